This design comes from an exercise in tuning for small area on the open sky130 flow, not from production work. RTL that was checked went through simulation tests only; none was proved equivalent to the original. Runs are listed by start time; runs that overlapped did not see each other's results, and the first one shown may already differ from the original design. Not every run is shown, and edits may drop behaviour that the tests do not exercise. Only the layout flow was run in runs 1 and 4; the RTL was not checked for function there. The flow treats the clock pin as an ideal source, which a real chip does not have. Power is estimated from default activity; no workload was simulated.

`flow/design.v`:
```
module slrx (
    input             clk,
    input             rst,           
    input             in_valid,      
    input      [9:0]  in_cg,
    output reg        sync,          
    output reg        cell_valid,    
    output reg        cell_link,     
    output reg [63:0] cell_hdr,      
    output reg [71:0] cell_payload,  
    output reg [31:0] cv_cnt,        
    output reg [31:0] crc_cnt,       
    output reg [31:0] stomp_cnt,     
    output reg [31:0] rx_cells,      
    output reg [15:0] abort_cnt,     
    output reg [15:0] loss_cnt       
);
    function [5:0] enc6_minus(input [4:0] x);
        case (x)
            5'd0:  enc6_minus = 6'b100111;
            5'd1:  enc6_minus = 6'b011101;
            5'd2:  enc6_minus = 6'b101101;
            5'd3:  enc6_minus = 6'b110001;
            5'd4:  enc6_minus = 6'b110101;
            5'd5:  enc6_minus = 6'b101001;
            5'd6:  enc6_minus = 6'b011001;
            5'd7:  enc6_minus = 6'b111000;
            5'd8:  enc6_minus = 6'b111001;
            5'd9:  enc6_minus = 6'b100101;
            5'd10: enc6_minus = 6'b010101;
            5'd11: enc6_minus = 6'b110100;
            5'd12: enc6_minus = 6'b001101;
            5'd13: enc6_minus = 6'b101100;
            5'd14: enc6_minus = 6'b011100;
            5'd15: enc6_minus = 6'b010111;
            5'd16: enc6_minus = 6'b011011;
            5'd17: enc6_minus = 6'b100011;
            5'd18: enc6_minus = 6'b010011;
            5'd19: enc6_minus = 6'b110010;
            5'd20: enc6_minus = 6'b001011;
            5'd21: enc6_minus = 6'b101010;
            5'd22: enc6_minus = 6'b011010;
            5'd23: enc6_minus = 6'b111010;
            5'd24: enc6_minus = 6'b110011;
            5'd25: enc6_minus = 6'b100110;
            5'd26: enc6_minus = 6'b010110;
            5'd27: enc6_minus = 6'b110110;
            5'd28: enc6_minus = 6'b001110;
            5'd29: enc6_minus = 6'b101110;
            5'd30: enc6_minus = 6'b011110;
            default: enc6_minus = 6'b101011;
        endcase
    endfunction
    function [2:0] ones6(input [5:0] v);
        ones6 = {2'd0, v[0]} + {2'd0, v[1]} + {2'd0, v[2]} +
                {2'd0, v[3]} + {2'd0, v[4]} + {2'd0, v[5]};
    endfunction
    function [2:0] ones4(input [3:0] v);
        ones4 = {2'd0, v[0]} + {2'd0, v[1]} + {2'd0, v[2]} + {2'd0, v[3]};
    endfunction
    function rd_after6(input [5:0] v, input rd);
        if (ones6(v) > 3'd3)          rd_after6 = 1'b1;
        else if (ones6(v) < 3'd3)     rd_after6 = 1'b0;
        else if (v == 6'b000111)      rd_after6 = 1'b1;
        else if (v == 6'b111000)      rd_after6 = 1'b0;
        else                          rd_after6 = rd;
    endfunction
    function rd_after4(input [3:0] v, input rd);
        if (ones4(v) > 3'd2)          rd_after4 = 1'b1;
        else if (ones4(v) < 3'd2)     rd_after4 = 1'b0;
        else if (v == 4'b0011)        rd_after4 = 1'b1;
        else if (v == 4'b1100)        rd_after4 = 1'b0;
        else                          rd_after4 = rd;
    endfunction
    function [5:0] enc6(input [4:0] x, input rd);
        reg [5:0] c;
        begin
            c = enc6_minus(x);
            if (rd && (ones6(c) != 3'd3 || x == 5'd7))
                c = ~c;
            enc6 = c;
        end
    endfunction
    function [3:0] enc4(input [2:0] y, input [4:0] x, input rd);
        reg [3:0] c;
        begin
            case (y)
                3'd0: c = 4'b1011;
                3'd1: c = 4'b1001;
                3'd2: c = 4'b0101;
                3'd3: c = 4'b1100;
                3'd4: c = 4'b1101;
                3'd5: c = 4'b1010;
                3'd6: c = 4'b0110;
                default: begin
                    if ((!rd && (x == 5'd17 || x == 5'd18 || x == 5'd20)) ||
                        ( rd && (x == 5'd11 || x == 5'd13 || x == 5'd14)))
                        c = 4'b0111;    
                    else
                        c = 4'b1110;    
                end
            endcase
            if (rd && (ones4(c) != 3'd2 || y == 3'd3))
                c = ~c;
            enc4 = c;
        end
    endfunction
    function [9:0] enc10(input [7:0] d, input rd);
        reg [5:0] c6;
        begin
            c6 = enc6(d[4:0], rd);
            enc10 = {c6, enc4(d[7:5], d[4:0], rd_after6(c6, rd))};
        end
    endfunction
    localparam [9:0] K28_5_N = 10'b001111_1010, K28_5_P = 10'b110000_0101;
    localparam [9:0] K27_7_N = 10'b110110_1000, K27_7_P = 10'b001001_0111;
    localparam [9:0] K29_7_N = 10'b101110_1000, K29_7_P = 10'b010001_0111;
    localparam [9:0] K30_7_N = 10'b011110_1000, K30_7_P = 10'b100001_0111;
    reg rd;                      
    reg [4:0] dec_x;
    reg [2:0] dec_y;
    reg       dec_hit6;
    reg [7:0] dec_byte;
    reg       is_data, is_comma, is_sdc, is_sdl, is_abort, is_cv;
    reg       rd_next;
    integer   i;
    always @* begin
        dec_x = 5'd0;
        dec_hit6 = 1'b0;
        for (i = 0; i < 32; i = i + 1) begin
            if (in_cg[9:4] == enc6(i[4:0], 1'b0) || in_cg[9:4] == enc6(i[4:0], 1'b1)) begin
                dec_x = i[4:0];
                dec_hit6 = 1'b1;
            end
        end
        case (in_cg[3:0])
            4'b1011, 4'b0100:                   dec_y = 3'd0;
            4'b1001:                            dec_y = 3'd1;
            4'b0101:                            dec_y = 3'd2;
            4'b1100, 4'b0011:                   dec_y = 3'd3;
            4'b1101, 4'b0010:                   dec_y = 3'd4;
            4'b1010:                            dec_y = 3'd5;
            4'b0110:                            dec_y = 3'd6;
            default:                            dec_y = 3'd7;
        endcase
        dec_byte = {dec_y, dec_x};
        is_data  = dec_hit6 && (enc10(dec_byte, rd) == in_cg);
        is_comma = in_cg == (rd ? K28_5_P : K28_5_N);
        is_sdc   = in_cg == (rd ? K27_7_P : K27_7_N);
        is_sdl   = in_cg == (rd ? K29_7_P : K29_7_N);
        is_abort = in_cg == (rd ? K30_7_P : K30_7_N);
        is_cv    = !(is_data || is_comma || is_sdc || is_sdl || is_abort);
        rd_next  = rd_after4(in_cg[3:0], rd_after6(in_cg[9:4], rd));
    end
    reg        armed;            
    reg [5:0]  acq_cnt;          
    reg [30:0] cv_win;           
    reg [5:0]  comma_gap;        
    wire [31:0] cv_win_next = {cv_win, is_cv};    
    reg  [5:0]  cv_in_win;
    always @* begin
        cv_in_win = 6'd0;
        for (i = 0; i < 32; i = i + 1)
            cv_in_win = cv_in_win + {5'd0, cv_win_next[i]};
    end
    wire lose_sync = sync && ((cv_in_win >= 6'd4) ||
                              (!is_comma && comma_gap == 6'd63));
    reg        in_cell;
    reg [4:0]  idx;              
    reg        cur_link;
    reg [7:0]  buf_bytes [1:18];
    reg [15:0] crc;
    function [15:0] crc16_byte(input [15:0] c, input [7:0] d);
        reg [15:0] r;
        integer k;
        begin
            r = c ^ {d, 8'h00};
            for (k = 0; k < 8; k = k + 1)
                r = r[15] ? ((r << 1) ^ 16'h1021) : (r << 1);
            crc16_byte = r;
        end
    endfunction
    reg [63:0] asm_hdr;
    reg [71:0] asm_payload;
    always @* begin
        for (i = 0; i < 8; i = i + 1)
            asm_hdr[8*i +: 8] = buf_bytes[1 + i];
        for (i = 0; i < 9; i = i + 1)
            asm_payload[8*i +: 8] = buf_bytes[9 + i];
    end
    wire [15:0] got_crc   = {dec_byte, buf_bytes[18]};
    wire [3:0]  asm_type  = asm_hdr[15:12];
    always @(posedge clk) begin
        if (rst) begin
            rd         <= 1'b0;
            sync       <= 1'b0;
            armed      <= 1'b0;
            acq_cnt    <= 6'd0;
            cv_win     <= 31'd0;
            comma_gap  <= 6'd0;
            in_cell    <= 1'b0;
            idx        <= 5'd1;
            crc        <= 16'hFFFF;
            cell_valid <= 1'b0;
            cv_cnt     <= 32'd0;
            crc_cnt    <= 32'd0;
            stomp_cnt  <= 32'd0;
            rx_cells   <= 32'd0;
            abort_cnt  <= 16'd0;
            loss_cnt   <= 16'd0;
        end else begin
            cell_valid <= 1'b0;
            if (in_valid) begin
                rd <= rd_next;
                if (!sync) begin
                    if (is_cv) begin
                        armed   <= 1'b0;
                        acq_cnt <= 6'd0;
                    end else if (armed) begin
                        if (acq_cnt == 6'd63) begin
                            sync      <= 1'b1;
                            armed     <= 1'b0;
                            acq_cnt   <= 6'd0;
                            cv_win    <= 31'd0;
                            comma_gap <= 6'd0;
                        end else begin
                            acq_cnt <= acq_cnt + 6'd1;
                        end
                    end else if (is_comma) begin
                        armed   <= 1'b1;
                        acq_cnt <= 6'd0;
                    end
                end else begin
                    if (is_cv)
                        cv_cnt <= cv_cnt + 32'd1;
                    cv_win    <= cv_win_next[30:0];
                    comma_gap <= is_comma ? 6'd0 : comma_gap + 6'd1;
                    if (lose_sync) begin
                        sync    <= 1'b0;
                        in_cell <= 1'b0;
                        if (loss_cnt != 16'hFFFF)
                            loss_cnt <= loss_cnt + 16'd1;
                    end else if (is_cv) begin
                        in_cell <= 1'b0;
                    end else if (is_sdc || is_sdl) begin
                        if (in_cell)
                            crc_cnt <= crc_cnt + 32'd1;      
                        in_cell  <= 1'b1;
                        idx      <= 5'd1;
                        cur_link <= is_sdl;
                        crc      <= 16'hFFFF;
                    end else if (is_abort) begin
                        if (in_cell && abort_cnt != 16'hFFFF)
                            abort_cnt <= abort_cnt + 16'd1;
                        in_cell <= 1'b0;
                    end else if (is_comma) begin
                        if (in_cell)
                            crc_cnt <= crc_cnt + 32'd1;      
                        in_cell <= 1'b0;
                    end else if (in_cell) begin
                        if (idx <= 5'd18)
                            buf_bytes[idx] <= dec_byte;
                        if (idx <= 5'd17)
                            crc <= crc16_byte(crc, dec_byte);
                        if (idx == 5'd19) begin
                            in_cell <= 1'b0;
                            if (got_crc == crc) begin
                                rx_cells <= rx_cells + 32'd1;
                                if (asm_type < 4'hA) begin
                                    cell_valid   <= 1'b1;
                                    cell_link    <= cur_link;
                                    cell_hdr     <= asm_hdr;
                                    cell_payload <= asm_payload;
                                end
                            end else if (got_crc == (crc ^ 16'hFFFF)) begin
                                stomp_cnt <= stomp_cnt + 32'd1;
                            end else begin
                                crc_cnt <= crc_cnt + 32'd1;
                            end
                        end else begin
                            idx <= idx + 5'd1;
                        end
                    end
                end
            end
        end
    end
endmodule
```
`flow/run.sh`:
```
#!/bin/bash
# synth_recipe.tcl (not shown) runs the flow's synth.tcl, then flattens the netlist and writes it again
# the make line also repeats each setting of config.mk as NAME=value (left out here)
make -C /OpenROAD-flow-scripts/flow DESIGN_CONFIG=/design/flow/config.mk WORK_HOME=/design/flow/orfs CLKGATE_MAP_FILE= SYNTH_SCRIPT=/design/flow/synth_recipe.tcl finish
```
`flow/config.mk`:
```
export PLATFORM = sky130hd
export DESIGN_NAME = slrx
export DESIGN_NICKNAME = slrx
export VERILOG_FILES = /design/flow/design.v
export SDC_FILE = /design/flow/constraint.sdc
export NUM_CORES = 4
export LEC_CHECK = 0
export CAP_MARGIN = 20
export CORE_MARGIN = 2
export CORE_UTILIZATION = 40
export SLEW_MARGIN = 20
```
`flow/constraint.sdc`:
```
create_clock -name core_clock -period 25.0 [get_ports {clk}]
set_input_delay 5.0000 -clock core_clock [delete_from_list [all_inputs] [get_ports {clk}]]
set_output_delay 5.0000 -clock core_clock [all_outputs]
set_load 0.01 [all_outputs]
```
==> Implementation_results.wiki, run 1 <==
{| class="wikitable"
! Metric !! Value
|-
| Library cells used by synthesis || 90
|-
| Biggest area contributors in the synthesized netlist || edfxtp_1, dfxtp_1, nor2_1, fa_1, xnor2_1
|-
| Filler cell count in the final layout || 5148
|-
| Max VDD drop || 0.0470 mV
|-
| Worst-Margin Slew || 1.02 ns
|-
| Worst endpoint required time || 25.51 ns
|-
| Wire length of the first global-routing pass || 92400 um
|-
| Number of antenna repair diodes || 0
|-
| Arrival time of data at the critical path endpoint || 24.16 ns
|-
| Number of synthesized flops with an enable pin || 282
|-
| Wirelength per Cell || 18.4 um
|-
| Top layer used by detailed routing || met4
|-
| Standard cell with the maximum stage delay on the critical path || clkdlybuf4s50_1
|-
| Final setup violation count || 0
|-
| Vias in the first global route || 16300
|-
| Routability-driven placement congestion ratio || 0.852
|-
| Rel. slew slack || 32.3%
|-
| CTS Buffer Depth || 3
|-
| RSZ-0062 raised after global routing || no
|-
| Fraction of synthesis flops using an asynchronous set or reset pin || 0%
|-
| CTS Hold Buffers Added || 0
|-
| Tightest Hold Check Type || reg -> reg
|-
| Clock Latency Late Sink || 0.61 ns
|-
| Synth-to-Final Area Change || 24.4%
|-
| Fraction of layout cells with a size suffix above 1 || 7.79%
|-
| Core Util, Final || 50.0%
|-
| Synthesis warning total || 1
|-
| Yosys reg bits || 511
|-
| Cell family contributing the most delay on the critical path || adder cells
|-
| Result of the run || finished clean
|-
| All-layer global routing usage || 19.4%
|-
| WL met3 || 4600 um
|-
| Routed length on met1 || 25000 um
|-
| Startpoint kind of the worst setup timing path || input pin
|-
| Level count of the clock H-tree || 2
|-
| Mapped Cells || 2076
|-
| Antenna viol nets, final || 0
|-
| Overall die area || 0.0597 mm^2
|-
| Pin count of the biggest net entering global routing || 88
|-
| Max-cap viol count || 0
|-
| Leakage power of the design || 9.78 nW
|-
| Boundary Pins || 312
|-
| Post-route cell area || 0.0288 mm^2
|-
| Mapped Avg Cell Area || 11.1 um^2
|-
| Classification of the worst setup path || in -> reg
|-
| Power density over cell area || 66.2 mW/mm^2
|-
| Starting density of the core || 40.2%
|-
| Post-synth top flop || edfxtp_1
|-
| Cell area after synthesis || 0.0231 mm^2
|-
| Placed wire-length estimate || 41100 um
|-
| Post-Route Setup TNS || 0 ns
|-
| Net count of the finished layout || 2466
|-
| TritonCTS sink count || 511
|-
| FMAX || 42.3 MHz
|-
| Count of final hold-check violations || 0
|-
| Yosys top cell area share || 36.6%
|-
| Count of buffer and inverter cells on the critical path || 15
|-
| TritonCTS clock tree || done
|-
| Overall power of the completed layout || 1.90 mW
|-
| Multi-input combinational cell area || 0.00927 mm^2
|-
| Mapped Nets || 2168
|-
| Kind of end point of the critical path || register
|-
| Number of antenna violations at the first check in global routing || 0
|-
| Number of buffers added on ports || 311
|-
| Core ar. || 0.0575 mm^2
|-
| Die extent in y || 244 um
|-
| Number of DRC violations after detailed routing || 0
|-
| Vias/cell || 5.33
|-
| Standard-cell rows || 88
|-
| Count of non-filler cells in the finished layout || 3179
|-
| Total number of vias || 16900
|-
| Clock-pin transition on the worst setup and hold timing paths || 0.06 ns
|-
| Cell with the most instances on the worst path || fa_1
|-
| Slowest Stage Delay on Critical Path || 0.70 ns
|-
| Post CTS Setup Buffer Count || 0
|-
| Die width || 244 um
|-
| Detailed-route wire length || 58500 um
|-
| Minimum clock period after layout || 23.65 ns
|-
| Total of cells resized after clock tree synthesis || 0
|-
| Number of buffers created by CTS || 54
|-
| Number of slew-limit violations in the final report || 0
|-
| DP Area || 0.0270 mm^2
|-
| DR WL met2 || 27500 um
|-
| Initial drt markers || 932
|-
| Leftover overflow at the end of global routing || 0
|-
| Root buffer cell || clkbuf_16
|-
| Sequential element share of the synthesized area || 56.5%
|-
| Iteration count of the initial detailed-routing pass || 5
|-
| Max Clock Skew || 0.0250 ns
|-
| Final worst path period share || 94.6%
|-
| Number of placed instances with taps included || 3083
|-
| Worst Path Max Fanout || 23
|-
| Library cell occupying the most area in the post-synthesis netlist || edfxtp_1
|-
| Sequential Area || 0.0131 mm^2
|}
## final timing paths
check | start | end | slack [ns] | cells after the start
worst max register to register | rd$_SDFFE_PP0P_ | stomp_cnt[14]$_SDFFE_PP0P_ | 11.03 | 50
worst min-delay path | buf_bytes[7][1]$_DFFE_PP_ | cell_hdr[49]$_DFFE_PP_ | 0.41 | 0
worst max-delay path | in_cg[4] | stomp_cnt[14]$_SDFFE_PP0P_ | 1.35 | 72
worst min register to register | buf_bytes[7][1]$_DFFE_PP_ | cell_hdr[49]$_DFFE_PP_ | 0.41 | 0
## worst register-to-register path: cells and delay by family, from the launching register on
family / cells / cell delay [ns]
buf+inv: 8 / 0.68
compound gates: 8 / 2.09
xor+xnor: 3 / 0.41
fa+ha+maj: 15 / 6.03
flops: 1 / 0.60
simple gates: 15 / 3.89
mux: 1 / 0.19
## report_power, final
part           switching (mW)  total, mW  internal (mW)
Clock                   0.322      0.766          0.444
Combinational           0.160      0.249         0.0884
Sequential           0.000822      0.889          0.888
Total                   0.483       1.90           1.42
## cell type report
type / count / share of cell area [%]
clock buffer: 78 / 5.43
timing repair buffer: 332 / 11.6
multi-input combinational: 1359 / 32.2
clock inverter: 18 / 0.522
sequential: 511 / 45.4
inverter: 116 / 1.52
tap: 765 / 3.33
## logic make-up (layout without fill, tap and decap cells)
group	after synthesis	after routing	synth area share [%]
muxes	54	54	2.59
DFF	511	511	56.5
buffers and inverters	206	544	3.60
adders and majority gates	79	79	5.38
AOI/OAI and AO/OA	333	333	10.1
xor gates and xnor gates	111	111	4.20
and+or+nand+nor	782	782	17.7
## per-stage QoR
stage          hold slack (ns)  worst slack, ns
6_report                 0.407             1.35
5_1_grt                  0.414            0.120
4_1_cts                  0.406             1.12
3_5_place_dp             0.405            0.514
3_3_place_gp             0.402             1.09
2_1_floorplan            0.400            0.355
## synth_stat cells (41+ instances only)
cell type / count
a21oi_1: 95
nor2_1: 198
ha_1: 45
or3_1: 41
o21ai_0: 61
nor3_1: 53
xnor2_1: 71
nand2_1: 110
nor2b_1: 53
inv_1: 110
nand4_1: 43
dfxtp_1: 229
and3_1: 52
nand3_1: 81
clkbuf_1: 62
edfxtp_1: 282
## layer usage
layer  track usage (%)  vias to the layer above
met5                 0                        -
met4              5.04                        0
met2              32.0                      516
met1              24.9                     8221
li1                  -                     8112
met3              5.67                       87
## registers in the layout (all words and copies together), names as in the netlist
name / cells
stomp_cnt: 32
crc: 16
comma_gap: 6
cell_payload: 72
cv_cnt: 32
cv_win: 31
armed: 1
cell_link: 1
crc_cnt: 32
rd: 1
loss_cnt: 16
cur_link: 1
acq_cnt: 6
sync: 1
abort_cnt: 16
idx: 5
buf_bytes: 144
rx_cells: 32
cell_valid: 1
cell_hdr: 64
in_cell: 1
## cells in the final DEF (no fill, tap or decap), types with 15 or more instances in the layout
master and n:
edfxtp_1 282, mux2_2 32, nand2b_1 23, o31ai_1 15
clkdlybuf4s50_1 307, and2_1 18, inv_1 110, nor2b_1 53
xnor2_1 71, a22o_1 31, a211oi_1 22, nor3_1 53
o21ai_0 61, ha_1 45, nor2_1 195, and3_1 52
clkbuf_16 55, a21oi_1 94, dfxtp_1 229, fa_1 34
nor4_1 28, or3_1 41, or4_1 26, buf_4 17
nand4_1 43, nand3_1 81, nand2_1 110, xor2_1 40
==> run 2, diff against run 1 <==
==> flow/design.v (replaced) <==
module slrx (
    input             clk,
    input             rst,           
    input             in_valid,      
    input      [9:0]  in_cg,
    output reg        sync,          
    output reg        cell_valid,    
    output            cell_link,     
    output     [63:0] cell_hdr,      
    output     [71:0] cell_payload,  
    output reg [31:0] cv_cnt,        
    output reg [31:0] crc_cnt,       
    output reg [31:0] stomp_cnt,     
    output reg [31:0] rx_cells,      
    output reg [15:0] abort_cnt,     
    output reg [15:0] loss_cnt       
);
    reg rd;                      
    wire [5:0] c6 = in_cg[9:4];
    wire [3:0] c4 = in_cg[3:0];
    wire [2:0] n6 = c6[0] + c6[1] + c6[2] + c6[3] + c6[4] + c6[5];
    wire [2:0] n4 = c4[0] + c4[1] + c4[2] + c4[3];
    wire v6n = (n6 == 3'd4 && c6 != 6'b001111 && c6 != 6'b111100) ||
               (n6 == 3'd3 && c6 != 6'b000111);
    wire v6p = (n6 == 3'd2 && c6 != 6'b110000 && c6 != 6'b000011) ||
               (n6 == 3'd3 && c6 != 6'b111000);
    wire rd6 = (n6 > 3'd3) ? 1'b1 : (n6 < 3'd3) ? 1'b0 :
               (c6 == 6'b000111) ? 1'b1 : (c6 == 6'b111000) ? 1'b0 : rd;
    wire rd_next = (n4 > 3'd2) ? 1'b1 : (n4 < 3'd2) ? 1'b0 :
                   (c4 == 4'b0011) ? 1'b1 : (c4 == 4'b1100) ? 1'b0 : rd6;
    reg [4:0] dx;
    always @* begin
        case (c6)
            6'b000101: dx = 5'd23;
            6'b000110: dx = 5'd8;
            6'b000111: dx = 5'd7;
            6'b001001: dx = 5'd27;
            6'b001010: dx = 5'd4;
            6'b001011: dx = 5'd20;
            6'b001100: dx = 5'd24;
            6'b001101: dx = 5'd12;
            6'b001110: dx = 5'd28;
            6'b010001: dx = 5'd29;
            6'b010010: dx = 5'd2;
            6'b010011: dx = 5'd18;
            6'b010100: dx = 5'd31;
            6'b010101: dx = 5'd10;
            6'b010110: dx = 5'd26;
            6'b010111: dx = 5'd15;
            6'b011000: dx = 5'd0;
            6'b011001: dx = 5'd6;
            6'b011010: dx = 5'd22;
            6'b011011: dx = 5'd16;
            6'b011100: dx = 5'd14;
            6'b011101: dx = 5'd1;
            6'b011110: dx = 5'd30;
            6'b100001: dx = 5'd30;
            6'b100010: dx = 5'd1;
            6'b100011: dx = 5'd17;
            6'b100100: dx = 5'd16;
            6'b100101: dx = 5'd9;
            6'b100110: dx = 5'd25;
            6'b100111: dx = 5'd0;
            6'b101000: dx = 5'd15;
            6'b101001: dx = 5'd5;
            6'b101010: dx = 5'd21;
            6'b101011: dx = 5'd31;
            6'b101100: dx = 5'd13;
            6'b101101: dx = 5'd2;
            6'b101110: dx = 5'd29;
            6'b110001: dx = 5'd3;
            6'b110010: dx = 5'd19;
            6'b110011: dx = 5'd24;
            6'b110100: dx = 5'd11;
            6'b110101: dx = 5'd4;
            6'b110110: dx = 5'd27;
            6'b111000: dx = 5'd7;
            6'b111001: dx = 5'd8;
            6'b111010: dx = 5'd23;
            default:   dx = 5'd0;
        endcase
    end
    reg [2:0] dy;
    reg       v4;
    wire a7n = (dx == 5'd17 || dx == 5'd18 || dx == 5'd20);
    wire a7p = (dx == 5'd11 || dx == 5'd13 || dx == 5'd14);
    always @* begin
        case (c4)
            4'b1011: begin dy = 3'd0; v4 = !rd6;       end
            4'b0100: begin dy = 3'd0; v4 =  rd6;       end
            4'b1001: begin dy = 3'd1; v4 = 1'b1;       end
            4'b0101: begin dy = 3'd2; v4 = 1'b1;       end
            4'b1100: begin dy = 3'd3; v4 = !rd6;       end
            4'b0011: begin dy = 3'd3; v4 =  rd6;       end
            4'b1101: begin dy = 3'd4; v4 = !rd6;       end
            4'b0010: begin dy = 3'd4; v4 =  rd6;       end
            4'b1010: begin dy = 3'd5; v4 = 1'b1;       end
            4'b0110: begin dy = 3'd6; v4 = 1'b1;       end
            4'b1110: begin dy = 3'd7; v4 = !rd6 && !a7n; end
            4'b0111: begin dy = 3'd7; v4 = !rd6 &&  a7n; end
            4'b0001: begin dy = 3'd7; v4 =  rd6 && !a7p; end
            4'b1000: begin dy = 3'd7; v4 =  rd6 &&  a7p; end
            default: begin dy = 3'd7; v4 = 1'b0;       end
        endcase
    end
    wire [7:0] dec_byte = {dy, dx};
    wire is_data  = (rd ? v6p : v6n) && v4;
    wire is_comma = in_cg == (rd ? 10'b110000_0101 : 10'b001111_1010);
    wire is_sdc   = in_cg == (rd ? 10'b001001_0111 : 10'b110110_1000);
    wire is_sdl   = in_cg == (rd ? 10'b010001_0111 : 10'b101110_1000);
    wire is_abort = in_cg == (rd ? 10'b100001_0111 : 10'b011110_1000);
    wire is_start = is_sdc || is_sdl;
    wire is_cv    = !(is_data || is_comma || is_start || is_abort);
    reg        armed;            
    reg [5:0]  gcnt;             
    reg [4:0]  age1, age2, age3;   
    function [4:0] age_inc(input [4:0] a);
        age_inc = (a == 5'd31) ? 5'd31 : a + 5'd1;
    endfunction
    wire lose_sync = (is_cv && age3 != 5'd31) || (!is_comma && gcnt == 6'd63);
    reg        in_cell;
    reg [4:0]  pos;              
    reg        cur_link;
    reg [135:0] cbuf;            
    reg [15:0] crc;
    function [15:0] crc16_byte(input [15:0] c, input [7:0] d);
        reg [15:0] r;
        integer k;
        begin
            r = c ^ {d, 8'h00};
            for (k = 0; k < 8; k = k + 1)
                r = r[15] ? ((r << 1) ^ 16'h1021) : (r << 1);
            crc16_byte = r;
        end
    endfunction
    wire pos_body = !(pos[4:1] == 4'b1111);     
    wire pos_b18  = pos == 5'd30;
    wire pos_b19  = pos == 5'd31;
    wire [15:0] chk   = {crc[15:8] ^ dec_byte, crc[7:0]};
    wire crc_good     = chk == 16'h0000;
    wire crc_stomp    = chk == 16'hFFFF;
    assign cell_hdr     = cbuf[63:0];
    assign cell_payload = cbuf[135:64];
    assign cell_link    = cur_link;
    wire frame   = in_valid && sync && !lose_sync;   
    wire judge   = frame && in_cell && is_data && pos_b19;
    always @(posedge clk) begin
        if (in_valid) begin
            if (is_start) begin
                pos      <= 5'd13;
                crc      <= 16'hFFFF;
                cur_link <= is_sdl;
            end else begin
                pos <= pos + 5'd1;
                if (pos_body)
                    crc <= crc16_byte(crc, dec_byte);
                else
                    crc[7:0] <= crc[7:0] ^ dec_byte;
            end
            if (pos_body)
                cbuf <= {dec_byte, cbuf[135:8]};
        end
    end
    always @(posedge clk) begin
        if (!sync || (in_valid && sync && (lose_sync || !is_data || pos_b19)))
            in_cell <= 1'b0;
        if (frame && is_start)
            in_cell <= 1'b1;
    end
    always @(posedge clk) begin
        if (!sync) begin
            age1 <= 5'd31;
            age2 <= 5'd31;
            age3 <= 5'd31;
        end else if (in_valid) begin
            if (is_cv) begin
                age1 <= 5'd0;
                age2 <= age_inc(age1);
                age3 <= age_inc(age2);
            end else begin
                age1 <= age_inc(age1);
                age2 <= age_inc(age2);
                age3 <= age_inc(age3);
            end
        end
    end
    always @(posedge clk) begin
        if (in_valid)
            gcnt <= (sync ? is_comma : (is_cv || !armed)) ? 6'd0 : gcnt + 6'd1;
    end
    always @(posedge clk) begin
        if (rst) begin
            sync       <= 1'b0;
            armed      <= 1'b0;
            rd         <= 1'b0;
            cell_valid <= 1'b0;
            cv_cnt     <= 32'd0;
            crc_cnt    <= 32'd0;
            stomp_cnt  <= 32'd0;
            rx_cells   <= 32'd0;
            abort_cnt  <= 16'd0;
            loss_cnt   <= 16'd0;
        end else begin
            cell_valid <= judge && crc_good && cbuf[15:12] < 4'hA;
            if (in_valid) begin
                rd <= rd_next;
                if (!sync) begin
                    if (is_cv)
                        armed <= 1'b0;
                    else if (armed) begin
                        if (gcnt == 6'd63) begin
                            sync  <= 1'b1;
                            armed <= 1'b0;
                        end
                    end else if (is_comma)
                        armed <= 1'b1;
                end else begin
                    if (is_cv)
                        cv_cnt <= cv_cnt + 32'd1;
                    if (lose_sync) begin
                        sync <= 1'b0;
                        if (loss_cnt != 16'hFFFF)
                            loss_cnt <= loss_cnt + 16'd1;
                    end
                end
            end
            if (frame && in_cell) begin
                if (is_start || is_comma || (judge && !crc_good && !crc_stomp))
                    crc_cnt <= crc_cnt + 32'd1;
                if (is_abort && abort_cnt != 16'hFFFF)
                    abort_cnt <= abort_cnt + 16'd1;
                if (judge && crc_good)
                    rx_cells <= rx_cells + 32'd1;
                if (judge && crc_stomp)
                    stomp_cnt <= stomp_cnt + 32'd1;
            end
        end
    end
endmodule
==> Implementation_results.wiki, run 2 <==
{| class="wikitable"
! Metric !! Value
|-
| Worst slack after detailed placement || 13.89 ns (was 0.514 ns)
|-
| Yosys reg bits || 344 (was 511)
|-
| Post-route cell area || 0.0209 mm^2 (was 0.0288 mm^2)
|-
| Tightest Hold Check Type || reg -> reg (unchanged)
|-
| Mapped Cells || 1600 (was 2076)
|-
| Number of buffers added on ports || 311 (unchanged)
|-
| TritonCTS sink count || 344 (was 511)
|-
| Die width || 205 um (was 244 um)
|-
| Worst Path Max Fanout || 40 (was 23)
|-
| Result of the run || finished clean (unchanged)
|-
| Number of antenna violations at the first check in global routing || 0 (unchanged)
|-
| Iteration count of the initial detailed-routing pass || 6 (was 5)
|-
| Number of antenna repair diodes || 0 (unchanged)
|-
| Number of slew-limit violations in the final report || 0 (unchanged)
|-
| Pin count of the biggest net entering global routing || 96 (was 88)
|-
| Overall power of the completed layout || 1.46 mW (was 1.90 mW)
|-
| Mapped Avg Cell Area || 10.1 um^2 (was 11.1 um^2)
|-
| Leakage power of the design || 7.23 nW (was 9.78 nW)
|-
| Boundary Pins || 312 (unchanged)
|-
| Worst-Margin Slew || 1.06 ns (was 1.02 ns)
|-
| Kind of end point of the critical path || register (unchanged)
|-
| Number of buffers created by CTS || 39 (was 54)
|-
| All-layer global routing usage || 19.8% (was 19.4%)
|-
| Synthesis warning total || 1 (unchanged)
|-
| Post-synth top cells || dfxtp_1, edfxtp_1, nand2_1, a21oi_1, nor2_1 (was edfxtp_1, dfxtp_1, nor2_1, inv_1, nand2_1)
|-
| Placed wire-length estimate || 30700 um (was 41100 um)
|-
| Library cells used by synthesis || 88 (was 90)
|-
| Cell family contributing the most delay on the critical path || adder cells (unchanged)
|-
| Initial drt markers || 878 (was 932)
|-
| Root buffer cell || clkbuf_16 (unchanged)
|-
| Classification of the worst setup path || in -> reg (unchanged)
|-
| Minimum clock period after layout || 10.60 ns (was 23.65 ns)
|-
| Slowest Stage Delay on Critical Path || 0.76 ns (was 0.70 ns)
|-
| Count of final hold-check violations || 0 (unchanged)
|-
| Fraction of layout cells with a size suffix above 1 || 6.33% (was 7.79%)
|-
| Max VDD drop || 0.0496 mV (was 0.0470 mV)
|-
| Fraction of the mapped netlist area in compound gates || 13.4% (was 10.1%)
|-
| Mux cell area share after synthesis || 1.71% (was 2.59%)
|-
| Number of placed instances with taps included || 2367 (was 3083)
|-
| Power density over cell area || 69.7 mW/mm^2 (was 66.2 mW/mm^2)
|-
| Worst-path cell chain || clkdlybuf4s50_1, fa_1, inv_1, fa_1, inv_1, ha_1, inv_1, fa_1, nor2b_1, nor2b_1, a21oi_1, o221ai_1, o2111a_1, o211a_1, o221ai_4, buf_4, nand3_1, or3_1, mux2_1
|-
| Number of synthesized flops with an enable pin || 164 (was 282)
|-
| RSZ-0062 raised after global routing || no (unchanged)
|-
| Worst endpoint required time || 25.42 ns (was 25.51 ns)
|-
| Library cell occupying the most area in the post-synthesis netlist || edfxtp_1 (unchanged)
|-
| Top library cells by usage in the layout, fill and taps aside || clkdlybuf4s50_1, dfxtp_1, edfxtp_1 (was clkdlybuf4s50_1, edfxtp_1, dfxtp_1)
|-
| Post CTS Setup Buffer Count || 0 (unchanged)
|-
| Most common cell in the synthesized netlist || dfxtp_1 (was edfxtp_1)
|-
| Post-Route Setup TNS || 0 ns (unchanged)
|-
| Adder and majority cell fraction of the synthesized area || 2.42% (was 5.38%)
|-
| Final worst path period share || 42.4% (was 94.6%)
|-
| CTS Hold Buffers Added || 0 (unchanged)
|-
| CTS Buffer Depth || 3 (unchanged)
|-
| Post-synth top flop || dfxtp_1 (was edfxtp_1)
|-
| Wire length of the first global-routing pass || 66000 um (was 92400 um)
|-
| Synth-to-Final Area Change || 29.6% (was 24.4%)
|-
| Multi-input combinational cell area || 0.00703 mm^2 (was 0.00927 mm^2)
|-
| Leftover overflow at the end of global routing || 0 (unchanged)
|-
| Clock-pin transition on the worst setup and hold timing paths || 0.06 ns (about the same)
|-
| Vias/cell || 5.42 (was 5.33)
|-
| Number of DRC violations after detailed routing || 0 (unchanged)
|-
| Overall die area || 0.0420 mm^2 (was 0.0597 mm^2)
|-
| Simple-gate portion of the synthesized area || 21.3% (was 17.7%)
|-
| Total of cells resized after clock tree synthesis || 0 (unchanged)
|-
| FMAX || 94.3 MHz (was 42.3 MHz)
|-
| Sequential element share of the synthesized area || 52.9% (was 56.5%)
|-
| Clock Latency Late Sink || 0.55 ns (was 0.61 ns)
|-
| Net count of the finished layout || 1924 (was 2466)
|-
| Most common library cell in the layout ignoring fill and taps || clkdlybuf4s50_1 (unchanged)
|-
| Yosys top cell area share || 30.5% (was 36.6%)
|-
| Synthesized-area fraction occupied by xor and xnor cells || 4.67% (was 4.20%)
|-
| Biggest area contributors in the synthesized netlist || edfxtp_1, dfxtp_1, a21oi_1, or3_1, xnor2_1 (was edfxtp_1, dfxtp_1, nor2_1, fa_1, xnor2_1)
|-
| Max-cap viol count || 0 (unchanged)
|-
| Cell area after synthesis || 0.0161 mm^2 (was 0.0231 mm^2)
|-
| Starting density of the core || 40.6% (was 40.2%)
|-
| Die extent in y || 205 um (was 244 um)
|-
| Final setup violation count || 0 (unchanged)
|-
| Wirelength per Cell || 17.7 um (was 18.4 um)
|-
| Core ar. || 0.0397 mm^2 (was 0.0575 mm^2)
|-
| Vias in the first global route || 11800 (was 16300)
|-
| Mapped Nets || 1641 (was 2168)
|-
| Main combinational cell family by area after synthesis || simple AND/OR/NAND/NOR gates (unchanged)
|-
| Detailed-route wire length || 43100 um (was 58500 um)
|-
| Setup slack of the critical path after layout || 14.40 ns (was 1.35 ns)
|-
| Filler cell count in the final layout || 3580 (was 5148)
|-
| Arrival time of data at the critical path endpoint || 11.02 ns (was 24.16 ns)
|-
| Count of buffer and inverter cells on the critical path || 5 (was 15)
|-
| Standard cell with the maximum stage delay on the critical path || nand3_1 (was clkdlybuf4s50_1)
|-
| Standard-cell rows || 73 (was 88)
|-
| Level count of the clock H-tree || 2 (unchanged)
|-
| Fraction of synthesis flops using an asynchronous set or reset pin || 0% (unchanged)
|-
| Sequential Area || 0.00853 mm^2 (was 0.0131 mm^2)
|-
| Max reg flops || 136 (was 144)
|-
| TritonCTS clock tree || done (unchanged)
|-
| Rel. slew slack || 29.3% (was 32.3%)
|-
| Startpoint kind of the worst setup timing path || input pin (unchanged)
|-
| Max Clock Skew || 0.0218 ns (was 0.0250 ns)
|-
| Total number of vias || 13200 (was 16900)
|-
| Count of non-filler cells in the finished layout || 2438 (was 3179)
|-
| Routability-driven placement congestion ratio || 0.829 (was 0.852)
|-
| Register containing the most flip-flops in the final layout || cbuf (was buf_bytes)
|-
| DP Area || 0.0196 mm^2 (was 0.0270 mm^2)
|-
| Antenna viol nets, final || 0 (unchanged)
|}
run 2: changes by cell type in the layout (fill, tap and decap cells not counted), moves of 17 or more:
| cell | before | now |
|---|---|---|
| nor2_1 | 195 | 110 |
| mux2_2 | 32 | 7 |
| dfxtp_1 | 229 | 180 |
| nor3_1 | 53 | 19 |
| or3_1 | 41 | 77 |
| fa_1 | 34 | 4 |
| a22o_1 | 31 | 0 |
| edfxtp_1 | 282 | 164 |
| ha_1 | 45 | 24 |
| a21oi_1 | 94 | 111 |
| o21ai_0 | 61 | 92 |
| nor2b_1 | 53 | 26 |
| inv_1 | 110 | 61 |
run 2: path summary, 6_finish.rpt:
kind,startpoint,endpoint,slack [ns],cells after the start
worst min register to register,cbuf[85]$_DFFE_PP_,cbuf[77]$_DFFE_PP_,0.43,0
worst max register to register,rd$_SDFFE_PP0P_,rx_cells[12]$_SDFFE_PP0P_,20.62,10
worst max-delay path,in_cg[5],rx_cells[12]$_SDFFE_PP0P_,14.40,19
worst min-delay path,cbuf[85]$_DFFE_PP_,cbuf[77]$_DFFE_PP_,0.43,0
run 2: through the flow:
| step | utilization, % | hold WS (ns) |
|---|---|---|
| detailed placement | 49.5 | 0.431 |
| CTS | 52.6 | 0.432 |
| global placement | 49.5 | 0.429 |
| finish | 52.6 | 0.434 |
| floorplan | - | 0.456 |
| global route | 52.6 | 0.439 |
run 2: cell families (layout without fill, tap and decap cells):
family                     after synthesis  count (layout)
AOI/OAI and AO/OA                      339             339
buffers and inverters                  144             457
muxes                                   25              25
xor gates and xnor gates                86              86
adders and majority gates               29              29
DFF                                    344             344
and+or+nand+nor                        633             633
run 2: power breakdown:
group          switching, mW  internal (mW)  leakage, nW
logic                  0.127          0.103         3.58
clock network          0.230          0.332        0.607
registers             0.0249          0.640         3.05
total                  0.382           1.08         7.23
run 2: routing by layer:
layer	global-route usage (%)	up-vias	wire [um]
met3	4.52	55	2790
met5	0	-	0
met2	31.5	369	20000
li1	-	6445	-
met1	26.7	6338	19100
met4	6.11	0	1160
run 2: cell type report:
type	count	area share, %
clock buffers	51	5.08
clock inverters	20	0.910
flip-flops and latches	344	40.8
multi-input cells	1112	33.6
repair buffers	323	15.3
well taps	525	3.14
inverters	63	1.13
==> run 3, diff against run 2 <==
--- a/flow/config.mk
+++ b/flow/config.mk
@@ -9,3 +9,4 @@
 export CORE_MARGIN = 2
-export CORE_UTILIZATION = 40
+export CORE_UTILIZATION = 60
+export CTS_BUF_LIST = sky130_fd_sc_hd__clkbuf_4 sky130_fd_sc_hd__clkbuf_2
 export SLEW_MARGIN = 20
==> Implementation_results.wiki, run 3 <==
{| class="wikitable"
! Metric !! Value
|-
| Result of the run || finished clean (unchanged)
|-
| Level count of the clock H-tree || 3 (was 2)
|-
| Cell area after synthesis || 0.0161 mm^2 (unchanged)
|-
| Mapped Nets || 1641 (unchanged)
|-
| Tightest Hold Check Type || reg -> reg (unchanged)
|-
| Max reg flops || 136 (unchanged)
|-
| Most common cell in the synthesized netlist || dfxtp_1 (unchanged)
|-
| Number of cells traversed by the worst register-to-register path || 10 (unchanged)
|-
| TritonCTS sink count || 344 (unchanged)
|-
| Library cells used by synthesis || 88 (unchanged)
|-
| Most common library cell in the layout ignoring fill and taps || clkdlybuf4s50_1 (unchanged)
|-
| Mapped Avg Cell Area || 10.1 um^2 (unchanged)
|-
| Post-synth top cells || dfxtp_1, edfxtp_1, nand2_1, a21oi_1, nor2_1 (unchanged)
|-
| Worst Path Max Fanout || 40 (unchanged)
|-
| Synthesis warning total || 1 (unchanged)
|-
| Biggest area contributors in the synthesized netlist || edfxtp_1, dfxtp_1, a21oi_1, or3_1, xnor2_1 (unchanged)
|-
| Starting density of the core || 60.5% (was 40.6%)
|-
| Register containing the most flip-flops in the final layout || cbuf (unchanged)
|-
| RSZ-0062 raised after global routing || no (unchanged)
|-
| Number of synthesized flops with an enable pin || 164 (unchanged)
|-
| Detailed-route wire length || 41500 um (was 43100 um)
|-
| Standard-cell rows || 60 (was 73)
|-
| Initial drt markers || 1035 (was 878)
|-
| Rel. slew slack || 36.4% (was 29.3%)
|-
| Final setup violation count || 0 (unchanged)
|-
| Core ar. || 0.0267 mm^2 (was 0.0397 mm^2)
|-
| Die width || 168 um (was 205 um)
|-
| Vias/cell || 5.85 (was 5.42)
|-
| Net count of the finished layout || 1975 (was 1924)
|-
| Root buffer cell || clkbuf_4 (was clkbuf_16)
|-
| Max VDD drop || 0.0455 mV (was 0.0496 mV)
|-
| Number of antenna violations at the first check in global routing || 1 (was 0)
|-
| Yosys top cell area share || 30.5% (unchanged)
|-
| Number of slew-limit violations in the final report || 0 (unchanged)
|-
| Arrival time of data at the critical path endpoint || 11.12 ns (was 11.02 ns)
|-
| Synth-to-Final Area Change || 27.8% (was 29.6%)
|-
| Die extent in y || 168 um (was 205 um)
|-
| Relative contribution of combinational cells to total power || 16.7% (was 15.8%)
|-
| Clock Latency Late Sink || 0.76 ns (was 0.55 ns)
|-
| Vias in the first global route || 12600 (was 11800)
|-
| Routability-driven placement congestion ratio || 0.884 (was 0.829)
|-
| Placed wire-length estimate || 28900 um (was 30700 um)
|-
| Post-synth top flop || dfxtp_1 (unchanged)
|-
| Switching portion of total power || 28.0% (was 26.2%)
|-
| FMAX || 95.0 MHz (was 94.3 MHz)
|-
| Minimum clock period after layout || 10.53 ns (was 10.60 ns)
|-
| Power share of the sequential group || 47.5% (was 45.7%)
|-
| Total number of vias || 13700 (was 13200)
|-
| TritonCTS clock tree || done (unchanged)
|-
| Clock-pin transition on the worst setup and hold timing paths || 0.06 ns (about the same)
|-
| All-layer global routing usage || 28.2% (was 19.8%)
|-
| Classification of the worst setup path || in -> reg (unchanged)
|-
| CTS Buffer Depth || 3 (unchanged)
|-
| Library cell occupying the most area in the post-synthesis netlist || edfxtp_1 (unchanged)
|-
| Overall die area || 0.0282 mm^2 (was 0.0420 mm^2)
|-
| Wirelength per Cell || 17.7 um (about the same)
|-
| Kind of end point of the critical path || register (unchanged)
|-
| Yosys reg bits || 344 (unchanged)
|-
| Number of buffers created by CTS || 90 (was 39)
|-
| Fraction of layout cells with a size suffix above 1 || 10.7% (was 6.33%)
|-
| Wire length of the first global-routing pass || 64300 um (was 66000 um)
|-
| Number of buffers added on ports || 311 (unchanged)
|-
| Boundary Pins || 312 (unchanged)
|-
| Worst endpoint required time || 25.60 ns (was 25.42 ns)
|-
| Post CTS Setup Buffer Count || 0 (unchanged)
|-
| Final worst path period share || 42.1% (was 42.4%)
|-
| Filler cell count in the final layout || 1887 (was 3580)
|-
| Worst-Margin Slew || 0.954 ns (was 1.06 ns)
|-
| Post-Route Setup TNS || 0 ns (unchanged)
|-
| Antenna viol nets, final || 0 (unchanged)
|-
| Worst hold slack || 0.396 ns (was 0.434 ns)
|-
| Switching power of the nets || 0.392 mW (was 0.382 mW)
|-
| Count of final hold-check violations || 0 (unchanged)
|-
| Int Power || 1.01 mW (was 1.08 mW)
|-
| Iteration count of the initial detailed-routing pass || 7 (was 6)
|-
| Standard cell with the maximum stage delay on the critical path || nand3_1 (unchanged)
|-
| Total of cells resized after clock tree synthesis || 0 (unchanged)
|-
| Clock network power share || 35.8% (was 38.5%)
|-
| Number of DRC violations after detailed routing || 0 (unchanged)
|-
| Power density over cell area || 68.0 mW/mm^2 (was 69.7 mW/mm^2)
|-
| Leftover overflow at the end of global routing || 0 (unchanged)
|-
| Max Clock Skew || 0.0585 ns (was 0.0218 ns)
|-
| CTS Hold Buffers Added || 0 (unchanged)
|-
| Pin count of the biggest net entering global routing || 83 (was 96)
|-
| Max-cap viol count || 0 (unchanged)
|-
| Sequential element share of the synthesized area || 52.9% (unchanged)
|-
| Startpoint kind of the worst setup timing path || input pin (unchanged)
|-
| Top library cells by usage in the layout, fill and taps aside || clkdlybuf4s50_1, dfxtp_1, edfxtp_1 (unchanged)
|-
| Mapped Cells || 1600 (unchanged)
|-
| Slowest Stage Delay on Critical Path || 0.76 ns (about the same)
|-
| Hold Path Depth || 0 (unchanged)
|-
| Fraction of synthesis flops using an asynchronous set or reset pin || 0% (unchanged)
|-
| Leakage power of the design || 7.34 nW (was 7.23 nW)
|-
| Worst-path cell chain || clkdlybuf4s50_1, fa_1, inv_1, fa_1, inv_1, ha_1, inv_1, fa_1, nor2b_1, nor2b_1, a21oi_1, o221ai_1, o2111a_1, o211a_1, o221ai_4, buf_4, nand3_1, or3_1, mux2_1 (unchanged)
|}
run 3: cell counts after synthesis:
Identical to the previous run, type by type.
run 3: power by group through the flow:
stage	sequential, mW	combinational, mW	clock (mW)
6_report	0.666	0.234	0.502
5_1_grt	0.669	0.253	0.540
4_1_cts	0.665	0.232	0.513
3_5_place_dp	0.677	0.230	0
3_3_place_gp	0.674	0.224	0
2_1_floorplan	0.680	0.149	0
run 3: cell type report:
class                   instances  area, um^2  share of cell area [%]
flip-flops and latches        344        8530                    41.4
clock buffers                 140        1050                    5.10
diodes                          1        2.50                  0.0121
well taps                     341         427                    2.07
clock inverters                22         141                   0.686
inverters                      63         236                    1.15
repair buffers                323        3200                    15.5
multi-input cells            1112        7040                    34.1
run 3: cell families (layout without fill, tap and decap cells):
group / Yosys count / count (layout) / synth area share [%]
AO/OA/AOI/OAI: 339 / 339 / 13.4
XOR/XNOR: 86 / 86 / 4.67
adder cells (fa/ha/maj): 29 / 29 / 2.42
buffers and inverters: 144 / 548 / 3.66
flip-flops: 344 / 344 / 52.9
multiplexers: 25 / 25 / 1.71
other: 0 / 1 / 0
AND/OR/NAND/NOR: 633 / 633 / 21.3
run 3: worst paths after layout:
check	startpoint	endpoint	slack, ns
worst min-delay path	cbuf[113]$_DFFE_PP_	cbuf[105]$_DFFE_PP_	0.40
worst min register to register	cbuf[113]$_DFFE_PP_	cbuf[105]$_DFFE_PP_	0.40
worst max register to register	rd$_SDFFE_PP0P_	rx_cells[14]$_SDFFE_PP0P_	20.57
worst max-delay path	in_cg[4]	rx_cells[14]$_SDFFE_PP0P_	14.47
run 3: per-stage QoR:
step / worst slack [ns] / power [mW] / std cells / instance area, um^2 / utilization (%)
2_1_floorplan: 15.75 / 0.830 / 1600 / 16100 / -
3_3_place_gp: 14.05 / 0.898 / 2183 / 19400 / 72.9
3_5_place_dp: 13.80 / 0.907 / 2183 / 19400 / 72.9
4_1_cts: 14.59 / 1.41 / 2345 / 20600 / 77.3
5_1_grt: 14.09 / 1.46 / 2346 / 20600 / 77.4
6_report: 14.47 / 1.40 / 2346 / 20600 / 77.4
run 3: worst max-delay path: cells and delay by family:
kind,cells,cell delay [ns]
buffers and inverters,5,1.18
AND/OR/NAND/NOR,4,1.62
adder cells (fa/ha/maj),4,1.67
AO/OA/AOI/OAI,5,1.29
multiplexers,1,0.31
run 3: metal layers:
layer | up-vias | track usage, % | part of all wire [%]
met1 | 6601 | 36.1 | 41
met3 | 92 | 5.64 | 6.3
li1 | 6596 | - | -
met2 | 432 | 47.5 | 49
met4 | 0 | 11.0 | 2.9
met5 | - | 0 | 0
==> run 4, diff against run 3 <==
==> flow/design.v (replaced) <==
module slrx (
    input             clk,
    input             rst,           
    input             in_valid,      
    input      [9:0]  in_cg,
    output reg        sync,          
    output reg        cell_valid,    
    output            cell_link,     
    output     [63:0] cell_hdr,      
    output     [71:0] cell_payload,  
    output reg [31:0] cv_cnt,        
    output reg [31:0] crc_cnt,       
    output reg [31:0] stomp_cnt,     
    output reg [31:0] rx_cells,      
    output reg [15:0] abort_cnt,     
    output reg [15:0] loss_cnt       
);
    reg rd;                      
    wire [5:0] c6 = in_cg[9:4];
    wire [3:0] c4 = in_cg[3:0];
    wire [2:0] n6 = c6[0] + c6[1] + c6[2] + c6[3] + c6[4] + c6[5];
    wire [2:0] n4 = c4[0] + c4[1] + c4[2] + c4[3];
    wire rd6 = (n6 > 3'd3) ? 1'b1 : (n6 < 3'd3) ? 1'b0 :
               (c6 == 6'b000111) ? 1'b1 : (c6 == 6'b111000) ? 1'b0 : rd;
    wire rd_next = (n4 > 3'd2) ? 1'b1 : (n4 < 3'd2) ? 1'b0 :
                   (c4 == 4'b0011) ? 1'b1 : (c4 == 4'b1100) ? 1'b0 : rd6;
    wire [5:0] w6 = c6 ^ {6{rd}};
    wire [3:0] w4 = c4 ^ {4{rd6}};
    wire [2:0] m6 = w6[0] + w6[1] + w6[2] + w6[3] + w6[4] + w6[5];
    wire v6 = (m6 == 3'd4 && w6 != 6'b001111 && w6 != 6'b111100) || (m6 == 3'd3 && w6 != 6'b000111);
    wire a7 = w6 == 6'b100011 || w6 == 6'b010011 || w6 == 6'b001011;
    reg v4;
    always @* case (w4)
        4'b1011, 4'b1001, 4'b0101, 4'b1100, 4'b1101, 4'b1010, 4'b0110: v4 = 1'b1;
        4'b1110: v4 = !a7;
        4'b0111: v4 = a7;
        default: v4 = 1'b0;
    endcase
    wire is_data = v6 && v4;
    wire [9:0] w = in_cg ^ {10{rd}};
    wire is_comma = w == 10'b001111_1010;
    wire is_sdc   = w == 10'b110110_1000;
    wire is_sdl   = w == 10'b101110_1000;
    wire is_abort = w == 10'b011110_1000;
    wire flip = (n6 < 3'd3) || c6 == 6'b000111;
    wire [5:0] q = c6 ^ {6{flip}};
    reg [4:0] corr;
    always @* case (q)
        6'b100111: corr = 5'b11001;
        6'b011101, 6'b101101, 6'b110101, 6'b111001: corr = 5'b01111;
        6'b010111: corr = 5'b10101;
        6'b011011: corr = 5'b00110;
        6'b110011: corr = 5'b01011;
        6'b101011: corr = 5'b01010;
        default: corr = 5'b00000;
    endcase
    wire [4:0] dx = {q[1], q[2], q[3], q[4], q[5]} ^ corr;
    reg [2:0] dy;
    always @* case (c4)
        4'b1011, 4'b0100: dy = 3'd0;
        4'b1001:          dy = 3'd1;
        4'b0101:          dy = 3'd2;
        4'b1100, 4'b0011: dy = 3'd3;
        4'b1101, 4'b0010: dy = 3'd4;
        4'b1010:          dy = 3'd5;
        4'b0110:          dy = 3'd6;
        default:          dy = 3'd7;
    endcase
    wire [7:0] dec_byte = {dy, dx};
    wire is_start = is_sdc || is_sdl;
    wire is_cv    = !(is_data || is_comma || is_start || is_abort);
    reg        armed;            
    reg [5:0]  gcnt;             
    reg [4:0]  age1, age2, age3;   
    function [4:0] age_inc(input [4:0] a);
        age_inc = (a == 5'd31) ? 5'd31 : a + 5'd1;
    endfunction
    wire lose_sync = (is_cv && age3 != 5'd31) || (!is_comma && gcnt == 6'd63);
    reg        in_cell;
    reg [4:0]  pos;              
    reg        cur_link;
    reg [135:0] cbuf;            
    reg [15:0] crc;
    function [15:0] crc16_byte(input [15:0] c, input [7:0] d);
        reg [15:0] r;
        integer k;
        begin
            r = c ^ {d, 8'h00};
            for (k = 0; k < 8; k = k + 1)
                r = r[15] ? ((r << 1) ^ 16'h1021) : (r << 1);
            crc16_byte = r;
        end
    endfunction
    wire pos_body = !(pos[4:1] == 4'b1111);     
    wire pos_b18  = pos == 5'd30;
    wire pos_b19  = pos == 5'd31;
    wire [15:0] chk   = {crc[15:8] ^ dec_byte, crc[7:0]};
    wire crc_good     = chk == 16'h0000;
    wire crc_stomp    = chk == 16'hFFFF;
    assign cell_hdr     = cbuf[63:0];
    assign cell_payload = cbuf[135:64];
    assign cell_link    = cur_link;
    wire frame   = in_valid && sync && !lose_sync;   
    wire judge   = frame && in_cell && is_data && pos_b19;
    always @(posedge clk) begin
        if (in_valid) begin
            if (is_start) begin
                pos      <= 5'd13;
                crc      <= 16'hFFFF;
                cur_link <= is_sdl;
            end else begin
                pos <= pos + 5'd1;
                if (pos_body)
                    crc <= crc16_byte(crc, dec_byte);
                else
                    crc[7:0] <= crc[7:0] ^ dec_byte;
            end
            if (pos_body)
                cbuf <= {dec_byte, cbuf[135:8]};
        end
    end
    always @(posedge clk) begin
        if (!sync || (in_valid && sync && (lose_sync || !is_data || pos_b19)))
            in_cell <= 1'b0;
        if (frame && is_start)
            in_cell <= 1'b1;
    end
    always @(posedge clk) begin
        if (!sync) begin
            age1 <= 5'd31;
            age2 <= 5'd31;
            age3 <= 5'd31;
        end else if (in_valid) begin
            if (is_cv) begin
                age1 <= 5'd0;
                age2 <= age_inc(age1);
                age3 <= age_inc(age2);
            end else begin
                age1 <= age_inc(age1);
                age2 <= age_inc(age2);
                age3 <= age_inc(age3);
            end
        end
    end
    always @(posedge clk) begin
        if (in_valid)
            gcnt <= (sync ? is_comma : (is_cv || !armed)) ? 6'd0 : gcnt + 6'd1;
    end
    wire inc_cv    = in_valid && sync && is_cv;
    wire inc_loss  = in_valid && sync && lose_sync && !(&loss_cnt);
    wire in_frame  = frame && in_cell;
    wire inc_crc   = in_frame && (is_start || is_comma || (judge && !crc_good && !crc_stomp));
    wire inc_abort = in_frame && is_abort && !(&abort_cnt);
    wire inc_rx    = judge && crc_good;
    wire inc_stomp = judge && crc_stomp;
    function [31:0] bump32(input [31:0] q, input en, input clr);
        reg t;
        integer k;
        begin
            t = en;
            for (k = 0; k < 32; k = k + 1) begin
                bump32[k] = ~clr & (q[k] ^ t);
                t = t & q[k];
            end
        end
    endfunction
    function [15:0] bump16(input [15:0] q, input en, input clr);
        reg t;
        integer k;
        begin
            t = en;
            for (k = 0; k < 16; k = k + 1) begin
                bump16[k] = ~clr & (q[k] ^ t);
                t = t & q[k];
            end
        end
    endfunction
    always @(posedge clk) begin
        cv_cnt    <= bump32(cv_cnt,    inc_cv,    rst);
        crc_cnt   <= bump32(crc_cnt,   inc_crc,   rst);
        stomp_cnt <= bump32(stomp_cnt, inc_stomp, rst);
        rx_cells  <= bump32(rx_cells,  inc_rx,    rst);
        abort_cnt <= bump16(abort_cnt, inc_abort, rst);
        loss_cnt  <= bump16(loss_cnt,  inc_loss,  rst);
    end
    always @(posedge clk) begin
        if (rst) begin
            sync       <= 1'b0;
            armed      <= 1'b0;
            rd         <= 1'b0;
            cell_valid <= 1'b0;
        end else begin
            cell_valid <= judge && crc_good && cbuf[15:12] < 4'hA;
            if (in_valid) begin
                rd <= rd_next;
                if (!sync) begin
                    if (is_cv)
                        armed <= 1'b0;
                    else if (armed) begin
                        if (gcnt == 6'd63) begin
                            sync  <= 1'b1;
                            armed <= 1'b0;
                        end
                    end else if (is_comma)
                        armed <= 1'b1;
                end else if (lose_sync)
                    sync <= 1'b0;
            end
        end
    end
endmodule
==> flow/flow/run.sh (new file) <==
#!/bin/bash
# Layout flow: the standard flow (standard.sh) with two changes made
# through ORFS's own hooks: the port buffers use the smallest buffer
# (buf_1), and after CTS the resizer sizes gates down where timing allows.
set -euo pipefail
HERE=$(pwd)
export BUFFER_PORTS_ARGS="-buffer_cell sky130_fd_sc_hd__buf_1"
export POST_CTS_TCL="$HERE/flow/post_cts.tcl"
bash standard.sh > "$HERE/standard.log" 2>&1
==> flow/flow/post_cts.tcl (new file) <==
# Size gates down on paths with slack to spare.
puts "post_cts: area recovery"
log_cmd repair_timing -recover_power 100
set result [catch { detailed_placement } msg]
if { $result != 0 } {
  error "Detailed placement failed after area recovery: $msg"
}
check_placement -verbose
report_design_area
==> flow/standard.sh (new file) <==
#!/bin/bash
# synth_recipe.tcl (not shown) runs the flow's synth.tcl, then flattens the netlist and writes it again
# the make line also repeats each setting of config.mk as NAME=value (left out here)
make -C /OpenROAD-flow-scripts/flow DESIGN_CONFIG=/design/flow/config.mk WORK_HOME=/design/flow/orfs CLKGATE_MAP_FILE= SYNTH_SCRIPT=/design/flow/synth_recipe.tcl "${@:-finish}"
removed: flow/run.sh
==> Implementation_results.wiki, run 4 <==
{| class="wikitable"
! Metric !! Value
|-
| Total number of vias || 9885 (was 13700)
|-
| Register containing the most flip-flops in the final layout || cbuf (unchanged)
|-
| Count of buffer and inverter cells on the critical path || 4 (was 5)
|-
| All-layer global routing usage || 23.4% (was 28.2%)
|-
| Kind of end point of the critical path || register (unchanged)
|-
| RSZ-0062 raised after global routing || no (unchanged)
|-
| Worst-Margin Slew || 1.07 ns (was 0.954 ns)
|-
| Number of DRC violations after detailed routing || 0 (unchanged)
|-
| CP Capture Point || crc_cnt[30]$_DFF_P_ (was rx_cells[14]$_SDFFE_PP0P_)
|-
| Max reg flops || 136 (unchanged)
|-
| Clock network power share || 34.9% (was 35.8%)
|-
| Launch instance of the worst register-to-register path || rd$_SDFFE_PP0P_ (unchanged)
|-
| Relative contribution of combinational cells to total power || 17.1% (was 16.7%)
|-
| Int Power || 1.02 mW (was 1.01 mW)
|-
| Critical path origin || in_cg[7] (was in_cg[4])
|-
| Overall die area || 0.0257 mm^2 (was 0.0282 mm^2)
|-
| Net count of the finished layout || 1715 (was 1975)
|-
| Cell area after synthesis || 0.0146 mm^2 (was 0.0161 mm^2)
|-
| End of the worst register-to-register path || cv_cnt[31]$_DFF_P_ (was rx_cells[14]$_SDFFE_PP0P_)
|-
| Library cell occupying the most area in the post-synthesis netlist || edfxtp_1 (unchanged)
|-
| Most common cell in the synthesized netlist || dfxtp_1 (unchanged)
|-
| Number of buffers added on ports || 311 (unchanged)
|-
| Switching power of the nets || 0.387 mW (was 0.392 mW)
|-
| FMAX || 64.9 MHz (was 95.0 MHz)
|-
| TritonCTS sink count || 344 (unchanged)
|-
| Core Util, Final || 71.5% (was 77.4%)
|-
| Worst endpoint required time || 25.52 ns (was 25.60 ns)
|-
| Yosys top cell area share || 33.6% (was 30.5%)
|-
| Clock Latency Late Sink || 0.73 ns (was 0.76 ns)
|-
| Classification of the worst setup path || in -> reg (unchanged)
|-
| Power density over cell area || 81.1 mW/mm^2 (was 68.0 mW/mm^2)
|-
| Multi-input combinational cell area || 0.00575 mm^2 (was 0.00704 mm^2)
|-
| Number of gates on the worst path with buffers counted || 51 (was 19)
|-
| Synth-to-Final Area Change || 18.0% (was 27.8%)
|-
| Number of cells traversed by the worst register-to-register path || 48 (was 10)
|-
| Leakage power of the design || 7.48 nW (was 7.34 nW)
|-
| Number of synthesized flops with an enable pin || 164 (unchanged)
|-
| Standard-cell rows || 57 (was 60)
|-
| Antenna viol nets, final || 0 (unchanged)
|-
| Max VDD drop || 0.0429 mV (was 0.0455 mV)
|-
| Sequential Area || 0.00853 mm^2 (unchanged)
|-
| Fraction of synthesis flops using an asynchronous set or reset pin || 0% (unchanged)
|-
| Initial drt markers || 511 (was 1035)
|-
| Routability-driven placement congestion ratio || 0.862 (was 0.884)
|-
| Synthesized-area fraction occupied by xor and xnor cells || 4.09% (was 4.67%)
|-
| Tightest Hold Check Type || reg -> reg (unchanged)
|-
| Pin count of the biggest net entering global routing || 94 (was 83)
|-
| Yosys reg bits || 344 (unchanged)
|-
| Vias/cell || 5.15 (was 5.85)
|-
| Switching portion of total power || 27.6% (was 28.0%)
|-
| Startpoint kind of the worst setup timing path || input pin (unchanged)
|-
| Library cells used by synthesis || 71 (was 88)
|-
| Mapped Avg Cell Area || 12.7 um^2 (was 10.1 um^2)
|-
| Number of slew-limit violations in the final report || 0 (unchanged)
|-
| Core ar. || 0.0242 mm^2 (was 0.0267 mm^2)
|-
| Result of the run || finished clean (unchanged)
|-
| Vias in the first global route || 9308 (was 12600)
|-
| Max Clock Skew || 0.0612 ns (was 0.0585 ns)
|-
| Detailed-route wire length || 30600 um (was 41500 um)
|-
| Most common library cell in the layout ignoring fill and taps || buf_1 (was clkdlybuf4s50_1)
|-
| Clock-pin transition on the worst setup and hold timing paths || 0.07 ns (was 0.06 ns)
|-
| Worst Path Max Fanout || 17 (was 40)
|-
| Main combinational cell family by area after synthesis || adder cells (was simple AND/OR/NAND/NOR gates)
|-
| Boundary Pins || 312 (unchanged)
|-
| Post-Route Setup TNS || 0 ns (unchanged)
|-
| Count of final hold-check violations || 0 (unchanged)
|-
| Die extent in y || 160 um (was 168 um)
|-
| Adder and majority cell fraction of the synthesized area || 15.5% (was 2.42%)
|-
| Slowest Stage Delay on Critical Path || 0.72 ns (was 0.76 ns)
|-
| Top library cells by usage in the layout, fill and taps aside || buf_1, dfxtp_1, ha_1 (was clkdlybuf4s50_1, dfxtp_1, edfxtp_1)
|-
| DP Area || 0.0161 mm^2 (was 0.0194 mm^2)
|-
| Cell family contributing the most delay on the critical path || adder cells (unchanged)
|-
| Wirelength per Cell || 16.0 um (was 17.7 um)
|-
| Sequential element share of the synthesized area || 58.2% (was 52.9%)
|-
| Fraction of layout cells with a size suffix above 1 || 10.7% (about the same)
|-
| Mux cell area share after synthesis || 1.11% (was 1.71%)
|-
| Minimum clock period after layout || 15.40 ns (was 10.53 ns)
|-
| Mapped Nets || 1345 (was 1641)
|-
| FF-to-FF setup slack || 14.53 ns (was 20.57 ns)
|-
| Post-synth top cells || dfxtp_1, ha_1, edfxtp_1, nor2b_1, nand2_1 (was dfxtp_1, edfxtp_1, nand2_1, a21oi_1, nor2_1)
|-
| Simple-gate portion of the synthesized area || 14.5% (was 21.3%)
|-
| Number of antenna violations at the first check in global routing || 1 (unchanged)
|-
| Rel. slew slack || 29.0% (was 36.4%)
|-
| Final setup violation count || 0 (unchanged)
|-
| Synthesis warning total || 1 (unchanged)
|-
| Starting density of the core || 60.6% (was 60.5%)
|-
| Iteration count of the initial detailed-routing pass || 5 (was 7)
|-
| Final worst path period share || 61.6% (was 42.1%)
|-
| Biggest area contributors in the synthesized netlist || edfxtp_1, dfxtp_1, ha_1, nor2b_1, xnor2_1 (was edfxtp_1, dfxtp_1, a21oi_1, or3_1, xnor2_1)
|-
| Filler cell count in the final layout || 1816 (was 1887)
|-
| Max-cap viol count || 0 (unchanged)
|-
| Fraction of the mapped netlist area in compound gates || 4.51% (was 13.4%)
|-
| Leftover overflow at the end of global routing || 0 (unchanged)
|-
| Die width || 160 um (was 168 um)
|-
| TritonCTS clock tree || done (unchanged)
|-
| Worst hold slack || 0.422 ns (was 0.396 ns)
|-
| Cell with the most instances on the worst path || ha_1
|-
| Mapped Cells || 1154 (was 1600)
|-
| Wire length of the first global-routing pass || 47900 um (was 64300 um)
|-
| Post-synth top flop || dfxtp_1 (unchanged)
|-
| Placed wire-length estimate || 22300 um (was 28900 um)
|-
| Standard cell with the maximum stage delay on the critical path || a2111oi_0 (was nand3_1)
|-
| Arrival time of data at the critical path endpoint || 15.92 ns (was 11.12 ns)
|-
| Power share of the sequential group || 48.0% (was 47.5%)
|-
| Post-route cell area || 0.0173 mm^2 (was 0.0206 mm^2)
|}
[run 4: cell count changes after synthesis, sizes merged, moves of 33 or more]
cell,change
inv,-33
ha,+148
a21oi,-80
or3,-74
nand3,-44
nor2,-53
nand2,-60
o21ai,-73
and3,-43
nor2b,+136
[run 4: cell type report]
| cell class | count | area share, % |
|---|---|---|
| tap | 324 | 2.35 |
| inverter | 30 | 0.651 |
| clock inverter | 27 | 1.09 |
| timing repair buffer | 323 | 7.53 |
| clock buffer | 133 | 5.78 |
| sequential | 344 | 49.3 |
| antenna | 2 | 0.0290 |
| multi-input combinational | 737 | 33.2 |
[run 4: kinds of logic after synthesis]
group / after synthesis
simple gates: 383
flops: 344
fa+ha+maj: 178
compound gates: 99
buf+inv: 73
xor+xnor: 61
mux: 16
[run 4: routing by layer]
layer / global-route usage, % / wire, um / part of all wire (%)
met4: 9.42 / 830 / 2.7
met5: 0 / 0 / 0
met3: 6.49 / 1890 / 6.2
met2: 39.0 / 15000 / 49
met1: 29.1 / 12900 / 42
[run 4: power by group through the flow]
stage                     clock network [mW]  logic (mW)  registers (mW)
after floorplan                            0       0.183           0.692
after global placement                     0       0.241           0.684
after detailed placement                   0       0.245           0.685
after global routing                   0.534       0.267           0.678
final                                  0.489       0.240           0.673
[run 4: worst register-to-register path: cells and delay by family (launching register included)]
kind / cells / cell delay (ns)
adders and majority gates: 35 / 7.37
buffers and inverters: 4 / 1.08
and+or+nand+nor: 5 / 0.98
xor gates and xnor gates: 2 / 0.32
DFF: 1 / 0.30
AOI/OAI and AO/OA: 2 / 0.29
[run 4: worst min-delay path by stage]
stage | startpoint | end | slack [ns] | depth (start not counted)
after global routing | cbuf[119]$_DFFE_PP_ | cbuf[111]$_DFFE_PP_ | 0.43 | 0
after global placement | cbuf[82]$_DFFE_PP_ | cbuf[74]$_DFFE_PP_ | 0.43 | 0
after floorplan | age3[4]$_SDFFE_PN1P_ | age3[4]$_SDFFE_PN1P_ | 0.46 | 2
after detailed placement | cbuf[66]$_DFFE_PP_ | cbuf[58]$_DFFE_PP_ | 0.43 | 0
final | cbuf[48]$_DFFE_PP_ | cbuf[40]$_DFFE_PP_ | 0.42 | 0
[run 4: per-stage QoR]
step | instances | power, mW | setup slack, ns
after floorplan | 1154 | 0.875 | 10.72
after global placement | 1755 | 0.924 | 9.73
after detailed placement | 1755 | 0.930 | 9.45
after global routing | 1920 | 1.48 | 8.86
final | 1920 | 1.40 | 9.60
==> run 5, diff against run 4 <==
--- a/flow/design.v
+++ b/flow/design.v
@@ -20,20 +20,15 @@
     wire [3:0] c4 = in_cg[3:0];
-    wire [2:0] n6 = c6[0] + c6[1] + c6[2] + c6[3] + c6[4] + c6[5];
-    wire [2:0] n4 = c4[0] + c4[1] + c4[2] + c4[3];
-    wire rd6 = (n6 > 3'd3) ? 1'b1 : (n6 < 3'd3) ? 1'b0 :
-               (c6 == 6'b000111) ? 1'b1 : (c6 == 6'b111000) ? 1'b0 : rd;
-    wire rd_next = (n4 > 3'd2) ? 1'b1 : (n4 < 3'd2) ? 1'b0 :
-                   (c4 == 4'b0011) ? 1'b1 : (c4 == 4'b1100) ? 1'b0 : rd6;
+    localparam [63:0] RD6_POS = 64'hfee8e880e8808080;    
+    localparam [63:0] RD6_KEEP = 64'h0016166816686800;   
+    localparam [15:0] RD4_POS = 16'he888;
+    localparam [15:0] RD4_KEEP = 16'h0660;
+    localparam [63:0] V6_TAB = 64'h077e7ee87ee86800;     
+    localparam [15:0] V4_TAB = 16'h3e60;      
+    wire rd6 = RD6_POS[c6] | (RD6_KEEP[c6] & rd);
+    wire rd_next = RD4_POS[c4] | (RD4_KEEP[c4] & rd6);
     wire [5:0] w6 = c6 ^ {6{rd}};
     wire [3:0] w4 = c4 ^ {4{rd6}};
-    wire [2:0] m6 = w6[0] + w6[1] + w6[2] + w6[3] + w6[4] + w6[5];
-    wire v6 = (m6 == 3'd4 && w6 != 6'b001111 && w6 != 6'b111100) || (m6 == 3'd3 && w6 != 6'b000111);
+    wire v6 = V6_TAB[w6];
     wire a7 = w6 == 6'b100011 || w6 == 6'b010011 || w6 == 6'b001011;
-    reg v4;
-    always @* case (w4)
-        4'b1011, 4'b1001, 4'b0101, 4'b1100, 4'b1101, 4'b1010, 4'b0110: v4 = 1'b1;
-        4'b1110: v4 = !a7;
-        4'b0111: v4 = a7;
-        default: v4 = 1'b0;
-    endcase
+    wire v4 = V4_TAB[w4] | (w4 == 4'b1110 & !a7) | (w4 == 4'b0111 & a7);
     wire is_data = v6 && v4;
@@ -44,15 +39,25 @@
     wire is_abort = w == 10'b011110_1000;
-    wire flip = (n6 < 3'd3) || c6 == 6'b000111;
-    wire [5:0] q = c6 ^ {6{flip}};
-    reg [4:0] corr;
-    always @* case (q)
-        6'b100111: corr = 5'b11001;
-        6'b011101, 6'b101101, 6'b110101, 6'b111001: corr = 5'b01111;
-        6'b010111: corr = 5'b10101;
-        6'b011011: corr = 5'b00110;
-        6'b110011: corr = 5'b01011;
-        6'b101011: corr = 5'b01010;
-        default: corr = 5'b00000;
-    endcase
-    wire [4:0] dx = {q[1], q[2], q[3], q[4], q[5]} ^ corr;
+    wire ca = c6[5], cb = c6[4], cc = c6[3], cd = c6[2], ce = c6[1], ci = c6[0];
+    wire aeqb = ~(ca ^ cb), ceqd = ~(cc ^ cd), eeqi = ~(ce ^ ci);
+    wire p22 = (ca & cb & ~cc & ~cd) | (cc & cd & ~ca & ~cb) | (~aeqb & ~ceqd);
+    wire p13 = (~aeqb & ~cc & ~cd) | (~ceqd & ~ca & ~cb);
+    wire p31 = (~aeqb & cc & cd) | (~ceqd & ca & cb);
+    wire p22bceeqi   = p22 & cb & cc & eeqi;
+    wire p22bncneeqi = p22 & ~cb & ~cc & eeqi;
+    wire p22aceeqi   = p22 & ca & cc & eeqi;
+    wire p22ancneeqi = p22 & ~ca & ~cc & eeqi;
+    wire p13in  = p13 & ~ci;
+    wire p31i   = p31 & ci;
+    wire p13dei = p13 & cd & ce & ci;
+    wire p13en  = p13 & ~ce;
+    wire anbnenin = ~ca & ~cb & ~ce & ~ci;
+    wire abei     = ca & cb & ce & ci;
+    wire cndnenin = ~cc & ~cd & ~ce & ~ci;
+    wire common = p31i | p13dei | p13en | cndnenin;
+    wire [4:0] dx;
+    assign dx[0] = ca ^ (p22bncneeqi | p22ancneeqi | abei | common);
+    assign dx[1] = cb ^ (p22bceeqi | p22aceeqi | abei | common);
+    assign dx[2] = cc ^ (p22bceeqi | p22ancneeqi | anbnenin | common);
+    assign dx[3] = cd ^ (p22bncneeqi | p22aceeqi | abei | common);
+    assign dx[4] = ce ^ (p22bncneeqi | p13in | p13dei | p22ancneeqi | p13en | anbnenin | cndnenin);
     reg [2:0] dy;
==> flow/flow/run.sh (replaced) <==
#!/bin/bash
# Layout flow: the standard flow (standard.sh, standard synthesis
# unchanged) with three changes made through ORFS's own variables and hooks:
#  - the port buffers use the smallest buffer, buf_1;
#  - the clock tree uses clkbuf_4 with small sink clusters and no dummy loads;
#  - after CTS the resizer sizes gates down where timing allows.
set -euo pipefail
HERE=$(pwd)
export BUFFER_PORTS_ARGS="-buffer_cell sky130_fd_sc_hd__buf_1"
export CTS_ARGS="-sink_clustering_enable -repair_clock_nets -dont_use_dummy_load -sink_clustering_size 10 -sink_clustering_max_diameter 50 -buf_list sky130_fd_sc_hd__clkbuf_4"
export POST_CTS_TCL="$HERE/flow/post_cts.tcl"
bash standard.sh > "$HERE/standard.log" 2>&1
--- a/flow/config.mk
+++ b/flow/config.mk
@@ -10,3 +10,2 @@
 export CORE_UTILIZATION = 60
-export CTS_BUF_LIST = sky130_fd_sc_hd__clkbuf_4 sky130_fd_sc_hd__clkbuf_2
 export SLEW_MARGIN = 20
==> Implementation_results.wiki, run 5 <==
{| class="wikitable"
! Metric !! Value
|-
| TritonCTS clock tree || done (unchanged)
|-
| Max VDD drop || 0.0366 mV (was 0.0429 mV)
|-
| Arrival time of data at the critical path endpoint || 15.33 ns (was 15.92 ns)
|-
| Die width || 158 um (was 160 um)
|-
| Relative contribution of combinational cells to total power || 16.0% (was 17.1%)
|-
| Register containing the most flip-flops in the final layout || cbuf (unchanged)
|-
| Number of buffers added on ports || 311 (unchanged)
|-
| Cell area after synthesis || 0.0143 mm^2 (was 0.0146 mm^2)
|-
| Placed wire-length estimate || 20800 um (was 22300 um)
|-
| Standard-cell rows || 56 (was 57)
|-
| Worst-Margin Slew || 1.06 ns (was 1.07 ns)
|-
| Post-synth top flop || dfxtp_1 (unchanged)
|-
| Number of antenna violations at the first check in global routing || 1 (unchanged)
|-
| Worst hold slack || 0.408 ns (was 0.422 ns)
|-
| Antenna viol nets, final || 0 (unchanged)
|-
| Worst endpoint required time || 25.54 ns (was 25.52 ns)
|-
| Max reg flops || 136 (unchanged)
|-
| Fraction of synthesis flops using an asynchronous set or reset pin || 0% (unchanged)
|-
| Library cells used by synthesis || 72 (was 71)
|-
| Die extent in y || 158 um (was 160 um)
|-
| Mapped Avg Cell Area || 13.0 um^2 (was 12.7 um^2)
|-
| Top library cells by usage in the layout, fill and taps aside || buf_1, dfxtp_1, ha_1 (unchanged)
|-
| End of the worst register-to-register path || crc_cnt[30]$_DFF_P_ (was cv_cnt[31]$_DFF_P_)
|-
| Biggest area contributors in the synthesized netlist || edfxtp_1, dfxtp_1, ha_1, nor2b_1, xnor2_1 (unchanged)
|-
| Routability-driven placement congestion ratio || 0.846 (was 0.862)
|-
| TritonCTS sink count || 344 (unchanged)
|-
| FMAX || 67.6 MHz (was 64.9 MHz)
|-
| Launch instance of the worst register-to-register path || rd$_SDFFE_PP0P_ (unchanged)
|-
| Number of slew-limit violations in the final report || 0 (unchanged)
|-
| Final worst path period share || 59.2% (was 61.6%)
|-
| Max Clock Skew || 0.112 ns (was 0.0612 ns)
|-
| Post-route cell area || 0.0161 mm^2 (was 0.0173 mm^2)
|-
| Net count of the finished layout || 1606 (was 1715)
|-
| Post-Route Setup TNS || 0 ns (unchanged)
|-
| Startpoint of the lowest-slack hold path || cbuf[123]$_DFFE_PP_ (was cbuf[48]$_DFFE_PP_)
|-
| Clock Latency Late Sink || 0.66 ns (was 0.73 ns)
|-
| DP Area || 0.0158 mm^2 (was 0.0161 mm^2)
|-
| Global route hottest layer || met2 (unchanged)
|-
| Switching power of the nets || 0.287 mW (was 0.387 mW)
|-
| Number of cells traversed by the worst register-to-register path || 41 (was 48)
|-
| RSZ-0062 raised after global routing || no (unchanged)
|-
| Worst Path Max Fanout || 24 (was 17)
|-
| Power density over cell area || 66.9 mW/mm^2 (was 81.1 mW/mm^2)
|-
| Leakage power of the design || 6.85 nW (was 7.48 nW)
|-
| Number of synthesized flops with an enable pin || 164 (unchanged)
|-
| Clock network power share || 22.2% (was 34.9%)
|-
| Hold Path Depth || 0 (unchanged)
|-
| Library cell occupying the most area in the post-synthesis netlist || edfxtp_1 (unchanged)
|-
| Starting density of the core || 61.0% (was 60.6%)
|-
| Vias in the first global route || 8388 (was 9308)
|-
| Mapped Cells || 1099 (was 1154)
|-
| Global-route track usage on met2 || 35.9% (was 39.0%)
|-
| Total number of vias || 9326 (was 9885)
|-
| Number of DRC violations after detailed routing || 0 (unchanged)
|-
| Wirelength per Cell || 16.5 um (was 16.0 um)
|-
| Overall power of the completed layout || 1.08 mW (was 1.40 mW)
|-
| Met3 usage || 4.95% (was 6.49%)
|-
| Synthesis warning total || 1 (unchanged)
|-
| Core ar. || 0.0235 mm^2 (was 0.0242 mm^2)
|-
| Clock-pin transition on the worst setup and hold timing paths || 0.11 ns (was 0.07 ns)
|-
| Startpoint kind of the worst setup timing path || input pin (unchanged)
|-
| Classification of the worst setup path || in -> reg (unchanged)
|-
| Overall die area || 0.0251 mm^2 (was 0.0257 mm^2)
|-
| Sequential element share of the synthesized area || 59.6% (was 58.2%)
|-
| Global-route track usage on met1 || 28.4% (was 29.1%)
|-
| Most common library cell in the layout ignoring fill and taps || buf_1 (unchanged)
|-
| Vias/cell || 5.36 (was 5.15)
|-
| Fraction of layout cells with a size suffix above 1 || 4.72% (was 10.7%)
|-
| Pin count of the biggest net entering global routing || 99 (was 94)
|-
| Count of final hold-check violations || 0 (unchanged)
|-
| Leftover overflow at the end of global routing || 0 (unchanged)
|-
| Minimum clock period after layout || 14.79 ns (was 15.40 ns)
|-
| Standard cell with the maximum stage delay on the critical path || clkbuf_1 (was a2111oi_0)
|-
| Wire length of the first global-routing pass || 42900 um (was 47900 um)
|-
| Kind of end point of the critical path || register (unchanged)
|-
| Iteration count of the initial detailed-routing pass || 5 (unchanged)
|-
| Cell with the most instances on the worst path || ha_1 (unchanged)
|-
| Int Power || 0.793 mW (was 1.02 mW)
|-
| Tightest Hold Check Type || reg -> reg (unchanged)
|-
| Switching portion of total power || 26.6% (was 27.6%)
|-
| All-layer global routing usage || 21.6% (was 23.4%)
|-
| Post-synth top cells || dfxtp_1, ha_1, edfxtp_1, nor2b_1, nand2_1 (unchanged)
|-
| Rel. slew slack || 29.2% (was 29.0%)
|-
| Max-cap viol count || 0 (unchanged)
|-
| FF-to-FF setup slack || 15.65 ns (was 14.53 ns)
|-
| Final setup violation count || 0 (unchanged)
|-
| Detailed-route wire length || 28700 um (was 30600 um)
|-
| Initial drt markers || 499 (was 511)
|-
| Power share of the sequential group || 61.8% (was 48.0%)
|-
| Core Util, Final || 68.7% (was 71.5%)
|-
| Result of the run || finished clean (unchanged)
|-
| Endpoint with the worst hold slack || cbuf[115]$_DFFE_PP_ (was cbuf[40]$_DFFE_PP_)
|-
| Yosys reg bits || 344 (unchanged)
|-
| Boundary Pins || 312 (unchanged)
|-
| Mapped Nets || 1283 (was 1345)
|-
| Slowest Stage Delay on Critical Path || 0.78 ns (was 0.72 ns)
|-
| Synth-to-Final Area Change || 12.7% (was 18.0%)
|-
| Yosys top cell area share || 34.4% (was 33.6%)
|-
| Most common cell in the synthesized netlist || dfxtp_1 (unchanged)
|}
==> run 5: cells by family (layout without fill, tap and decap cells) <==
| kind of cell | after synthesis | count (layout) | synth area share [%] |
|---|---|---|---|
| AOI/OAI and AO/OA | 101 | 101 | 4.95 |
| xor gates and xnor gates | 52 | 52 | 3.64 |
| adders and majority gates | 174 | 174 | 15.2 |
| buffers and inverters | 63 | 384 | 1.71 |
| DFF | 344 | 344 | 59.6 |
| muxes | 14 | 14 | 1.12 |
| other | 0 | 2 | 0 |
| and+or+nand+nor | 351 | 351 | 13.9 |
==> run 5: layout make-up <==
class / count / area (um^2)
Sequential cell: 344 / 8530
Fill cell: 1846 / 7340
Multi-Input combinational cell: 692 / 5540
Timing Repair Buffer: 323 / 1280
Clock buffer: 41 / 308
Tap cell: 319 / 399
Antenna cell: 2 / 5.00
Inverter: 20 / 75.1
==> run 5: power by group through the flow <==
stage	clock [mW]	combinational (mW)	sequential [mW]
2_1_floorplan	0	0.124	0.683
3_3_place_gp	0	0.168	0.678
3_5_place_dp	0	0.173	0.679
5_1_grt	0.272	0.192	0.671
6_report	0.240	0.173	0.667
==> run 5: routing by layer <==
layer  wire length (um)  share of wire, %
met1              12400                43
met2              13700                48
met3               2110               7.3
met4                520               1.8
met5                  0                 0
==> run 5: stage by stage <==
stage / std cells / setup slack (ns)
floorplan: 1099 / 11.09
global placement: 1696 / 10.36
detailed placement: 1696 / 10.03
global route: 1741 / 9.64
finish: 1741 / 10.21
==> run 5: how the worst max path moves through the flow <==
stage | from | endpoint | slack [ns] | cells after the start
floorplan | in_cg[5] | crc_cnt[30]$_DFF_P_ | 11.09 | 44
global placement | in_cg[5] | crc_cnt[30]$_DFF_P_ | 10.36 | 44
detailed placement | in_cg[5] | crc_cnt[30]$_DFF_P_ | 10.03 | 44
global route | in_cg[6] | crc_cnt[31]$_DFF_P_ | 9.64 | 46
finish | in_cg[6] | crc_cnt[30]$_DFF_P_ | 10.21 | 45
==> run 5: critical path: cells and delay by family <==
family	cells	cell delay (ns)
AOI/OAI and AO/OA	3	0.59
xor gates and xnor gates	1	0.37
adders and majority gates	32	6.17
buffers and inverters	3	1.22
and+or+nand+nor	6	1.99
==> run 6, diff against run 5 <==
--- a/flow/flow/run.sh
+++ b/flow/flow/run.sh
@@ -1,4 +1,6 @@
 #!/bin/bash
-# Layout flow: the standard flow (standard.sh, standard synthesis
-# unchanged) with three changes made through ORFS's own variables and hooks:
+# Layout flow: the standard flow (standard.sh) with these changes:
+#  - synthesis is ORFS's synthesis script unchanged except for the ABC
+#    mapping script, which maps for area (strash; dch; amap) instead of
+#    delay; the registers come out as in the standard synthesis;
 #  - the port buffers use the smallest buffer, buf_1;
@@ -6,4 +8,10 @@
 #  - after CTS the resizer sizes gates down where timing allows.
+# Each step's full output goes to a log file in this folder.
 set -euo pipefail
 HERE=$(pwd)
+rm -rf "$HERE/area_scripts"
+mkdir -p "$HERE/area_scripts"
+cp -r "$FLOW_HOME/scripts/." "$HERE/area_scripts/"
+cp "$HERE/flow/abc_map.script" "$HERE/area_scripts/abc_speed.script"
+SCRIPTS_DIR="$HERE/area_scripts" bash standard.sh synth > "$HERE/synth.log" 2>&1
 export BUFFER_PORTS_ARGS="-buffer_cell sky130_fd_sc_hd__buf_1"
==> flow/flow/abc_map.script (new file) <==
strash
dch
amap
==> Implementation_results.wiki, run 6 <==
{| class="wikitable"
! Metric !! Value
|-
| Max VDD drop || 0.0332 mV (was 0.0366 mV)
|-
| Post-synth top flop || dfxtp_1 (unchanged)
|-
| Net count of the finished layout || 1602 (was 1606)
|-
| Synthesis warning total || 1 (unchanged)
|-
| Max-cap viol count || 0 (unchanged)
|-
| Tightest Hold Check Type || reg -> reg (unchanged)
|-
| Wirelength per Cell || 16.9 um (was 16.5 um)
|-
| Number of buffers added on ports || 311 (unchanged)
|-
| Fraction of layout cells with a size suffix above 1 || 3.46% (was 4.72%)
|-
| Number of synthesized flops with an enable pin || 164 (unchanged)
|-
| Cell with the most instances on the worst path || ha_1 (unchanged)
|-
| Routability-driven placement congestion ratio || 0.923 (was 0.846)
|-
| Setup slack of the critical path after layout || 9.46 ns (was 10.21 ns)
|-
| Power share of the sequential group || 64.9% (was 61.8%)
|-
| Result of the run || finished clean (unchanged)
|-
| Core Util, Final || 69.5% (was 68.7%)
|-
| Most common library cell in the layout ignoring fill and taps || buf_1 (unchanged)
|-
| Slowest Stage Delay on Critical Path || 0.67 ns (was 0.78 ns)
|-
| All-layer global routing usage || 23.3% (was 21.6%)
|-
| Final worst path period share || 62.1% (was 59.2%)
|-
| Leftover overflow at the end of global routing || 0 (unchanged)
|-
| Clock Latency Late Sink || 0.67 ns (was 0.66 ns)
|-
| Startpoint kind of the worst setup timing path || input pin (unchanged)
|-
| Clock-pin transition on the worst setup and hold timing paths || 0.10 ns (was 0.11 ns)
|-
| Post-Route Setup TNS || 0 ns (unchanged)
|-
| Boundary Pins || 312 (unchanged)
|-
| Worst endpoint required time || 25.50 ns (was 25.54 ns)
|-
| Placed wire-length estimate || 21700 um (was 20800 um)
|-
| Detailed-route wire length || 28800 um (was 28700 um)
|-
| Number of antenna violations at the first check in global routing || 1 (unchanged)
|-
| Clock network power share || 24.1% (was 22.2%)
|-
| Minimum clock period after layout || 15.54 ns (was 14.79 ns)
|-
| TritonCTS sink count || 344 (unchanged)
|-
| Max reg flops || 136 (unchanged)
|-
| Cell area after synthesis || 0.0137 mm^2 (was 0.0143 mm^2)
|-
| RSZ-0062 raised after global routing || no (unchanged)
|-
| Top library cells by usage in the layout, fill and taps aside || buf_1, dfxtp_1, ha_1 (unchanged)
|-
| Mapped Cells || 1058 (was 1099)
|-
| Max Clock Skew || 0.0723 ns (was 0.112 ns)
|-
| Switching portion of total power || 25.7% (was 26.6%)
|-
| Number of cells traversed by the worst register-to-register path || 50 (was 41)
|-
| Vias in the first global route || 8436 (was 8388)
|-
| Switching power of the nets || 0.254 mW (was 0.287 mW)
|-
| Starting density of the core || 60.9% (was 61.0%)
|-
| Arrival time of data at the critical path endpoint || 16.03 ns (was 15.33 ns)
|-
| Mapped Nets || 1242 (was 1283)
|-
| Int Power || 0.732 mW (was 0.793 mW)
|-
| Number of slew-limit violations in the final report || 0 (unchanged)
|-
| Leakage power of the design || 6.51 nW (was 6.85 nW)
|-
| Worst Path Max Fanout || 19 (was 24)
|-
| Overall die area || 0.0241 mm^2 (was 0.0251 mm^2)
|-
| Yosys top cell area share || 35.9% (was 34.4%)
|-
| Rel. slew slack || 30.9% (was 29.2%)
|-
| Die extent in y || 155 um (was 158 um)
|-
| Kind of end point of the critical path || register (unchanged)
|-
| Vias/cell || 5.44 (was 5.36)
|-
| Antenna viol nets, final || 0 (unchanged)
|-
| Number of DRC violations after detailed routing || 0 (unchanged)
|-
| Standard-cell rows || 55 (was 56)
|-
| Pin count of the biggest net entering global routing || 94 (was 99)
|-
| Wire length of the first global-routing pass || 44200 um (was 42900 um)
|-
| Classification of the worst setup path || in -> reg (unchanged)
|-
| Worst-Margin Slew || 1.04 ns (was 1.06 ns)
|-
| Core ar. || 0.0225 mm^2 (was 0.0235 mm^2)
|-
| Worst slack after detailed placement || 8.76 ns (was 10.03 ns)
|-
| Final setup violation count || 0 (unchanged)
|-
| Count of final hold-check violations || 0 (unchanged)
|-
| Power density over cell area || 63.1 mW/mm^2 (was 66.9 mW/mm^2)
|-
| Fraction of synthesis flops using an asynchronous set or reset pin || 0% (unchanged)
|-
| Mapped Avg Cell Area || 12.9 um^2 (was 13.0 um^2)
|-
| Post-synth top cells || dfxtp_1, ha_1, edfxtp_1, nor2b_1, nor2_1 (was dfxtp_1, ha_1, edfxtp_1, nor2b_1, nand2_1)
|-
| Initial drt markers || 569 (was 499)
|-
| FMAX || 64.4 MHz (was 67.6 MHz)
|-
| Library cell occupying the most area in the post-synthesis netlist || edfxtp_1 (unchanged)
|-
| Iteration count of the initial detailed-routing pass || 5 (unchanged)
|-
| Standard cell with the maximum stage delay on the critical path || clkbuf_1 (unchanged)
|-
| Hold Path Depth || 0 (unchanged)
|-
| Register containing the most flip-flops in the final layout || cbuf (unchanged)
|-
| Post-route cell area || 0.0156 mm^2 (was 0.0161 mm^2)
|-
| Library cells used by synthesis || 40 (was 72)
|-
| Die width || 155 um (was 158 um)
|-
| Synth-to-Final Area Change || 14.1% (was 12.7%)
|-
| Yosys reg bits || 344 (unchanged)
|-
| Relative contribution of combinational cells to total power || 11.0% (was 16.0%)
|-
| Biggest area contributors in the synthesized netlist || edfxtp_1, dfxtp_1, ha_1, nor2b_1, nor2_1 (was edfxtp_1, dfxtp_1, ha_1, nor2b_1, xnor2_1)
|-
| Most common cell in the synthesized netlist || dfxtp_1 (unchanged)
|-
| Total number of vias || 9266 (was 9326)
|-
| DP Area || 0.0153 mm^2 (was 0.0158 mm^2)
|-
| Sequential element share of the synthesized area || 62.2% (was 59.6%)
|-
| TritonCTS clock tree || done (unchanged)
|}
[run 6: changes by cell type in the layout (fill, tap and decap cells not counted), sizes merged, moves of 7 or more]
cell,previous run,this run
o221ai,3,14
inv,20,0
nand3,17,10
o21ai,14,22
nor2,40,77
xnor2,31,0
clkinv,0,67
nand2,51,25
xor2,17,0
and3,14,1
nor2b,155,162
mux2i,7,0
a211oi,1,14
o22ai,6,34
[run 6: cells by family after synthesis]
logic type | Yosys count | share of synthesized area [%]
buffers and inverters | 67 | 1.84
AO/OA/AOI/OAI | 153 | 7.56
adder cells (fa/ha/maj) | 171 | 15.6
AND/OR/NAND/NOR | 323 | 12.7
flip-flops | 344 | 62.2
[run 6: final timing paths]
check | startpoint | end | slack (ns)
max | in_cg[7] | crc_cnt[30]$_DFF_P_ | 9.46
min | cbuf[102]$_DFFE_PP_ | cbuf[94]$_DFFE_PP_ | 0.39
max reg2reg | rd$_SDFFE_PP0P_ | crc_cnt[30]$_DFF_P_ | 13.46
min reg2reg | cbuf[102]$_DFFE_PP_ | cbuf[94]$_DFFE_PP_ | 0.39
[run 6: routing by layer]
| layer | GRT usage (%) | wire [um] | vias to the layer above |
|---|---|---|---|
| met2 | 40.3 | 14100 | 321 |
| met3 | 5.68 | 2190 | 67 |
| met4 | 8.60 | 986 | 0 |
| met5 | 0 | 0 | - |
| met1 | 28.5 | 11500 | 4288 |
| li1 | - | - | 4590 |
[run 6: critical path, delay by kind of cell]
family,cells,cell delay (ns)
AOI/OAI and AO/OA,3,0.99
adders and majority gates,31,5.61
buffers and inverters,6,2.43
and+or+nand+nor,11,2.03
[run 6: final cells by class]
| class | instances | area, um^2 |
|---|---|---|
| diodes | 1 | 2.50 |
| clock buffers | 40 | 300 |
| repair buffers | 318 | 1260 |
| fillers | 1758 | 6870 |
| multi-input cells | 647 | 4930 |
| well taps | 285 | 357 |
| inverters | 67 | 251 |
| flip-flops and latches | 344 | 8530 |
[run 6: per-stage QoR]
step	power, mW	std cells	hold WS, ns
finish	0.986	1702	0.389
global route	1.03	1702	0.372
detailed placement	0.759	1659	0.430
global placement	0.757	1659	0.424
floorplan	0.720	1058	0.446
[run 6: power groups by stage]
| stage | Clock [mW] | Combinational, mW | Sequential, mW |
|---|---|---|---|
| 2_1_floorplan | 0 | 0.0597 | 0.660 |
| 3_3_place_gp | 0 | 0.106 | 0.651 |
| 3_5_place_dp | 0 | 0.107 | 0.653 |
| 5_1_grt | 0.270 | 0.120 | 0.643 |
| 6_report | 0.237 | 0.109 | 0.640 |
==> run 7, diff against run 6 <==
==> flow/design.v (replaced) <==
module slrx (
    input             clk,
    input             rst,           
    input             in_valid,      
    input      [9:0]  in_cg,
    output reg        sync,          
    output reg        cell_valid,    
    output            cell_link,     
    output     [63:0] cell_hdr,      
    output     [71:0] cell_payload,  
    output reg [31:0] cv_cnt,        
    output reg [31:0] crc_cnt,       
    output reg [31:0] stomp_cnt,     
    output reg [31:0] rx_cells,      
    output reg [15:0] abort_cnt,     
    output reg [15:0] loss_cnt       
);
    reg rd;                      
    wire [7:0] dec_byte;
    wire is_data, is_comma, is_sdc, is_sdl, is_abort, rd_next;
    slrx_dec u_dec (
        .in_cg(in_cg), .rd_i(rd),
        .dec_byte_o(dec_byte), .is_data_o(is_data), .is_comma_o(is_comma),
        .is_sdc_o(is_sdc), .is_sdl_o(is_sdl), .is_abort_o(is_abort),
        .rd_next_o(rd_next)
    );
    wire is_start = is_sdc || is_sdl;
    wire is_cv    = !(is_data || is_comma || is_start || is_abort);
    reg        armed;            
    reg [5:0]  gcnt;
    function [5:0] gstep(input [5:0] g);
        gstep = {g[4:0], g[5] ^ g[4] ^ (g[4:0] == 5'd0)};
    endfunction
    wire gcnt_last = gcnt == 6'b100000;
    reg [4:0]  age1, age2, age3;
    function [4:0] astep(input [4:0] a);
        astep = {a[3:0], (a[4] ^ a[2]) & (a[3:0] != 4'd0)};
    endfunction
    wire lose_sync = (is_cv && age3 != 5'd0) || (!is_comma && gcnt_last);
    reg        in_cell;
    reg [4:0]  pos;              
    reg        cur_link;
    reg [135:0] cbuf;            
    reg [15:0] crc;
    function [15:0] crc16_byte(input [15:0] c, input [7:0] d);
        reg [15:0] r;
        integer k;
        begin
            r = c ^ {d, 8'h00};
            for (k = 0; k < 8; k = k + 1)
                r = r[15] ? ((r << 1) ^ 16'h1021) : (r << 1);
            crc16_byte = r;
        end
    endfunction
    wire pos_body = !(pos[4:1] == 4'b1111);     
    wire pos_b19  = pos == 5'b11110;
    wire [15:0] chk   = {crc[15:8] ^ dec_byte, crc[7:0]};
    wire crc_good     = chk == 16'h0000;
    wire crc_stomp    = chk == 16'hFFFF;
    assign cell_hdr     = cbuf[63:0];
    assign cell_payload = cbuf[135:64];
    assign cell_link    = cur_link;
    wire frame   = in_valid && sync && !lose_sync;   
    wire judge   = frame && in_cell && is_data && pos_b19;
    always @(posedge clk) begin
        if (in_valid) begin
            if (is_start) begin
                pos      <= 5'b01010;
                crc      <= 16'hFFFF;
                cur_link <= is_sdl;
            end else begin
                pos <= {pos[3:0], pos[4] ^ pos[2]};
                if (pos_body)
                    crc <= crc16_byte(crc, dec_byte);
                else
                    crc[7:0] <= crc[7:0] ^ dec_byte;
            end
            if (pos_body)
                cbuf <= {dec_byte, cbuf[135:8]};
        end
    end
    always @(posedge clk) begin
        if (!sync || (in_valid && sync && (lose_sync || !is_data || pos_b19)))
            in_cell <= 1'b0;
        if (frame && is_start)
            in_cell <= 1'b1;
    end
    always @(posedge clk) begin
        if (!sync) begin
            age1 <= 5'd0;
            age2 <= 5'd0;
            age3 <= 5'd0;
        end else if (in_valid) begin
            if (is_cv) begin
                age1 <= 5'b00001;
                age2 <= astep(age1);
                age3 <= astep(age2);
            end else begin
                age1 <= astep(age1);
                age2 <= astep(age2);
                age3 <= astep(age3);
            end
        end
    end
    always @(posedge clk) begin
        if (in_valid)
            gcnt <= (sync ? is_comma : (is_cv || !armed)) ? 6'd0 : gstep(gcnt);
    end
    wire inc_cv    = in_valid && sync && is_cv;
    wire inc_loss  = in_valid && sync && lose_sync && !(&loss_cnt);
    wire in_frame  = frame && in_cell;
    wire inc_crc   = in_frame && (is_start || is_comma || (judge && !crc_good && !crc_stomp));
    wire inc_abort = in_frame && is_abort && !(&abort_cnt);
    wire inc_rx    = judge && crc_good;
    wire inc_stomp = judge && crc_stomp;
    function [31:0] bump32(input [31:0] q, input en, input clr);
        reg t;
        integer k;
        begin
            t = en;
            for (k = 0; k < 32; k = k + 1) begin
                bump32[k] = ~clr & (q[k] ^ t);
                t = t & q[k];
            end
        end
    endfunction
    function [15:0] bump16(input [15:0] q, input en, input clr);
        reg t;
        integer k;
        begin
            t = en;
            for (k = 0; k < 16; k = k + 1) begin
                bump16[k] = ~clr & (q[k] ^ t);
                t = t & q[k];
            end
        end
    endfunction
    always @(posedge clk) begin
        cv_cnt    <= bump32(cv_cnt,    inc_cv,    rst);
        crc_cnt   <= bump32(crc_cnt,   inc_crc,   rst);
        stomp_cnt <= bump32(stomp_cnt, inc_stomp, rst);
        rx_cells  <= bump32(rx_cells,  inc_rx,    rst);
        abort_cnt <= bump16(abort_cnt, inc_abort, rst);
        loss_cnt  <= bump16(loss_cnt,  inc_loss,  rst);
    end
    always @(posedge clk) begin
        if (rst) begin
            sync       <= 1'b0;
            armed      <= 1'b0;
            rd         <= 1'b0;
            cell_valid <= 1'b0;
        end else begin
            cell_valid <= judge && crc_good && cbuf[15:12] < 4'hA;
            if (in_valid) begin
                rd <= rd_next;
                if (!sync) begin
                    if (is_cv)
                        armed <= 1'b0;
                    else if (armed) begin
                        if (gcnt_last) begin
                            sync  <= 1'b1;
                            armed <= 1'b0;
                        end
                    end else if (is_comma)
                        armed <= 1'b1;
                end else if (lose_sync)
                    sync <= 1'b0;
            end
        end
    end
endmodule
module slrx_dec(in_cg, rd_i, dec_byte_o, is_data_o, is_comma_o, is_sdc_o, is_sdl_o, is_abort_o, rd_next_o);
  input [9:0] in_cg;
  wire [9:0] in_cg;
  input rd_i;
  wire rd_i;
  output [7:0] dec_byte_o;
  wire [7:0] dec_byte_o;
  output is_data_o;
  wire is_data_o;
  output is_comma_o;
  wire is_comma_o;
  output is_sdc_o;
  wire is_sdc_o;
  output is_sdl_o;
  wire is_sdl_o;
  output is_abort_o;
  wire is_abort_o;
  output rd_next_o;
  wire rd_next_o;
  wire _000_;
  wire _001_;
  wire _002_;
  wire _003_;
  wire _004_;
  wire _005_;
  wire _006_;
  wire _007_;
  wire _008_;
  wire _009_;
  wire _010_;
  wire _011_;
  wire _012_;
  wire _013_;
  wire _014_;
  wire _015_;
  wire _016_;
  wire _017_;
  wire _018_;
  wire _019_;
  wire _020_;
  wire _021_;
  wire _022_;
  wire _023_;
  wire _024_;
  wire _025_;
  wire _026_;
  wire _027_;
  wire _028_;
  wire _029_;
  wire _030_;
  wire _031_;
  wire _032_;
  wire _033_;
  wire _034_;
  wire _035_;
  wire _036_;
  wire _037_;
  wire _038_;
  wire _039_;
  wire _040_;
  wire _041_;
  wire _042_;
  wire _043_;
  wire _044_;
  wire _045_;
  wire _046_;
  wire _047_;
  wire _048_;
  wire _049_;
  wire _050_;
  wire _051_;
  wire _052_;
  wire _053_;
  wire _054_;
  wire _055_;
  wire _056_;
  wire _057_;
  wire _058_;
  wire _059_;
  wire _060_;
  wire _061_;
  wire _062_;
  wire _063_;
  wire _064_;
  wire _065_;
  wire _066_;
  wire _067_;
  wire _068_;
  wire _069_;
  wire _070_;
  wire _071_;
  wire _072_;
  wire _073_;
  wire _074_;
  wire _075_;
  wire _076_;
  wire _077_;
  wire _078_;
  wire _079_;
  wire _080_;
  wire _081_;
  wire _082_;
  wire _083_;
  wire _084_;
  wire _085_;
  wire _086_;
  wire _087_;
  wire _088_;
  wire _089_;
  wire _090_;
  wire _091_;
  wire _092_;
  wire _093_;
  wire _094_;
  wire _095_;
  wire _096_;
  wire _097_;
  wire _098_;
  wire _099_;
  wire _100_;
  wire _101_;
  wire _102_;
  wire _103_;
  wire _104_;
  wire _105_;
  wire _106_;
  wire _107_;
  wire _108_;
  wire _109_;
  wire _110_;
  wire _111_;
  wire _112_;
  wire _113_;
  wire _114_;
  wire _115_;
  wire _116_;
  wire _117_;
  wire _118_;
  wire _119_;
  wire _120_;
  wire _121_;
  wire _122_;
  wire _123_;
  wire _124_;
  wire _125_;
  wire _126_;
  wire _127_;
  wire _128_;
  wire _129_;
  wire _130_;
  wire _131_;
  wire _132_;
  wire _133_;
  wire _134_;
  wire _135_;
  wire _136_;
  wire _137_;
  wire _138_;
  wire _139_;
  wire _140_;
  wire _141_;
  wire _142_;
  wire _143_;
  wire _144_;
  wire _145_;
  wire _146_;
  wire _147_;
  wire _148_;
  wire _149_;
  wire _150_;
  wire _151_;
  wire _152_;
  wire _153_;
  wire _154_;
  wire _155_;
  wire _156_;
  wire _157_;
  wire _158_;
  wire _159_;
  wire _160_;
  wire [3:0] c4;
  wire [5:0] c6;
  wire ca;
  wire cb;
  wire cc;
  wire cd;
  wire ce;
  wire ci;
  wire [4:0] dx;
  wire [2:0] dy;
  wire is_abort;
  wire is_comma;
  wire is_data;
  wire is_sdc;
  wire is_sdl;
  wire rd;
  wire rd_next;
  assign _091_ = 4'h8 >> { in_cg[1], in_cg[2] };
  assign _092_ = 4'h2 >> { in_cg[3], in_cg[0] };
  assign _093_ = 4'h1 >> in_cg[1:0];
  assign _094_ = 4'h4 >> { in_cg[3], in_cg[0] };
  assign _095_ = 4'h2 >> { _092_, in_cg[1] };
  assign _096_ = 4'h1 >> { _095_, in_cg[2] };
  assign _097_ = 4'h1 >> { _096_, _094_ };
  assign _098_ = 4'h2 >> { _097_, _093_ };
  assign _099_ = 4'h1 >> { _098_, _092_ };
  assign dec_byte_o[6] = 4'hb >> { _099_, _091_ };
  assign _100_ = 4'h8 >> { in_cg[0], in_cg[2] };
  assign _101_ = 4'h8 >> { _100_, in_cg[1] };
  assign dec_byte_o[5] = 4'hd >> { _101_, _097_ };
  assign _102_ = 4'h1 >> in_cg[3:2];
  assign _103_ = 4'h4 >> { _102_, in_cg[1] };
  assign _104_ = 4'h1 >> { in_cg[0], in_cg[2] };
  assign _105_ = 4'h1 >> { _104_, _103_ };
  assign _106_ = 4'h8 >> in_cg[3:2];
  assign _107_ = 4'h4 >> { _106_, _093_ };
  assign _108_ = 4'h1 >> { _107_, _091_ };
  assign dec_byte_o[7] = 4'h7 >> { _108_, _105_ };
  assign _109_ = 4'h4 >> { in_cg[4], in_cg[8] };
  assign _110_ = 4'h1 >> { _109_, in_cg[9] };
  assign _111_ = 4'h1 >> { in_cg[4], in_cg[6] };
  assign _112_ = 4'h2 >> { _111_, in_cg[8] };
  assign _113_ = 4'h1 >> { _112_, _110_ };
  assign _114_ = 4'h8 >> { in_cg[4], in_cg[6] };
  assign _115_ = 4'h1 >> { _114_, in_cg[7] };
  assign _116_ = 4'h4 >> { _115_, in_cg[5] };
  assign _117_ = 4'h4 >> { _116_, _113_ };
  assign _118_ = 4'h1 >> { in_cg[6], in_cg[8] };
  assign _119_ = 4'h2 >> { _118_, in_cg[4] };
  assign _120_ = 4'h8 >> { in_cg[5], in_cg[9] };
  assign _121_ = 4'h4 >> { _120_, _119_ };
  assign _122_ = 4'h1 >> { _121_, _117_ };
  assign _123_ = 4'h8 >> { in_cg[6], in_cg[8] };
  assign _124_ = 4'h1 >> { _123_, _118_ };
  assign _125_ = 4'h8 >> { _124_, in_cg[4] };
  assign _126_ = 4'h1 >> { _118_, in_cg[9] };
  assign _127_ = 4'h1 >> { _126_, _125_ };
  assign _128_ = 4'h2 >> in_cg[5:4];
  assign _129_ = 4'h4 >> { _128_, in_cg[9] };
  assign _130_ = 4'h4 >> { _129_, _124_ };
  assign _131_ = 4'h1 >> { _130_, _127_ };
  assign _132_ = 4'h1 >> { _131_, in_cg[7] };
  assign _133_ = 4'h8 >> { _131_, in_cg[7] };
  assign _134_ = 4'h1 >> { _133_, in_cg[5] };
  assign _135_ = 4'h4 >> { _134_, _132_ };
  assign _136_ = 4'h2 >> { _135_, _122_ };
  assign _137_ = 4'h1 >> { in_cg[7], in_cg[8] };
  assign _138_ = 4'h4 >> { _137_, in_cg[9] };
  assign _139_ = 4'h4 >> { in_cg[5], in_cg[6] };
  assign _140_ = 4'h2 >> { _139_, _138_ };
  assign _141_ = 4'h8 >> { _140_, _136_ };
  assign _142_ = 4'h8 >> { in_cg[6], in_cg[9] };
  assign _143_ = 4'h1 >> { _142_, _123_ };
  assign _144_ = 4'h2 >> { _127_, in_cg[4] };
  assign _145_ = 4'h4 >> { _144_, _143_ };
  assign _146_ = 4'h1 >> { _145_, _141_ };
  assign _147_ = 4'h8 >> { _125_, in_cg[9] };
  assign _148_ = 4'h1 >> { _142_, in_cg[5] };
  assign _149_ = 4'h2 >> { _148_, _115_ };
  assign _150_ = 4'h1 >> { _149_, _130_ };
  assign _151_ = 4'h4 >> { _150_, _147_ };
  assign _152_ = 4'h4 >> { _151_, _146_ };
  assign dec_byte_o[0] = 4'hd >> { _152_, _136_ };
  assign _153_ = 4'h1 >> { _146_, in_cg[7] };
  assign _154_ = 4'h2 >> { _128_, in_cg[6] };
  assign _155_ = 4'h8 >> { in_cg[7], in_cg[8] };
  assign _156_ = 4'h1 >> { _155_, in_cg[9] };
  assign _157_ = 4'h1 >> { _156_, _137_ };
  assign _158_ = 4'h4 >> in_cg[5:4];
  assign _159_ = 4'h4 >> { _158_, _157_ };
  assign _160_ = 4'h1 >> { _159_, in_cg[6] };
  assign _000_ = 4'h1 >> { _160_, _138_ };
  assign _001_ = 4'h4 >> { _000_, _154_ };
  assign _002_ = 4'h1 >> { _112_, in_cg[7] };
  assign _003_ = 4'h1 >> { _002_, _156_ };
  assign _004_ = 4'h4 >> { _003_, in_cg[5] };
  assign _005_ = 4'h1 >> { _004_, _001_ };
  assign dec_byte_o[4] = 4'h4 >> { _005_, _153_ };
  assign _006_ = 4'h1 >> { _158_, _128_ };
  assign _007_ = 4'h8 >> { _006_, _137_ };
  assign _008_ = 4'h4 >> { _007_, _111_ };
  assign _009_ = 4'h1 >> { in_cg[6], in_cg[9] };
  assign _010_ = 4'h1 >> { _009_, _142_ };
  assign _011_ = 4'h4 >> { _010_, _006_ };
  assign _012_ = 4'h8 >> { _011_, dec_byte_o[0] };
  assign _013_ = 4'h1 >> { _012_, _008_ };
  assign _014_ = 4'h1 >> { _114_, _111_ };
  assign _015_ = 4'h4 >> { _155_, _128_ };
  assign _016_ = 4'h4 >> { _015_, _014_ };
  assign _017_ = 4'h1 >> { _010_, dec_byte_o[0] };
  assign _018_ = 4'h1 >> { _017_, _016_ };
  assign dec_byte_o[3] = 4'h8 >> { _018_, _013_ };
  assign _019_ = 4'h8 >> { _006_, in_cg[7] };
  assign _020_ = 4'h8 >> { _019_, _110_ };
  assign _021_ = 4'h4 >> { _123_, in_cg[4] };
  assign _022_ = 4'h2 >> { _021_, _020_ };
  assign dec_byte_o[2] = 4'h2 >> { _022_, _151_ };
  assign _023_ = 4'h4 >> { _093_, in_cg[2] };
  assign _024_ = 4'h1 >> { _023_, _101_ };
  assign _025_ = 4'h8 >> { rd_i, in_cg[6] };
  assign _026_ = 4'h8 >> { _025_, _157_ };
  assign _027_ = 4'h1 >> { rd_i, in_cg[6] };
  assign _028_ = 4'h4 >> { _027_, _157_ };
  assign _029_ = 4'h1 >> { _028_, _026_ };
  assign _030_ = 4'h4 >> { _029_, _024_ };
  assign _031_ = 4'h8 >> { _030_, _092_ };
  assign _032_ = 4'h8 >> { _031_, _128_ };
  assign _033_ = 4'h8 >> { _032_, dec_byte_o[4] };
  assign _034_ = 4'h8 >> { _155_, in_cg[9] };
  assign _035_ = 4'h8 >> { _157_, rd_i };
  assign _036_ = 4'h1 >> { _035_, _114_ };
  assign _037_ = 4'h4 >> { _036_, _034_ };
  assign _038_ = 4'h4 >> { _037_, in_cg[5] };
  assign _039_ = 4'h2 >> { _037_, in_cg[5] };
  assign _040_ = 4'h2 >> { _138_, rd_i };
  assign _041_ = 4'h1 >> { _040_, _157_ };
  assign _042_ = 4'h1 >> { _041_, _111_ };
  assign _043_ = 4'h1 >> { _042_, _039_ };
  assign _044_ = 4'h1 >> { _043_, _038_ };
  assign _045_ = 4'h8 >> { _023_, in_cg[3] };
  assign _046_ = 4'h4 >> { _045_, rd_i };
  assign _047_ = 4'h4 >> { _046_, in_cg[4] };
  assign _048_ = 4'h8 >> { _047_, _044_ };
  assign _049_ = 4'h1 >> { _048_, _033_ };
  assign is_abort_o = 4'h1 >> { _049_, dec_byte_o[0] };
  assign _050_ = 4'h2 >> { in_cg[4], in_cg[8] };
  assign _051_ = 4'h1 >> { _049_, _109_ };
  assign is_sdl_o = 4'h4 >> { _051_, _050_ };
  assign _052_ = 4'h8 >> { _033_, in_cg[7] };
  assign _053_ = 4'h4 >> { _048_, in_cg[7] };
  assign is_sdc_o = 4'he >> { _053_, _052_ };
  assign _054_ = 4'h4 >> { _044_, _102_ };
  assign _055_ = 4'h8 >> in_cg[1:0];
  assign _056_ = 4'h1 >> { _055_, _106_ };
  assign _057_ = 4'h4 >> { _056_, _054_ };
  assign rd_next_o = 4'h1 >> { _057_, _093_ };
  assign _058_ = 4'h8 >> { _104_, in_cg[7] };
  assign _059_ = 4'h8 >> { _058_, _041_ };
  assign _060_ = 4'h2 >> { _059_, rd_next_o };
  assign _061_ = 4'h8 >> { _035_, _100_ };
  assign _062_ = 4'h4 >> { _061_, in_cg[7] };
  assign _063_ = 4'h1 >> { _062_, rd_next_o };
  assign is_comma_o = 4'h1 >> { _063_, _060_ };
  assign _064_ = 4'h2 >> { _056_, _054_ };
  assign _065_ = 4'h1 >> { _102_, _093_ };
  assign _066_ = 4'h1 >> { _065_, _106_ };
  assign _067_ = 4'h4 >> { _066_, _044_ };
  assign _068_ = 4'h1 >> { _067_, _064_ };
  assign _069_ = 4'h1 >> { _038_, _116_ };
  assign _070_ = 4'h1 >> { _069_, in_cg[4] };
  assign _071_ = 4'h4 >> { _070_, _042_ };
  assign _072_ = 4'h8 >> { _106_, in_cg[1] };
  assign _073_ = 4'h1 >> { _072_, _103_ };
  assign _074_ = 4'h8 >> { _073_, _006_ };
  assign _075_ = 4'h1 >> { _074_, _029_ };
  assign _076_ = 4'h2 >> { _025_, _138_ };
  assign _077_ = 4'h4 >> { _034_, _027_ };
  assign _078_ = 4'h1 >> { _077_, _076_ };
  assign _079_ = 4'h4 >> { _078_, _075_ };
  assign _080_ = 4'h4 >> { _041_, in_cg[7] };
  assign _081_ = 4'h2 >> { _080_, in_cg[4] };
  assign _082_ = 4'h8 >> { _081_, _039_ };
  assign _083_ = 4'h2 >> { _082_, _079_ };
  assign _084_ = 4'h4 >> { _083_, _030_ };
  assign _085_ = 4'h4 >> { _084_, _071_ };
  assign is_data_o = 4'h8 >> { _085_, _068_ };
  assign _086_ = 4'h2 >> { _151_, _137_ };
  assign _087_ = 4'h2 >> { _086_, _124_ };
  assign _088_ = 4'h4 >> { _087_, _020_ };
  assign _089_ = 4'h1 >> { _088_, dec_byte_o[3] };
  assign _090_ = 4'h8 >> { dec_byte_o[3], _124_ };
  assign dec_byte_o[1] = 4'h1 >> { _090_, _089_ };
  assign dy = dec_byte_o[7:5];
  assign dx = dec_byte_o[4:0];
  assign ci = in_cg[4];
  assign ce = in_cg[5];
  assign cd = in_cg[6];
  assign cc = in_cg[7];
  assign cb = in_cg[8];
  assign ca = in_cg[9];
  assign is_abort = is_abort_o;
  assign is_sdl = is_sdl_o;
  assign is_sdc = is_sdc_o;
  assign is_comma = is_comma_o;
  assign is_data = is_data_o;
  assign rd_next = rd_next_o;
  assign c4 = in_cg[3:0];
  assign c6 = in_cg[9:4];
  assign rd = rd_i;
endmodule
==> Implementation_results.wiki, run 7 <==
{| class="wikitable"
! Metric !! Value
|-
| Starting density of the core || 61.0% (was 60.9%)
|-
| Detailed-route wire length || 27000 um (was 28800 um)
|-
| Placed wire-length estimate || 20000 um (was 21700 um)
|-
| Cell with the most instances on the worst path || ha_1 (unchanged)
|-
| Mapped Cells || 1004 (was 1058)
|-
| Library cell occupying the most area in the post-synthesis netlist || edfxtp_1 (unchanged)
|-
| FF-to-FF setup slack || 14.35 ns (was 13.46 ns)
|-
| Standard cell with the maximum stage delay on the critical path || clkbuf_1 (unchanged)
|-
| Post-synth top flop || dfxtp_1 (unchanged)
|-
| Clock Latency Late Sink || 0.67 ns (about the same)
|-
| Arrival time of data at the critical path endpoint || 16.84 ns (was 16.03 ns)
|-
| Synth-to-Final Area Change || 14.4% (was 14.1%)
|-
| Final worst path period share || 65.5% (was 62.1%)
|-
| Power density over cell area || 63.4 mW/mm^2 (was 63.1 mW/mm^2)
|-
| Wirelength per Cell || 16.4 um (was 16.9 um)
|-
| Iteration count of the initial detailed-routing pass || 6 (was 5)
|-
| Antenna viol nets, final || 0 (unchanged)
|-
| Vias/cell || 5.37 (was 5.44)
|-
| Leftover overflow at the end of global routing || 0 (unchanged)
|-
| Mapped Avg Cell Area || 13.3 um^2 (was 12.9 um^2)
|-
| Yosys reg bits || 344 (unchanged)
|-
| Worst slack after detailed placement || 8.84 ns (was 8.76 ns)
|-
| Initial drt markers || 604 (was 569)
|-
| Clock-pin transition on the worst setup and hold timing paths || 0.09 ns (was 0.10 ns)
|-
| FMAX || 61.1 MHz (was 64.4 MHz)
|-
| Setup slack of the critical path after layout || 8.64 ns (was 9.46 ns)
|-
| Max-cap viol count || 0 (unchanged)
|-
| Standard-cell rows || 54 (was 55)
|-
| Count of non-filler cells in the finished layout || 1646 (was 1702)
|-
| Number of synthesized flops with an enable pin || 164 (unchanged)
|-
| Most common cell in the synthesized netlist || dfxtp_1 (unchanged)
|-
| Max reg flops || 136 (unchanged)
|-
| Max Clock Skew || 0.118 ns (was 0.0723 ns)
|-
| Max VDD drop || 0.0370 mV (was 0.0332 mV)
|-
| Biggest area contributors in the synthesized netlist || edfxtp_1, dfxtp_1, ha_1, nor2b_1, nor2_1 (unchanged)
|-
| Minimum clock period after layout || 16.36 ns (was 15.54 ns)
|-
| Classification of the worst setup path || in -> reg (unchanged)
|-
| Launch instance of the worst register-to-register path || rd$_SDFFE_PP0P_ (unchanged)
|-
| End of the worst register-to-register path || rx_cells[30]$_DFF_P_ (was crc_cnt[30]$_DFF_P_)
|-
| TritonCTS clock tree || done (unchanged)
|-
| Library cells used by synthesis || 38 (was 40)
|-
| Slowest Stage Delay on Critical Path || 0.56 ns (was 0.67 ns)
|-
| Worst Path Max Fanout || 14 (was 19)
|-
| Worst endpoint required time || 25.47 ns (was 25.50 ns)
|-
| Net count of the finished layout || 1541 (was 1602)
|-
| Number of slew-limit violations in the final report || 0 (unchanged)
|-
| RSZ-0062 raised after global routing || no (unchanged)
|-
| Overall die area || 0.0234 mm^2 (was 0.0241 mm^2)
|-
| All-layer global routing usage || 22.7% (was 23.3%)
|-
| Leakage power of the design || 6.31 nW (was 6.51 nW)
|-
| Hold Path Depth || 0 (unchanged)
|-
| Startpoint of the lowest-slack hold path || cbuf[99]$_DFFE_PP_ (was cbuf[102]$_DFFE_PP_)
|-
| Startpoint kind of the worst setup timing path || input pin (unchanged)
|-
| Sequential element share of the synthesized area || 64.1% (was 62.2%)
|-
| Number of buffers added on ports || 311 (unchanged)
|-
| Number of antenna violations at the first check in global routing || 1 (unchanged)
|-
| TritonCTS sink count || 344 (unchanged)
|-
| Tightest Hold Check Type || reg -> reg (unchanged)
|-
| Fraction of layout cells with a size suffix above 1 || 3.67% (was 3.46%)
|-
| Pin count of the biggest net entering global routing || 94 (unchanged)
|-
| Number of placed instances with taps included || 1602 (was 1659)
|-
| Count of final hold-check violations || 0 (unchanged)
|-
| Vias in the first global route || 8100 (was 8436)
|-
| Core ar. || 0.0218 mm^2 (was 0.0225 mm^2)
|-
| Die extent in y || 153 um (was 155 um)
|-
| Post-Route Setup TNS || 0 ns (unchanged)
|-
| Worst-Margin Slew || 0.961 ns (was 1.04 ns)
|-
| Number of cells traversed by the worst register-to-register path || 53 (was 50)
|-
| Post-synth top cells || dfxtp_1, edfxtp_1, ha_1, nor2b_1, nor2_1 (was dfxtp_1, ha_1, edfxtp_1, nor2b_1, nor2_1)
|-
| Endpoint with the worst hold slack || cbuf[91]$_DFFE_PP_ (was cbuf[94]$_DFFE_PP_)
|-
| Result of the run || finished clean (unchanged)
|-
| Final setup violation count || 0 (unchanged)
|-
| Kind of end point of the critical path || register (unchanged)
|-
| Rel. slew slack || 35.9% (was 30.9%)
|-
| Number of DRC violations after detailed routing || 0 (unchanged)
|-
| Synthesis warning total || 1 (unchanged)
|-
| Wire length of the first global-routing pass || 42900 um (was 44200 um)
|-
| Die width || 153 um (was 155 um)
|-
| Top library cells by usage in the layout, fill and taps aside || buf_1, dfxtp_1, edfxtp_1 (was buf_1, dfxtp_1, ha_1)
|-
| Mapped Nets || 1179 (was 1242)
|-
| Yosys top cell area share || 37.0% (was 35.9%)
|-
| Register containing the most flip-flops in the final layout || cbuf (unchanged)
|-
| Fraction of synthesis flops using an asynchronous set or reset pin || 0% (unchanged)
|-
| Routability-driven placement congestion ratio || 0.909 (was 0.923)
|-
| Boundary Pins || 312 (unchanged)
|-
| Cell area after synthesis || 0.0133 mm^2 (was 0.0137 mm^2)
|-
| Most common library cell in the layout ignoring fill and taps || buf_1 (unchanged)
|-
| Total number of vias || 8833 (was 9266)
|}
==> run 7: cell count changes after synthesis, moves of 5 or more <==
cell	change
a211oi_1	-5
a22oi_1	+5
clkinv_1	-5
ha_1	-9
nand3_1	-5
nor2_1	-6
nor2b_1	-6
o21ai_0	+7
o221ai_1	-7
o22ai_1	-18
==> run 7: where the power goes <==
group / internal [mW] / total, mW / switching, mW
Sequential: 0.621 / 0.635 / 0.0143
Clock: 0.0758 / 0.239 / 0.163
Combinational: 0.0261 / 0.0909 / 0.0648
Total: 0.723 / 0.965 / 0.242
==> run 7: area by class of cell <==
class | instances | area (um^2)
diodes | 2 | 5.00
clock buffers | 41 | 308
fillers | 1661 | 6610
inverters | 62 | 233
multi-input cells | 598 | 4560
flip-flops and latches | 344 | 8530
well taps | 280 | 350
repair buffers | 319 | 1230
==> run 7: critical path, delay by kind of cell <==
kind	cells	cell delay, ns
adder cells (fa/ha/maj)	32	6.11
buffers and inverters	7	2.38
AND/OR/NAND/NOR	10	2.15
AO/OA/AOI/OAI	7	1.21
==> run 7: logic make-up after synthesis <==
kind of cell    count (synthesis)  synth area share, %
flops                         344                 64.1
simple gates                  307                 12.5
fa+ha+maj                     162                 15.2
compound gates                128                 6.35
buf+inv                        62                 1.75
xor+xnor                        1               0.0658
==> run 7: through the flow <==
stage | util, % | hold WS [ns] | total power, mW | instance area [um^2]
final | 69.7 | 0.393 | 0.965 | 15200
after global placement | 68.2 | 0.426 | 0.736 | 14900
after global routing | 69.7 | 0.400 | 1.01 | 15200
after detailed placement | 68.2 | 0.430 | 0.739 | 14900
after floorplan | - | 0.434 | 0.702 | 13300
==> run 7: how the worst max path moves through the flow <==
stage | slack, ns | end | start
floorplan | 9.36 | stomp_cnt[30]$_DFF_P_ | in_cg[6]
global placement | 8.97 | rx_cells[30]$_DFF_P_ | in_cg[6]
global route | 7.83 | rx_cells[31]$_DFF_P_ | in_cg[6]
detailed placement | 8.84 | rx_cells[30]$_DFF_P_ | in_cg[6]
finish | 8.64 | rx_cells[30]$_DFF_P_ | in_cg[6]
==> run 7: per-layer routing <==
layer,track usage (%),vias up,share of wire (%)
met5,0,-,0
met1,30.0,4105,42
met4,7.05,0,2.6
met2,38.0,328,48
li1,-,4344,-
met3,4.85,56,7.1
==> run 8, diff against run 7 <==
--- a/flow/design.v
+++ b/flow/design.v
@@ -121,3 +121,3 @@
             for (k = 0; k < 32; k = k + 1) begin
-                bump32[k] = ~clr & (q[k] ^ t);
+                bump32[k] = ~((clr | (q[k] & t)) | ~(q[k] | t));
                 t = t & q[k];
@@ -132,3 +132,3 @@
             for (k = 0; k < 16; k = k + 1) begin
-                bump16[k] = ~clr & (q[k] ^ t);
+                bump16[k] = ~((clr | (q[k] & t)) | ~(q[k] | t));
                 t = t & q[k];
--- a/flow/flow/run.sh
+++ b/flow/flow/run.sh
@@ -3,3 +3,3 @@
 #  - synthesis is ORFS's synthesis script unchanged except for the ABC
-#    mapping script, which maps for area (strash; dch; amap) instead of
+#    mapping script, which maps for area (strash; dc2; amap) instead of
 #    delay; the registers come out as in the standard synthesis;
==> flow/flow/abc_map.script (replaced) <==
strash
dc2
amap
==> Implementation_results.wiki, run 8 <==
{| class="wikitable"
! Metric !! Value
|-
| Result of the run || finished clean (unchanged)
|-
| Biggest area contributors in the synthesized netlist || edfxtp_1, dfxtp_1, nor3_1, nor2_1, and3_1 (was edfxtp_1, dfxtp_1, ha_1, nor2b_1, nor2_1)
|-
| Routability-driven placement congestion ratio || 0.935 (was 0.909)
|-
| Max-cap viol count || 0 (unchanged)
|-
| Wire length of the first global-routing pass || 45600 um (was 42900 um)
|-
| FMAX || 72.0 MHz (was 61.1 MHz)
|-
| Starting density of the core || 60.8% (was 61.0%)
|-
| Cell family contributing the most delay on the critical path || simple AND/OR/NAND/NOR gates (was adder cells)
|-
| Synthesis warning total || 1 (unchanged)
|-
| Number of cells traversed by the worst register-to-register path || 39 (was 53)
|-
| Library cells used by synthesis || 40 (was 38)
|-
| Iteration count of the initial detailed-routing pass || 5 (was 6)
|-
| End of the worst register-to-register path || crc_cnt[31]$_DFF_P_ (was rx_cells[30]$_DFF_P_)
|-
| All-layer global routing usage || 25.7% (was 22.7%)
|-
| Max Clock Skew || 0.117 ns (was 0.118 ns)
|-
| Filler cell count in the final layout || 1659 (was 1661)
|-
| Worst-Margin Slew || 0.937 ns (was 0.961 ns)
|-
| Max reg flops || 136 (unchanged)
|-
| Core ar. || 0.0210 mm^2 (was 0.0218 mm^2)
|-
| Post-route cell area || 0.0147 mm^2 (was 0.0152 mm^2)
|-
| Mapped Avg Cell Area || 10.9 um^2 (was 13.3 um^2)
|-
| Classification of the worst setup path || in -> reg (unchanged)
|-
| Number of synthesized flops with an enable pin || 164 (unchanged)
|-
| Sequential element share of the synthesized area || 66.9% (was 64.1%)
|-
| Wirelength per Cell || 16.8 um (was 16.4 um)
|-
| Clock network power share || 24.7% (about the same)
|-
| Worst endpoint required time || 25.57 ns (was 25.47 ns)
|-
| Standard-cell rows || 53 (was 54)
|-
| Power share of the sequential group || 65.6% (was 65.8%)
|-
| Minimum clock period after layout || 13.89 ns (was 16.36 ns)
|-
| Antenna viol nets, final || 0 (unchanged)
|-
| Placed wire-length estimate || 22500 um (was 20000 um)
|-
| Most common library cell in the layout ignoring fill and taps || buf_1 (unchanged)
|-
| Yosys top cell area share || 38.6% (was 37.0%)
|-
| Number of gates on the worst path with buffers counted || 44 (was 56)
|-
| Overall die area || 0.0224 mm^2 (was 0.0234 mm^2)
|-
| Top library cells by usage in the layout, fill and taps aside || buf_1, nor2_1, dfxtp_1 (was buf_1, dfxtp_1, edfxtp_1)
|-
| Pin count of the biggest net entering global routing || 94 (unchanged)
|-
| Number of antenna violations at the first check in global routing || 1 (unchanged)
|-
| Library cell occupying the most area in the post-synthesis netlist || edfxtp_1 (unchanged)
|-
| Synth-to-Final Area Change || 15.2% (was 14.4%)
|-
| Kind of end point of the critical path || register (unchanged)
|-
| Number of buffers added on ports || 311 (unchanged)
|-
| Arrival time of data at the critical path endpoint || 14.45 ns (was 16.84 ns)
|-
| Detailed-route wire length || 30300 um (was 27000 um)
|-
| Die width || 150 um (was 153 um)
|-
| Relative contribution of combinational cells to total power || 9.7% (was 9.4%)
|-
| Int Power || 0.726 mW (was 0.723 mW)
|-
| Yosys reg bits || 344 (unchanged)
|-
| Post-synth top cells || nor2_1, dfxtp_1, edfxtp_1, nor3_1, and3_1 (was dfxtp_1, edfxtp_1, ha_1, nor2b_1, nor2_1)
|-
| Clock Latency Late Sink || 0.69 ns (was 0.67 ns)
|-
| Clock-pin transition on the worst setup and hold timing paths || 0.10 ns (was 0.09 ns)
|-
| Count of buffer and inverter cells on the critical path || 6 (was 7)
|-
| Leakage power of the design || 5.16 nW (was 6.31 nW)
|-
| Rel. slew slack || 37.5% (was 35.9%)
|-
| Post-Route Setup TNS || 0 ns (unchanged)
|-
| Boundary Pins || 312 (unchanged)
|-
| Cell with the most instances on the worst path || and3_1 (was ha_1)
|-
| Count of final hold-check violations || 0 (unchanged)
|-
| Final setup violation count || 0 (unchanged)
|-
| DP Area || 0.0143 mm^2 (was 0.0149 mm^2)
|-
| Net count of the finished layout || 1552 (was 1541)
|-
| Critical path origin || in_cg[6] (unchanged)
|-
| Leftover overflow at the end of global routing || 0 (unchanged)
|-
| Switching portion of total power || 25.2% (was 25.1%)
|-
| RSZ-0062 raised after global routing || no (unchanged)
|-
| Number of slew-limit violations in the final report || 0 (unchanged)
|-
| Tightest Hold Check Type || reg -> reg (unchanged)
|-
| Switching power of the nets || 0.245 mW (was 0.242 mW)
|-
| Standard cell with the maximum stage delay on the critical path || clkbuf_1 (unchanged)
|-
| FF-to-FF setup slack || 16.48 ns (was 14.35 ns)
|-
| Register containing the most flip-flops in the final layout || cbuf (unchanged)
|-
| Vias in the first global route || 9032 (was 8100)
|-
| Launch instance of the worst register-to-register path || rd$_SDFFE_PP0P_ (unchanged)
|-
| Max VDD drop || 0.0394 mV (was 0.0370 mV)
|-
| Number of DRC violations after detailed routing || 0 (unchanged)
|-
| Mapped Nets || 1187 (was 1179)
|-
| Most common cell in the synthesized netlist || nor2_1 (was dfxtp_1)
|-
| Power density over cell area || 66.1 mW/mm^2 (was 63.4 mW/mm^2)
|-
| Startpoint kind of the worst setup timing path || input pin (unchanged)
|-
| Total number of vias || 10100 (was 8833)
|-
| Cell area after synthesis || 0.0127 mm^2 (was 0.0133 mm^2)
|-
| Vias/cell || 5.62 (was 5.37)
|-
| Die extent in y || 150 um (was 153 um)
|-
| Worst Path Max Fanout || 20 (was 14)
|-
| Mapped Cells || 1166 (was 1004)
|-
| TritonCTS clock tree || done (unchanged)
|-
| Initial drt markers || 650 (was 604)
|-
| Fraction of layout cells with a size suffix above 1 || 3.34% (was 3.67%)
|-
| Fraction of synthesis flops using an asynchronous set or reset pin || 0% (unchanged)
|-
| Post-synth top flop || dfxtp_1 (unchanged)
|-
| Slowest Stage Delay on Critical Path || 0.68 ns (was 0.56 ns)
|-
| CP Capture Point || crc_cnt[31]$_DFF_P_ (was rx_cells[30]$_DFF_P_)
|-
| Final worst path period share || 55.6% (was 65.5%)
|-
| TritonCTS sink count || 344 (unchanged)
|}
-- run 8: worst min path at each step --
stage / start / endpoint / slack [ns] / depth (start not counted)
after detailed placement: cbuf[64]$_DFFE_PP_ / cbuf[56]$_DFFE_PP_ / 0.43 / 0
final: cbuf[101]$_DFFE_PP_ / cbuf[93]$_DFFE_PP_ / 0.37 / 0
after floorplan: age3[0]$_SDFFE_PN0P_ / age3[0]$_SDFFE_PN0P_ / 0.46 / 2
after global placement: cbuf[12]$_DFFE_PP_ / cbuf[4]$_DFFE_PP_ / 0.42 / 0
after global routing: cbuf[81]$_DFFE_PP_ / cbuf[73]$_DFFE_PP_ / 0.37 / 0
-- run 8: power groups by stage --
stage / clock [mW] / combinational (mW) / sequential, mW
floorplan: 0 / 0.0500 / 0.656
global placement: 0 / 0.0928 / 0.648
detailed placement: 0 / 0.0932 / 0.650
global route: 0.266 / 0.105 / 0.640
finish: 0.239 / 0.0942 / 0.637
-- run 8: through the flow --
stage | setup WS (ns) | std cells | total power, mW | hold WS [ns] | utilization, %
floorplan | 11.45 | 1166 | 0.706 | 0.456 | -
global route | 10.36 | 1805 | 1.01 | 0.375 | 70.1
global placement | 11.90 | 1761 | 0.741 | 0.425 | 68.4
finish | 11.11 | 1805 | 0.971 | 0.372 | 70.1
detailed placement | 11.48 | 1761 | 0.743 | 0.432 | 68.4
-- run 8: layout make-up --
| class | instances | area [um^2] | share of cell area, % |
|---|---|---|---|
| timing repair buffer | 322 | 1270 | 8.64 |
| tap | 275 | 344 | 2.34 |
| sequential | 344 | 8530 | 58.1 |
| multi-input combinational | 743 | 3930 | 26.8 |
| antenna | 1 | 2.50 | 0.0170 |
| clock buffer | 41 | 308 | 2.10 |
| inverter | 79 | 297 | 2.02 |
-- run 8: kinds of logic (layout without fill, tap and decap cells) --
family                   count (synthesis)  in the layout  synth area share [%]
AO/OA/AOI/OAI                          135            135                  7.02
XOR/XNOR                                 1              1                0.0687
adder cells (fa/ha/maj)                  8              8                 0.786
buffers and inverters                   79            442                  2.33
flip-flops                             344            344                  66.9
other                                    0              1                     0
AND/OR/NAND/NOR                        599            599                  22.9
-- run 8: metal layers --
layer	track usage [%]	wire length [um]	share of wire (%)	vias up
met5	0	0	0	-
met4	10.4	1070	3.5	0
met3	5.70	2490	8.2	69
met2	42.6	14600	48	340
met1	32.9	12200	40	4750
li1	-	-	-	4989
==> run 9, diff against run 8 <==
--- a/flow/config.mk
+++ b/flow/config.mk
@@ -9,3 +9,3 @@
 export CORE_MARGIN = 2
-export CORE_UTILIZATION = 60
+export CORE_UTILIZATION = 45
 export SLEW_MARGIN = 20
==> Implementation_results.wiki, run 9 <==
{| class="wikitable"
! Metric !! Value
|-
| Starting density of the core || 45.7% (was 60.8%)
|-
| Yosys reg bits || 344 (unchanged)
|-
| Number of placed instances with taps included || 1864 (was 1761)
|-
| Number of synthesized flops with an enable pin || 164 (unchanged)
|-
| Library cell occupying the most area in the post-synthesis netlist || edfxtp_1 (unchanged)
|-
| Worst Path Max Fanout || 20 (unchanged)
|-
| Fraction of the mapped netlist area in compound gates || 7.02% (unchanged)
|-
| Tightest Hold Check Type || reg -> reg (unchanged)
|-
| Vias in the first global route || 8629 (was 9032)
|-
| Yosys top cell area share || 38.6% (unchanged)
|-
| Number of antenna violations at the first check in global routing || 1 (unchanged)
|-
| Number of slew-limit violations in the final report || 0 (unchanged)
|-
| Placed wire-length estimate || 22100 um (was 22500 um)
|-
| End of the worst register-to-register path || crc_cnt[31]$_DFF_P_ (unchanged)
|-
| Startpoint of the lowest-slack hold path || cbuf[77]$_DFFE_PP_ (was cbuf[101]$_DFFE_PP_)
|-
| Mapped Nets || 1187 (unchanged)
|-
| Kind of end point of the critical path || register (unchanged)
|-
| Standard cell with the maximum stage delay on the critical path || clkbuf_1 (unchanged)
|-
| Adder and majority cell fraction of the synthesized area || 0.786% (unchanged)
|-
| Count of final hold-check violations || 0 (unchanged)
|-
| Cell with the most instances on the worst path || and3_1 (unchanged)
|-
| Overall die area || 0.0297 mm^2 (was 0.0224 mm^2)
|-
| Wire length of the first global-routing pass || 45000 um (was 45600 um)
|-
| Routability-driven placement congestion ratio || 0.936 (was 0.935)
|-
| Fraction of layout cells with a size suffix above 1 || 3.34% (unchanged)
|-
| Max Clock Skew || 0.0545 ns (was 0.117 ns)
|-
| RSZ-0062 raised after global routing || no (unchanged)
|-
| Cell area after synthesis || 0.0127 mm^2 (unchanged)
|-
| Most common cell in the synthesized netlist || nor2_1 (unchanged)
|-
| Clock-pin transition on the worst setup and hold timing paths || 0.11 ns (was 0.10 ns)
|-
| Sequential element share of the synthesized area || 66.9% (unchanged)
|-
| DP Area || 0.0145 mm^2 (was 0.0143 mm^2)
|-
| Launch instance of the worst register-to-register path || rd$_SDFFE_PP0P_ (unchanged)
|-
| Synthesis warning total || 1 (unchanged)
|-
| Vias/cell || 5.19 (was 5.62)
|-
| Minimum clock period after layout || 13.54 ns (was 13.89 ns)
|-
| Simple-gate portion of the synthesized area || 22.9% (unchanged)
|-
| Wirelength per Cell || 15.6 um (was 16.8 um)
|-
| Number of cells traversed by the worst register-to-register path || 39 (unchanged)
|-
| Net count of the finished layout || 1552 (unchanged)
|-
| Slowest Stage Delay on Critical Path || 0.65 ns (was 0.68 ns)
|-
| Classification of the worst setup path || in -> reg (unchanged)
|-
| Post-route cell area || 0.0148 mm^2 (was 0.0147 mm^2)
|-
| Post-Route Setup TNS || 0 ns (unchanged)
|-
| Result of the run || finished clean (unchanged)
|-
| Pin count of the biggest net entering global routing || 87 (was 94)
|-
| Mapped Cells || 1166 (unchanged)
|-
| Most common library cell in the layout ignoring fill and taps || buf_1 (unchanged)
|-
| Total number of vias || 9900 (was 10100)
|-
| Filler cell count in the final layout || 2608 (was 1659)
|-
| Synth-to-Final Area Change || 16.3% (was 15.2%)
|-
| Main combinational cell family by area after synthesis || simple AND/OR/NAND/NOR gates (unchanged)
|-
| Worst hold slack || 0.419 ns (was 0.372 ns)
|-
| Post-synth top cells || nor2_1, dfxtp_1, edfxtp_1, nor3_1, and3_1 (unchanged)
|-
| Fraction of synthesis flops using an asynchronous set or reset pin || 0% (unchanged)
|-
| Initial drt markers || 437 (was 650)
|-
| Rel. slew slack || 31.4% (was 37.5%)
|-
| Leftover overflow at the end of global routing || 0 (unchanged)
|-
| Startpoint kind of the worst setup timing path || input pin (unchanged)
|-
| Number of buffers added on ports || 311 (unchanged)
|-
| Clock Latency Late Sink || 0.65 ns (was 0.69 ns)
|-
| Worst-Margin Slew || 1.03 ns (was 0.937 ns)
|-
| Final worst path period share || 54.1% (was 55.6%)
|-
| Number of DRC violations after detailed routing || 0 (unchanged)
|-
| Synthesized-area fraction occupied by xor and xnor cells || 0.0687% (unchanged)
|-
| Register containing the most flip-flops in the final layout || cbuf (unchanged)
|-
| Standard-cell rows || 61 (was 53)
|-
| Hold Path Depth || 0 (unchanged)
|-
| FMAX || 73.9 MHz (was 72.0 MHz)
|-
| Worst endpoint required time || 25.53 ns (was 25.57 ns)
|-
| Count of non-filler cells in the finished layout || 1908 (was 1805)
|-
| Arrival time of data at the critical path endpoint || 14.06 ns (was 14.45 ns)
|-
| Boundary Pins || 312 (unchanged)
|-
| Overall power of the completed layout || 0.972 mW (was 0.971 mW)
|-
| Antenna viol nets, final || 0 (unchanged)
|-
| Core ar. || 0.0279 mm^2 (was 0.0210 mm^2)
|-
| Final setup violation count || 0 (unchanged)
|-
| Mapped Avg Cell Area || 10.9 um^2 (unchanged)
|-
| Max-cap viol count || 0 (unchanged)
|-
| Top library cells by usage in the layout, fill and taps aside || buf_1, nor2_1, dfxtp_1 (unchanged)
|-
| Leakage power of the design || 5.17 nW (was 5.16 nW)
|-
| FF-to-FF setup slack || 16.80 ns (was 16.48 ns)
|-
| Max VDD drop || 0.0235 mV (was 0.0394 mV)
|-
| Max reg flops || 136 (unchanged)
|-
| Endpoint with the worst hold slack || cbuf[69]$_DFFE_PP_ (was cbuf[93]$_DFFE_PP_)
|-
| TritonCTS sink count || 344 (unchanged)
|-
| Iteration count of the initial detailed-routing pass || 5 (unchanged)
|-
| Mux cell area share after synthesis || 0% (unchanged)
|-
| All-layer global routing usage || 19.0% (was 25.7%)
|-
| Die extent in y || 172 um (was 150 um)
|-
| Biggest area contributors in the synthesized netlist || edfxtp_1, dfxtp_1, nor3_1, nor2_1, and3_1 (unchanged)
|-
| Power density over cell area || 65.6 mW/mm^2 (was 66.1 mW/mm^2)
|-
| TritonCTS clock tree || done (unchanged)
|-
| Post-synth top flop || dfxtp_1 (unchanged)
|-
| Die width || 172 um (was 150 um)
|-
| Detailed-route wire length || 29700 um (was 30300 um)
|-
| Library cells used by synthesis || 40 (unchanged)
|}
## run 9: cell counts after synthesis
Identical to the previous run, type by type.
## run 9: critical path, delay by kind of cell
family	cells	cell delay, ns
AO/OA/AOI/OAI	10	1.94
adder cells (fa/ha/maj)	1	0.37
buffers and inverters	6	2.09
AND/OR/NAND/NOR	27	4.65
## run 9: worst max-delay path by stage
| stage | startpoint | to | slack (ns) | depth (start not counted) |
|---|---|---|---|---|
| 3_5_place_dp | in_cg[6] | crc_cnt[31]$_DFF_P_ | 11.59 | 44 |
| 2_1_floorplan | in_cg[6] | crc_cnt[31]$_DFF_P_ | 11.45 | 41 |
| 3_3_place_gp | in_cg[8] | crc_cnt[31]$_DFF_P_ | 11.80 | 44 |
| 6_report | in_cg[8] | crc_cnt[31]$_DFF_P_ | 11.46 | 44 |
| 5_1_grt | in_cg[6] | crc_cnt[31]$_DFF_P_ | 10.72 | 45 |
## run 9: power breakdown
| part | switching [mW] | total, mW | internal (mW) |
|---|---|---|---|
| combinational | 0.0661 | 0.0941 | 0.0280 |
| clock | 0.165 | 0.241 | 0.0759 |
| sequential | 0.0141 | 0.636 | 0.622 |
| total | 0.246 | 0.972 | 0.726 |
## run 9: area by class of cell
type | count | area [um^2] | area share (%)
sequential | 344 | 8530 | 57.6
multi-input combinational | 743 | 3930 | 26.5
timing repair buffer | 322 | 1280 | 8.61
tap | 378 | 473 | 3.19
clock buffer | 41 | 308 | 2.08
inverter | 79 | 297 | 2.00
antenna | 1 | 2.50 | 0.0169
## run 9: stage by stage
stage / utilization (%) / worst slack, ns
finish: 53.2 / 11.46
global route: 53.2 / 10.72
detailed placement: 51.9 / 11.59
global placement: 51.9 / 11.80
floorplan: - / 11.45
## run 9: cell families (layout without fill, tap and decap cells)
family	count (synthesis)	count (layout)
adder cells (fa/ha/maj)	8	8
buffers and inverters	79	442
AO/OA/AOI/OAI	135	135
XOR/XNOR	1	1
other	0	1
AND/OR/NAND/NOR	599	599
flip-flops	344	344
## run 9: metal layers
metal | share of wire (%) | global-route usage (%) | up-vias
met1 | 44 | 25.2 | 4590
li1 | - | - | 4998
met4 | 2.4 | 6.14 | 0
met2 | 47 | 31.0 | 258
met3 | 6.3 | 4.17 | 54
met5 | 0 | 0 | -
==> run 10, diff against run 9 <==
--- a/flow/design.v
+++ b/flow/design.v
@@ -343,10 +343,2 @@
   wire _152_;
-  wire _153_;
-  wire _154_;
-  wire _155_;
-  wire _156_;
-  wire _157_;
-  wire _158_;
-  wire _159_;
-  wire _160_;
   wire [3:0] c4;
@@ -368,177 +360,169 @@
   wire rd_next;
-  assign _091_ = 4'h8 >> { in_cg[1], in_cg[2] };
-  assign _092_ = 4'h2 >> { in_cg[3], in_cg[0] };
-  assign _093_ = 4'h1 >> in_cg[1:0];
-  assign _094_ = 4'h4 >> { in_cg[3], in_cg[0] };
-  assign _095_ = 4'h2 >> { _092_, in_cg[1] };
-  assign _096_ = 4'h1 >> { _095_, in_cg[2] };
-  assign _097_ = 4'h1 >> { _096_, _094_ };
-  assign _098_ = 4'h2 >> { _097_, _093_ };
-  assign _099_ = 4'h1 >> { _098_, _092_ };
-  assign dec_byte_o[6] = 4'hb >> { _099_, _091_ };
-  assign _100_ = 4'h8 >> { in_cg[0], in_cg[2] };
-  assign _101_ = 4'h8 >> { _100_, in_cg[1] };
-  assign dec_byte_o[5] = 4'hd >> { _101_, _097_ };
-  assign _102_ = 4'h1 >> in_cg[3:2];
-  assign _103_ = 4'h4 >> { _102_, in_cg[1] };
-  assign _104_ = 4'h1 >> { in_cg[0], in_cg[2] };
-  assign _105_ = 4'h1 >> { _104_, _103_ };
-  assign _106_ = 4'h8 >> in_cg[3:2];
-  assign _107_ = 4'h4 >> { _106_, _093_ };
-  assign _108_ = 4'h1 >> { _107_, _091_ };
-  assign dec_byte_o[7] = 4'h7 >> { _108_, _105_ };
-  assign _109_ = 4'h4 >> { in_cg[4], in_cg[8] };
-  assign _110_ = 4'h1 >> { _109_, in_cg[9] };
-  assign _111_ = 4'h1 >> { in_cg[4], in_cg[6] };
-  assign _112_ = 4'h2 >> { _111_, in_cg[8] };
-  assign _113_ = 4'h1 >> { _112_, _110_ };
-  assign _114_ = 4'h8 >> { in_cg[4], in_cg[6] };
-  assign _115_ = 4'h1 >> { _114_, in_cg[7] };
-  assign _116_ = 4'h4 >> { _115_, in_cg[5] };
-  assign _117_ = 4'h4 >> { _116_, _113_ };
-  assign _118_ = 4'h1 >> { in_cg[6], in_cg[8] };
-  assign _119_ = 4'h2 >> { _118_, in_cg[4] };
-  assign _120_ = 4'h8 >> { in_cg[5], in_cg[9] };
-  assign _121_ = 4'h4 >> { _120_, _119_ };
-  assign _122_ = 4'h1 >> { _121_, _117_ };
-  assign _123_ = 4'h8 >> { in_cg[6], in_cg[8] };
-  assign _124_ = 4'h1 >> { _123_, _118_ };
-  assign _125_ = 4'h8 >> { _124_, in_cg[4] };
-  assign _126_ = 4'h1 >> { _118_, in_cg[9] };
-  assign _127_ = 4'h1 >> { _126_, _125_ };
-  assign _128_ = 4'h2 >> in_cg[5:4];
-  assign _129_ = 4'h4 >> { _128_, in_cg[9] };
-  assign _130_ = 4'h4 >> { _129_, _124_ };
-  assign _131_ = 4'h1 >> { _130_, _127_ };
-  assign _132_ = 4'h1 >> { _131_, in_cg[7] };
-  assign _133_ = 4'h8 >> { _131_, in_cg[7] };
-  assign _134_ = 4'h1 >> { _133_, in_cg[5] };
-  assign _135_ = 4'h4 >> { _134_, _132_ };
-  assign _136_ = 4'h2 >> { _135_, _122_ };
-  assign _137_ = 4'h1 >> { in_cg[7], in_cg[8] };
-  assign _138_ = 4'h4 >> { _137_, in_cg[9] };
-  assign _139_ = 4'h4 >> { in_cg[5], in_cg[6] };
-  assign _140_ = 4'h2 >> { _139_, _138_ };
-  assign _141_ = 4'h8 >> { _140_, _136_ };
-  assign _142_ = 4'h8 >> { in_cg[6], in_cg[9] };
-  assign _143_ = 4'h1 >> { _142_, _123_ };
-  assign _144_ = 4'h2 >> { _127_, in_cg[4] };
-  assign _145_ = 4'h4 >> { _144_, _143_ };
-  assign _146_ = 4'h1 >> { _145_, _141_ };
-  assign _147_ = 4'h8 >> { _125_, in_cg[9] };
-  assign _148_ = 4'h1 >> { _142_, in_cg[5] };
-  assign _149_ = 4'h2 >> { _148_, _115_ };
-  assign _150_ = 4'h1 >> { _149_, _130_ };
-  assign _151_ = 4'h4 >> { _150_, _147_ };
-  assign _152_ = 4'h4 >> { _151_, _146_ };
-  assign dec_byte_o[0] = 4'hd >> { _152_, _136_ };
-  assign _153_ = 4'h1 >> { _146_, in_cg[7] };
-  assign _154_ = 4'h2 >> { _128_, in_cg[6] };
-  assign _155_ = 4'h8 >> { in_cg[7], in_cg[8] };
-  assign _156_ = 4'h1 >> { _155_, in_cg[9] };
-  assign _157_ = 4'h1 >> { _156_, _137_ };
-  assign _158_ = 4'h4 >> in_cg[5:4];
-  assign _159_ = 4'h4 >> { _158_, _157_ };
-  assign _160_ = 4'h1 >> { _159_, in_cg[6] };
-  assign _000_ = 4'h1 >> { _160_, _138_ };
-  assign _001_ = 4'h4 >> { _000_, _154_ };
-  assign _002_ = 4'h1 >> { _112_, in_cg[7] };
-  assign _003_ = 4'h1 >> { _002_, _156_ };
-  assign _004_ = 4'h4 >> { _003_, in_cg[5] };
-  assign _005_ = 4'h1 >> { _004_, _001_ };
-  assign dec_byte_o[4] = 4'h4 >> { _005_, _153_ };
-  assign _006_ = 4'h1 >> { _158_, _128_ };
-  assign _007_ = 4'h8 >> { _006_, _137_ };
-  assign _008_ = 4'h4 >> { _007_, _111_ };
-  assign _009_ = 4'h1 >> { in_cg[6], in_cg[9] };
-  assign _010_ = 4'h1 >> { _009_, _142_ };
-  assign _011_ = 4'h4 >> { _010_, _006_ };
-  assign _012_ = 4'h8 >> { _011_, dec_byte_o[0] };
-  assign _013_ = 4'h1 >> { _012_, _008_ };
-  assign _014_ = 4'h1 >> { _114_, _111_ };
-  assign _015_ = 4'h4 >> { _155_, _128_ };
-  assign _016_ = 4'h4 >> { _015_, _014_ };
-  assign _017_ = 4'h1 >> { _010_, dec_byte_o[0] };
-  assign _018_ = 4'h1 >> { _017_, _016_ };
-  assign dec_byte_o[3] = 4'h8 >> { _018_, _013_ };
-  assign _019_ = 4'h8 >> { _006_, in_cg[7] };
-  assign _020_ = 4'h8 >> { _019_, _110_ };
-  assign _021_ = 4'h4 >> { _123_, in_cg[4] };
-  assign _022_ = 4'h2 >> { _021_, _020_ };
-  assign dec_byte_o[2] = 4'h2 >> { _022_, _151_ };
-  assign _023_ = 4'h4 >> { _093_, in_cg[2] };
-  assign _024_ = 4'h1 >> { _023_, _101_ };
-  assign _025_ = 4'h8 >> { rd_i, in_cg[6] };
-  assign _026_ = 4'h8 >> { _025_, _157_ };
-  assign _027_ = 4'h1 >> { rd_i, in_cg[6] };
-  assign _028_ = 4'h4 >> { _027_, _157_ };
-  assign _029_ = 4'h1 >> { _028_, _026_ };
-  assign _030_ = 4'h4 >> { _029_, _024_ };
-  assign _031_ = 4'h8 >> { _030_, _092_ };
-  assign _032_ = 4'h8 >> { _031_, _128_ };
-  assign _033_ = 4'h8 >> { _032_, dec_byte_o[4] };
-  assign _034_ = 4'h8 >> { _155_, in_cg[9] };
-  assign _035_ = 4'h8 >> { _157_, rd_i };
-  assign _036_ = 4'h1 >> { _035_, _114_ };
-  assign _037_ = 4'h4 >> { _036_, _034_ };
-  assign _038_ = 4'h4 >> { _037_, in_cg[5] };
-  assign _039_ = 4'h2 >> { _037_, in_cg[5] };
-  assign _040_ = 4'h2 >> { _138_, rd_i };
-  assign _041_ = 4'h1 >> { _040_, _157_ };
-  assign _042_ = 4'h1 >> { _041_, _111_ };
-  assign _043_ = 4'h1 >> { _042_, _039_ };
-  assign _044_ = 4'h1 >> { _043_, _038_ };
-  assign _045_ = 4'h8 >> { _023_, in_cg[3] };
-  assign _046_ = 4'h4 >> { _045_, rd_i };
-  assign _047_ = 4'h4 >> { _046_, in_cg[4] };
-  assign _048_ = 4'h8 >> { _047_, _044_ };
-  assign _049_ = 4'h1 >> { _048_, _033_ };
-  assign is_abort_o = 4'h1 >> { _049_, dec_byte_o[0] };
-  assign _050_ = 4'h2 >> { in_cg[4], in_cg[8] };
-  assign _051_ = 4'h1 >> { _049_, _109_ };
-  assign is_sdl_o = 4'h4 >> { _051_, _050_ };
-  assign _052_ = 4'h8 >> { _033_, in_cg[7] };
-  assign _053_ = 4'h4 >> { _048_, in_cg[7] };
-  assign is_sdc_o = 4'he >> { _053_, _052_ };
-  assign _054_ = 4'h4 >> { _044_, _102_ };
-  assign _055_ = 4'h8 >> in_cg[1:0];
-  assign _056_ = 4'h1 >> { _055_, _106_ };
-  assign _057_ = 4'h4 >> { _056_, _054_ };
-  assign rd_next_o = 4'h1 >> { _057_, _093_ };
-  assign _058_ = 4'h8 >> { _104_, in_cg[7] };
-  assign _059_ = 4'h8 >> { _058_, _041_ };
-  assign _060_ = 4'h2 >> { _059_, rd_next_o };
-  assign _061_ = 4'h8 >> { _035_, _100_ };
-  assign _062_ = 4'h4 >> { _061_, in_cg[7] };
-  assign _063_ = 4'h1 >> { _062_, rd_next_o };
-  assign is_comma_o = 4'h1 >> { _063_, _060_ };
-  assign _064_ = 4'h2 >> { _056_, _054_ };
-  assign _065_ = 4'h1 >> { _102_, _093_ };
-  assign _066_ = 4'h1 >> { _065_, _106_ };
-  assign _067_ = 4'h4 >> { _066_, _044_ };
-  assign _068_ = 4'h1 >> { _067_, _064_ };
-  assign _069_ = 4'h1 >> { _038_, _116_ };
-  assign _070_ = 4'h1 >> { _069_, in_cg[4] };
-  assign _071_ = 4'h4 >> { _070_, _042_ };
-  assign _072_ = 4'h8 >> { _106_, in_cg[1] };
-  assign _073_ = 4'h1 >> { _072_, _103_ };
-  assign _074_ = 4'h8 >> { _073_, _006_ };
-  assign _075_ = 4'h1 >> { _074_, _029_ };
-  assign _076_ = 4'h2 >> { _025_, _138_ };
-  assign _077_ = 4'h4 >> { _034_, _027_ };
-  assign _078_ = 4'h1 >> { _077_, _076_ };
-  assign _079_ = 4'h4 >> { _078_, _075_ };
-  assign _080_ = 4'h4 >> { _041_, in_cg[7] };
-  assign _081_ = 4'h2 >> { _080_, in_cg[4] };
-  assign _082_ = 4'h8 >> { _081_, _039_ };
-  assign _083_ = 4'h2 >> { _082_, _079_ };
-  assign _084_ = 4'h4 >> { _083_, _030_ };
-  assign _085_ = 4'h4 >> { _084_, _071_ };
-  assign is_data_o = 4'h8 >> { _085_, _068_ };
-  assign _086_ = 4'h2 >> { _151_, _137_ };
-  assign _087_ = 4'h2 >> { _086_, _124_ };
-  assign _088_ = 4'h4 >> { _087_, _020_ };
-  assign _089_ = 4'h1 >> { _088_, dec_byte_o[3] };
-  assign _090_ = 4'h8 >> { dec_byte_o[3], _124_ };
-  assign dec_byte_o[1] = 4'h1 >> { _090_, _089_ };
+  assign _085_ = 4'h1 >> in_cg[3:2];
+  assign _086_ = 4'h4 >> { _085_, in_cg[1] };
+  assign _087_ = 4'h8 >> { in_cg[1], in_cg[2] };
+  assign _088_ = 4'h1 >> { _087_, _086_ };
+  assign _089_ = 4'h2 >> { in_cg[3], in_cg[0] };
+  assign _090_ = 4'h2 >> { _089_, _088_ };
+  assign _091_ = 4'h4 >> { in_cg[3], in_cg[0] };
+  assign _092_ = 4'h4 >> { _091_, in_cg[1] };
+  assign dec_byte_o[6] = 4'hd >> { _092_, _090_ };
+  assign _093_ = 4'h1 >> { in_cg[1], in_cg[2] };
+  assign _094_ = 4'h8 >> in_cg[1:0];
+  assign _095_ = 4'h4 >> { _094_, _090_ };
+  assign _096_ = 4'h1 >> { _095_, _093_ };
+  assign dec_byte_o[5] = 4'hb >> { _096_, _091_ };
+  assign _097_ = 4'h2 >> { in_cg[0], in_cg[2] };
+  assign _098_ = 4'h8 >> in_cg[3:2];
+  assign _099_ = 4'h2 >> { _098_, in_cg[0] };
+  assign _100_ = 4'h1 >> { _099_, _097_ };
+  assign dec_byte_o[7] = 4'hd >> { _100_, _088_ };
+  assign _101_ = 4'h8 >> { in_cg[7], in_cg[9] };
+  assign _102_ = 4'h1 >> { in_cg[6], in_cg[8] };
+  assign _103_ = 4'h8 >> { _102_, _101_ };
+  assign _104_ = 4'h8 >> { in_cg[4], in_cg[6] };
+  assign _105_ = 4'h4 >> { in_cg[5], in_cg[7] };
+  assign _106_ = 4'h8 >> { _105_, _104_ };
+  assign _107_ = 4'h8 >> { in_cg[6], in_cg[8] };
+  assign _108_ = 4'h8 >> { in_cg[7], in_cg[8] };
+  assign _109_ = 4'h4 >> { _108_, in_cg[9] };
+  assign _110_ = 4'h1 >> { in_cg[5], in_cg[6] };
+  assign _111_ = 4'h2 >> { in_cg[4], in_cg[8] };
+  assign _112_ = 4'h4 >> { _111_, _110_ };
+  assign _113_ = 4'h1 >> { in_cg[7], in_cg[9] };
+  assign _114_ = 4'h1 >> { _113_, _101_ };
+  assign _115_ = 4'h2 >> { _114_, in_cg[4] };
+  assign _116_ = 4'h4 >> { _111_, _101_ };
+  assign _117_ = 4'h2 >> { _116_, _110_ };
+  assign _118_ = 4'h4 >> { _117_, _115_ };
+  assign _119_ = 4'h1 >> { _118_, _112_ };
+  assign _120_ = 4'h8 >> { _119_, _109_ };
+  assign _121_ = 4'h1 >> { _120_, _106_ };
+  assign _122_ = 4'h1 >> { _121_, _107_ };
+  assign _123_ = 4'h1 >> { _107_, _102_ };
+  assign _124_ = 4'h8 >> { in_cg[5], in_cg[8] };
+  assign _125_ = 4'h2 >> { in_cg[5], in_cg[6] };
+  assign _126_ = 4'h1 >> { _125_, _104_ };
+  assign _127_ = 4'h4 >> { _126_, _124_ };
+  assign _128_ = 4'h2 >> { _127_, _113_ };
+  assign _129_ = 4'h1 >> { _124_, _110_ };
+  assign _130_ = 4'h8 >> { _129_, _101_ };
+  assign _131_ = 4'h8 >> { _130_, in_cg[4] };
+  assign _132_ = 4'h1 >> { _131_, _128_ };
+  assign dec_byte_o[1] = 4'h7 >> { _132_, _119_ };
+  assign _133_ = 4'h1 >> { in_cg[4], in_cg[7] };
+  assign _134_ = 4'h8 >> { _133_, in_cg[6] };
+  assign _135_ = 4'h4 >> { _134_, in_cg[5] };
+  assign _136_ = 4'h1 >> { _135_, dec_byte_o[1] };
+  assign _137_ = 4'h8 >> { _136_, _123_ };
+  assign _138_ = 4'h1 >> { _136_, _123_ };
+  assign _139_ = 4'h1 >> { _138_, _137_ };
+  assign dec_byte_o[3] = 4'h1 >> { _139_, _122_ };
+  assign _140_ = 4'h2 >> { dec_byte_o[3], in_cg[6] };
+  assign _141_ = 4'h4 >> { dec_byte_o[3], in_cg[6] };
+  assign _142_ = 4'h1 >> { _141_, _140_ };
+  assign _143_ = 4'h4 >> { _142_, _106_ };
+  assign _144_ = 4'h4 >> { _133_, in_cg[5] };
+  assign _145_ = 4'h1 >> { _144_, in_cg[9] };
+  assign _146_ = 4'h8 >> { _145_, _143_ };
+  assign _147_ = 4'h2 >> { _142_, in_cg[9] };
+  assign _148_ = 4'h1 >> { _147_, _146_ };
+  assign dec_byte_o[0] = 4'he >> { _148_, _103_ };
+  assign _149_ = 4'h4 >> { _144_, in_cg[6] };
+  assign _150_ = 4'h1 >> { _149_, in_cg[5] };
+  assign _151_ = 4'h2 >> { _113_, in_cg[8] };
+  assign _152_ = 4'h1 >> { _151_, _101_ };
+  assign _000_ = 4'h2 >> { _152_, _150_ };
+  assign _001_ = 4'h2 >> in_cg[5:4];
+  assign _002_ = 4'h1 >> { in_cg[4], in_cg[6] };
+  assign _003_ = 4'h8 >> { _002_, _152_ };
+  assign _004_ = 4'h1 >> { _003_, _001_ };
+  assign _005_ = 4'h4 >> { _113_, in_cg[8] };
+  assign _006_ = 4'h1 >> { _005_, _110_ };
+  assign _007_ = 4'h4 >> { _006_, _004_ };
+  assign _008_ = 4'h1 >> { _001_, in_cg[6] };
+  assign _009_ = 4'h1 >> { _008_, _125_ };
+  assign _010_ = 4'h8 >> { _009_, _005_ };
+  assign _011_ = 4'h8 >> { _152_, _106_ };
+  assign _012_ = 4'h1 >> { _011_, _010_ };
+  assign _013_ = 4'h4 >> { _012_, _007_ };
+  assign dec_byte_o[4] = 4'h4 >> { _013_, _000_ };
+  assign _014_ = 4'h8 >> { _123_, in_cg[4] };
+  assign _015_ = 4'h1 >> { _108_, in_cg[5] };
+  assign _016_ = 4'h8 >> { _015_, _145_ };
+  assign _017_ = 4'h4 >> { _016_, _014_ };
+  assign _018_ = 4'h1 >> { _014_, _134_ };
+  assign _019_ = 4'h2 >> { _018_, in_cg[9] };
+  assign _020_ = 4'h4 >> { _105_, _104_ };
+  assign _021_ = 4'h1 >> { _020_, _019_ };
+  assign _022_ = 4'h4 >> { _021_, _017_ };
+  assign dec_byte_o[2] = 4'h4 >> { _022_, _120_ };
+  assign _023_ = 4'h4 >> { _089_, in_cg[6] };
+  assign _024_ = 4'h8 >> { _023_, in_cg[2] };
+  assign _025_ = 4'h4 >> { _091_, rd_i };
+  assign _026_ = 4'h4 >> { _025_, in_cg[2] };
+  assign _027_ = 4'h1 >> { _026_, _024_ };
+  assign _028_ = 4'h8 >> { rd_i, in_cg[4] };
+  assign _029_ = 4'h8 >> { _028_, in_cg[1] };
+  assign _030_ = 4'h2 >> { _029_, _152_ };
+  assign _031_ = 4'h4 >> in_cg[5:4];
+  assign _032_ = 4'h4 >> { _031_, in_cg[1] };
+  assign _033_ = 4'h1 >> { _032_, _152_ };
+  assign _034_ = 4'h1 >> { _033_, _030_ };
+  assign _035_ = 4'h4 >> { _034_, _027_ };
+  assign _036_ = 4'h8 >> { _035_, dec_byte_o[3] };
+  assign is_abort_o = 4'h4 >> { _036_, dec_byte_o[0] };
+  assign is_sdl_o = 4'h8 >> { _036_, _123_ };
+  assign is_sdc_o = 4'h4 >> { _036_, dec_byte_o[2] };
+  assign _037_ = 4'h8 >> { _104_, in_cg[5] };
+  assign _038_ = 4'h8 >> { _037_, in_cg[7] };
+  assign _039_ = 4'h1 >> { _038_, _149_ };
+  assign _040_ = 4'h8 >> { _101_, in_cg[8] };
+  assign _041_ = 4'h2 >> { _152_, rd_i };
+  assign _042_ = 4'h1 >> { _041_, _104_ };
+  assign _043_ = 4'h4 >> { _042_, _040_ };
+  assign _044_ = 4'h4 >> { _152_, rd_i };
+  assign _045_ = 4'h1 >> { _044_, _005_ };
+  assign _046_ = 4'h4 >> { _045_, _002_ };
+  assign _047_ = 4'h1 >> { _046_, in_cg[5] };
+  assign _048_ = 4'h8 >> { _047_, _043_ };
+  assign _049_ = 4'h1 >> { rd_i, in_cg[6] };
+  assign _050_ = 4'h2 >> { _049_, _040_ };
+  assign _051_ = 4'h8 >> { rd_i, in_cg[6] };
+  assign _052_ = 4'h2 >> { _051_, _005_ };
+  assign _053_ = 4'h1 >> { _052_, _050_ };
+  assign _054_ = 4'h8 >> { _049_, _152_ };
+  assign _055_ = 4'h4 >> { _051_, _152_ };
+  assign _056_ = 4'h1 >> { _055_, _054_ };
+  assign _057_ = 4'h8 >> { _087_, in_cg[0] };
+  assign _058_ = 4'h4 >> { _093_, in_cg[0] };
+  assign _059_ = 4'h1 >> { _058_, _057_ };
+  assign _060_ = 4'h2 >> { _059_, _056_ };
+  assign _061_ = 4'h8 >> { _098_, in_cg[1] };
+  assign _062_ = 4'h1 >> { _061_, _086_ };
+  assign _063_ = 4'h4 >> { _062_, _001_ };
+  assign _064_ = 4'h4 >> { _063_, _031_ };
+  assign _065_ = 4'h1 >> { _064_, _056_ };
+  assign _066_ = 4'h1 >> { _065_, _060_ };
+  assign _067_ = 4'h8 >> { _066_, _053_ };
+  assign _068_ = 4'h8 >> { _046_, in_cg[5] };
+  assign _069_ = 4'h4 >> { _068_, _043_ };
+  assign _070_ = 4'h2 >> { _069_, _067_ };
+  assign _071_ = 4'h4 >> { _070_, _048_ };
+  assign _072_ = 4'h4 >> { _071_, _027_ };
+  assign is_comma_o = 4'h4 >> { _072_, _039_ };
+  assign _073_ = 4'h2 >> { _068_, _043_ };
+  assign _074_ = 4'h1 >> { _073_, _047_ };
+  assign _075_ = 4'h4 >> { _094_, _085_ };
+  assign _076_ = 4'h1 >> { _075_, _098_ };
+  assign _077_ = 4'h2 >> { _076_, _074_ };
+  assign _078_ = 4'h2 >> { _077_, _039_ };
+  assign _079_ = 4'h1 >> in_cg[1:0];
+  assign _080_ = 4'h1 >> { _079_, _085_ };
+  assign _081_ = 4'h1 >> { _074_, _098_ };
+  assign _082_ = 4'h4 >> { _081_, _080_ };
+  assign _083_ = 4'h2 >> { _082_, _071_ };
+  assign is_data_o = 4'h8 >> { _083_, _078_ };
+  assign _084_ = 4'h2 >> { _081_, _080_ };
+  assign rd_next_o = 4'he >> { _084_, _094_ };
   assign dy = dec_byte_o[7:5];
--- a/flow/config.mk
+++ b/flow/config.mk
@@ -9,3 +9,3 @@
 export CORE_MARGIN = 2
-export CORE_UTILIZATION = 45
+export CORE_UTILIZATION = 60
 export SLEW_MARGIN = 20
==> Implementation_results.wiki, run 10 <==
{| class="wikitable"
! Metric !! Value
|-
| Arrival time of data at the critical path endpoint || 14.54 ns (was 14.06 ns)
|-
| Number of DRC violations after detailed routing || 0 (unchanged)
|-
| Antenna viol nets, final || 0 (unchanged)
|-
| Boundary Pins || 312 (unchanged)
|-
| Count of non-filler cells in the finished layout || 1794 (was 1908)
|-
| Number of slew-limit violations in the final report || 0 (unchanged)
|-
| Post-synth top flop || dfxtp_1 (unchanged)
|-
| End of the worst register-to-register path || crc_cnt[31]$_DFF_P_ (unchanged)
|-
| Register containing the most flip-flops in the final layout || cbuf (unchanged)
|-
| FF-to-FF setup slack || 16.90 ns (was 16.80 ns)
|-
| Slowest Stage Delay on Critical Path || 0.55 ns (was 0.65 ns)
|-
| Standard-cell rows || 53 (was 61)
|-
| Die extent in y || 150 um (was 172 um)
|-
| Post-synth top cells || nor2_1, dfxtp_1, edfxtp_1, nor3_1, and3_1 (unchanged)
|-
| Number of antenna violations at the first check in global routing || 1 (unchanged)
|-
| Detailed-route wire length || 29000 um (was 29700 um)
|-
| Leakage power of the design || 5.13 nW (was 5.17 nW)
|-
| Number of cells traversed by the worst register-to-register path || 36 (was 39)
|-
| Worst endpoint required time || 25.57 ns (was 25.53 ns)
|-
| Die width || 150 um (was 172 um)
|-
| Yosys top cell area share || 38.7% (was 38.6%)
|-
| Yosys reg bits || 344 (unchanged)
|-
| Overall die area || 0.0224 mm^2 (was 0.0297 mm^2)
|-
| Kind of end point of the critical path || register (unchanged)
|-
| FMAX || 71.5 MHz (was 73.9 MHz)
|-
| Startpoint of the lowest-slack hold path || cbuf[96]$_DFFE_PP_ (was cbuf[77]$_DFFE_PP_)
|-
| Number of buffers added on ports || 311 (unchanged)
|-
| Max reg flops || 136 (unchanged)
|-
| Clock Latency Late Sink || 0.67 ns (was 0.65 ns)
|-
| Classification of the worst setup path || in -> reg (unchanged)
|-
| Synth-to-Final Area Change || 15.0% (was 16.3%)
|-
| RSZ-0062 raised after global routing || no (unchanged)
|-
| Multi-input combinational cell area || 0.00390 mm^2 (was 0.00393 mm^2)
|-
| Cell family contributing the most delay on the critical path || simple AND/OR/NAND/NOR gates (unchanged)
|-
| Mapped Avg Cell Area || 11.0 um^2 (was 10.9 um^2)
|-
| Clock-pin transition on the worst setup and hold timing paths || 0.10 ns (was 0.11 ns)
|-
| Minimum clock period after layout || 13.98 ns (was 13.54 ns)
|-
| Count of buffer and inverter cells on the critical path || 5 (was 6)
|-
| Endpoint with the worst hold slack || cbuf[88]$_DFFE_PP_ (was cbuf[69]$_DFFE_PP_)
|-
| Mapped Cells || 1158 (was 1166)
|-
| Cell with the most instances on the worst path || and3_1 (unchanged)
|-
| Leftover overflow at the end of global routing || 0 (unchanged)
|-
| Starting density of the core || 60.9% (was 45.7%)
|-
| Library cell occupying the most area in the post-synthesis netlist || edfxtp_1 (unchanged)
|-
| TritonCTS clock tree || done (unchanged)
|-
| Tightest Hold Check Type || reg -> reg (unchanged)
|-
| Fraction of layout cells with a size suffix above 1 || 3.36% (was 3.34%)
|-
| Wirelength per Cell || 16.1 um (was 15.6 um)
|-
| Core ar. || 0.0209 mm^2 (was 0.0279 mm^2)
|-
| Most common cell in the synthesized netlist || nor2_1 (unchanged)
|-
| Startpoint kind of the worst setup timing path || input pin (unchanged)
|-
| Number of placed instances with taps included || 1750 (was 1864)
|-
| Cell area after synthesis || 0.0127 mm^2 (about the same)
|-
| Initial drt markers || 621 (was 437)
|-
| Worst-Margin Slew || 1.06 ns (was 1.03 ns)
|-
| Final setup violation count || 0 (unchanged)
|-
| Top library cells by usage in the layout, fill and taps aside || buf_1, nor2_1, dfxtp_1 (unchanged)
|-
| Iteration count of the initial detailed-routing pass || 5 (unchanged)
|-
| Final worst path period share || 55.9% (was 54.1%)
|-
| Setup slack of the critical path after layout || 11.02 ns (was 11.46 ns)
|-
| Post-Route Setup TNS || 0 ns (unchanged)
|-
| Biggest area contributors in the synthesized netlist || edfxtp_1, dfxtp_1, nor2_1, and3_1, nor3_1 (was edfxtp_1, dfxtp_1, nor3_1, nor2_1, and3_1)
|-
| Standard cell with the maximum stage delay on the critical path || a221oi_1 (was clkbuf_1)
|-
| Worst Path Max Fanout || 16 (was 20)
|-
| Sequential element share of the synthesized area || 67.0% (was 66.9%)
|-
| Routability-driven placement congestion ratio || 0.898 (was 0.936)
|-
| Worst slack after detailed placement || 11.01 ns (was 11.59 ns)
|-
| Placed wire-length estimate || 21500 um (was 22100 um)
|-
| Pin count of the biggest net entering global routing || 107 (was 87)
|-
| Library cells used by synthesis || 38 (was 40)
|-
| Vias in the first global route || 8658 (was 8629)
|-
| Result of the run || finished clean (unchanged)
|-
| Max Clock Skew || 0.112 ns (was 0.0545 ns)
|-
| Power density over cell area || 65.9 mW/mm^2 (was 65.6 mW/mm^2)
|-
| Filler cell count in the final layout || 1677 (was 2608)
|-
| Most common library cell in the layout ignoring fill and taps || buf_1 (unchanged)
|-
| Net count of the finished layout || 1538 (was 1552)
|-
| Hold Path Depth || 0 (unchanged)
|-
| Synthesis warning total || 1 (unchanged)
|-
| Count of final hold-check violations || 0 (unchanged)
|-
| Wire length of the first global-routing pass || 44600 um (was 45000 um)
|-
| Launch instance of the worst register-to-register path || rd$_SDFFE_PP0P_ (unchanged)
|-
| Total number of vias || 9916 (was 9900)
|-
| Max-cap viol count || 0 (unchanged)
|-
| Vias/cell || 5.53 (was 5.19)
|-
| Max VDD drop || 0.0402 mV (was 0.0235 mV)
|-
| Sequential Area || 0.00853 mm^2 (unchanged)
|-
| Number of synthesized flops with an enable pin || 164 (unchanged)
|-
| All-layer global routing usage || 25.0% (was 19.0%)
|-
| Rel. slew slack || 29.4% (was 31.4%)
|-
| TritonCTS sink count || 344 (unchanged)
|-
| Mapped Nets || 1176 (was 1187)
|-
| Fraction of synthesis flops using an asynchronous set or reset pin || 0% (unchanged)
|}
run 10: where the power goes:
group	internal (mW)	switching, mW
Clock	0.0777	0.164
Combinational	0.0255	0.0619
Sequential	0.620	0.0139
run 10: cell type report:
type	instances	area share, %
Sequential cell	344	58.3
Timing Repair Buffer	318	8.41
Inverter	82	2.10
Tap cell	275	2.35
Clock buffer	42	2.16
Antenna cell	1	0.0171
Multi-Input combinational cell	732	26.7
run 10: layer usage:
metal	up-vias	GRT usage, %	share of wire (%)
li1	4989	-	-
met1	4563	32.7	41
met2	321	40.8	47
met3	43	7.53	9.2
met4	0	7.00	2.0
met5	-	0	0
run 10: cell families after synthesis:
kind of cell / Yosys count / synth area share, %
AO/OA/AOI/OAI: 124 / 6.79
AND/OR/NAND/NOR: 603 / 23.3
adder cells (fa/ha/maj): 5 / 0.492
flip-flops: 344 / 67.0
buffers and inverters: 82 / 2.42
run 10: how the worst max path moves through the flow:
stage	end	slack, ns	depth (start not counted)	from
after global routing	crc_cnt[31]$_DFF_P_	10.04	40	in_cg[6]
after detailed placement	crc_cnt[31]$_DFF_P_	11.01	40	in_cg[6]
after global placement	crc_cnt[31]$_DFF_P_	11.38	40	in_cg[6]
final	crc_cnt[31]$_DFF_P_	11.02	40	in_cg[6]
after floorplan	crc_cnt[31]$_DFF_P_	12.10	38	in_cg[7]
run 10: per-stage QoR:
step | instance area, um^2 | hold slack [ns] | total power, mW | utilization (%)
final | 14600 | 0.401 | 0.963 | 70.0
after global routing | 14600 | 0.412 | 1.01 | 70.0
after detailed placement | 14300 | 0.431 | 0.734 | 68.4
after global placement | 14300 | 0.426 | 0.732 | 68.4
after floorplan | 12700 | 0.456 | 0.700 | -
==> run 11, diff against run 10 <==
--- a/flow/flow/run.sh
+++ b/flow/flow/run.sh
@@ -3,4 +3,5 @@
 #  - synthesis is ORFS's synthesis script unchanged except for the ABC
-#    mapping script, which maps for area (strash; dc2; amap) instead of
-#    delay; the registers come out as in the standard synthesis;
+#    mapping script (abc_map.script), which restructures with dc2 and
+#    &deepsyn and maps for area with amap instead of for delay; the
+#    registers come out as in the standard synthesis;
 #  - the port buffers use the smallest buffer, buf_1;
==> flow/flow/abc_map.script (replaced) <==
strash
dc2
&get -n
&deepsyn -J 50 -T 600
&put
amap
==> Implementation_results.wiki, run 11 <==
{| class="wikitable"
! Metric !! Value
|-
| Slowest Stage Delay on Critical Path || 0.56 ns (was 0.55 ns)
|-
| Mapped Cells || 1157 (was 1158)
|-
| Global-route track usage on met2 || 42.0% (was 40.8%)
|-
| Cell area after synthesis || 0.0127 mm^2 (about the same)
|-
| Leakage power of the design || 5.22 nW (was 5.13 nW)
|-
| Filler cell count in the final layout || 1642 (was 1677)
|-
| Iteration count of the initial detailed-routing pass || 6 (was 5)
|-
| Post-route cell area || 0.0146 mm^2 (about the same)
|-
| Vias/cell || 5.51 (was 5.53)
|-
| Leftover overflow at the end of global routing || 0 (unchanged)
|-
| Yosys reg bits || 344 (unchanged)
|-
| Standard cell with the maximum stage delay on the critical path || nor3_1 (was a221oi_1)
|-
| Top library cells by usage in the layout, fill and taps aside || buf_1, nor2_1, dfxtp_1 (unchanged)
|-
| Final worst path period share || 48.4% (was 55.9%)
|-
| Relative contribution of combinational cells to total power || 9.0% (was 9.1%)
|-
| Classification of the worst setup path || in -> reg (unchanged)
|-
| Kind of end point of the critical path || register (unchanged)
|-
| Most common cell in the synthesized netlist || nor2_1 (unchanged)
|-
| Rel. slew slack || 39.6% (was 29.4%)
|-
| Clock network power share || 24.6% (was 25.1%)
|-
| Post-Route Setup TNS || 0 ns (unchanged)
|-
| Wirelength per Cell || 16.3 um (was 16.1 um)
|-
| Core ar. || 0.0209 mm^2 (unchanged)
|-
| Sequential element share of the synthesized area || 67.4% (was 67.0%)
|-
| Number of placed instances with taps included || 1748 (was 1750)
|-
| Overall power of the completed layout || 0.954 mW (was 0.963 mW)
|-
| Pin count of the biggest net entering global routing || 89 (was 107)
|-
| Clock Latency Late Sink || 0.64 ns (was 0.67 ns)
|-
| Result of the run || finished clean (unchanged)
|-
| Worst Path Max Fanout || 6 (was 16)
|-
| Power share of the sequential group || 66.4% (was 65.9%)
|-
| Fraction of synthesis flops using an asynchronous set or reset pin || 0% (unchanged)
|-
| Library cell occupying the most area in the post-synthesis netlist || edfxtp_1 (unchanged)
|-
| Mapped Avg Cell Area || 10.9 um^2 (was 11.0 um^2)
|-
| Switching portion of total power || 24.5% (was 24.9%)
|-
| Post-synth top flop || dfxtp_1 (unchanged)
|-
| Max Clock Skew || 0.0420 ns (was 0.112 ns)
|-
| Arrival time of data at the critical path endpoint || 12.68 ns (was 14.54 ns)
|-
| Die width || 149 um (was 150 um)
|-
| Number of antenna violations at the first check in global routing || 1 (unchanged)
|-
| Count of non-filler cells in the finished layout || 1791 (was 1794)
|-
| Placed wire-length estimate || 22000 um (was 21500 um)
|-
| Die extent in y || 149 um (was 150 um)
|-
| Global route hottest layer || met2 (unchanged)
|-
| Library cells used by synthesis || 38 (unchanged)
|-
| Wire length of the first global-routing pass || 44100 um (was 44600 um)
|-
| Register containing the most flip-flops in the final layout || cbuf (unchanged)
|-
| Post-synth top cells || nor2_1, dfxtp_1, edfxtp_1, nor3_1, and3_1 (unchanged)
|-
| TritonCTS clock tree || done (unchanged)
|-
| Antenna viol nets, final || 0 (unchanged)
|-
| Synthesis warning total || 1 (unchanged)
|-
| Max reg flops || 136 (unchanged)
|-
| Minimum clock period after layout || 12.11 ns (was 13.98 ns)
|-
| Worst endpoint required time || 25.57 ns (about the same)
|-
| Detailed-route wire length || 29200 um (was 29000 um)
|-
| Most common library cell in the layout ignoring fill and taps || buf_1 (unchanged)
|-
| Clock-pin transition on the worst setup and hold timing paths || 0.10 ns (about the same)
|-
| Initial drt markers || 523 (was 621)
|-
| DP Area || 0.0142 mm^2 (was 0.0143 mm^2)
|-
| Starting density of the core || 60.6% (was 60.9%)
|-
| Routability-driven placement congestion ratio || 0.926 (was 0.898)
|-
| All-layer global routing usage || 25.0% (about the same)
|-
| Power density over cell area || 65.5 mW/mm^2 (was 65.9 mW/mm^2)
|-
| Fraction of layout cells with a size suffix above 1 || 3.10% (was 3.36%)
|-
| Cell with the most instances on the worst path || and3_1 (unchanged)
|-
| Max-cap viol count || 0 (unchanged)
|-
| Final setup violation count || 0 (unchanged)
|-
| Switching power of the nets || 0.234 mW (was 0.240 mW)
|-
| Int Power || 0.720 mW (was 0.724 mW)
|-
| Global-route track usage on met1 || 32.4% (was 32.7%)
|-
| Cell family contributing the most delay on the critical path || simple AND/OR/NAND/NOR gates (unchanged)
|-
| Count of final hold-check violations || 0 (unchanged)
|-
| FMAX || 82.6 MHz (was 71.5 MHz)
|-
| Worst-Margin Slew || 0.905 ns (was 1.06 ns)
|-
| FF-to-FF setup slack || 17.73 ns (was 16.90 ns)
|-
| Net count of the finished layout || 1535 (was 1538)
|-
| Number of synthesized flops with an enable pin || 164 (unchanged)
|-
| Standard-cell rows || 53 (unchanged)
|-
| Vias in the first global route || 8641 (was 8658)
|-
| Count of buffer and inverter cells on the critical path || 6 (was 5)
|-
| Yosys top cell area share || 38.9% (was 38.7%)
|-
| Overall die area || 0.0223 mm^2 (was 0.0224 mm^2)
|-
| Biggest area contributors in the synthesized netlist || edfxtp_1, dfxtp_1, nor2_1, and3_1, nor3_1 (unchanged)
|-
| Tightest Hold Check Type || reg -> reg (unchanged)
|-
| Met3 usage || 6.73% (was 7.53%)
|-
| Number of slew-limit violations in the final report || 0 (unchanged)
|-
| Boundary Pins || 312 (unchanged)
|-
| Synth-to-Final Area Change || 15.0% (about the same)
|-
| Mapped Nets || 1175 (was 1176)
|-
| RSZ-0062 raised after global routing || no (unchanged)
|-
| TritonCTS sink count || 344 (unchanged)
|-
| Total number of vias || 9864 (was 9916)
|-
| Startpoint kind of the worst setup timing path || input pin (unchanged)
|-
| Max VDD drop || 0.0572 mV (was 0.0402 mV)
|-
| Number of DRC violations after detailed routing || 0 (unchanged)
|-
| Number of buffers added on ports || 311 (unchanged)
|}
[run 11: cell count changes in the layout (fill, tap and decap cells not counted), moves of 6 or more]
cell | previous run | this run
nor3_1 | 159 | 150
nand4_1 | 15 | 8
nand2_1 | 24 | 30
o21ai_0 | 22 | 31
a21oi_1 | 15 | 27
or3_1 | 7 | 0
nor2b_1 | 10 | 3
a22oi_1 | 11 | 4
clkinv_1 | 82 | 89
[run 11: layer usage]
layer | part of all wire, % | vias to the layer above
met5 | 0 | -
li1 | - | 4924
met1 | 41 | 4559
met2 | 49 | 341
met3 | 8.9 | 40
met4 | 1.7 | 0
[run 11: logic make-up (layout without fill, tap and decap cells)]
logic type	Yosys count	after routing	synth area share (%)
compound gates	142	142	7.50
buf+inv	89	447	2.64
simple gates	577	577	22.0
flops	344	344	67.4
fa+ha+maj	5	5	0.494
other cells	0	1	0
[run 11: final timing paths]
check	end	start	cells after the start
worst max register to register	rx_cells[31]$_DFF_P_	rd$_SDFFE_PP0P_	32
worst max-delay path	rx_cells[31]$_DFF_P_	in_cg[9]	37
worst min register to register	cbuf[87]$_DFFE_PP_	cbuf[95]$_DFFE_PP_	0
worst min-delay path	cbuf[87]$_DFFE_PP_	cbuf[95]$_DFFE_PP_	0
[run 11: final cells by class]
class                   instances  area [um^2]  area share [%]
repair buffers                318         1250            8.57
inverters                      89          334            2.30
clock buffers                  40          300            2.06
diodes                          1         2.50          0.0172
well taps                     275          344            2.36
multi-input cells             724         3800            26.1
flip-flops and latches        344         8530            58.6
[run 11: worst register-to-register path: cells and delay by family, from the launching register on]
kind / cells / cell delay (ns)
buffers and inverters: 2 / 0.31
AND/OR/NAND/NOR: 21 / 4.54
AO/OA/AOI/OAI: 9 / 2.01
flip-flops: 1 / 0.42
[run 11: metrics by stage]
step           setup WS [ns]  utilization [%]  hold slack [ns]
2_1_floorplan          13.58                -            0.451
3_3_place_gp           12.59             68.1            0.425
3_5_place_dp           12.32             68.1            0.431
5_1_grt                12.02             69.7            0.448
6_report               12.89             69.7            0.435
[run 11: power by group through the flow]
stage,Combinational (mW),Sequential [mW],Clock [mW]
6_report,0.0855,0.633,0.235
5_1_grt,0.0944,0.636,0.264
3_5_place_dp,0.0839,0.646,0
3_3_place_gp,0.0830,0.644,0
2_1_floorplan,0.0449,0.653,0
==> run 12, diff against run 11 <==
--- a/flow/flow/run.sh
+++ b/flow/flow/run.sh
@@ -4,4 +4,4 @@
 #    mapping script (abc_map.script), which restructures with dc2 and
-#    &deepsyn and maps for area with amap instead of for delay; the
-#    registers come out as in the standard synthesis;
+#    &deepsyn and maps with &nf with the delay target relaxed, for area
+#    rather than delay; the registers come out as in the standard synthesis;
 #  - the port buffers use the smallest buffer, buf_1;
==> flow/flow/abc_map.script (replaced) <==
strash
dc2
&get -n
&deepsyn -J 50 -T 600
&nf -R 1000 -p
&put
==> Implementation_results.wiki, run 12 <==
{| class="wikitable"
! Metric !! Value
|-
| Cell with the most instances on the worst path || and3_1 (unchanged)
|-
| Clock network power share || 23.2% (was 24.6%)
|-
| Number of synthesized flops with an enable pin || 164 (unchanged)
|-
| Register containing the most flip-flops in the final layout || cbuf (unchanged)
|-
| Startpoint kind of the worst setup timing path || input pin (unchanged)
|-
| Boundary Pins || 312 (unchanged)
|-
| Standard cell with the maximum stage delay on the critical path || or3_1 (was nor3_1)
|-
| Die extent in y || 149 um (about the same)
|-
| Mapped Cells || 1049 (was 1157)
|-
| All-layer global routing usage || 25.1% (was 25.0%)
|-
| Result of the run || finished clean (unchanged)
|-
| Library cell occupying the most area in the post-synthesis netlist || edfxtp_1 (unchanged)
|-
| Arrival time of data at the critical path endpoint || 13.67 ns (was 12.68 ns)
|-
| Fraction of synthesis flops using an asynchronous set or reset pin || 0% (unchanged)
|-
| Power density over cell area || 71.1 mW/mm^2 (was 65.5 mW/mm^2)
|-
| Cell family contributing the most delay on the critical path || simple AND/OR/NAND/NOR gates (unchanged)
|-
| Leakage power of the design || 5.23 nW (was 5.22 nW)
|-
| Detailed-route wire length || 28900 um (was 29200 um)
|-
| Iteration count of the initial detailed-routing pass || 8 (was 6)
|-
| Classification of the worst setup path || in -> reg (unchanged)
|-
| Max-cap viol count || 0 (unchanged)
|-
| Wirelength per Cell || 17.2 um (was 16.3 um)
|-
| Biggest area contributors in the synthesized netlist || edfxtp_1, dfxtp_1, a21oi_1, nor3_1, and3_1 (was edfxtp_1, dfxtp_1, nor2_1, and3_1, nor3_1)
|-
| Startpoint of the lowest-slack hold path || cbuf[122]$_DFFE_PP_ (was cbuf[95]$_DFFE_PP_)
|-
| Antenna viol nets, final || 0 (unchanged)
|-
| Synthesis warning total || 1 (unchanged)
|-
| Number of slew-limit violations in the final report || 0 (unchanged)
|-
| Number of DRC violations after detailed routing || 0 (unchanged)
|-
| Minimum clock period after layout || 13.12 ns (was 12.11 ns)
|-
| Power share of the sequential group || 64.1% (was 66.4%)
|-
| Mapped Avg Cell Area || 12.0 um^2 (was 10.9 um^2)
|-
| RSZ-0062 raised after global routing || no (unchanged)
|-
| Post-synth top flop || dfxtp_1 (unchanged)
|-
| Final worst path period share || 52.5% (was 48.4%)
|-
| FMAX || 76.2 MHz (was 82.6 MHz)
|-
| Cell area after synthesis || 0.0126 mm^2 (was 0.0127 mm^2)
|-
| Most common cell in the synthesized netlist || dfxtp_1 (was nor2_1)
|-
| Worst-Margin Slew || 0.891 ns (was 0.905 ns)
|-
| Wire length of the first global-routing pass || 44000 um (was 44100 um)
|-
| Fraction of layout cells with a size suffix above 1 || 3.42% (was 3.10%)
|-
| Worst Path Max Fanout || 7 (was 6)
|-
| Switching portion of total power || 25.9% (was 24.5%)
|-
| Sequential element share of the synthesized area || 67.9% (was 67.4%)
|-
| Starting density of the core || 61.6% (was 60.6%)
|-
| Pin count of the biggest net entering global routing || 95 (was 89)
|-
| Placed wire-length estimate || 21100 um (was 22000 um)
|-
| Mapped Nets || 1067 (was 1175)
|-
| Int Power || 0.759 mW (was 0.720 mW)
|-
| Clock-pin transition on the worst setup and hold timing paths || 0.10 ns (about the same)
|-
| Final setup violation count || 0 (unchanged)
|-
| Die width || 149 um (about the same)
|-
| Switching power of the nets || 0.266 mW (was 0.234 mW)
|-
| TritonCTS sink count || 344 (unchanged)
|-
| Routability-driven placement congestion ratio || 0.839 (was 0.926)
|-
| Overall die area || 0.0221 mm^2 (was 0.0223 mm^2)
|-
| Worst slack after detailed placement || 11.32 ns (was 12.32 ns)
|-
| Worst endpoint required time || 25.55 ns (was 25.57 ns)
|-
| Vias/cell || 5.63 (was 5.51)
|-
| Tightest Hold Check Type || reg -> reg (unchanged)
|-
| Standard-cell rows || 52 (was 53)
|-
| Rel. slew slack || 40.6% (was 39.6%)
|-
| Core Util, Final || 70.8% (was 69.7%)
|-
| Max Clock Skew || 0.0597 ns (was 0.0420 ns)
|-
| Slowest Stage Delay on Critical Path || 0.45 ns (was 0.56 ns)
|-
| Post-synth top cells || dfxtp_1, edfxtp_1, a21oi_1, nor3_1, nor2_1 (was nor2_1, dfxtp_1, edfxtp_1, nor3_1, and3_1)
|-
| Launch instance of the worst register-to-register path || rd$_SDFFE_PP0P_ (unchanged)
|-
| Overall power of the completed layout || 1.02 mW (was 0.954 mW)
|-
| Yosys top cell area share || 39.2% (was 38.9%)
|-
| Kind of end point of the critical path || register (unchanged)
|-
| Leftover overflow at the end of global routing || 0 (unchanged)
|-
| Max VDD drop || 0.0388 mV (was 0.0572 mV)
|-
| Count of final hold-check violations || 0 (unchanged)
|-
| Number of buffers added on ports || 311 (unchanged)
|-
| Net count of the finished layout || 1425 (was 1535)
|-
| Most common library cell in the layout ignoring fill and taps || buf_1 (unchanged)
|-
| Total number of vias || 9430 (was 9864)
|-
| Core ar. || 0.0204 mm^2 (was 0.0209 mm^2)
|-
| Setup slack of the critical path after layout || 11.88 ns (was 12.89 ns)
|-
| Count of buffer and inverter cells on the critical path || 2 (was 6)
|-
| Yosys reg bits || 344 (unchanged)
|-
| Vias in the first global route || 8402 (was 8641)
|-
| Initial drt markers || 675 (was 523)
|-
| Synth-to-Final Area Change || 14.9% (was 15.0%)
|-
| Library cells used by synthesis || 46 (was 38)
|-
| Filler cell count in the final layout || 1623 (was 1642)
|-
| Critical path origin || in_cg[9] (unchanged)
|-
| Post-Route Setup TNS || 0 ns (unchanged)
|-
| Max reg flops || 136 (unchanged)
|-
| Top library cells by usage in the layout, fill and taps aside || buf_1, dfxtp_1, edfxtp_1 (was buf_1, nor2_1, dfxtp_1)
|-
| Relative contribution of combinational cells to total power || 12.7% (was 9.0%)
|-
| Clock Latency Late Sink || 0.64 ns (about the same)
|-
| Number of antenna violations at the first check in global routing || 1 (unchanged)
|-
| TritonCTS clock tree || done (unchanged)
|}
==> run 12: kinds of logic after synthesis <==
| family | Yosys count | synth area share (%) |
|---|---|---|
| flops | 344 | 67.9 |
| simple gates | 391 | 16.1 |
| buf+inv | 24 | 0.718 |
| xor+xnor | 30 | 2.09 |
| fa+ha+maj | 5 | 0.498 |
| mux | 1 | 0.0897 |
| compound gates | 254 | 12.5 |
==> run 12: power by group through the flow <==
stage	logic [mW]	registers [mW]	clock network, mW
2_1_floorplan	0.0837	0.673	0
3_3_place_gp	0.127	0.667	0
3_5_place_dp	0.129	0.669	0
5_1_grt	0.145	0.660	0.269
6_report	0.131	0.657	0.237
==> run 12: worst paths after layout <==
path,end,slack [ns],depth (start not counted)
hold reg to reg,cbuf[114]$_DFFE_PP_,0.40,0
hold / removal,cbuf[114]$_DFFE_PP_,0.40,0
setup / recovery,rx_cells[30]$_DFF_P_,11.88,41
setup reg to reg,rx_cells[30]$_DFF_P_,16.66,35
==> run 12: metal layers <==
layer | vias up | track usage (%) | share of wire (%)
met2 | 319 | 42.5 | 49
met3 | 58 | 5.46 | 7.6
met4 | 0 | 8.00 | 2.7
met1 | 4419 | 32.7 | 41
met5 | - | 0 | 0
li1 | 4634 | - | -
==> run 12: through the flow <==
| step | instance area [um^2] | hold slack, ns | cells |
|---|---|---|---|
| 3_5_place_dp | 14100 | 0.429 | 1634 |
| 6_report | 14400 | 0.404 | 1676 |
| 3_3_place_gp | 14100 | 0.426 | 1634 |
| 5_1_grt | 14400 | 0.421 | 1676 |
| 2_1_floorplan | 12600 | 0.451 | 1049 |
==> run 12: layout make-up <==
class | count | area [um^2] | area share [%]
Sequential cell | 344 | 8530 | 59.2
Antenna cell | 1 | 2.50 | 0.0174
Multi-Input combinational cell | 681 | 3940 | 27.4
Tap cell | 270 | 338 | 2.34
Clock buffer | 40 | 300 | 2.08
Timing Repair Buffer | 316 | 1210 | 8.43
Inverter | 24 | 90.1 | 0.625
==> run 12: worst register-to-register path, delay by kind of cell (launching register included) <==
kind	cells	cell delay (ns)
flops	1	0.50
compound gates	5	0.98
simple gates	30	6.77

afterwards: timing with drivers on the ports:
The flow's constraints put no driver on any port. The routed layouts listed below were extracted and timed again, unchanged, in two steps. Step 1 (the two cells are an assumption about what drives the block):
set clk [get_ports {clk}]
set_driving_cell -lib_cell sky130_fd_sc_hd__clkbuf_16 $clk
set_driving_cell -lib_cell sky130_fd_sc_hd__buf_2 [delete_from_list [all_inputs] $clk]
Step 2 also shifts input and output timing later by t, the mid clock arrival at the registers, as if the neighbouring blocks saw the same clock. Three values: ideal, step 1, step 2; two values: the first two.
| run | t, ns | setup WS [ns] | worst hold slack (ns) |
|---|---|---|---|
| run 1 | 0.655 | 1.351 / 1.386 / 0.731 | 0.407 / 0.407 / 0.407 |
| run 2 | 0.595 | 14.398 / 14.433 / 13.838 | 0.434 / 0.434 / 0.434 |
| run 3 | 0.771 | 14.474 / 14.499 / 13.728 | 0.396 / 0.396 / 0.396 |
| run 4 | 0.745 | 9.600 / 9.621 / 8.876 | 0.422 / 0.422 / 0.422 |
| run 5 | 0.652 | 10.207 / 10.230 / 9.578 | 0.408 / 0.408 / 0.408 |
| run 6 | 0.673 | 9.465 / 9.485 / 8.811 | 0.389 / 0.389 / 0.389 |
| run 7 | 0.653 | 8.636 / 8.655 / 8.002 | 0.393 / 0.393 / 0.393 |
| run 8 | 0.667 | 11.111 / 11.126 / 10.459 | 0.372 / 0.372 / 0.372 |
| run 9 | 0.667 | 11.464 / 11.485 / 10.818 | 0.419 / 0.419 / 0.419 |
| run 10 | 0.654 | 11.022 / 11.039 / 10.385 | 0.401 / 0.401 / 0.401 |
| run 11 | 0.658 | 12.891 / 12.902 / 12.244 | 0.435 / 0.435 / 0.435 |
| run 12 | 0.653 | 11.879 / 11.899 / 11.246 | 0.404 / 0.404 / 0.404 |
After both steps every run listed still meets setup and hold. The setup slack of run 3, which loses most, moves by +0.025 ns with the drivers and by -0.746 ns with both steps.
